This is an optimization exercise on Yosys and OpenROAD, whose aim is small area, a short achievable clock period and few clock cycles, not a production implementation. The RTL was checked by simulation tests, not by an equivalence proof against the original design. Runs are listed by start time; runs that overlapped did not see each other's results, and the first one shown may already differ from the original design. Not every run is shown, and edits may drop behaviour that the tests do not exercise. Power is estimated from default activity; no workload was simulated.

==> design/flow/design.v <==
module folio_dec (
    input  wire        clk,
    input  wire        rst,
    input  wire        start,
    input  wire        cfg_explicit,
    input  wire [1:0]  cfg_book,
    input  wire [17:0] cfg_len,       
    output wire        idle,
    input  wire        in_valid,
    input  wire [7:0]  in_data,
    output reg         in_ready,
    output reg         tok_valid,
    input  wire        tok_ready,
    output reg         tok_copy,
    output reg  [3:0]  tok_lit,
    output reg  [15:0] tok_dist,
    output reg  [12:0] tok_len,
    output reg         done,
    output reg  [2:0]  res_code,
    output reg  [7:0]  res_detail,
    output reg  [31:0] res_nibble,
    output reg  [31:0] res_bit
);
    localparam [3:0] S_IDLE  = 4'd0,
                     S_CB    = 4'd1,
                     S_COUNT = 4'd2,
                     S_KCHK  = 4'd3,
                     S_OFFS  = 4'd4,
                     S_PLACE = 4'd5,
                     S_CODE  = 4'd6,
                     S_SYM   = 4'd7,
                     S_EXT1  = 4'd8,
                     S_EXT2  = 4'd9,
                     S_CHK   = 4'd10,
                     S_EMIT  = 4'd11,
                     S_DONE  = 4'd12;
    localparam [2:0] E_OK = 3'd0, E_CODE = 3'd1, E_DIST = 3'd2,
                     E_LEN = 3'd3, E_HDR = 3'd4, E_TRUNC = 3'd5;
    reg [3:0]  state;
    reg [17:0] len_q;
    reg [3:0]  clen   [0:120];
    reg [6:0]  cnt    [1:15];
    reg [6:0]  offs   [1:15];
    reg [6:0]  sym    [0:120];
    reg [21:0] ksum;
    reg [6:0]  sidx;
    reg [7:0]  bbuf;
    reg [3:0]  bcnt;
    reg [17:0] taken;
    reg [20:0] bitpos;
    reg [15:0] code;
    reg [15:0] first;
    reg [7:0]  index;
    reg [3:0]  nbits;
    reg [20:0] sym_bit;
    reg [6:0]  cur;
    reg [15:0] ext;
    reg [4:0]  ext_left;
    reg [12:0] n_base;
    reg [15:0] d_base;
    reg [12:0] n_val;
    reg [15:0] d_val;
    reg [16:0] pos;
    integer i;
    reg [6:0]  acc;
    function [3:0] book_len;
        input [1:0] b;
        input [6:0] s;
        begin
            case (b)
                2'd0: begin
                    if (s == 0) book_len = 2;
                    else if (s <= 14) book_len = 9;
                    else if (s == 15) book_len = 4;
                    else if (s <= 27) book_len = 8;
                    else if (s <= 47) book_len = 6;
                    else if (s <= 59) book_len = 8;
                    else if (s <= 79) book_len = 7;
                    else if (s <= 88) book_len = 8;
                    else book_len = 9;
                end
                2'd1: begin
                    if (s <= 15) book_len = 6;
                    else if (s <= 27) book_len = 8;
                    else if (s <= 47) book_len = 9;
                    else if (s <= 91) book_len = 7 - (s >= 80 ? 1 : 0);
                    else book_len = 7;
                end
                2'd2: begin
                    if (s <= 15) book_len = 5;
                    else if (s <= 27) book_len = 7;
                    else if (s <= 47) book_len = 9;
                    else if (s <= 59) book_len = 6;
                    else if (s <= 79) book_len = 9;
                    else if (s <= 110) book_len = 8;
                    else book_len = 9;
                end
                default: begin
                    if (s <= 15) book_len = 6;
                    else if (s <= 102) book_len = 7;
                    else book_len = 8;
                end
            endcase
        end
    endfunction
    assign idle = (state == S_IDLE);
    wire       have_bit = (bcnt != 0);
    wire       bit_in   = bbuf[7];
    wire       no_more  = (taken == len_q);
    wire [15:0] code_n  = code | {15'd0, bit_in};
    wire [6:0]  cnt_n   = cnt[nbits];
    wire        hit     = (code_n - first) < {9'd0, cnt_n};
    wire [7:0]  sel     = index + code_n[7:0] - first[7:0];
    wire        is_lit   = (cur <= 7'd15);
    wire        is_run   = (cur >= 7'd16) && (cur <= 7'd47);
    wire        is_up    = (cur >= 7'd48) && (cur <= 7'd79);
    wire        is_match = (cur >= 7'd80) && (cur <= 7'd119);
    wire [6:0]  jrel     = is_run ? (cur - 7'd16) : (cur - 7'd48);
    wire [4:0]  j        = jrel[4:0];
    wire [6:0]  mrel     = cur - 7'd80;
    wire [6:0]  mk_w     = mrel % 7'd10;
    wire [6:0]  mg_w     = mrel / 7'd10;
    wire [3:0]  mk       = mk_w[3:0];
    wire [1:0]  mg       = mg_w[1:0];
    reg [4:0]  e1_bits;
    reg [12:0] e1_base;
    reg [4:0]  e2_bits;
    reg [15:0] e2_base;
    reg [3:0]  je;
    reg [4:0]  je_w;
    always @(*) begin
        e1_bits = 5'd0;
        e1_base = 13'd0;
        e2_bits = 5'd0;
        e2_base = 16'd0;
        je      = 4'd0;
        je_w    = 5'd0;
        if (is_run || is_up) begin
            if (j < 12) begin
                e1_bits = 5'd0;
                e1_base = 13'd2 + {8'd0, j};
            end else begin
                je_w    = (j - 5'd10) >> 1;
                je      = je_w[3:0];
                e1_bits = {1'b0, je};
                e1_base = 13'd10 + (13'd1 << (je + 4'd1)) + (j[0] ? (13'd1 << je) : 13'd0);
            end
            if (is_up)
                e1_base = e1_base - 13'd1;
        end else if (is_match) begin
            case (mk)
                4'd0: begin e1_bits = 5'd0;  e1_base = 13'd3;   end
                4'd1: begin e1_bits = 5'd0;  e1_base = 13'd4;   end
                4'd2: begin e1_bits = 5'd1;  e1_base = 13'd5;   end
                4'd3: begin e1_bits = 5'd2;  e1_base = 13'd7;   end
                4'd4: begin e1_bits = 5'd3;  e1_base = 13'd11;  end
                4'd5: begin e1_bits = 5'd4;  e1_base = 13'd19;  end
                4'd6: begin e1_bits = 5'd5;  e1_base = 13'd35;  end
                4'd7: begin e1_bits = 5'd6;  e1_base = 13'd67;  end
                4'd8: begin e1_bits = 5'd7;  e1_base = 13'd131; end
                default: begin e1_bits = 5'd10; e1_base = 13'd259; end
            endcase
            case (mg)
                2'd0: begin e2_bits = 5'd4;  e2_base = 16'd1;    end
                2'd1: begin e2_bits = 5'd8;  e2_base = 16'd17;   end
                2'd2: begin e2_bits = 5'd12; e2_base = 16'd273;  end
                default: begin e2_bits = 5'd16; e2_base = 16'd4369; end
            endcase
        end
    end
    wire len_reserved = (is_run && j == 5'd31 && ext >= 16'd1015) ||
                        (is_up && j == 5'd31 && ext >= 16'd1016) ||
                        (is_match && mk == 4'd9 && ext >= 16'd766);
    wire dist_reserved = (mg == 2'd3) && (ext >= 16'd61167);
    wire [17:0] pos_end = {1'b0, pos} + {5'd0, n_val};
    task end_tile;
        input [2:0]  c;
        input [7:0]  d;
        input [31:0] nib;
        input [31:0] b;
        begin
            res_code   <= c;
            res_detail <= d;
            res_nibble <= nib;
            res_bit    <= b;
            state      <= S_DONE;
        end
    endtask
    always @(*) begin
        in_ready = 1'b0;
        case (state)
            S_CB:   in_ready = 1'b1;
            S_CODE:
                    in_ready = !have_bit && !no_more;
            S_EXT1, S_EXT2:
                    in_ready = !have_bit && !no_more && (ext_left != 5'd0);
            default: in_ready = 1'b0;
        endcase
    end
    always @(posedge clk) begin
        if (rst) begin
            state      <= S_IDLE;
            tok_valid  <= 1'b0;
            done       <= 1'b0;
            res_code   <= 3'd0;
            res_detail <= 8'd0;
            res_nibble <= 32'd0;
            res_bit    <= 32'd0;
        end else begin
            done <= 1'b0;
            case (state)
                S_IDLE: begin
                    if (start) begin
                        len_q      <= cfg_len;
                        sidx       <= 7'd0;
                        if (cfg_explicit) begin
                            state <= S_CB;
                        end else begin
                            for (i = 0; i < 121; i = i + 1)
                                clen[i] <= book_len(cfg_book, i[6:0]);
                            state <= S_COUNT;
                        end
                        for (i = 1; i < 16; i = i + 1)
                            cnt[i] <= 7'd0;
                        ksum <= 22'd0;
                    end
                end
                S_CB: begin
                    if (in_valid) begin
                        clen[{sidx[5:0], 1'b0}] <= in_data[7:4];
                        if (sidx != 7'd60)
                            clen[{sidx[5:0], 1'b1}] <= in_data[3:0];
                        if (sidx == 7'd60) begin
                            sidx  <= 7'd0;
                            state <= S_COUNT;
                        end else begin
                            sidx <= sidx + 7'd1;
                        end
                    end
                end
                S_COUNT: begin
                    if (clen[sidx] != 4'd0) begin
                        cnt[clen[sidx]] <= cnt[clen[sidx]] + 7'd1;
                        ksum <= ksum + (22'd1 << (4'd15 - clen[sidx]));
                    end
                    if (sidx == 7'd120) begin
                        sidx  <= 7'd0;
                        state <= S_KCHK;
                    end else begin
                        sidx <= sidx + 7'd1;
                    end
                end
                S_KCHK: begin
                    if (ksum > 22'd32768)
                        end_tile(E_CODE, 8'h11, 32'hFFFF_FFFF, 32'hFFFF_FFFF);
                    else if (ksum < 22'd32768)
                        end_tile(E_CODE, 8'h10, 32'hFFFF_FFFF, 32'hFFFF_FFFF);
                    else if (clen[120] == 4'd0)
                        end_tile(E_CODE, 8'h18, 32'hFFFF_FFFF, 32'hFFFF_FFFF);
                    else
                        state <= S_OFFS;
                end
                S_OFFS: begin
                    acc = 7'd0;
                    for (i = 1; i < 16; i = i + 1) begin
                        offs[i] <= acc;
                        acc = acc + cnt[i];
                    end
                    state <= S_PLACE;
                end
                S_PLACE: begin
                    if (clen[sidx] != 4'd0) begin
                        sym[offs[clen[sidx]]] <= sidx;
                        offs[clen[sidx]] <= offs[clen[sidx]] + 7'd1;
                    end
                    if (sidx == 7'd120) begin
                        sidx    <= 7'd0;
                        bcnt    <= 4'd0;
                        taken   <= 18'd0;
                        bitpos  <= 21'd0;
                        pos     <= 17'd0;
                        code    <= 16'd0;
                        first   <= 16'd0;
                        index   <= 8'd0;
                        nbits   <= 4'd1;
                        sym_bit <= 21'd0;
                        state   <= S_CODE;
                    end else begin
                        sidx <= sidx + 7'd1;
                    end
                end
                S_CODE: begin
                    if (have_bit) begin
                        bbuf   <= {bbuf[6:0], 1'b0};
                        bcnt   <= bcnt - 4'd1;
                        bitpos <= bitpos + 21'd1;
                        if (hit) begin
                            cur   <= sym[sel[6:0]];
                            state <= S_SYM;
                        end else begin
                            index <= index + {1'b0, cnt_n};
                            first <= (first + {9'd0, cnt_n}) << 1;
                            code  <= code_n << 1;
                            nbits <= nbits + 4'd1;
                        end
                    end else if (no_more) begin
                        end_tile(E_TRUNC, 8'h40, {15'd0, pos}, {11'd0, bitpos});
                    end else if (in_valid) begin
                        bbuf  <= in_data;
                        bcnt  <= 4'd8;
                        taken <= taken + 18'd1;
                    end
                end
                S_SYM: begin
                    ext <= 16'd0;
                    if (cur == 7'd120) begin
                        if (pos != 17'd65536)
                            end_tile(E_LEN, 8'h31, {15'd0, pos}, {11'd0, sym_bit});
                        else if (taken != len_q)
                            end_tile(E_HDR, 8'h09, {15'd0, pos}, {11'd0, taken, 3'd0});
                        else
                            end_tile(E_OK, 8'h00, {15'd0, pos}, {11'd0, bitpos});
                    end else if (is_lit) begin
                        n_val <= 13'd1;
                        state <= S_CHK;
                    end else begin
                        n_base   <= e1_base;
                        d_base   <= e2_base;
                        ext_left <= e1_bits;
                        state    <= S_EXT1;
                    end
                end
                S_EXT1: begin
                    if (ext_left == 5'd0) begin
                        if (len_reserved) begin
                            end_tile(E_CODE, 8'h12, {15'd0, pos}, {11'd0, sym_bit});
                        end else begin
                            n_val <= n_base + ext[12:0];
                            ext   <= 16'd0;
                            if (is_match) begin
                                ext_left <= e2_bits;
                                state    <= S_EXT2;
                            end else begin
                                d_val <= is_run ? 16'd1 : 16'd2048;
                                state <= S_CHK;
                            end
                        end
                    end else if (have_bit) begin
                        bbuf     <= {bbuf[6:0], 1'b0};
                        bcnt     <= bcnt - 4'd1;
                        bitpos   <= bitpos + 21'd1;
                        ext      <= {ext[14:0], bit_in};
                        ext_left <= ext_left - 5'd1;
                    end else if (no_more) begin
                        end_tile(E_TRUNC, 8'h40, {15'd0, pos}, {11'd0, bitpos});
                    end else if (in_valid) begin
                        bbuf  <= in_data;
                        bcnt  <= 4'd8;
                        taken <= taken + 18'd1;
                    end
                end
                S_EXT2: begin
                    if (ext_left == 5'd0) begin
                        if (dist_reserved)
                            end_tile(E_CODE, 8'h12, {15'd0, pos}, {11'd0, sym_bit});
                        else begin
                            d_val <= d_base + ext;
                            state <= S_CHK;
                        end
                    end else if (have_bit) begin
                        bbuf     <= {bbuf[6:0], 1'b0};
                        bcnt     <= bcnt - 4'd1;
                        bitpos   <= bitpos + 21'd1;
                        ext      <= {ext[14:0], bit_in};
                        ext_left <= ext_left - 5'd1;
                    end else if (no_more) begin
                        end_tile(E_TRUNC, 8'h40, {15'd0, pos}, {11'd0, bitpos});
                    end else if (in_valid) begin
                        bbuf  <= in_data;
                        bcnt  <= 4'd8;
                        taken <= taken + 18'd1;
                    end
                end
                S_CHK: begin
                    if (is_lit) begin
                        if (pos == 17'd65536)
                            end_tile(E_LEN, 8'h30, {15'd0, pos}, {11'd0, sym_bit});
                        else
                            state <= S_EMIT;
                    end else if (is_run && pos == 17'd0)
                        end_tile(E_DIST, 8'h21, {15'd0, pos}, {11'd0, sym_bit});
                    else if (is_up && pos < 17'd2048)
                        end_tile(E_DIST, 8'h22, {15'd0, pos}, {11'd0, sym_bit});
                    else if (is_match && {1'b0, d_val} > pos)
                        end_tile(E_DIST, 8'h20, {15'd0, pos}, {11'd0, sym_bit});
                    else if (pos_end > 18'd65536)
                        end_tile(E_LEN, 8'h30, {15'd0, pos}, {11'd0, sym_bit});
                    else
                        state <= S_EMIT;
                    tok_copy <= !is_lit;
                    tok_lit  <= cur[3:0];
                    tok_dist <= d_val;
                    tok_len  <= n_val;
                end
                S_EMIT: begin
                    if (!tok_valid) begin
                        tok_valid <= 1'b1;
                    end else if (tok_ready) begin
                        tok_valid <= 1'b0;
                        pos       <= pos_end[16:0];
                        code      <= 16'd0;
                        first     <= 16'd0;
                        index     <= 8'd0;
                        nbits     <= 4'd1;
                        sym_bit   <= bitpos;
                        state     <= S_CODE;
                    end
                end
                S_DONE: begin
                    done  <= 1'b1;
                    state <= S_IDLE;
                end
                default: state <= S_IDLE;
            endcase
        end
    end
endmodule
==> design/flow/run.sh <==
#!/bin/bash
# synth_recipe.tcl (not shown) runs the flow's synth.tcl, then flattens the netlist and writes it again
# the make line also repeats each setting of config.mk as NAME=value (left out here)
make -C /OpenROAD-flow-scripts/flow DESIGN_CONFIG=/design/flow/config.mk WORK_HOME=/design/flow/orfs CLKGATE_MAP_FILE= SYNTH_SCRIPT=/design/flow/synth_recipe.tcl finish
==> design/flow/config.mk <==
export PLATFORM = sky130hd
export DESIGN_NAME = folio_dec
export DESIGN_NICKNAME = folio_dec
export VERILOG_FILES = /design/flow/design.v
export SDC_FILE = /design/flow/constraint.sdc
export NUM_CORES = 4
export LEC_CHECK = 0
export CAP_MARGIN = 20
export CORE_MARGIN = 2
export CORE_UTILIZATION = 40
export SLEW_MARGIN = 20
==> design/flow/constraint.sdc <==
create_clock -name core_clock -period 10.0 [get_ports {clk}]
set_input_delay 2.0000 -clock core_clock [delete_from_list [all_inputs] [get_ports {clk}]]
set_output_delay 2.0000 -clock core_clock [all_outputs]
set_load 0.01 [all_outputs]
==> results of run 1 <==
-- timing repair --
action,4_1_cts,5_1_grt
endpoints found under the setup margin,1,4
resized for setup,1,42
endpoints found under the hold margin,0,0
pin swaps,0,2
hold buffers,0,0
-- per-layer routing --
layer	up-vias	wire, µm	track usage, %
met3	677	30700	6.52
li1	25700	-	-
met2	3278	134000	38.4
met1	31000	129000	37.2
met5	-	85	0
met4	12	16000	12.1
-- worst max path at each step --
stage | from | endpoint | cells past startpoint
final | cnt[1][0] | offs[15][6] | 34
after CTS | cnt[1][0] | offs[15][6] | 35
after global routing | cnt[1][0] | offs[15][6] | 36
after detailed placement | cnt[1][0] | offs[15][6] | 35
after floorplan | sidx[0] | ksum[0] | 16
after global placement | cnt[1][0] | offs[15][6] | 25
-- flip-flops by register name, indices dropped and copies added, names as in the netlist, 13 cells and up, named ones only --
register    flops
taken          18
clen          484
res_bit        32
bitpos         21
res_nibble     32
cnt           112
len_q          18
tok_dist       16
tok_len        13
ext            16
code           15
d_val          16
n_val          13
pos            17
sym_bit        21
sym           847
ksum           22
first          15
n_base         13
offs          112
-- layout by cell type (no fill, tap or decap), drive strengths merged, types with 23 or more instances in the layout --
cell              n
a211oi           29
buf             245
a21o             83
mux2i            94
a21oi           343
nor2b            49
o2bb2ai          32
a31oi            28
fa               25
a22oi            32
inv             223
clkinv           79
mux4            301
ha              254
edfxtp         1840
xnor2           161
xor2             76
and2             77
mux2             40
or3              30
nand2           339
nor4             43
nor3             80
o21bai           40
and3             65
o21ai           138
nor2            734
clkbuf          265
nand3           454
and4             23
dfxtp            85
nand4           130
clkdlybuf4s50   145
-- through the flow --
| step | instances | worst slack (ns) | hold WS [ns] | cell area, µm² |
|---|---|---|---|---|
| finish | 9995 | 0.405 | 0.449 | 104000 |
| detailed placement | 9608 | -0.0571 | 0.439 | 96300 |
| global placement | 9607 | 0.320 | 0.433 | 96300 |
| CTS | 9985 | 0.0707 | 0.453 | 103000 |
| floorplan | 6635 | 0.611 | 0.426 | 90400 |
| global route | 9992 | -0.0112 | 0.466 | 104000 |
-- cell families after synthesis --
family / count (synthesis) / share of synthesized area, %
AOI/OAI and AO/OA: 974 / 7.19
xor gates and xnor gates: 240 / 2.38
adders and majority gates: 279 / 4.07
buffers and inverters: 627 / 2.80
DFF: 1925 / 63.0
muxes: 435 / 9.05
other: 1 / 0.00415
and+or+nand+nor: 2141 / 11.5
-- area by class of cell --
type	count	share of cell area (%)
clock buffer	265	5.28
inverter	221	0.801
clock inverter	112	1.34
antenna	7	0.0169
sequential	1925	55.0
timing repair buffer	390	3.28
multi-input combinational	4083	30.6
tap	2992	3.62
==> impl_metrics.toml, run 1 <==
[run_status]
run_status = "complete, no violations"

[critical_path]
reg2reg_from = "cnt[1][0]"
timing.critical_path.mode_cell = "ha_1"
critPathRequiredTime_ns = 10.58
reg2reg_setup_slack_ns = 0.41
worst_path_max_delay_cell = "fa_2"
critPathArrivalTime_ns = 10.17
critPathLaunchType = "flop"
critical_path_buf_inv_count = 4
reg2reg_path_depth = 34
critical_path.max_stage_delay_ns = 0.64
type_of_the_worst_setup_path = "flop to flop"
endpoint_kind = "flop"
timing.critical_path.max_delay_family = "adder cells"
cp_max_fo = 4
worst_r2r_endpoint = "offs[15][6]"

[synth]
share_of_the_synthesized_area_in_the_top_cell_type_pct = 61.1
synth_top_cells_by_area = "edfxtp_1, mux4_2, ha_1, nor2_1, nand3_1"
synth_common_cells = "edfxtp_1, nor2_1, nand3_1, a21oi_1, nand2_1"
netlist_instances = 6622
synth_top_flop_cell = "edfxtp_1"
seq_area_frac_synth_pct = 63.0
post-synth-top-count-cell = "edfxtp_1"
yosys_register_bits = 1925
async_flop_share_pct = 0
syn_area_per_cell_um2 = 13.7
synth.largest_area_cell = "edfxtp_1"
netlist-cell-type-count = 96
yosys_warnings = 3
number_of_synthesized_flops_with_an_enable_pin = 1840
synth.cell_area_um2 = 90400

[sta]
timing_worst_slew_pin_value_ns = 1.34
fin_crit_sh_pct = 95.9
drv_slew = 0
totalNegativeSetupSlack_ns = 0
slew-limit-headroom_pct = 10.5
min_period_ns = 9.59
report.final.setup_viol = 0
fin_worst_skew_ns = 0.0778
clock.fmax_ghz = 0.104
finalHoldViolations = 0

[clock_network]
clock-sinks = 1925
tritoncts = "done"
cts_made_buffers = 202
ctsHtreeMaxLevel = 4
clock_latency_ns = 0.89
clkSlewWorstSetupHoldPaths_ns = 0.06
cts.root.buffer_cell = "clkbuf_16"
cts.path.max_buffers = 3
post-cts-setup-buffer-count = 0

[hold_path]
whs_endpoint = "res_bit[29]"
hold_path.startpoint = "res_bit[29]"
number_of_cells_traversed_by_the_worst_hold_path = 1
min-delay-path-class = "flop to flop"

[routing]
detail_route.drc_violations = 0
finalWirelength_um = 309000
final_antenna_net_count = 0
via_total_after_detailed_routing = 60700
routed_via_density = 6.07
drt-wirelength-per-cell_um = 30.9
detailedRoute.firstPassIterationCount = 8
drt_iter0_drc = 8463

[global_routing]
grt_antenna_before_repair = 20
all_layer_gr_usage_pct = 26.4
residual_overflow_from_global_routing = 0
grt_max_degree = 126
grt_first_pass_wirelength_um = 437000
grt_pass1_vias = 58500

[finish]
number_of_fillers_in_the_final_layout = 19800
layout.core_utilization_pct = 46.1
drive_gt1_share_pct = 15.0
syn_to_final_growth_pct = 14.5
area_of_the_multi_input_gates_um2 = 31700
num-nets-final = 7136
final-seq-area_um2 = 57000

[placement]
finalWeightedCongestion = 1.04
io_buffers = 146
dp.final_hpwl_um = 216000

[flow_run]
max_cap_viol_count = 0

[floorplan]
die_area_um2 = 230000
die_height_um = 479
io_pins = 147
fp.dieW_um = 479
floorplan.core_area_um2 = 225000
num_rows = 174
initial_utilization_pct = 40.2
Testbench counts, summed over its fixed seeds: cycles 522,981.
Power of run 1 is left out: the tool's default activity adds up to more than one toggle a clock period on the data nets, which glitch-free logic cannot reach.
==> run 2, diff against run 1 <==
==> design/flow/design.v (replaced) <==
module folio_dec (
    input  wire        clk,
    input  wire        rst,
    input  wire        start,
    input  wire        cfg_explicit,
    input  wire [1:0]  cfg_book,
    input  wire [17:0] cfg_len,       
    output wire        idle,
    input  wire        in_valid,
    input  wire [7:0]  in_data,
    output reg         in_ready,
    output reg         tok_valid,
    input  wire        tok_ready,
    output reg         tok_copy,
    output wire [3:0]  tok_lit,
    output reg  [15:0] tok_dist,
    output reg  [12:0] tok_len,
    output reg         done,
    output reg  [2:0]  res_code,
    output reg  [7:0]  res_detail,
    output wire [31:0] res_nibble,
    output wire [31:0] res_bit
);
    localparam integer W = 34;           
    reg        st_idle, st_load, st_setup, st_dec, st_fin;
    reg        expl;
    reg [1:0]  book;
    reg [6:0]  sidx;         
    reg        half;         
    reg [5:0]  cbn;          
    reg        eotp;         
    reg [3:0]  step;         
    reg [8:0]  rprev;        
    reg [6:0]  eprev;        
    reg        kneg, kbig;   
    reg [6:0]  tab  [0:120];
    reg [6:0]  ends [1:15];      
    reg [6:0]  r1 [1:15];        
    reg [7:0]  ib;
    reg        ibv;
    reg [17:0] remain;           
    reg [W-1:0] bb;
    reg [5:0]  bc;
    reg        bv, btr;
    reg [6:0]  bidx;
    reg [3:0]  bL;
    reg        cv, ctr;
    reg [6:0]  csym;
    reg [25:0] cext;
    reg [5:0]  ctot;
    reg        dv, dtr, dres;
    reg        dlit, drun, dup, dmat, deot;
    reg [12:0] dn;
    reg [15:0] dd;
    reg [5:0]  dtot;
    reg [16:0] pos;
    reg [20:0] committed;
    reg [7:0]  ahead;
    reg        sv, scopy;
    reg [15:0] sdist;
    reg [12:0] slen;
    reg        rff;
    integer i;
    assign idle = st_idle;
    assign tok_lit = tok_dist[3:0];
    assign res_nibble = rff ? 32'hFFFF_FFFF : {15'd0, pos};
    assign res_bit    = rff ? 32'hFFFF_FFFF : {11'd0, committed};
    function [3:0] book_len;
        input [1:0] b;
        input [6:0] s;
        begin
            case (b)
                2'd0: begin
                    if (s == 0) book_len = 2;
                    else if (s <= 14) book_len = 9;
                    else if (s == 15) book_len = 4;
                    else if (s <= 27) book_len = 8;
                    else if (s <= 47) book_len = 6;
                    else if (s <= 59) book_len = 8;
                    else if (s <= 79) book_len = 7;
                    else if (s <= 88) book_len = 8;
                    else book_len = 9;
                end
                2'd1: begin
                    if (s <= 15) book_len = 6;
                    else if (s <= 27) book_len = 8;
                    else if (s <= 47) book_len = 9;
                    else if (s <= 79) book_len = 7;
                    else if (s <= 91) book_len = 6;
                    else book_len = 7;
                end
                2'd2: begin
                    if (s <= 15) book_len = 5;
                    else if (s <= 27) book_len = 7;
                    else if (s <= 47) book_len = 9;
                    else if (s <= 59) book_len = 6;
                    else if (s <= 79) book_len = 9;
                    else if (s <= 110) book_len = 8;
                    else book_len = 9;
                end
                default: begin
                    if (s <= 15) book_len = 6;
                    else if (s <= 102) book_len = 7;
                    else book_len = 8;
                end
            endcase
        end
    endfunction
    function [8:0] sym_extra;
        input [6:0] s;
        reg [6:0] m;
        reg [3:0] e1;
        reg [4:0] e2;
        begin
            e1 = 4'd0;
            e2 = 5'd0;
            if (s >= 7'd28 && s <= 7'd47)
                e1 = (s - 7'd26) >> 1;
            else if (s >= 7'd60 && s <= 7'd79)
                e1 = (s - 7'd58) >> 1;
            else if (s >= 7'd80 && s <= 7'd119) begin
                m = (s - 7'd80) % 7'd10;
                case (m[3:0])
                    4'd0, 4'd1: e1 = 4'd0;
                    4'd9:       e1 = 4'd10;
                    default:    e1 = m[3:0] - 4'd1;
                endcase
                m = (s - 7'd80) / 7'd10;
                e2 = ({3'b000, m[1:0]} + 5'd1) << 2;
            end
            sym_extra = {e1, e2};
        end
    endfunction
    reg [15:1] hit;
    reg [15:1] oh;
    reg [6:0]  a_w;
    reg [6:0]  a_base;
    reg [3:0]  a_L;
    reg        a_le;       
    reg [14:0] wn;
    always @(*) begin
        for (i = 1; i <= 15; i = i + 1) begin
            wn = (~bb[W-1 -: 15]) >> (15 - i);
            hit[i] = ({1'b0, wn} >= {9'd0, r1[i] & ((i >= 6) ? 7'h7f : ((7'd1 << (i + 1)) - 7'd1))});
        end
        oh[1] = hit[1];
        for (i = 2; i <= 15; i = i + 1)
            oh[i] = hit[i] && !(|(hit & ((15'd1 << (i - 1)) - 15'd1)));
        a_w    = 7'd0;
        a_base = 7'd0;
        a_L    = 4'd0;
        a_le   = 1'b0;
        for (i = 1; i <= 15; i = i + 1) begin
            wn = bb[W-1 -: 15] >> (15 - i);
            if (oh[i]) begin
                a_w    = a_w | wn[6:0];
                a_base = a_base | ends[i];
                a_L    = a_L | i[3:0];
                a_le   = a_le | (bc >= i);
            end
        end
    end
    wire [6:0] a_idx = a_w + a_base;
    wire nomore = (remain == 18'd0) && !ibv;
    wire [6:0] b_sym = tab[bidx];
    wire [8:0] b_ex  = sym_extra(b_sym);
    wire [5:0] b_E   = {2'b00, b_ex[8:5]} + {1'b0, b_ex[4:0]};
    wire       b_k9r = (b_ex[8:5] == 4'd10) && (b_sym >= 7'd80) && (bc >= 6'd10) &&
                       (bb[W-1 -: 10] >= 10'd766);
    wire       b_enough = (bc >= b_E) || b_k9r;
    wire       b_e0  = (b_E == 6'd0);
    wire       stall = sv;
    wire       b_go   = bv && !stall && (btr || b_e0 || b_enough || nomore);
    wire       b_shift = bv && !btr && !b_e0 && (bc >= b_E) && !stall;
    wire       a_ok   = st_dec && !stall && (!bv || (b_go && b_e0 && !btr));
    wire       a_go   = a_ok && (a_le || nomore);
    wire       a_tr   = !a_le;
    wire       merge  = st_dec && ibv && (bc <= W - 8);
    wire [W-1:0] bb_m = merge ? (bb | ({ib, {(W-8){1'b0}}} >> bc)) : bb;
    wire [5:0] bc_m   = merge ? bc + 6'd8 : bc;
    wire [5:0] k      = b_shift ? b_E : ((a_go && a_le) ? {2'b00, a_L} : 6'd0);
    wire [8:0]  c_ex = sym_extra(csym);
    wire [3:0]  c_e1 = c_ex[8:5];
    wire [4:0]  c_e2 = c_ex[4:0];
    wire [9:0]  c_x1 = cext[25:16] >> (4'd10 - c_e1);
    wire [25:0] c_sh = cext << c_e1;
    wire [15:0] c_x2 = c_sh[25:10] >> (5'd16 - c_e2);
    wire        c_lit = (csym <= 7'd15);
    wire        c_run = (csym >= 7'd16) && (csym <= 7'd47);
    wire        c_up  = (csym >= 7'd48) && (csym <= 7'd79);
    wire        c_mat = (csym >= 7'd80) && (csym <= 7'd119);
    wire        c_eot = (csym == 7'd120);
    wire [6:0]  c_mr  = csym - 7'd80;
    wire [6:0]  c_k   = c_mr % 7'd10;
    wire [6:0]  c_g   = c_mr / 7'd10;
    wire [4:0]  c_j   = c_run ? (csym[4:0] - 5'd16) : (csym[4:0] - 5'd16);
    reg  [12:0] c_b1;
    reg  [15:0] c_b2;
    reg  [3:0]  c_je;
    always @(*) begin
        c_b1 = 13'd0;
        c_b2 = 16'd0;
        c_je = 4'd0;
        if (c_run || c_up) begin
            if (c_j < 5'd12)
                c_b1 = 13'd2 + {8'd0, c_j};
            else begin
                c_je = (c_j - 5'd10) >> 1;
                c_b1 = 13'd10 + (13'd1 << (c_je + 4'd1)) + (c_j[0] ? (13'd1 << c_je) : 13'd0);
            end
            if (c_up) c_b1 = c_b1 - 13'd1;
            c_b2 = c_run ? 16'd1 : 16'd2048;
        end else if (c_mat) begin
            case (c_k[3:0])
                4'd0: c_b1 = 13'd3;
                4'd1: c_b1 = 13'd4;
                4'd2: c_b1 = 13'd5;
                4'd3: c_b1 = 13'd7;
                4'd4: c_b1 = 13'd11;
                4'd5: c_b1 = 13'd19;
                4'd6: c_b1 = 13'd35;
                4'd7: c_b1 = 13'd67;
                4'd8: c_b1 = 13'd131;
                default: c_b1 = 13'd259;
            endcase
            case (c_g[1:0])
                2'd0: c_b2 = 16'd1;
                2'd1: c_b2 = 16'd17;
                2'd2: c_b2 = 16'd273;
                default: c_b2 = 16'd4369;
            endcase
        end else if (c_lit) begin
            c_b1 = 13'd1;
            c_b2 = {12'd0, csym[3:0]};
        end
    end
    wire c_res = (c_run && c_j == 5'd31 && c_x1 >= 10'd1015) ||
                 (c_up  && c_j == 5'd31 && c_x1 >= 10'd1016) ||
                 (c_mat && c_k[3:0] == 4'd9 && c_x1 >= 10'd766) ||
                 (c_mat && c_g[1:0] == 2'd3 && c_x2 >= 16'd61167);
    wire [12:0] c_n = c_b1 + {3'd0, c_x1};
    wire [15:0] c_d = c_b2 + (c_mat ? c_x2 : 16'd0);
    wire [17:0] d_end  = {1'b0, pos} + {5'd0, dn};
    wire        d_go   = dv && !stall;
    reg         d_err;
    reg  [2:0]  d_code;
    reg  [7:0]  d_det;
    always @(*) begin
        d_err  = 1'b1;
        d_code = 3'd0;
        d_det  = 8'h00;
        if (dtr) begin
            d_code = 3'd5; d_det = 8'h40;
        end else if (dres) begin
            d_code = 3'd1; d_det = 8'h12;
        end else if (drun && pos == 17'd0) begin
            d_code = 3'd2; d_det = 8'h21;
        end else if (dup && pos < 17'd2048) begin
            d_code = 3'd2; d_det = 8'h22;
        end else if (dmat && {1'b0, dd} > pos) begin
            d_code = 3'd2; d_det = 8'h20;
        end else if (deot && pos != 17'd65536) begin
            d_code = 3'd3; d_det = 8'h31;
        end else if (deot && ((remain != 18'd0) || (ahead >= {2'b00, dtot} + 8'd8))) begin
            d_code = 3'd4; d_det = 8'h09;
        end else if (deot) begin
            d_code = 3'd0; d_det = 8'h00;
        end else if (d_end > 18'd65536) begin
            d_code = 3'd3; d_det = 8'h30;
        end else
            d_err = 1'b0;
    end
    wire        d_tok  = d_go && !d_err;
    wire        d_stop = d_go && d_err;
    wire [20:0] d_cadd = committed + {13'd0, dtr ? ahead : {2'b00, dtot}};
    wire [20:0] d_cup  = (d_cadd + 21'd7) & ~21'd7;
    wire        t_free  = !tok_valid || tok_ready;
    wire        all_out = !sv && t_free;
    wire        acc = in_valid && in_ready;
    wire [3:0]  l_len = expl ? (half ? ib[3:0] : ib[7:4]) : book_len(book, sidx);
    wire        l_go  = st_load && (!expl || ibv);
    wire        l_ins = l_go && (l_len != 4'd0);
    wire        l_last = (sidx == 7'd120);
    reg  [6:0]  l_P;
    always @(*) begin
        l_P = 7'd0;
        for (i = 1; i <= 15; i = i + 1)
            if (l_len == i) l_P = ends[i];
    end
    wire [6:0]  s_e    = ends[1];
    wire [6:0]  s_cnt  = s_e - eprev;
    wire [8:0]  s_r    = {rprev[7:0], 1'b0} - {2'b00, s_cnt};
    wire [6:0]  s_pow  = (step <= 4'd6) ? (7'd1 << step) : 7'd0;
    wire [6:0]  s_base = eprev + {rprev[5:0], 1'b0} - s_pow;
    wire        s_neg  = kneg || (!kbig && s_r[8]);
    wire        s_big  = kbig || (!kneg && !s_r[8] && s_r[7]);
    always @(posedge clk) begin
        if (l_ins) begin
            for (i = 0; i < 121; i = i + 1)
                if (i >= l_P)
                    tab[i] <= (i == l_P) ? sidx : tab[(i == 0) ? 0 : i - 1];
            for (i = 1; i <= 15; i = i + 1)
                if (i >= l_len)
                    ends[i] <= ends[i] + 7'd1;
        end
        if (st_setup) begin
            for (i = 1; i < 15; i = i + 1)
                ends[i] <= ends[i + 1];
            ends[15] <= s_base;
            for (i = 1; i <= 15; i = i + 1)
                if (step == i)
                    r1[i] <= s_r[6:0];
        end
        if (st_idle && start) begin
            for (i = 1; i <= 15; i = i + 1)
                ends[i] <= 7'd0;
        end
        if (rst) begin
            st_idle   <= 1'b1;
            st_load   <= 1'b0;
            st_setup  <= 1'b0;
            st_dec    <= 1'b0;
            st_fin    <= 1'b0;
            ibv       <= 1'b0;
            bv        <= 1'b0;
            cv        <= 1'b0;
            dv        <= 1'b0;
            tok_valid <= 1'b0;
            sv        <= 1'b0;
            done      <= 1'b0;
        end else begin
            done <= 1'b0;
            if (st_idle && start) begin
                st_idle   <= 1'b0;
                st_load   <= 1'b1;
                expl      <= cfg_explicit;
                book      <= cfg_book;
                remain    <= cfg_len;
                sidx      <= 7'd0;
                half      <= 1'b0;
                cbn       <= 6'd0;
                eotp      <= 1'b0;
                step      <= 4'd1;
                rprev     <= 9'd1;
                eprev     <= 7'd0;
                kneg      <= 1'b0;
                kbig      <= 1'b0;
                bb        <= {W{1'b0}};
                bc        <= 6'd0;
                pos       <= 17'd0;
                committed <= 21'd0;
                ahead     <= 8'd0;
                rff       <= 1'b0;
                ibv       <= 1'b0;
            end
            if (l_go) begin
                if (l_last && l_len != 4'd0) eotp <= 1'b1;
                sidx <= sidx + 7'd1;
                if (expl) half <= !half;
                if (l_last) begin
                    st_load  <= 1'b0;
                    st_setup <= 1'b1;
                end
            end
            if (st_setup) begin
                step  <= step + 4'd1;
                rprev <= s_r;
                eprev <= s_e;
                kneg  <= s_neg;
                kbig  <= s_big;
                if (step == 4'd15) begin
                    st_setup <= 1'b0;
                    if (s_neg || s_big || s_r != 9'd0 || !eotp) begin
                        res_code   <= 3'd1;
                        res_detail <= s_neg ? 8'h11 : (s_big || s_r != 9'd0) ? 8'h10 : 8'h18;
                        rff        <= 1'b1;
                        done       <= 1'b1;
                        st_idle    <= 1'b1;
                    end else begin
                        st_dec <= 1'b1;
                    end
                end
            end
            if (st_load && expl) begin
                if (acc) begin
                    ib  <= in_data;
                    ibv <= 1'b1;
                    cbn <= cbn + 6'd1;
                end else if (l_go && (half || l_last)) begin
                    ibv <= 1'b0;
                end
            end else if (!st_idle) begin
                if (acc) begin
                    ib     <= in_data;
                    ibv    <= 1'b1;
                    remain <= remain - 18'd1;
                end else if (merge) begin
                    ibv <= 1'b0;
                end
            end
            if (st_dec) begin
                bb <= bb_m << k;
                bc <= bc_m - k;
            end
            if (a_ok) begin
                bv <= a_go;
                if (a_go) begin
                    btr  <= a_tr;
                    bidx <= a_idx;
                    bL   <= a_L;
                end
            end else if (b_go) begin
                bv <= 1'b0;
            end
            if (!stall) begin
                cv <= b_go;
                if (b_go) begin
                    ctr  <= btr || !(b_e0 || b_enough);
                    csym <= b_sym;
                    cext <= bb[W-1 -: 26];
                    ctot <= {2'b00, bL} + b_E;
                end
            end
            if (!stall) begin
                dv <= cv;
                if (cv) begin
                    dtr  <= ctr;
                    dres <= c_res;
                    dlit <= c_lit;
                    drun <= c_run;
                    dup  <= c_up;
                    dmat <= c_mat;
                    deot <= c_eot;
                    dn   <= c_n;
                    dd   <= c_d;
                    dtot <= ctot;
                end
            end
            if (!st_idle)
                ahead <= ahead + ((acc && !(st_load && expl)) ? 8'd8 : 8'd0) - (d_tok ? {2'b00, dtot} : 8'd0);
            if (d_tok) begin
                pos       <= d_end[16:0];
                committed <= committed + {15'd0, dtot};
            end
            if (d_stop) begin
                res_code   <= d_code;
                res_detail <= d_det;
                if (dtr)
                    committed <= d_cadd;
                else if (deot && d_code == 3'd0)
                    committed <= d_cadd;
                else if (deot && d_code == 3'd4)
                    committed <= d_cup;
                st_dec <= 1'b0;
                bv     <= 1'b0;
                cv     <= 1'b0;
                dv     <= 1'b0;
                if (all_out) begin
                    done    <= 1'b1;
                    st_idle <= 1'b1;
                end else begin
                    st_fin <= 1'b1;
                end
            end
            if (st_fin && all_out) begin
                st_fin  <= 1'b0;
                done    <= 1'b1;
                st_idle <= 1'b1;
            end
            if (t_free) begin
                if (sv) begin
                    tok_valid <= 1'b1;
                    tok_copy  <= scopy;
                    tok_dist  <= sdist;
                    tok_len   <= slen;
                    sv        <= 1'b0;
                end else begin
                    tok_valid <= d_tok;
                    tok_copy  <= !dlit;
                    tok_dist  <= dd;
                    tok_len   <= dn;
                end
            end else if (d_tok) begin
                sv    <= 1'b1;
                scopy <= !dlit;
                sdist <= dd;
                slen  <= dn;
            end
        end
    end
    reg rdy_n;
    always @(*) begin
        rdy_n = 1'b0;
        if (!rst) begin
            if (st_idle) begin
                rdy_n = start;
            end else if (st_load && expl) begin
                rdy_n = (cbn + (acc ? 6'd1 : 6'd0) < 6'd61) &&
                        !(acc) && (ibv ? (l_go && !half && !l_last) : 1'b1);
            end else if ((st_load || st_setup || st_dec) && !d_stop) begin
                rdy_n = ((remain - (acc ? 18'd1 : 18'd0)) != 18'd0) &&
                        (!(acc || (ibv && !merge)) || (st_dec && bc_m <= W - 8));
            end
        end
    end
    always @(posedge clk) in_ready <= rdy_n;
endmodule
==> impl_metrics.toml, run 2 <==
[finish]
num-nets-final = 9454
highest_count_cells_in_the_layout_ignoring_fill_and_taps = "edfxtp_1, buf_4, mux2_2"
drive_gt1_share_pct = 30.7
mostFrequentLayoutCell = "edfxtp_1"
final_cell_count_no_fill = 12100
largest_register_ffs = 847
syn_to_final_growth_pct = 25.0

[run_status]
run_status = "failed layout checks"
check-failures = "negative setup slack"

[hold_path]
min-delay-path-class = "flop to flop"
number_of_cells_traversed_by_the_worst_hold_path = 0

[critical_path]
timing.critical_path.mode_cell = "buf_4"
reg2reg_path_depth = 55
cp_max_fo = 7
critical_path_cell_count = 55
endpoint_kind = "flop"
critPathRequiredTime_ns = 10.56
type_of_the_worst_setup_path = "flop to flop"
critPathLaunchType = "flop"
timing.critical_path.max_delay_family = "compound AO/OA/AOI/OAI gates"
worst_path_max_delay_cell = "nor4_1"
critical_path.max_stage_delay_ns = 0.81
critical_path_buf_inv_count = 11
critPathArrivalTime_ns = 11.83

[floorplan]
die_height_um = 468
num_rows = 170
die_area_um2 = 219000
initial_utilization_pct = 40.1
floorplan.core_area_um2 = 214000
fp.dieW_um = 468
io_pins = 147

[routing]
drt_iter0_drc = 12200
routed_via_density = 6.56
via_total_after_detailed_routing = 79500
detail_route.drc_violations = 0
finalWirelength_um = 484000
detailedRoute.firstPassIterationCount = 7
drt-wirelength-per-cell_um = 40.0
final_antenna_net_count = 0

[sta]
totalNegativeSetupSlack_ns = -57.46
timing_worst_slew_pin_value_ns = 1.24
finalHoldViolations = 0
slew-limit-headroom_pct = 17.4
fin_crit_sh_pct = 113
drv_slew = 0
final.setup.worst_slack_ns = -1.27
clock.fmax_ghz = 0.0887
grt_setup_unrepaired = "true"
min_period_ns = 11.27
report.final.setup_viol = 92
fin_worst_skew_ns = 0.0627

[placement]
finalWeightedCongestion = 1.17
io_buffers = 144
placed_cells_incl_taps = 11600
dp.final_hpwl_um = 381000
post-place-ws_ns = -1.92

[clock_network]
tritoncts = "done"
clock_latency_ns = 0.89
ctsHtreeMaxLevel = 4
clock-sinks = 1370
cts.path.max_buffers = 3
clkSlewWorstSetupHoldPaths_ns = 0.06
cts_made_buffers = 158
cts.root.buffer_cell = "clkbuf_16"
cts_hold_repair.buffers = 0

[power_and_ir_drop]
cellPowerDensity_nw_per_um2 = 134
cellLeakagePower_nw = 39.8
p_total_mw = 14.4
vdd_drop_max_uv = 194

[global_routing]
grt_first_pass_wirelength_um = 641000
grt_antenna_before_repair = 85
all_layer_gr_usage_pct = 43.1
grt_max_degree = 122
grt_pass1_vias = 72300
residual_overflow_from_global_routing = 0

[synth]
yosys_warnings = 4
syn_area_per_cell_um2 = 10.6
synth.largest_area_cell = "edfxtp_1"
netlist-cell-type-count = 116
yosys_register_bits = 1370
number_of_synthesized_flops_with_an_enable_pin = 1252
synth_common_cells = "edfxtp_1, mux2_2, nor2_1, nand2_1, a21oi_1"
share_of_the_synthesized_area_in_the_top_cell_type_pct = 43.7
synth_top_flop_cell = "edfxtp_1"
seq_area_frac_synth_pct = 46.5
synth.cell_area_um2 = 86000
async_flop_share_pct = 0
post-synth-top-count-cell = "edfxtp_1"
netlist_instances = 8075
synth_top_cells_by_area = "edfxtp_1, mux2_2, ha_1, nor2_1, dfxtp_1"

[flow_run]
max_cap_viol_count = 0
-- run 2: stage by stage --
step | instance area [µm²] | hold WS, ns | util (%)
after floorplan | 86300 | 0.400 | -
after global placement | 98700 | 0.431 | 46.1
after detailed placement | 98800 | 0.425 | 46.1
after CTS | 107000 | 0.422 | 49.8
after global routing | 107000 | 0.430 | 50.1
final | 107000 | 0.429 | 50.2
-- run 2: kinds of logic after synthesis --
| family | synth area share, % |
|---|---|
| and+or+nand+nor | 13.4 |
| AOI/OAI and AO/OA | 14.0 |
| DFF | 46.5 |
| muxes | 14.4 |
| buffers and inverters | 4.46 |
| adders and majority gates | 5.03 |
| xor gates and xnor gates | 2.20 |
| other | 0.00436 |
-- run 2: where the power goes --
part / leakage [nW] / internal (mW) / switching [mW]
clock network: 2.59 / 3.52 / 2.63
logic: 24.8 / 0.505 / 0.962
registers: 12.5 / 6.46 / 0.281
total: 39.8 / 10.5 / 3.88
-- run 2: final timing paths --
check	start	to	slack (ns)
worst min register to register	ctot[2]	dtot[2]	0.43
worst max register to register	bidx[2]	bb[33]	-1.27
worst min-delay path	ctot[2]	dtot[2]	0.43
worst max-delay path	bidx[2]	bb[33]	-1.27
-- run 2: area by class of cell --
cell class	instances	area [µm²]
repair buffers	1431	12900
well taps	2838	3550
clock inverters	93	1270
fillers	19300	107000
flip-flops and latches	1370	40000
diodes	57	143
clock buffers	198	4170
multi-input cells	5803	44200
inverters	324	1220
-- run 2: routing by layer --
| layer | vias up | GRT usage (%) | wire length (µm) |
|---|---|---|---|
| met5 | - | 0 | 271 |
| met4 | 40 | 21.2 | 27900 |
| met3 | 1142 | 17.2 | 67000 |
| met2 | 5648 | 56.8 | 186000 |
| met1 | 40100 | 60.3 | 203000 |
| li1 | 32500 | - | - |
-- run 2: what timing repair did --
action,in CTS,in global routing
setup endpoints to repair,97,100
resized for setup,277,122
pin swaps,89,56
gates cloned,10,1
setup buffers,91,29
Testbench counts for the RTL of run 2, summed over its fixed seeds: cycles 53,666.
==> run 3, diff against run 2 <==
==> design/flow/design.v (replaced) <==
module folio_dec (
    input  wire        clk,
    input  wire        rst,
    input  wire        start,
    input  wire        cfg_explicit,
    input  wire [1:0]  cfg_book,
    input  wire [17:0] cfg_len,       
    output wire        idle,
    input  wire        in_valid,
    input  wire [7:0]  in_data,
    output reg         in_ready,
    output reg         tok_valid,
    input  wire        tok_ready,
    output reg         tok_copy,
    output wire [3:0]  tok_lit,
    output reg  [15:0] tok_dist,
    output reg  [12:0] tok_len,
    output reg         done,
    output reg  [2:0]  res_code,
    output reg  [7:0]  res_detail,
    output wire [31:0] res_nibble,
    output wire [31:0] res_bit
);
    localparam integer W = 34;           
    integer i;
    function [24:0] ksa;
        input [23:0] a;
        input [23:0] b;
        input        ci;
        reg   [23:0] g, p, gg, pp;
        integer s, t;
        begin
            g  = a & b;
            p  = a ^ b;
            gg = g;
            pp = p;
            gg[0] = g[0] | (p[0] & ci);
            for (s = 1; s < 24; s = s * 2)
                for (t = 23; t >= s; t = t - 1) begin
                    gg[t] = gg[t] | (pp[t] & gg[t - s]);
                    pp[t] = pp[t] & pp[t - s];
                end
            ksa = {gg[23], p ^ {gg[22:0], ci}};
        end
    endfunction
    function ge;
        input [23:0] a;
        input [23:0] b;
        reg   [24:0] r;
        begin
            r  = ksa(a, ~b, 1'b1);
            ge = r[24];
        end
    endfunction
    reg        st_idle, st_load, st_setup, st_dec, st_fin;
    reg        expl;
    reg [1:0]  book;
    reg [6:0]  sidx;         
    reg        half;         
    reg [5:0]  cbn;          
    reg        eotp;         
    reg [8:0]  rprev;        
    reg [6:0]  eprev;        
    reg        kneg, kbig;   
    reg [6:0]  tab  [0:120];
    reg [6:0]  ends [1:15];      
    reg [6:0]  r1 [1:15];        
    reg [7:0]  ib0, ib1;         
    reg [1:0]  nib;
    reg [17:0] remain;           
    reg [W-1:0] bb;              
    reg [5:0]  bc;               
    reg        bv, btr;
    reg [6:0]  bidx;
    reg [3:0]  bL;
    reg        cv, ctr;
    reg [6:0]  csym;
    reg [25:0] cext;
    reg [3:0]  cL;
    reg        dv, dtr, dres;
    reg        dlit, drun, dup, dmat, deot;
    reg [12:0] dn;
    reg [15:0] dd;
    reg [5:0]  dtot;
    reg [16:0] pos;
    reg [20:0] committed;
    reg [7:0]  ahead;
    reg        sv, scopy;
    reg [15:0] sdist;
    reg [12:0] slen;
    reg        rff;
    assign idle = st_idle;
    assign tok_lit = tok_dist[3:0];
    assign res_nibble = rff ? 32'hFFFF_FFFF : {15'd0, pos};
    assign res_bit    = rff ? 32'hFFFF_FFFF : {11'd0, committed};
    function [5:0] sym_e;
        input [6:0] s;
        reg [6:0] k;
        begin
            k = {s};
            sym_e[0] = (k == 7'd89) |
                (k == 7'd99) |
                (k == 7'd109) |
                (k == 7'd119);
            sym_e[1] = (k == 7'd28) |
                (k == 7'd29) |
                (k == 7'd32) |
                (k == 7'd33) |
                (k == 7'd36) |
                (k == 7'd37) |
                (k == 7'd40) |
                (k == 7'd41) |
                (k == 7'd44) |
                (k == 7'd45) |
                (k == 7'd60) |
                (k == 7'd61) |
                (k == 7'd64) |
                (k == 7'd65) |
                (k == 7'd68) |
                (k == 7'd69) |
                (k == 7'd72) |
                (k == 7'd73) |
                (k == 7'd76) |
                (k == 7'd77) |
                (k == 7'd82) |
                (k == 7'd84) |
                (k == 7'd86) |
                (k == 7'd88) |
                (k == 7'd92) |
                (k == 7'd94) |
                (k == 7'd96) |
                (k == 7'd98) |
                (k == 7'd102) |
                (k == 7'd104) |
                (k == 7'd106) |
                (k == 7'd108) |
                (k == 7'd112) |
                (k == 7'd114) |
                (k == 7'd116) |
                (k == 7'd118);
            sym_e[2] = (k == 7'd30) |
                (k == 7'd31) |
                (k == 7'd32) |
                (k == 7'd33) |
                (k == 7'd38) |
                (k == 7'd39) |
                (k == 7'd40) |
                (k == 7'd41) |
                (k == 7'd46) |
                (k == 7'd47) |
                (k == 7'd62) |
                (k == 7'd63) |
                (k == 7'd64) |
                (k == 7'd65) |
                (k == 7'd70) |
                (k == 7'd71) |
                (k == 7'd72) |
                (k == 7'd73) |
                (k == 7'd78) |
                (k == 7'd79) |
                (k == 7'd83) |
                (k == 7'd84) |
                (k == 7'd87) |
                (k == 7'd88) |
                (k == 7'd89) |
                (k == 7'd93) |
                (k == 7'd94) |
                (k == 7'd97) |
                (k == 7'd98) |
                (k == 7'd99) |
                (k == 7'd103) |
                (k == 7'd104) |
                (k == 7'd107) |
                (k == 7'd108) |
                (k == 7'd109) |
                (k == 7'd113) |
                (k == 7'd114) |
                (k == 7'd117) |
                (k == 7'd118) |
                (k == 7'd119);
            sym_e[3] = (k == 7'd34) |
                (k == 7'd35) |
                (k == 7'd36) |
                (k == 7'd37) |
                (k == 7'd38) |
                (k == 7'd39) |
                (k == 7'd40) |
                (k == 7'd41) |
                (k == 7'd66) |
                (k == 7'd67) |
                (k == 7'd68) |
                (k == 7'd69) |
                (k == 7'd70) |
                (k == 7'd71) |
                (k == 7'd72) |
                (k == 7'd73) |
                (k == 7'd80) |
                (k == 7'd81) |
                (k == 7'd82) |
                (k == 7'd83) |
                (k == 7'd84) |
                (k == 7'd89) |
                (k == 7'd95) |
                (k == 7'd96) |
                (k == 7'd97) |
                (k == 7'd98) |
                (k == 7'd100) |
                (k == 7'd101) |
                (k == 7'd102) |
                (k == 7'd103) |
                (k == 7'd104) |
                (k == 7'd109) |
                (k == 7'd115) |
                (k == 7'd116) |
                (k == 7'd117) |
                (k == 7'd118);
            sym_e[4] = (k == 7'd42) |
                (k == 7'd43) |
                (k == 7'd44) |
                (k == 7'd45) |
                (k == 7'd46) |
                (k == 7'd47) |
                (k == 7'd74) |
                (k == 7'd75) |
                (k == 7'd76) |
                (k == 7'd77) |
                (k == 7'd78) |
                (k == 7'd79) |
                (k == 7'd85) |
                (k == 7'd86) |
                (k == 7'd87) |
                (k == 7'd88) |
                (k == 7'd89) |
                (k == 7'd90) |
                (k == 7'd91) |
                (k == 7'd92) |
                (k == 7'd93) |
                (k == 7'd94) |
                (k == 7'd95) |
                (k == 7'd96) |
                (k == 7'd97) |
                (k == 7'd98) |
                (k == 7'd100) |
                (k == 7'd101) |
                (k == 7'd102) |
                (k == 7'd103) |
                (k == 7'd104) |
                (k == 7'd119);
            sym_e[5] = (k == 7'd99) |
                (k == 7'd105) |
                (k == 7'd106) |
                (k == 7'd107) |
                (k == 7'd108) |
                (k == 7'd109) |
                (k == 7'd110) |
                (k == 7'd111) |
                (k == 7'd112) |
                (k == 7'd113) |
                (k == 7'd114) |
                (k == 7'd115) |
                (k == 7'd116) |
                (k == 7'd117) |
                (k == 7'd118) |
                (k == 7'd119);
        end
    endfunction
    function [43:0] sym_c;
        input [6:0] s;
        reg [6:0] k;
        begin
            k = {s};
            sym_c[0] = (k == 7'd1) |
                (k == 7'd3) |
                (k == 7'd5) |
                (k == 7'd7) |
                (k == 7'd9) |
                (k == 7'd11) |
                (k == 7'd13) |
                (k == 7'd15) |
                (k == 7'd16) |
                (k == 7'd17) |
                (k == 7'd18) |
                (k == 7'd19) |
                (k == 7'd20) |
                (k == 7'd21) |
                (k == 7'd22) |
                (k == 7'd23) |
                (k == 7'd24) |
                (k == 7'd25) |
                (k == 7'd26) |
                (k == 7'd27) |
                (k == 7'd28) |
                (k == 7'd29) |
                (k == 7'd30) |
                (k == 7'd31) |
                (k == 7'd32) |
                (k == 7'd33) |
                (k == 7'd34) |
                (k == 7'd35) |
                (k == 7'd36) |
                (k == 7'd37) |
                (k == 7'd38) |
                (k == 7'd39) |
                (k == 7'd40) |
                (k == 7'd41) |
                (k == 7'd42) |
                (k == 7'd43) |
                (k == 7'd44) |
                (k == 7'd45) |
                (k == 7'd46) |
                (k == 7'd47) |
                (k == 7'd80) |
                (k == 7'd81) |
                (k == 7'd82) |
                (k == 7'd83) |
                (k == 7'd84) |
                (k == 7'd85) |
                (k == 7'd86) |
                (k == 7'd87) |
                (k == 7'd88) |
                (k == 7'd89) |
                (k == 7'd90) |
                (k == 7'd91) |
                (k == 7'd92) |
                (k == 7'd93) |
                (k == 7'd94) |
                (k == 7'd95) |
                (k == 7'd96) |
                (k == 7'd97) |
                (k == 7'd98) |
                (k == 7'd99) |
                (k == 7'd100) |
                (k == 7'd101) |
                (k == 7'd102) |
                (k == 7'd103) |
                (k == 7'd104) |
                (k == 7'd105) |
                (k == 7'd106) |
                (k == 7'd107) |
                (k == 7'd108) |
                (k == 7'd109) |
                (k == 7'd110) |
                (k == 7'd111) |
                (k == 7'd112) |
                (k == 7'd113) |
                (k == 7'd114) |
                (k == 7'd115) |
                (k == 7'd116) |
                (k == 7'd117) |
                (k == 7'd118) |
                (k == 7'd119);
            sym_c[1] = (k == 7'd2) |
                (k == 7'd3) |
                (k == 7'd6) |
                (k == 7'd7) |
                (k == 7'd10) |
                (k == 7'd11) |
                (k == 7'd14) |
                (k == 7'd15);
            sym_c[2] = (k == 7'd4) |
                (k == 7'd5) |
                (k == 7'd6) |
                (k == 7'd7) |
                (k == 7'd12) |
                (k == 7'd13) |
                (k == 7'd14) |
                (k == 7'd15);
            sym_c[3] = (k == 7'd8) |
                (k == 7'd9) |
                (k == 7'd10) |
                (k == 7'd11) |
                (k == 7'd12) |
                (k == 7'd13) |
                (k == 7'd14) |
                (k == 7'd15);
            sym_c[4] = (k == 7'd90) |
                (k == 7'd91) |
                (k == 7'd92) |
                (k == 7'd93) |
                (k == 7'd94) |
                (k == 7'd95) |
                (k == 7'd96) |
                (k == 7'd97) |
                (k == 7'd98) |
                (k == 7'd99) |
                (k == 7'd100) |
                (k == 7'd101) |
                (k == 7'd102) |
                (k == 7'd103) |
                (k == 7'd104) |
                (k == 7'd105) |
                (k == 7'd106) |
                (k == 7'd107) |
                (k == 7'd108) |
                (k == 7'd109) |
                (k == 7'd110) |
                (k == 7'd111) |
                (k == 7'd112) |
                (k == 7'd113) |
                (k == 7'd114) |
                (k == 7'd115) |
                (k == 7'd116) |
                (k == 7'd117) |
                (k == 7'd118) |
                (k == 7'd119);
            sym_c[5] = 1'b0;
            sym_c[6] = 1'b0;
            sym_c[7] = 1'b0;
            sym_c[8] = (k == 7'd100) |
                (k == 7'd101) |
                (k == 7'd102) |
                (k == 7'd103) |
                (k == 7'd104) |
                (k == 7'd105) |
                (k == 7'd106) |
                (k == 7'd107) |
                (k == 7'd108) |
                (k == 7'd109) |
                (k == 7'd110) |
                (k == 7'd111) |
                (k == 7'd112) |
                (k == 7'd113) |
                (k == 7'd114) |
                (k == 7'd115) |
                (k == 7'd116) |
                (k == 7'd117) |
                (k == 7'd118) |
                (k == 7'd119);
            sym_c[9] = 1'b0;
            sym_c[10] = 1'b0;
            sym_c[11] = (k == 7'd48) |
                (k == 7'd49) |
                (k == 7'd50) |
                (k == 7'd51) |
                (k == 7'd52) |
                (k == 7'd53) |
                (k == 7'd54) |
                (k == 7'd55) |
                (k == 7'd56) |
                (k == 7'd57) |
                (k == 7'd58) |
                (k == 7'd59) |
                (k == 7'd60) |
                (k == 7'd61) |
                (k == 7'd62) |
                (k == 7'd63) |
                (k == 7'd64) |
                (k == 7'd65) |
                (k == 7'd66) |
                (k == 7'd67) |
                (k == 7'd68) |
                (k == 7'd69) |
                (k == 7'd70) |
                (k == 7'd71) |
                (k == 7'd72) |
                (k == 7'd73) |
                (k == 7'd74) |
                (k == 7'd75) |
                (k == 7'd76) |
                (k == 7'd77) |
                (k == 7'd78) |
                (k == 7'd79);
            sym_c[12] = (k == 7'd110) |
                (k == 7'd111) |
                (k == 7'd112) |
                (k == 7'd113) |
                (k == 7'd114) |
                (k == 7'd115) |
                (k == 7'd116) |
                (k == 7'd117) |
                (k == 7'd118) |
                (k == 7'd119);
            sym_c[13] = 1'b0;
            sym_c[14] = 1'b0;
            sym_c[15] = 1'b0;
            sym_c[16] = (k == 7'd0) |
                (k == 7'd1) |
                (k == 7'd2) |
                (k == 7'd3) |
                (k == 7'd4) |
                (k == 7'd5) |
                (k == 7'd6) |
                (k == 7'd7) |
                (k == 7'd8) |
                (k == 7'd9) |
                (k == 7'd10) |
                (k == 7'd11) |
                (k == 7'd12) |
                (k == 7'd13) |
                (k == 7'd14) |
                (k == 7'd15) |
                (k == 7'd17) |
                (k == 7'd19) |
                (k == 7'd21) |
                (k == 7'd23) |
                (k == 7'd25) |
                (k == 7'd27) |
                (k == 7'd48) |
                (k == 7'd50) |
                (k == 7'd52) |
                (k == 7'd54) |
                (k == 7'd56) |
                (k == 7'd58) |
                (k == 7'd60) |
                (k == 7'd61) |
                (k == 7'd62) |
                (k == 7'd63) |
                (k == 7'd64) |
                (k == 7'd65) |
                (k == 7'd66) |
                (k == 7'd67) |
                (k == 7'd68) |
                (k == 7'd69) |
                (k == 7'd70) |
                (k == 7'd71) |
                (k == 7'd72) |
                (k == 7'd73) |
                (k == 7'd74) |
                (k == 7'd75) |
                (k == 7'd76) |
                (k == 7'd77) |
                (k == 7'd78) |
                (k == 7'd79) |
                (k == 7'd80) |
                (k == 7'd82) |
                (k == 7'd83) |
                (k == 7'd84) |
                (k == 7'd85) |
                (k == 7'd86) |
                (k == 7'd87) |
                (k == 7'd88) |
                (k == 7'd89) |
                (k == 7'd90) |
                (k == 7'd92) |
                (k == 7'd93) |
                (k == 7'd94) |
                (k == 7'd95) |
                (k == 7'd96) |
                (k == 7'd97) |
                (k == 7'd98) |
                (k == 7'd99) |
                (k == 7'd100) |
                (k == 7'd102) |
                (k == 7'd103) |
                (k == 7'd104) |
                (k == 7'd105) |
                (k == 7'd106) |
                (k == 7'd107) |
                (k == 7'd108) |
                (k == 7'd109) |
                (k == 7'd110) |
                (k == 7'd112) |
                (k == 7'd113) |
                (k == 7'd114) |
                (k == 7'd115) |
                (k == 7'd116) |
                (k == 7'd117) |
                (k == 7'd118) |
                (k == 7'd119);
            sym_c[17] = (k == 7'd16) |
                (k == 7'd17) |
                (k == 7'd20) |
                (k == 7'd21) |
                (k == 7'd24) |
                (k == 7'd25) |
                (k == 7'd28) |
                (k == 7'd30) |
                (k == 7'd31) |
                (k == 7'd32) |
                (k == 7'd33) |
                (k == 7'd34) |
                (k == 7'd35) |
                (k == 7'd36) |
                (k == 7'd37) |
                (k == 7'd38) |
                (k == 7'd39) |
                (k == 7'd40) |
                (k == 7'd41) |
                (k == 7'd42) |
                (k == 7'd43) |
                (k == 7'd44) |
                (k == 7'd45) |
                (k == 7'd46) |
                (k == 7'd47) |
                (k == 7'd49) |
                (k == 7'd50) |
                (k == 7'd53) |
                (k == 7'd54) |
                (k == 7'd57) |
                (k == 7'd58) |
                (k == 7'd61) |
                (k == 7'd80) |
                (k == 7'd83) |
                (k == 7'd84) |
                (k == 7'd85) |
                (k == 7'd86) |
                (k == 7'd87) |
                (k == 7'd88) |
                (k == 7'd89) |
                (k == 7'd90) |
                (k == 7'd93) |
                (k == 7'd94) |
                (k == 7'd95) |
                (k == 7'd96) |
                (k == 7'd97) |
                (k == 7'd98) |
                (k == 7'd99) |
                (k == 7'd100) |
                (k == 7'd103) |
                (k == 7'd104) |
                (k == 7'd105) |
                (k == 7'd106) |
                (k == 7'd107) |
                (k == 7'd108) |
                (k == 7'd109) |
                (k == 7'd110) |
                (k == 7'd113) |
                (k == 7'd114) |
                (k == 7'd115) |
                (k == 7'd116) |
                (k == 7'd117) |
                (k == 7'd118) |
                (k == 7'd119);
            sym_c[18] = (k == 7'd18) |
                (k == 7'd19) |
                (k == 7'd20) |
                (k == 7'd21) |
                (k == 7'd26) |
                (k == 7'd27) |
                (k == 7'd28) |
                (k == 7'd31) |
                (k == 7'd51) |
                (k == 7'd52) |
                (k == 7'd53) |
                (k == 7'd54) |
                (k == 7'd59) |
                (k == 7'd60) |
                (k == 7'd61) |
                (k == 7'd63) |
                (k == 7'd81) |
                (k == 7'd82) |
                (k == 7'd83) |
                (k == 7'd91) |
                (k == 7'd92) |
                (k == 7'd93) |
                (k == 7'd101) |
                (k == 7'd102) |
                (k == 7'd103) |
                (k == 7'd111) |
                (k == 7'd112) |
                (k == 7'd113);
            sym_c[19] = (k == 7'd22) |
                (k == 7'd23) |
                (k == 7'd24) |
                (k == 7'd25) |
                (k == 7'd26) |
                (k == 7'd27) |
                (k == 7'd28) |
                (k == 7'd32) |
                (k == 7'd34) |
                (k == 7'd35) |
                (k == 7'd36) |
                (k == 7'd37) |
                (k == 7'd38) |
                (k == 7'd39) |
                (k == 7'd40) |
                (k == 7'd41) |
                (k == 7'd42) |
                (k == 7'd43) |
                (k == 7'd44) |
                (k == 7'd45) |
                (k == 7'd46) |
                (k == 7'd47) |
                (k == 7'd55) |
                (k == 7'd56) |
                (k == 7'd57) |
                (k == 7'd58) |
                (k == 7'd59) |
                (k == 7'd60) |
                (k == 7'd61) |
                (k == 7'd64) |
                (k == 7'd66) |
                (k == 7'd67) |
                (k == 7'd68) |
                (k == 7'd69) |
                (k == 7'd70) |
                (k == 7'd71) |
                (k == 7'd72) |
                (k == 7'd73) |
                (k == 7'd74) |
                (k == 7'd75) |
                (k == 7'd76) |
                (k == 7'd77) |
                (k == 7'd78) |
                (k == 7'd79) |
                (k == 7'd84) |
                (k == 7'd94) |
                (k == 7'd104) |
                (k == 7'd114);
            sym_c[20] = (k == 7'd29) |
                (k == 7'd30) |
                (k == 7'd31) |
                (k == 7'd32) |
                (k == 7'd35) |
                (k == 7'd62) |
                (k == 7'd63) |
                (k == 7'd64) |
                (k == 7'd67) |
                (k == 7'd85) |
                (k == 7'd95) |
                (k == 7'd105) |
                (k == 7'd115);
            sym_c[21] = (k == 7'd33) |
                (k == 7'd34) |
                (k == 7'd35) |
                (k == 7'd37) |
                (k == 7'd65) |
                (k == 7'd66) |
                (k == 7'd67) |
                (k == 7'd69) |
                (k == 7'd86) |
                (k == 7'd96) |
                (k == 7'd106) |
                (k == 7'd116);
            sym_c[22] = (k == 7'd36) |
                (k == 7'd37) |
                (k == 7'd39) |
                (k == 7'd68) |
                (k == 7'd69) |
                (k == 7'd71) |
                (k == 7'd87) |
                (k == 7'd97) |
                (k == 7'd107) |
                (k == 7'd117);
            sym_c[23] = (k == 7'd38) |
                (k == 7'd39) |
                (k == 7'd41) |
                (k == 7'd70) |
                (k == 7'd71) |
                (k == 7'd73) |
                (k == 7'd88) |
                (k == 7'd98) |
                (k == 7'd108) |
                (k == 7'd118);
            sym_c[24] = (k == 7'd40) |
                (k == 7'd41) |
                (k == 7'd43) |
                (k == 7'd72) |
                (k == 7'd73) |
                (k == 7'd75) |
                (k == 7'd89) |
                (k == 7'd99) |
                (k == 7'd109) |
                (k == 7'd119);
            sym_c[25] = (k == 7'd42) |
                (k == 7'd43) |
                (k == 7'd45) |
                (k == 7'd74) |
                (k == 7'd75) |
                (k == 7'd77);
            sym_c[26] = (k == 7'd44) |
                (k == 7'd45) |
                (k == 7'd47) |
                (k == 7'd76) |
                (k == 7'd77) |
                (k == 7'd79);
            sym_c[27] = (k == 7'd46) |
                (k == 7'd47) |
                (k == 7'd78) |
                (k == 7'd79);
            sym_c[28] = 1'b0;
            sym_c[29] = (k == 7'd80) |
                (k == 7'd81) |
                (k == 7'd82) |
                (k == 7'd83) |
                (k == 7'd84) |
                (k == 7'd85) |
                (k == 7'd86) |
                (k == 7'd87) |
                (k == 7'd88) |
                (k == 7'd89) |
                (k == 7'd100) |
                (k == 7'd101) |
                (k == 7'd102) |
                (k == 7'd103) |
                (k == 7'd104) |
                (k == 7'd105) |
                (k == 7'd106) |
                (k == 7'd107) |
                (k == 7'd108) |
                (k == 7'd109);
            sym_c[30] = (k == 7'd90) |
                (k == 7'd91) |
                (k == 7'd92) |
                (k == 7'd93) |
                (k == 7'd94) |
                (k == 7'd95) |
                (k == 7'd96) |
                (k == 7'd97) |
                (k == 7'd98) |
                (k == 7'd99) |
                (k == 7'd100) |
                (k == 7'd101) |
                (k == 7'd102) |
                (k == 7'd103) |
                (k == 7'd104) |
                (k == 7'd105) |
                (k == 7'd106) |
                (k == 7'd107) |
                (k == 7'd108) |
                (k == 7'd109);
            sym_c[31] = (k == 7'd110) |
                (k == 7'd111) |
                (k == 7'd112) |
                (k == 7'd113) |
                (k == 7'd114) |
                (k == 7'd115) |
                (k == 7'd116) |
                (k == 7'd117) |
                (k == 7'd118) |
                (k == 7'd119);
            sym_c[32] = (k == 7'd28) |
                (k == 7'd29) |
                (k == 7'd32) |
                (k == 7'd33) |
                (k == 7'd36) |
                (k == 7'd37) |
                (k == 7'd40) |
                (k == 7'd41) |
                (k == 7'd44) |
                (k == 7'd45) |
                (k == 7'd60) |
                (k == 7'd61) |
                (k == 7'd64) |
                (k == 7'd65) |
                (k == 7'd68) |
                (k == 7'd69) |
                (k == 7'd72) |
                (k == 7'd73) |
                (k == 7'd76) |
                (k == 7'd77) |
                (k == 7'd82) |
                (k == 7'd84) |
                (k == 7'd86) |
                (k == 7'd88) |
                (k == 7'd92) |
                (k == 7'd94) |
                (k == 7'd96) |
                (k == 7'd98) |
                (k == 7'd102) |
                (k == 7'd104) |
                (k == 7'd106) |
                (k == 7'd108) |
                (k == 7'd112) |
                (k == 7'd114) |
                (k == 7'd116) |
                (k == 7'd118);
            sym_c[33] = (k == 7'd30) |
                (k == 7'd31) |
                (k == 7'd32) |
                (k == 7'd33) |
                (k == 7'd38) |
                (k == 7'd39) |
                (k == 7'd40) |
                (k == 7'd41) |
                (k == 7'd46) |
                (k == 7'd47) |
                (k == 7'd62) |
                (k == 7'd63) |
                (k == 7'd64) |
                (k == 7'd65) |
                (k == 7'd70) |
                (k == 7'd71) |
                (k == 7'd72) |
                (k == 7'd73) |
                (k == 7'd78) |
                (k == 7'd79) |
                (k == 7'd83) |
                (k == 7'd84) |
                (k == 7'd87) |
                (k == 7'd88) |
                (k == 7'd89) |
                (k == 7'd93) |
                (k == 7'd94) |
                (k == 7'd97) |
                (k == 7'd98) |
                (k == 7'd99) |
                (k == 7'd103) |
                (k == 7'd104) |
                (k == 7'd107) |
                (k == 7'd108) |
                (k == 7'd109) |
                (k == 7'd113) |
                (k == 7'd114) |
                (k == 7'd117) |
                (k == 7'd118) |
                (k == 7'd119);
            sym_c[34] = (k == 7'd34) |
                (k == 7'd35) |
                (k == 7'd36) |
                (k == 7'd37) |
                (k == 7'd38) |
                (k == 7'd39) |
                (k == 7'd40) |
                (k == 7'd41) |
                (k == 7'd66) |
                (k == 7'd67) |
                (k == 7'd68) |
                (k == 7'd69) |
                (k == 7'd70) |
                (k == 7'd71) |
                (k == 7'd72) |
                (k == 7'd73) |
                (k == 7'd85) |
                (k == 7'd86) |
                (k == 7'd87) |
                (k == 7'd88) |
                (k == 7'd95) |
                (k == 7'd96) |
                (k == 7'd97) |
                (k == 7'd98) |
                (k == 7'd105) |
                (k == 7'd106) |
                (k == 7'd107) |
                (k == 7'd108) |
                (k == 7'd115) |
                (k == 7'd116) |
                (k == 7'd117) |
                (k == 7'd118);
            sym_c[35] = (k == 7'd42) |
                (k == 7'd43) |
                (k == 7'd44) |
                (k == 7'd45) |
                (k == 7'd46) |
                (k == 7'd47) |
                (k == 7'd74) |
                (k == 7'd75) |
                (k == 7'd76) |
                (k == 7'd77) |
                (k == 7'd78) |
                (k == 7'd79) |
                (k == 7'd89) |
                (k == 7'd99) |
                (k == 7'd109) |
                (k == 7'd119);
            sym_c[36] = (k == 7'd110) |
                (k == 7'd111) |
                (k == 7'd112) |
                (k == 7'd113) |
                (k == 7'd114) |
                (k == 7'd115) |
                (k == 7'd116) |
                (k == 7'd117) |
                (k == 7'd118) |
                (k == 7'd119);
            sym_c[37] = (k == 7'd89) |
                (k == 7'd99) |
                (k == 7'd109) |
                (k == 7'd119);
            sym_c[38] = (k == 7'd47) |
                (k == 7'd79);
            sym_c[39] = (k == 7'd120);
            sym_c[40] = (k == 7'd80) |
                (k == 7'd81) |
                (k == 7'd82) |
                (k == 7'd83) |
                (k == 7'd84) |
                (k == 7'd85) |
                (k == 7'd86) |
                (k == 7'd87) |
                (k == 7'd88) |
                (k == 7'd89) |
                (k == 7'd90) |
                (k == 7'd91) |
                (k == 7'd92) |
                (k == 7'd93) |
                (k == 7'd94) |
                (k == 7'd95) |
                (k == 7'd96) |
                (k == 7'd97) |
                (k == 7'd98) |
                (k == 7'd99) |
                (k == 7'd100) |
                (k == 7'd101) |
                (k == 7'd102) |
                (k == 7'd103) |
                (k == 7'd104) |
                (k == 7'd105) |
                (k == 7'd106) |
                (k == 7'd107) |
                (k == 7'd108) |
                (k == 7'd109) |
                (k == 7'd110) |
                (k == 7'd111) |
                (k == 7'd112) |
                (k == 7'd113) |
                (k == 7'd114) |
                (k == 7'd115) |
                (k == 7'd116) |
                (k == 7'd117) |
                (k == 7'd118) |
                (k == 7'd119);
            sym_c[41] = (k == 7'd48) |
                (k == 7'd49) |
                (k == 7'd50) |
                (k == 7'd51) |
                (k == 7'd52) |
                (k == 7'd53) |
                (k == 7'd54) |
                (k == 7'd55) |
                (k == 7'd56) |
                (k == 7'd57) |
                (k == 7'd58) |
                (k == 7'd59) |
                (k == 7'd60) |
                (k == 7'd61) |
                (k == 7'd62) |
                (k == 7'd63) |
                (k == 7'd64) |
                (k == 7'd65) |
                (k == 7'd66) |
                (k == 7'd67) |
                (k == 7'd68) |
                (k == 7'd69) |
                (k == 7'd70) |
                (k == 7'd71) |
                (k == 7'd72) |
                (k == 7'd73) |
                (k == 7'd74) |
                (k == 7'd75) |
                (k == 7'd76) |
                (k == 7'd77) |
                (k == 7'd78) |
                (k == 7'd79);
            sym_c[42] = (k == 7'd16) |
                (k == 7'd17) |
                (k == 7'd18) |
                (k == 7'd19) |
                (k == 7'd20) |
                (k == 7'd21) |
                (k == 7'd22) |
                (k == 7'd23) |
                (k == 7'd24) |
                (k == 7'd25) |
                (k == 7'd26) |
                (k == 7'd27) |
                (k == 7'd28) |
                (k == 7'd29) |
                (k == 7'd30) |
                (k == 7'd31) |
                (k == 7'd32) |
                (k == 7'd33) |
                (k == 7'd34) |
                (k == 7'd35) |
                (k == 7'd36) |
                (k == 7'd37) |
                (k == 7'd38) |
                (k == 7'd39) |
                (k == 7'd40) |
                (k == 7'd41) |
                (k == 7'd42) |
                (k == 7'd43) |
                (k == 7'd44) |
                (k == 7'd45) |
                (k == 7'd46) |
                (k == 7'd47);
            sym_c[43] = (k == 7'd0) |
                (k == 7'd1) |
                (k == 7'd2) |
                (k == 7'd3) |
                (k == 7'd4) |
                (k == 7'd5) |
                (k == 7'd6) |
                (k == 7'd7) |
                (k == 7'd8) |
                (k == 7'd9) |
                (k == 7'd10) |
                (k == 7'd11) |
                (k == 7'd12) |
                (k == 7'd13) |
                (k == 7'd14) |
                (k == 7'd15);
        end
    endfunction
    function [6:0] book_sym;
        input [1:0] b;
        input [6:0] x;
        reg [8:0] k;
        begin
            k = {b, x};
            book_sym[0] = (k == 9'd1) |
                (k == 9'd3) |
                (k == 9'd5) |
                (k == 9'd7) |
                (k == 9'd9) |
                (k == 9'd11) |
                (k == 9'd13) |
                (k == 9'd15) |
                (k == 9'd17) |
                (k == 9'd19) |
                (k == 9'd21) |
                (k == 9'd23) |
                (k == 9'd25) |
                (k == 9'd27) |
                (k == 9'd29) |
                (k == 9'd31) |
                (k == 9'd33) |
                (k == 9'd35) |
                (k == 9'd37) |
                (k == 9'd39) |
                (k == 9'd41) |
                (k == 9'd43) |
                (k == 9'd45) |
                (k == 9'd47) |
                (k == 9'd49) |
                (k == 9'd51) |
                (k == 9'd53) |
                (k == 9'd55) |
                (k == 9'd57) |
                (k == 9'd59) |
                (k == 9'd61) |
                (k == 9'd63) |
                (k == 9'd65) |
                (k == 9'd67) |
                (k == 9'd69) |
                (k == 9'd71) |
                (k == 9'd73) |
                (k == 9'd75) |
                (k == 9'd77) |
                (k == 9'd79) |
                (k == 9'd81) |
                (k == 9'd83) |
                (k == 9'd85) |
                (k == 9'd87) |
                (k == 9'd89) |
                (k == 9'd91) |
                (k == 9'd93) |
                (k == 9'd95) |
                (k == 9'd97) |
                (k == 9'd99) |
                (k == 9'd101) |
                (k == 9'd103) |
                (k == 9'd105) |
                (k == 9'd107) |
                (k == 9'd109) |
                (k == 9'd111) |
                (k == 9'd113) |
                (k == 9'd115) |
                (k == 9'd117) |
                (k == 9'd119) |
                (k == 9'd129) |
                (k == 9'd131) |
                (k == 9'd133) |
                (k == 9'd135) |
                (k == 9'd137) |
                (k == 9'd139) |
                (k == 9'd141) |
                (k == 9'd143) |
                (k == 9'd145) |
                (k == 9'd147) |
                (k == 9'd149) |
                (k == 9'd151) |
                (k == 9'd153) |
                (k == 9'd155) |
                (k == 9'd157) |
                (k == 9'd159) |
                (k == 9'd161) |
                (k == 9'd163) |
                (k == 9'd165) |
                (k == 9'd167) |
                (k == 9'd169) |
                (k == 9'd171) |
                (k == 9'd173) |
                (k == 9'd175) |
                (k == 9'd177) |
                (k == 9'd179) |
                (k == 9'd181) |
                (k == 9'd183) |
                (k == 9'd185) |
                (k == 9'd187) |
                (k == 9'd189) |
                (k == 9'd191) |
                (k == 9'd193) |
                (k == 9'd195) |
                (k == 9'd197) |
                (k == 9'd199) |
                (k == 9'd201) |
                (k == 9'd203) |
                (k == 9'd205) |
                (k == 9'd207) |
                (k == 9'd209) |
                (k == 9'd211) |
                (k == 9'd213) |
                (k == 9'd215) |
                (k == 9'd218) |
                (k == 9'd220) |
                (k == 9'd222) |
                (k == 9'd224) |
                (k == 9'd226) |
                (k == 9'd228) |
                (k == 9'd230) |
                (k == 9'd232) |
                (k == 9'd234) |
                (k == 9'd236) |
                (k == 9'd238) |
                (k == 9'd240) |
                (k == 9'd242) |
                (k == 9'd244) |
                (k == 9'd246) |
                (k == 9'd248) |
                (k == 9'd257) |
                (k == 9'd259) |
                (k == 9'd261) |
                (k == 9'd263) |
                (k == 9'd265) |
                (k == 9'd267) |
                (k == 9'd269) |
                (k == 9'd271) |
                (k == 9'd273) |
                (k == 9'd275) |
                (k == 9'd277) |
                (k == 9'd279) |
                (k == 9'd281) |
                (k == 9'd283) |
                (k == 9'd285) |
                (k == 9'd287) |
                (k == 9'd289) |
                (k == 9'd291) |
                (k == 9'd293) |
                (k == 9'd295) |
                (k == 9'd297) |
                (k == 9'd299) |
                (k == 9'd301) |
                (k == 9'd303) |
                (k == 9'd305) |
                (k == 9'd307) |
                (k == 9'd309) |
                (k == 9'd311) |
                (k == 9'd313) |
                (k == 9'd315) |
                (k == 9'd317) |
                (k == 9'd319) |
                (k == 9'd321) |
                (k == 9'd323) |
                (k == 9'd325) |
                (k == 9'd328) |
                (k == 9'd330) |
                (k == 9'd332) |
                (k == 9'd334) |
                (k == 9'd336) |
                (k == 9'd338) |
                (k == 9'd340) |
                (k == 9'd342) |
                (k == 9'd344) |
                (k == 9'd346) |
                (k == 9'd348) |
                (k == 9'd350) |
                (k == 9'd352) |
                (k == 9'd354) |
                (k == 9'd356) |
                (k == 9'd358) |
                (k == 9'd360) |
                (k == 9'd362) |
                (k == 9'd364) |
                (k == 9'd366) |
                (k == 9'd367) |
                (k == 9'd369) |
                (k == 9'd371) |
                (k == 9'd373) |
                (k == 9'd375) |
                (k == 9'd385) |
                (k == 9'd387) |
                (k == 9'd389) |
                (k == 9'd391) |
                (k == 9'd393) |
                (k == 9'd395) |
                (k == 9'd397) |
                (k == 9'd399) |
                (k == 9'd401) |
                (k == 9'd403) |
                (k == 9'd405) |
                (k == 9'd407) |
                (k == 9'd409) |
                (k == 9'd411) |
                (k == 9'd413) |
                (k == 9'd415) |
                (k == 9'd417) |
                (k == 9'd419) |
                (k == 9'd421) |
                (k == 9'd423) |
                (k == 9'd425) |
                (k == 9'd427) |
                (k == 9'd429) |
                (k == 9'd431) |
                (k == 9'd433) |
                (k == 9'd435) |
                (k == 9'd437) |
                (k == 9'd439) |
                (k == 9'd441) |
                (k == 9'd443) |
                (k == 9'd445) |
                (k == 9'd447) |
                (k == 9'd449) |
                (k == 9'd451) |
                (k == 9'd453) |
                (k == 9'd455) |
                (k == 9'd457) |
                (k == 9'd459) |
                (k == 9'd461) |
                (k == 9'd463) |
                (k == 9'd465) |
                (k == 9'd467) |
                (k == 9'd469) |
                (k == 9'd471) |
                (k == 9'd473) |
                (k == 9'd475) |
                (k == 9'd477) |
                (k == 9'd479) |
                (k == 9'd481) |
                (k == 9'd483) |
                (k == 9'd485) |
                (k == 9'd487) |
                (k == 9'd489) |
                (k == 9'd491) |
                (k == 9'd493) |
                (k == 9'd495) |
                (k == 9'd497) |
                (k == 9'd499) |
                (k == 9'd501) |
                (k == 9'd503);
            book_sym[1] = (k == 9'd1) |
                (k == 9'd4) |
                (k == 9'd5) |
                (k == 9'd8) |
                (k == 9'd9) |
                (k == 9'd12) |
                (k == 9'd13) |
                (k == 9'd16) |
                (k == 9'd17) |
                (k == 9'd20) |
                (k == 9'd21) |
                (k == 9'd24) |
                (k == 9'd25) |
                (k == 9'd28) |
                (k == 9'd29) |
                (k == 9'd32) |
                (k == 9'd33) |
                (k == 9'd36) |
                (k == 9'd37) |
                (k == 9'd40) |
                (k == 9'd41) |
                (k == 9'd44) |
                (k == 9'd45) |
                (k == 9'd48) |
                (k == 9'd49) |
                (k == 9'd52) |
                (k == 9'd53) |
                (k == 9'd56) |
                (k == 9'd57) |
                (k == 9'd60) |
                (k == 9'd61) |
                (k == 9'd64) |
                (k == 9'd65) |
                (k == 9'd68) |
                (k == 9'd69) |
                (k == 9'd72) |
                (k == 9'd73) |
                (k == 9'd76) |
                (k == 9'd77) |
                (k == 9'd80) |
                (k == 9'd81) |
                (k == 9'd84) |
                (k == 9'd85) |
                (k == 9'd88) |
                (k == 9'd90) |
                (k == 9'd91) |
                (k == 9'd94) |
                (k == 9'd95) |
                (k == 9'd98) |
                (k == 9'd99) |
                (k == 9'd102) |
                (k == 9'd103) |
                (k == 9'd106) |
                (k == 9'd107) |
                (k == 9'd110) |
                (k == 9'd111) |
                (k == 9'd114) |
                (k == 9'd115) |
                (k == 9'd118) |
                (k == 9'd119) |
                (k == 9'd130) |
                (k == 9'd131) |
                (k == 9'd134) |
                (k == 9'd135) |
                (k == 9'd138) |
                (k == 9'd139) |
                (k == 9'd142) |
                (k == 9'd143) |
                (k == 9'd146) |
                (k == 9'd147) |
                (k == 9'd150) |
                (k == 9'd151) |
                (k == 9'd154) |
                (k == 9'd155) |
                (k == 9'd158) |
                (k == 9'd159) |
                (k == 9'd162) |
                (k == 9'd163) |
                (k == 9'd166) |
                (k == 9'd167) |
                (k == 9'd170) |
                (k == 9'd171) |
                (k == 9'd174) |
                (k == 9'd175) |
                (k == 9'd178) |
                (k == 9'd179) |
                (k == 9'd182) |
                (k == 9'd183) |
                (k == 9'd186) |
                (k == 9'd187) |
                (k == 9'd190) |
                (k == 9'd191) |
                (k == 9'd194) |
                (k == 9'd195) |
                (k == 9'd198) |
                (k == 9'd199) |
                (k == 9'd202) |
                (k == 9'd203) |
                (k == 9'd206) |
                (k == 9'd207) |
                (k == 9'd210) |
                (k == 9'd211) |
                (k == 9'd214) |
                (k == 9'd215) |
                (k == 9'd219) |
                (k == 9'd220) |
                (k == 9'd223) |
                (k == 9'd224) |
                (k == 9'd227) |
                (k == 9'd228) |
                (k == 9'd231) |
                (k == 9'd232) |
                (k == 9'd235) |
                (k == 9'd236) |
                (k == 9'd239) |
                (k == 9'd240) |
                (k == 9'd243) |
                (k == 9'd244) |
                (k == 9'd247) |
                (k == 9'd248) |
                (k == 9'd258) |
                (k == 9'd259) |
                (k == 9'd262) |
                (k == 9'd263) |
                (k == 9'd266) |
                (k == 9'd267) |
                (k == 9'd270) |
                (k == 9'd271) |
                (k == 9'd274) |
                (k == 9'd275) |
                (k == 9'd278) |
                (k == 9'd279) |
                (k == 9'd282) |
                (k == 9'd283) |
                (k == 9'd286) |
                (k == 9'd287) |
                (k == 9'd290) |
                (k == 9'd291) |
                (k == 9'd294) |
                (k == 9'd295) |
                (k == 9'd298) |
                (k == 9'd299) |
                (k == 9'd302) |
                (k == 9'd303) |
                (k == 9'd306) |
                (k == 9'd307) |
                (k == 9'd310) |
                (k == 9'd311) |
                (k == 9'd314) |
                (k == 9'd315) |
                (k == 9'd318) |
                (k == 9'd319) |
                (k == 9'd322) |
                (k == 9'd323) |
                (k == 9'd326) |
                (k == 9'd329) |
                (k == 9'd330) |
                (k == 9'd333) |
                (k == 9'd334) |
                (k == 9'd337) |
                (k == 9'd338) |
                (k == 9'd341) |
                (k == 9'd342) |
                (k == 9'd345) |
                (k == 9'd346) |
                (k == 9'd349) |
                (k == 9'd350) |
                (k == 9'd353) |
                (k == 9'd354) |
                (k == 9'd357) |
                (k == 9'd358) |
                (k == 9'd361) |
                (k == 9'd362) |
                (k == 9'd365) |
                (k == 9'd366) |
                (k == 9'd367) |
                (k == 9'd370) |
                (k == 9'd371) |
                (k == 9'd374) |
                (k == 9'd375) |
                (k == 9'd386) |
                (k == 9'd387) |
                (k == 9'd390) |
                (k == 9'd391) |
                (k == 9'd394) |
                (k == 9'd395) |
                (k == 9'd398) |
                (k == 9'd399) |
                (k == 9'd402) |
                (k == 9'd403) |
                (k == 9'd406) |
                (k == 9'd407) |
                (k == 9'd410) |
                (k == 9'd411) |
                (k == 9'd414) |
                (k == 9'd415) |
                (k == 9'd418) |
                (k == 9'd419) |
                (k == 9'd422) |
                (k == 9'd423) |
                (k == 9'd426) |
                (k == 9'd427) |
                (k == 9'd430) |
                (k == 9'd431) |
                (k == 9'd434) |
                (k == 9'd435) |
                (k == 9'd438) |
                (k == 9'd439) |
                (k == 9'd442) |
                (k == 9'd443) |
                (k == 9'd446) |
                (k == 9'd447) |
                (k == 9'd450) |
                (k == 9'd451) |
                (k == 9'd454) |
                (k == 9'd455) |
                (k == 9'd458) |
                (k == 9'd459) |
                (k == 9'd462) |
                (k == 9'd463) |
                (k == 9'd466) |
                (k == 9'd467) |
                (k == 9'd470) |
                (k == 9'd471) |
                (k == 9'd474) |
                (k == 9'd475) |
                (k == 9'd478) |
                (k == 9'd479) |
                (k == 9'd482) |
                (k == 9'd483) |
                (k == 9'd486) |
                (k == 9'd487) |
                (k == 9'd490) |
                (k == 9'd491) |
                (k == 9'd494) |
                (k == 9'd495) |
                (k == 9'd498) |
                (k == 9'd499) |
                (k == 9'd502) |
                (k == 9'd503);
            book_sym[2] = (k == 9'd1) |
                (k == 9'd2) |
                (k == 9'd3) |
                (k == 9'd4) |
                (k == 9'd5) |
                (k == 9'd10) |
                (k == 9'd11) |
                (k == 9'd12) |
                (k == 9'd13) |
                (k == 9'd18) |
                (k == 9'd19) |
                (k == 9'd20) |
                (k == 9'd21) |
                (k == 9'd22) |
                (k == 9'd23) |
                (k == 9'd24) |
                (k == 9'd25) |
                (k == 9'd30) |
                (k == 9'd31) |
                (k == 9'd32) |
                (k == 9'd33) |
                (k == 9'd38) |
                (k == 9'd39) |
                (k == 9'd40) |
                (k == 9'd41) |
                (k == 9'd46) |
                (k == 9'd47) |
                (k == 9'd48) |
                (k == 9'd49) |
                (k == 9'd58) |
                (k == 9'd59) |
                (k == 9'd60) |
                (k == 9'd61) |
                (k == 9'd70) |
                (k == 9'd71) |
                (k == 9'd72) |
                (k == 9'd73) |
                (k == 9'd78) |
                (k == 9'd79) |
                (k == 9'd80) |
                (k == 9'd81) |
                (k == 9'd86) |
                (k == 9'd87) |
                (k == 9'd88) |
                (k == 9'd92) |
                (k == 9'd93) |
                (k == 9'd94) |
                (k == 9'd95) |
                (k == 9'd100) |
                (k == 9'd101) |
                (k == 9'd102) |
                (k == 9'd103) |
                (k == 9'd108) |
                (k == 9'd109) |
                (k == 9'd110) |
                (k == 9'd111) |
                (k == 9'd116) |
                (k == 9'd117) |
                (k == 9'd118) |
                (k == 9'd119) |
                (k == 9'd132) |
                (k == 9'd133) |
                (k == 9'd134) |
                (k == 9'd135) |
                (k == 9'd140) |
                (k == 9'd141) |
                (k == 9'd142) |
                (k == 9'd143) |
                (k == 9'd148) |
                (k == 9'd149) |
                (k == 9'd150) |
                (k == 9'd151) |
                (k == 9'd160) |
                (k == 9'd161) |
                (k == 9'd162) |
                (k == 9'd163) |
                (k == 9'd168) |
                (k == 9'd169) |
                (k == 9'd170) |
                (k == 9'd171) |
                (k == 9'd176) |
                (k == 9'd177) |
                (k == 9'd178) |
                (k == 9'd179) |
                (k == 9'd184) |
                (k == 9'd185) |
                (k == 9'd186) |
                (k == 9'd187) |
                (k == 9'd188) |
                (k == 9'd189) |
                (k == 9'd190) |
                (k == 9'd191) |
                (k == 9'd196) |
                (k == 9'd197) |
                (k == 9'd198) |
                (k == 9'd199) |
                (k == 9'd204) |
                (k == 9'd205) |
                (k == 9'd206) |
                (k == 9'd207) |
                (k == 9'd212) |
                (k == 9'd213) |
                (k == 9'd214) |
                (k == 9'd215) |
                (k == 9'd221) |
                (k == 9'd222) |
                (k == 9'd223) |
                (k == 9'd224) |
                (k == 9'd229) |
                (k == 9'd230) |
                (k == 9'd231) |
                (k == 9'd232) |
                (k == 9'd237) |
                (k == 9'd238) |
                (k == 9'd239) |
                (k == 9'd240) |
                (k == 9'd245) |
                (k == 9'd246) |
                (k == 9'd247) |
                (k == 9'd248) |
                (k == 9'd260) |
                (k == 9'd261) |
                (k == 9'd262) |
                (k == 9'd263) |
                (k == 9'd268) |
                (k == 9'd269) |
                (k == 9'd270) |
                (k == 9'd271) |
                (k == 9'd276) |
                (k == 9'd277) |
                (k == 9'd278) |
                (k == 9'd279) |
                (k == 9'd288) |
                (k == 9'd289) |
                (k == 9'd290) |
                (k == 9'd291) |
                (k == 9'd300) |
                (k == 9'd301) |
                (k == 9'd302) |
                (k == 9'd303) |
                (k == 9'd308) |
                (k == 9'd309) |
                (k == 9'd310) |
                (k == 9'd311) |
                (k == 9'd316) |
                (k == 9'd317) |
                (k == 9'd318) |
                (k == 9'd319) |
                (k == 9'd324) |
                (k == 9'd325) |
                (k == 9'd326) |
                (k == 9'd327) |
                (k == 9'd328) |
                (k == 9'd329) |
                (k == 9'd330) |
                (k == 9'd335) |
                (k == 9'd336) |
                (k == 9'd337) |
                (k == 9'd338) |
                (k == 9'd343) |
                (k == 9'd344) |
                (k == 9'd345) |
                (k == 9'd346) |
                (k == 9'd347) |
                (k == 9'd348) |
                (k == 9'd349) |
                (k == 9'd350) |
                (k == 9'd355) |
                (k == 9'd356) |
                (k == 9'd357) |
                (k == 9'd358) |
                (k == 9'd363) |
                (k == 9'd364) |
                (k == 9'd365) |
                (k == 9'd366) |
                (k == 9'd367) |
                (k == 9'd372) |
                (k == 9'd373) |
                (k == 9'd374) |
                (k == 9'd375) |
                (k == 9'd388) |
                (k == 9'd389) |
                (k == 9'd390) |
                (k == 9'd391) |
                (k == 9'd396) |
                (k == 9'd397) |
                (k == 9'd398) |
                (k == 9'd399) |
                (k == 9'd404) |
                (k == 9'd405) |
                (k == 9'd406) |
                (k == 9'd407) |
                (k == 9'd412) |
                (k == 9'd413) |
                (k == 9'd414) |
                (k == 9'd415) |
                (k == 9'd420) |
                (k == 9'd421) |
                (k == 9'd422) |
                (k == 9'd423) |
                (k == 9'd428) |
                (k == 9'd429) |
                (k == 9'd430) |
                (k == 9'd431) |
                (k == 9'd436) |
                (k == 9'd437) |
                (k == 9'd438) |
                (k == 9'd439) |
                (k == 9'd444) |
                (k == 9'd445) |
                (k == 9'd446) |
                (k == 9'd447) |
                (k == 9'd452) |
                (k == 9'd453) |
                (k == 9'd454) |
                (k == 9'd455) |
                (k == 9'd460) |
                (k == 9'd461) |
                (k == 9'd462) |
                (k == 9'd463) |
                (k == 9'd468) |
                (k == 9'd469) |
                (k == 9'd470) |
                (k == 9'd471) |
                (k == 9'd476) |
                (k == 9'd477) |
                (k == 9'd478) |
                (k == 9'd479) |
                (k == 9'd484) |
                (k == 9'd485) |
                (k == 9'd486) |
                (k == 9'd487) |
                (k == 9'd492) |
                (k == 9'd493) |
                (k == 9'd494) |
                (k == 9'd495) |
                (k == 9'd500) |
                (k == 9'd501) |
                (k == 9'd502) |
                (k == 9'd503);
            book_sym[3] = (k == 9'd1) |
                (k == 9'd2) |
                (k == 9'd3) |
                (k == 9'd4) |
                (k == 9'd5) |
                (k == 9'd14) |
                (k == 9'd15) |
                (k == 9'd16) |
                (k == 9'd17) |
                (k == 9'd18) |
                (k == 9'd19) |
                (k == 9'd20) |
                (k == 9'd21) |
                (k == 9'd22) |
                (k == 9'd23) |
                (k == 9'd24) |
                (k == 9'd25) |
                (k == 9'd34) |
                (k == 9'd35) |
                (k == 9'd36) |
                (k == 9'd37) |
                (k == 9'd38) |
                (k == 9'd39) |
                (k == 9'd40) |
                (k == 9'd41) |
                (k == 9'd50) |
                (k == 9'd51) |
                (k == 9'd52) |
                (k == 9'd53) |
                (k == 9'd62) |
                (k == 9'd63) |
                (k == 9'd64) |
                (k == 9'd65) |
                (k == 9'd74) |
                (k == 9'd82) |
                (k == 9'd83) |
                (k == 9'd84) |
                (k == 9'd85) |
                (k == 9'd86) |
                (k == 9'd87) |
                (k == 9'd88) |
                (k == 9'd89) |
                (k == 9'd90) |
                (k == 9'd91) |
                (k == 9'd92) |
                (k == 9'd93) |
                (k == 9'd94) |
                (k == 9'd95) |
                (k == 9'd104) |
                (k == 9'd105) |
                (k == 9'd106) |
                (k == 9'd107) |
                (k == 9'd108) |
                (k == 9'd109) |
                (k == 9'd110) |
                (k == 9'd111) |
                (k == 9'd120) |
                (k == 9'd136) |
                (k == 9'd137) |
                (k == 9'd138) |
                (k == 9'd139) |
                (k == 9'd140) |
                (k == 9'd141) |
                (k == 9'd142) |
                (k == 9'd143) |
                (k == 9'd152) |
                (k == 9'd153) |
                (k == 9'd154) |
                (k == 9'd155) |
                (k == 9'd164) |
                (k == 9'd165) |
                (k == 9'd166) |
                (k == 9'd167) |
                (k == 9'd168) |
                (k == 9'd169) |
                (k == 9'd170) |
                (k == 9'd171) |
                (k == 9'd180) |
                (k == 9'd181) |
                (k == 9'd182) |
                (k == 9'd183) |
                (k == 9'd184) |
                (k == 9'd185) |
                (k == 9'd186) |
                (k == 9'd187) |
                (k == 9'd188) |
                (k == 9'd189) |
                (k == 9'd190) |
                (k == 9'd191) |
                (k == 9'd200) |
                (k == 9'd201) |
                (k == 9'd202) |
                (k == 9'd203) |
                (k == 9'd204) |
                (k == 9'd205) |
                (k == 9'd206) |
                (k == 9'd207) |
                (k == 9'd216) |
                (k == 9'd225) |
                (k == 9'd226) |
                (k == 9'd227) |
                (k == 9'd228) |
                (k == 9'd229) |
                (k == 9'd230) |
                (k == 9'd231) |
                (k == 9'd232) |
                (k == 9'd241) |
                (k == 9'd242) |
                (k == 9'd243) |
                (k == 9'd244) |
                (k == 9'd245) |
                (k == 9'd246) |
                (k == 9'd247) |
                (k == 9'd248) |
                (k == 9'd264) |
                (k == 9'd265) |
                (k == 9'd266) |
                (k == 9'd267) |
                (k == 9'd268) |
                (k == 9'd269) |
                (k == 9'd270) |
                (k == 9'd271) |
                (k == 9'd280) |
                (k == 9'd281) |
                (k == 9'd282) |
                (k == 9'd283) |
                (k == 9'd292) |
                (k == 9'd293) |
                (k == 9'd294) |
                (k == 9'd295) |
                (k == 9'd304) |
                (k == 9'd305) |
                (k == 9'd306) |
                (k == 9'd307) |
                (k == 9'd308) |
                (k == 9'd309) |
                (k == 9'd310) |
                (k == 9'd311) |
                (k == 9'd320) |
                (k == 9'd321) |
                (k == 9'd322) |
                (k == 9'd323) |
                (k == 9'd324) |
                (k == 9'd325) |
                (k == 9'd326) |
                (k == 9'd327) |
                (k == 9'd328) |
                (k == 9'd329) |
                (k == 9'd330) |
                (k == 9'd339) |
                (k == 9'd340) |
                (k == 9'd341) |
                (k == 9'd342) |
                (k == 9'd343) |
                (k == 9'd344) |
                (k == 9'd345) |
                (k == 9'd346) |
                (k == 9'd347) |
                (k == 9'd348) |
                (k == 9'd349) |
                (k == 9'd350) |
                (k == 9'd359) |
                (k == 9'd360) |
                (k == 9'd361) |
                (k == 9'd362) |
                (k == 9'd363) |
                (k == 9'd364) |
                (k == 9'd365) |
                (k == 9'd366) |
                (k == 9'd367) |
                (k == 9'd376) |
                (k == 9'd392) |
                (k == 9'd393) |
                (k == 9'd394) |
                (k == 9'd395) |
                (k == 9'd396) |
                (k == 9'd397) |
                (k == 9'd398) |
                (k == 9'd399) |
                (k == 9'd408) |
                (k == 9'd409) |
                (k == 9'd410) |
                (k == 9'd411) |
                (k == 9'd412) |
                (k == 9'd413) |
                (k == 9'd414) |
                (k == 9'd415) |
                (k == 9'd424) |
                (k == 9'd425) |
                (k == 9'd426) |
                (k == 9'd427) |
                (k == 9'd428) |
                (k == 9'd429) |
                (k == 9'd430) |
                (k == 9'd431) |
                (k == 9'd440) |
                (k == 9'd441) |
                (k == 9'd442) |
                (k == 9'd443) |
                (k == 9'd444) |
                (k == 9'd445) |
                (k == 9'd446) |
                (k == 9'd447) |
                (k == 9'd456) |
                (k == 9'd457) |
                (k == 9'd458) |
                (k == 9'd459) |
                (k == 9'd460) |
                (k == 9'd461) |
                (k == 9'd462) |
                (k == 9'd463) |
                (k == 9'd472) |
                (k == 9'd473) |
                (k == 9'd474) |
                (k == 9'd475) |
                (k == 9'd476) |
                (k == 9'd477) |
                (k == 9'd478) |
                (k == 9'd479) |
                (k == 9'd488) |
                (k == 9'd489) |
                (k == 9'd490) |
                (k == 9'd491) |
                (k == 9'd492) |
                (k == 9'd493) |
                (k == 9'd494) |
                (k == 9'd495) |
                (k == 9'd504);
            book_sym[4] = (k == 9'd2) |
                (k == 9'd3) |
                (k == 9'd4) |
                (k == 9'd5) |
                (k == 9'd22) |
                (k == 9'd23) |
                (k == 9'd24) |
                (k == 9'd25) |
                (k == 9'd42) |
                (k == 9'd43) |
                (k == 9'd44) |
                (k == 9'd45) |
                (k == 9'd46) |
                (k == 9'd47) |
                (k == 9'd48) |
                (k == 9'd49) |
                (k == 9'd50) |
                (k == 9'd51) |
                (k == 9'd52) |
                (k == 9'd53) |
                (k == 9'd54) |
                (k == 9'd55) |
                (k == 9'd56) |
                (k == 9'd57) |
                (k == 9'd58) |
                (k == 9'd59) |
                (k == 9'd60) |
                (k == 9'd61) |
                (k == 9'd62) |
                (k == 9'd63) |
                (k == 9'd64) |
                (k == 9'd65) |
                (k == 9'd66) |
                (k == 9'd67) |
                (k == 9'd68) |
                (k == 9'd69) |
                (k == 9'd70) |
                (k == 9'd71) |
                (k == 9'd72) |
                (k == 9'd73) |
                (k == 9'd74) |
                (k == 9'd89) |
                (k == 9'd90) |
                (k == 9'd91) |
                (k == 9'd92) |
                (k == 9'd93) |
                (k == 9'd94) |
                (k == 9'd95) |
                (k == 9'd112) |
                (k == 9'd113) |
                (k == 9'd114) |
                (k == 9'd115) |
                (k == 9'd116) |
                (k == 9'd117) |
                (k == 9'd118) |
                (k == 9'd119) |
                (k == 9'd120) |
                (k == 9'd144) |
                (k == 9'd145) |
                (k == 9'd146) |
                (k == 9'd147) |
                (k == 9'd148) |
                (k == 9'd149) |
                (k == 9'd150) |
                (k == 9'd151) |
                (k == 9'd152) |
                (k == 9'd153) |
                (k == 9'd154) |
                (k == 9'd155) |
                (k == 9'd156) |
                (k == 9'd157) |
                (k == 9'd158) |
                (k == 9'd159) |
                (k == 9'd160) |
                (k == 9'd161) |
                (k == 9'd162) |
                (k == 9'd163) |
                (k == 9'd164) |
                (k == 9'd165) |
                (k == 9'd166) |
                (k == 9'd167) |
                (k == 9'd168) |
                (k == 9'd169) |
                (k == 9'd170) |
                (k == 9'd171) |
                (k == 9'd188) |
                (k == 9'd189) |
                (k == 9'd190) |
                (k == 9'd191) |
                (k == 9'd208) |
                (k == 9'd209) |
                (k == 9'd210) |
                (k == 9'd211) |
                (k == 9'd212) |
                (k == 9'd213) |
                (k == 9'd214) |
                (k == 9'd215) |
                (k == 9'd216) |
                (k == 9'd217) |
                (k == 9'd218) |
                (k == 9'd219) |
                (k == 9'd220) |
                (k == 9'd221) |
                (k == 9'd222) |
                (k == 9'd223) |
                (k == 9'd224) |
                (k == 9'd225) |
                (k == 9'd226) |
                (k == 9'd227) |
                (k == 9'd228) |
                (k == 9'd229) |
                (k == 9'd230) |
                (k == 9'd231) |
                (k == 9'd232) |
                (k == 9'd272) |
                (k == 9'd273) |
                (k == 9'd274) |
                (k == 9'd275) |
                (k == 9'd276) |
                (k == 9'd277) |
                (k == 9'd278) |
                (k == 9'd279) |
                (k == 9'd280) |
                (k == 9'd281) |
                (k == 9'd282) |
                (k == 9'd283) |
                (k == 9'd284) |
                (k == 9'd285) |
                (k == 9'd286) |
                (k == 9'd287) |
                (k == 9'd288) |
                (k == 9'd289) |
                (k == 9'd290) |
                (k == 9'd291) |
                (k == 9'd292) |
                (k == 9'd293) |
                (k == 9'd294) |
                (k == 9'd295) |
                (k == 9'd296) |
                (k == 9'd297) |
                (k == 9'd298) |
                (k == 9'd299) |
                (k == 9'd300) |
                (k == 9'd301) |
                (k == 9'd302) |
                (k == 9'd303) |
                (k == 9'd304) |
                (k == 9'd305) |
                (k == 9'd306) |
                (k == 9'd307) |
                (k == 9'd308) |
                (k == 9'd309) |
                (k == 9'd310) |
                (k == 9'd311) |
                (k == 9'd327) |
                (k == 9'd328) |
                (k == 9'd329) |
                (k == 9'd330) |
                (k == 9'd347) |
                (k == 9'd348) |
                (k == 9'd349) |
                (k == 9'd350) |
                (k == 9'd368) |
                (k == 9'd369) |
                (k == 9'd370) |
                (k == 9'd371) |
                (k == 9'd372) |
                (k == 9'd373) |
                (k == 9'd374) |
                (k == 9'd375) |
                (k == 9'd376) |
                (k == 9'd400) |
                (k == 9'd401) |
                (k == 9'd402) |
                (k == 9'd403) |
                (k == 9'd404) |
                (k == 9'd405) |
                (k == 9'd406) |
                (k == 9'd407) |
                (k == 9'd408) |
                (k == 9'd409) |
                (k == 9'd410) |
                (k == 9'd411) |
                (k == 9'd412) |
                (k == 9'd413) |
                (k == 9'd414) |
                (k == 9'd415) |
                (k == 9'd432) |
                (k == 9'd433) |
                (k == 9'd434) |
                (k == 9'd435) |
                (k == 9'd436) |
                (k == 9'd437) |
                (k == 9'd438) |
                (k == 9'd439) |
                (k == 9'd440) |
                (k == 9'd441) |
                (k == 9'd442) |
                (k == 9'd443) |
                (k == 9'd444) |
                (k == 9'd445) |
                (k == 9'd446) |
                (k == 9'd447) |
                (k == 9'd464) |
                (k == 9'd465) |
                (k == 9'd466) |
                (k == 9'd467) |
                (k == 9'd468) |
                (k == 9'd469) |
                (k == 9'd470) |
                (k == 9'd471) |
                (k == 9'd472) |
                (k == 9'd473) |
                (k == 9'd474) |
                (k == 9'd475) |
                (k == 9'd476) |
                (k == 9'd477) |
                (k == 9'd478) |
                (k == 9'd479) |
                (k == 9'd496) |
                (k == 9'd497) |
                (k == 9'd498) |
                (k == 9'd499) |
                (k == 9'd500) |
                (k == 9'd501) |
                (k == 9'd502) |
                (k == 9'd503) |
                (k == 9'd504);
            book_sym[5] = (k == 9'd6) |
                (k == 9'd7) |
                (k == 9'd8) |
                (k == 9'd9) |
                (k == 9'd10) |
                (k == 9'd11) |
                (k == 9'd12) |
                (k == 9'd13) |
                (k == 9'd14) |
                (k == 9'd15) |
                (k == 9'd16) |
                (k == 9'd17) |
                (k == 9'd18) |
                (k == 9'd19) |
                (k == 9'd20) |
                (k == 9'd21) |
                (k == 9'd22) |
                (k == 9'd23) |
                (k == 9'd24) |
                (k == 9'd25) |
                (k == 9'd54) |
                (k == 9'd55) |
                (k == 9'd56) |
                (k == 9'd57) |
                (k == 9'd58) |
                (k == 9'd59) |
                (k == 9'd60) |
                (k == 9'd61) |
                (k == 9'd62) |
                (k == 9'd63) |
                (k == 9'd64) |
                (k == 9'd65) |
                (k == 9'd96) |
                (k == 9'd97) |
                (k == 9'd98) |
                (k == 9'd99) |
                (k == 9'd100) |
                (k == 9'd101) |
                (k == 9'd102) |
                (k == 9'd103) |
                (k == 9'd104) |
                (k == 9'd105) |
                (k == 9'd106) |
                (k == 9'd107) |
                (k == 9'd108) |
                (k == 9'd109) |
                (k == 9'd110) |
                (k == 9'd111) |
                (k == 9'd112) |
                (k == 9'd113) |
                (k == 9'd114) |
                (k == 9'd115) |
                (k == 9'd116) |
                (k == 9'd117) |
                (k == 9'd118) |
                (k == 9'd119) |
                (k == 9'd120) |
                (k == 9'd156) |
                (k == 9'd157) |
                (k == 9'd158) |
                (k == 9'd159) |
                (k == 9'd160) |
                (k == 9'd161) |
                (k == 9'd162) |
                (k == 9'd163) |
                (k == 9'd164) |
                (k == 9'd165) |
                (k == 9'd166) |
                (k == 9'd167) |
                (k == 9'd168) |
                (k == 9'd169) |
                (k == 9'd170) |
                (k == 9'd171) |
                (k == 9'd192) |
                (k == 9'd193) |
                (k == 9'd194) |
                (k == 9'd195) |
                (k == 9'd196) |
                (k == 9'd197) |
                (k == 9'd198) |
                (k == 9'd199) |
                (k == 9'd200) |
                (k == 9'd201) |
                (k == 9'd202) |
                (k == 9'd203) |
                (k == 9'd204) |
                (k == 9'd205) |
                (k == 9'd206) |
                (k == 9'd207) |
                (k == 9'd208) |
                (k == 9'd209) |
                (k == 9'd210) |
                (k == 9'd211) |
                (k == 9'd212) |
                (k == 9'd213) |
                (k == 9'd214) |
                (k == 9'd215) |
                (k == 9'd216) |
                (k == 9'd233) |
                (k == 9'd234) |
                (k == 9'd235) |
                (k == 9'd236) |
                (k == 9'd237) |
                (k == 9'd238) |
                (k == 9'd239) |
                (k == 9'd240) |
                (k == 9'd241) |
                (k == 9'd242) |
                (k == 9'd243) |
                (k == 9'd244) |
                (k == 9'd245) |
                (k == 9'd246) |
                (k == 9'd247) |
                (k == 9'd248) |
                (k == 9'd272) |
                (k == 9'd273) |
                (k == 9'd274) |
                (k == 9'd275) |
                (k == 9'd276) |
                (k == 9'd277) |
                (k == 9'd278) |
                (k == 9'd279) |
                (k == 9'd280) |
                (k == 9'd281) |
                (k == 9'd282) |
                (k == 9'd283) |
                (k == 9'd312) |
                (k == 9'd313) |
                (k == 9'd314) |
                (k == 9'd315) |
                (k == 9'd316) |
                (k == 9'd317) |
                (k == 9'd318) |
                (k == 9'd319) |
                (k == 9'd320) |
                (k == 9'd321) |
                (k == 9'd322) |
                (k == 9'd323) |
                (k == 9'd324) |
                (k == 9'd325) |
                (k == 9'd326) |
                (k == 9'd331) |
                (k == 9'd332) |
                (k == 9'd333) |
                (k == 9'd334) |
                (k == 9'd335) |
                (k == 9'd336) |
                (k == 9'd337) |
                (k == 9'd338) |
                (k == 9'd339) |
                (k == 9'd340) |
                (k == 9'd341) |
                (k == 9'd342) |
                (k == 9'd343) |
                (k == 9'd344) |
                (k == 9'd345) |
                (k == 9'd346) |
                (k == 9'd347) |
                (k == 9'd348) |
                (k == 9'd349) |
                (k == 9'd350) |
                (k == 9'd367) |
                (k == 9'd368) |
                (k == 9'd369) |
                (k == 9'd370) |
                (k == 9'd371) |
                (k == 9'd372) |
                (k == 9'd373) |
                (k == 9'd374) |
                (k == 9'd375) |
                (k == 9'd376) |
                (k == 9'd416) |
                (k == 9'd417) |
                (k == 9'd418) |
                (k == 9'd419) |
                (k == 9'd420) |
                (k == 9'd421) |
                (k == 9'd422) |
                (k == 9'd423) |
                (k == 9'd424) |
                (k == 9'd425) |
                (k == 9'd426) |
                (k == 9'd427) |
                (k == 9'd428) |
                (k == 9'd429) |
                (k == 9'd430) |
                (k == 9'd431) |
                (k == 9'd432) |
                (k == 9'd433) |
                (k == 9'd434) |
                (k == 9'd435) |
                (k == 9'd436) |
                (k == 9'd437) |
                (k == 9'd438) |
                (k == 9'd439) |
                (k == 9'd440) |
                (k == 9'd441) |
                (k == 9'd442) |
                (k == 9'd443) |
                (k == 9'd444) |
                (k == 9'd445) |
                (k == 9'd446) |
                (k == 9'd447) |
                (k == 9'd480) |
                (k == 9'd481) |
                (k == 9'd482) |
                (k == 9'd483) |
                (k == 9'd484) |
                (k == 9'd485) |
                (k == 9'd486) |
                (k == 9'd487) |
                (k == 9'd488) |
                (k == 9'd489) |
                (k == 9'd490) |
                (k == 9'd491) |
                (k == 9'd492) |
                (k == 9'd493) |
                (k == 9'd494) |
                (k == 9'd495) |
                (k == 9'd496) |
                (k == 9'd497) |
                (k == 9'd498) |
                (k == 9'd499) |
                (k == 9'd500) |
                (k == 9'd501) |
                (k == 9'd502) |
                (k == 9'd503) |
                (k == 9'd504);
            book_sym[6] = (k == 9'd26) |
                (k == 9'd27) |
                (k == 9'd28) |
                (k == 9'd29) |
                (k == 9'd30) |
                (k == 9'd31) |
                (k == 9'd32) |
                (k == 9'd33) |
                (k == 9'd34) |
                (k == 9'd35) |
                (k == 9'd36) |
                (k == 9'd37) |
                (k == 9'd38) |
                (k == 9'd39) |
                (k == 9'd40) |
                (k == 9'd41) |
                (k == 9'd66) |
                (k == 9'd67) |
                (k == 9'd68) |
                (k == 9'd69) |
                (k == 9'd70) |
                (k == 9'd71) |
                (k == 9'd72) |
                (k == 9'd73) |
                (k == 9'd74) |
                (k == 9'd89) |
                (k == 9'd90) |
                (k == 9'd91) |
                (k == 9'd92) |
                (k == 9'd93) |
                (k == 9'd94) |
                (k == 9'd95) |
                (k == 9'd96) |
                (k == 9'd97) |
                (k == 9'd98) |
                (k == 9'd99) |
                (k == 9'd100) |
                (k == 9'd101) |
                (k == 9'd102) |
                (k == 9'd103) |
                (k == 9'd104) |
                (k == 9'd105) |
                (k == 9'd106) |
                (k == 9'd107) |
                (k == 9'd108) |
                (k == 9'd109) |
                (k == 9'd110) |
                (k == 9'd111) |
                (k == 9'd112) |
                (k == 9'd113) |
                (k == 9'd114) |
                (k == 9'd115) |
                (k == 9'd116) |
                (k == 9'd117) |
                (k == 9'd118) |
                (k == 9'd119) |
                (k == 9'd120) |
                (k == 9'd144) |
                (k == 9'd145) |
                (k == 9'd146) |
                (k == 9'd147) |
                (k == 9'd148) |
                (k == 9'd149) |
                (k == 9'd150) |
                (k == 9'd151) |
                (k == 9'd152) |
                (k == 9'd153) |
                (k == 9'd154) |
                (k == 9'd155) |
                (k == 9'd172) |
                (k == 9'd173) |
                (k == 9'd174) |
                (k == 9'd175) |
                (k == 9'd176) |
                (k == 9'd177) |
                (k == 9'd178) |
                (k == 9'd179) |
                (k == 9'd180) |
                (k == 9'd181) |
                (k == 9'd182) |
                (k == 9'd183) |
                (k == 9'd184) |
                (k == 9'd185) |
                (k == 9'd186) |
                (k == 9'd187) |
                (k == 9'd188) |
                (k == 9'd189) |
                (k == 9'd190) |
                (k == 9'd191) |
                (k == 9'd192) |
                (k == 9'd193) |
                (k == 9'd194) |
                (k == 9'd195) |
                (k == 9'd196) |
                (k == 9'd197) |
                (k == 9'd198) |
                (k == 9'd199) |
                (k == 9'd200) |
                (k == 9'd201) |
                (k == 9'd202) |
                (k == 9'd203) |
                (k == 9'd204) |
                (k == 9'd205) |
                (k == 9'd206) |
                (k == 9'd207) |
                (k == 9'd208) |
                (k == 9'd209) |
                (k == 9'd210) |
                (k == 9'd211) |
                (k == 9'd212) |
                (k == 9'd213) |
                (k == 9'd214) |
                (k == 9'd215) |
                (k == 9'd216) |
                (k == 9'd296) |
                (k == 9'd297) |
                (k == 9'd298) |
                (k == 9'd299) |
                (k == 9'd300) |
                (k == 9'd301) |
                (k == 9'd302) |
                (k == 9'd303) |
                (k == 9'd304) |
                (k == 9'd305) |
                (k == 9'd306) |
                (k == 9'd307) |
                (k == 9'd308) |
                (k == 9'd309) |
                (k == 9'd310) |
                (k == 9'd311) |
                (k == 9'd312) |
                (k == 9'd313) |
                (k == 9'd314) |
                (k == 9'd315) |
                (k == 9'd316) |
                (k == 9'd317) |
                (k == 9'd318) |
                (k == 9'd319) |
                (k == 9'd320) |
                (k == 9'd321) |
                (k == 9'd322) |
                (k == 9'd323) |
                (k == 9'd324) |
                (k == 9'd325) |
                (k == 9'd326) |
                (k == 9'd351) |
                (k == 9'd352) |
                (k == 9'd353) |
                (k == 9'd354) |
                (k == 9'd355) |
                (k == 9'd356) |
                (k == 9'd357) |
                (k == 9'd358) |
                (k == 9'd359) |
                (k == 9'd360) |
                (k == 9'd361) |
                (k == 9'd362) |
                (k == 9'd363) |
                (k == 9'd364) |
                (k == 9'd365) |
                (k == 9'd366) |
                (k == 9'd367) |
                (k == 9'd368) |
                (k == 9'd369) |
                (k == 9'd370) |
                (k == 9'd371) |
                (k == 9'd372) |
                (k == 9'd373) |
                (k == 9'd374) |
                (k == 9'd375) |
                (k == 9'd376) |
                (k == 9'd448) |
                (k == 9'd449) |
                (k == 9'd450) |
                (k == 9'd451) |
                (k == 9'd452) |
                (k == 9'd453) |
                (k == 9'd454) |
                (k == 9'd455) |
                (k == 9'd456) |
                (k == 9'd457) |
                (k == 9'd458) |
                (k == 9'd459) |
                (k == 9'd460) |
                (k == 9'd461) |
                (k == 9'd462) |
                (k == 9'd463) |
                (k == 9'd464) |
                (k == 9'd465) |
                (k == 9'd466) |
                (k == 9'd467) |
                (k == 9'd468) |
                (k == 9'd469) |
                (k == 9'd470) |
                (k == 9'd471) |
                (k == 9'd472) |
                (k == 9'd473) |
                (k == 9'd474) |
                (k == 9'd475) |
                (k == 9'd476) |
                (k == 9'd477) |
                (k == 9'd478) |
                (k == 9'd479) |
                (k == 9'd480) |
                (k == 9'd481) |
                (k == 9'd482) |
                (k == 9'd483) |
                (k == 9'd484) |
                (k == 9'd485) |
                (k == 9'd486) |
                (k == 9'd487) |
                (k == 9'd488) |
                (k == 9'd489) |
                (k == 9'd490) |
                (k == 9'd491) |
                (k == 9'd492) |
                (k == 9'd493) |
                (k == 9'd494) |
                (k == 9'd495) |
                (k == 9'd496) |
                (k == 9'd497) |
                (k == 9'd498) |
                (k == 9'd499) |
                (k == 9'd500) |
                (k == 9'd501) |
                (k == 9'd502) |
                (k == 9'd503) |
                (k == 9'd504);
        end
    endfunction
    function [6:0] book_ends;
        input [1:0] b;
        input [3:0] n;
        reg [5:0] k;
        begin
            k = {b, n};
            book_ends[0] = (k == 6'd2) |
                (k == 6'd3) |
                (k == 6'd8) |
                (k == 6'd9) |
                (k == 6'd10) |
                (k == 6'd11) |
                (k == 6'd12) |
                (k == 6'd13) |
                (k == 6'd14) |
                (k == 6'd15) |
                (k == 6'd23) |
                (k == 6'd24) |
                (k == 6'd25) |
                (k == 6'd26) |
                (k == 6'd27) |
                (k == 6'd28) |
                (k == 6'd29) |
                (k == 6'd30) |
                (k == 6'd31) |
                (k == 6'd40) |
                (k == 6'd41) |
                (k == 6'd42) |
                (k == 6'd43) |
                (k == 6'd44) |
                (k == 6'd45) |
                (k == 6'd46) |
                (k == 6'd47) |
                (k == 6'd55) |
                (k == 6'd56) |
                (k == 6'd57) |
                (k == 6'd58) |
                (k == 6'd59) |
                (k == 6'd60) |
                (k == 6'd61) |
                (k == 6'd62) |
                (k == 6'd63);
            book_ends[1] = (k == 6'd4) |
                (k == 6'd5) |
                (k == 6'd6) |
                (k == 6'd7) |
                (k == 6'd8) |
                (k == 6'd40) |
                (k == 6'd55);
            book_ends[2] = (k == 6'd6) |
                (k == 6'd22) |
                (k == 6'd24) |
                (k == 6'd38) |
                (k == 6'd40) |
                (k == 6'd55);
            book_ends[3] = (k == 6'd7) |
                (k == 6'd8) |
                (k == 6'd9) |
                (k == 6'd10) |
                (k == 6'd11) |
                (k == 6'd12) |
                (k == 6'd13) |
                (k == 6'd14) |
                (k == 6'd15) |
                (k == 6'd22) |
                (k == 6'd23) |
                (k == 6'd25) |
                (k == 6'd26) |
                (k == 6'd27) |
                (k == 6'd28) |
                (k == 6'd29) |
                (k == 6'd30) |
                (k == 6'd31) |
                (k == 6'd38) |
                (k == 6'd39) |
                (k == 6'd41) |
                (k == 6'd42) |
                (k == 6'd43) |
                (k == 6'd44) |
                (k == 6'd45) |
                (k == 6'd46) |
                (k == 6'd47) |
                (k == 6'd56) |
                (k == 6'd57) |
                (k == 6'd58) |
                (k == 6'd59) |
                (k == 6'd60) |
                (k == 6'd61) |
                (k == 6'd62) |
                (k == 6'd63);
            book_ends[4] = (k == 6'd6) |
                (k == 6'd9) |
                (k == 6'd10) |
                (k == 6'd11) |
                (k == 6'd12) |
                (k == 6'd13) |
                (k == 6'd14) |
                (k == 6'd15) |
                (k == 6'd22) |
                (k == 6'd23) |
                (k == 6'd25) |
                (k == 6'd26) |
                (k == 6'd27) |
                (k == 6'd28) |
                (k == 6'd29) |
                (k == 6'd30) |
                (k == 6'd31) |
                (k == 6'd37) |
                (k == 6'd38) |
                (k == 6'd41) |
                (k == 6'd42) |
                (k == 6'd43) |
                (k == 6'd44) |
                (k == 6'd45) |
                (k == 6'd46) |
                (k == 6'd47) |
                (k == 6'd54) |
                (k == 6'd56) |
                (k == 6'd57) |
                (k == 6'd58) |
                (k == 6'd59) |
                (k == 6'd60) |
                (k == 6'd61) |
                (k == 6'd62) |
                (k == 6'd63);
            book_ends[5] = (k == 6'd7) |
                (k == 6'd9) |
                (k == 6'd10) |
                (k == 6'd11) |
                (k == 6'd12) |
                (k == 6'd13) |
                (k == 6'd14) |
                (k == 6'd15) |
                (k == 6'd24) |
                (k == 6'd25) |
                (k == 6'd26) |
                (k == 6'd27) |
                (k == 6'd28) |
                (k == 6'd29) |
                (k == 6'd30) |
                (k == 6'd31) |
                (k == 6'd39) |
                (k == 6'd41) |
                (k == 6'd42) |
                (k == 6'd43) |
                (k == 6'd44) |
                (k == 6'd45) |
                (k == 6'd46) |
                (k == 6'd47) |
                (k == 6'd55) |
                (k == 6'd56) |
                (k == 6'd57) |
                (k == 6'd58) |
                (k == 6'd59) |
                (k == 6'd60) |
                (k == 6'd61) |
                (k == 6'd62) |
                (k == 6'd63);
            book_ends[6] = (k == 6'd8) |
                (k == 6'd9) |
                (k == 6'd10) |
                (k == 6'd11) |
                (k == 6'd12) |
                (k == 6'd13) |
                (k == 6'd14) |
                (k == 6'd15) |
                (k == 6'd23) |
                (k == 6'd24) |
                (k == 6'd25) |
                (k == 6'd26) |
                (k == 6'd27) |
                (k == 6'd28) |
                (k == 6'd29) |
                (k == 6'd30) |
                (k == 6'd31) |
                (k == 6'd40) |
                (k == 6'd41) |
                (k == 6'd42) |
                (k == 6'd43) |
                (k == 6'd44) |
                (k == 6'd45) |
                (k == 6'd46) |
                (k == 6'd47) |
                (k == 6'd55) |
                (k == 6'd56) |
                (k == 6'd57) |
                (k == 6'd58) |
                (k == 6'd59) |
                (k == 6'd60) |
                (k == 6'd61) |
                (k == 6'd62) |
                (k == 6'd63);
        end
    endfunction
    wire        acc    = in_valid && in_ready;
    wire        rem_z  = (remain == 18'd0);
    wire        rem_1  = (remain == 18'd1);
    wire        nomore = rem_z && (nib == 2'd0);
    wire [W-1:0] vm = ~({W{1'b1}} >> bc);
    wire [W-1:0] fi = {1'b1, {(W-1){1'b0}}} >> bc;
    wire        merge  = st_dec && (nib != 2'd0) && !vm[7];
    reg  [W-1:0] plc;
    integer q, d;
    always @(*) begin
        plc = {W{1'b0}};
        for (q = 0; q <= W - 8; q = q + 1)
            for (d = 0; d < 8; d = d + 1)
                if (fi[W - 1 - q] && ib0[7 - d]) plc[W - 1 - q - d] = 1'b1;
    end
    wire [W-1:0] bb_m = merge ? (bb | plc) : bb;
    wire [5:0]   bc_m = merge ? bc + 6'd8 : bc;
    wire [14:0] w15 = bb[W-1 -: 15];
    reg  [15:1] hit;
    reg  [15:1] oh;
    reg  [6:0]  a_idx;
    reg  [6:0]  a_w, a_b;
    reg  [3:0]  a_L;
    reg         a_le;       
    reg  [14:0] wn;
    reg  [6:0]  rmask;
    reg  [24:0] sum_n;
    always @(*) begin
        for (i = 1; i <= 15; i = i + 1) begin
            wn    = (~w15) >> (15 - i);
            rmask = (i >= 6) ? 7'h7f : ((7'd1 << (i + 1)) - 7'd1);
            hit[i] = ge({9'd0, wn}, {17'd0, r1[i] & rmask});
        end
        oh[1] = hit[1];
        for (i = 2; i <= 15; i = i + 1)
            oh[i] = hit[i] && !(|(hit & ((15'd1 << (i - 1)) - 15'd1)));
        a_w   = 7'd0;
        a_b   = 7'd0;
        a_L   = 4'd0;
        a_le  = 1'b0;
        for (i = 1; i <= 15; i = i + 1) begin
            wn    = w15 >> (15 - i);
            if (oh[i]) begin
                a_w   = a_w | wn[6:0];
                a_b   = a_b | ends[i];
                a_L   = a_L | i[3:0];
                a_le  = a_le | vm[W - i];
            end
        end
        sum_n = ksa({17'd0, a_w}, {17'd0, a_b}, 1'b0);
        a_idx = sum_n[6:0];
    end
    wire [6:0] b_sym = expl ? tab[bidx] : book_sym(book, bidx);
    wire [5:0] b_ek  = sym_e(b_sym);
    wire [4:0] b_E   = b_ek[5:1];
    wire       b_k9  = b_ek[0];
    wire       b_e0  = (b_E == 5'd0);
    reg        b_enough;
    always @(*) begin
        b_enough = 1'b1;
        for (i = 1; i <= 26; i = i + 1)
            if (b_E == i) b_enough = vm[W - i];
    end
    wire       b_k9r = b_k9 && vm[W - 10] && ge({14'd0, bb[W-1 -: 10]}, 24'd766);
    wire       stall = sv;
    wire       b_go    = bv && !stall && (btr || b_e0 || b_enough || b_k9r || nomore);
    wire       b_shift = bv && !btr && !b_e0 && b_enough && !stall;
    wire       a_ok   = st_dec && !stall && (!bv || (b_go && b_e0 && !btr));
    wire       a_go   = a_ok && (a_le || nomore);
    wire       a_sh   = a_ok && a_le;
    wire [W-1:0] bb_e = bb_m << b_E;
    wire [24:0]  bc_es = ksa({18'd0, bc_m}, {19'h7ffff, ~b_E}, 1'b1);
    wire [W-1:0] bb_l = bb_m << a_L;
    wire [24:0]  bc_ls = ksa({18'd0, bc_m}, {20'hfffff, ~a_L}, 1'b1);
    wire [43:0] c_t   = sym_c(csym);
    wire        c_lit = c_t[43];
    wire        c_run = c_t[42];
    wire        c_up  = c_t[41];
    wire        c_mat = c_t[40];
    wire        c_eot = c_t[39];
    wire        c_j31 = c_t[38];
    wire        c_k9  = c_t[37];
    wire        c_g3  = c_t[36];
    wire [3:0]  c_e1  = c_t[35:32];
    wire [2:0]  c_e2q = c_t[31:29];
    wire [12:0] c_b1  = c_t[28:16];
    wire [15:0] c_b2  = c_t[15:0];
    wire [5:0]  c_ek  = sym_e(csym);
    wire [9:0]  c_x1  = cext[25:16] >> (4'd10 - c_e1);
    wire [25:0] c_sh  = cext << c_e1;
    wire [15:0] c_x2  = c_sh[25:10] >> {3'd4 - c_e2q, 2'b00};
    wire        c_res = (c_j31 && c_run && ge({14'd0, c_x1}, 24'd1015)) ||
                        (c_j31 && c_up  && ge({14'd0, c_x1}, 24'd1016)) ||
                        (c_k9  && ge({14'd0, c_x1}, 24'd766)) ||
                        (c_g3  && ge({8'd0, c_x2}, 24'd61167));
    wire [24:0] c_ns  = ksa({11'd0, c_b1}, {14'd0, c_x1}, 1'b0);
    wire [24:0] c_ds  = ksa({8'd0, c_b2}, {8'd0, c_mat ? c_x2 : 16'd0}, 1'b0);
    wire [24:0] c_ts  = ksa({20'd0, cL}, {19'd0, c_ek[5:1]}, 1'b0);
    wire [24:0] d_ends = ksa({7'd0, pos}, {11'd0, dn}, 1'b0);
    wire [17:0] d_end  = d_ends[17:0];
    wire        d_over = d_end[17] || (d_end[16] && (d_end[15:0] != 16'd0));
    wire        d_far  = !ge({7'd0, pos}, {8'd0, dd});
    wire        p_z    = (pos == 17'd0);
    wire        p_low  = (pos[16:11] == 6'd0);
    wire        p_full = (pos == 17'd65536);
    wire [24:0] d_ahm  = ksa({16'd0, ahead}, {18'd0, ~dtot} | 24'hFFFFC0, 1'b1);   
    wire        d_trail = !rem_z || (d_ahm[24] && (d_ahm[7:3] != 5'd0));
    wire        d_go   = dv && !stall;
    reg         d_err;
    reg  [2:0]  d_code;
    reg  [7:0]  d_det;
    always @(*) begin
        d_err  = 1'b1;
        d_code = 3'd0;
        d_det  = 8'h00;
        if (dtr) begin
            d_code = 3'd5; d_det = 8'h40;
        end else if (dres) begin
            d_code = 3'd1; d_det = 8'h12;
        end else if (drun && p_z) begin
            d_code = 3'd2; d_det = 8'h21;
        end else if (dup && p_low) begin
            d_code = 3'd2; d_det = 8'h22;
        end else if (dmat && d_far) begin
            d_code = 3'd2; d_det = 8'h20;
        end else if (deot && !p_full) begin
            d_code = 3'd3; d_det = 8'h31;
        end else if (deot && d_trail) begin
            d_code = 3'd4; d_det = 8'h09;
        end else if (deot) begin
            d_code = 3'd0; d_det = 8'h00;
        end else if (d_over) begin
            d_code = 3'd3; d_det = 8'h30;
        end else
            d_err = 1'b0;
    end
    wire        d_tok  = d_go && !d_err;
    wire        d_stop = d_go && d_err;
    wire [24:0] d_ct   = ksa({3'd0, committed}, {18'd0, dtot}, 1'b0);       
    wire [24:0] d_ca   = ksa({3'd0, committed}, {16'd0, ahead}, 1'b0);      
    wire [24:0] d_cu   = ksa({6'd0, d_ct[20:3]}, 24'd0, d_ct[2:0] != 3'd0);  
    wire [24:0] a_p8   = ksa({16'd0, ahead}, 24'd8, 1'b0);
    wire [24:0] a_m8   = ksa({16'd0, d_ahm[7:0]}, 24'd8, 1'b0);
    wire        t_free  = !tok_valid || tok_ready;
    wire        all_out = !sv && t_free;
    wire [3:0]  l_len = half ? ib0[3:0] : ib0[7:4];
    wire        l_go  = st_load && (nib != 2'd0);
    wire        l_ins = l_go && (l_len != 4'd0);
    wire        l_last = (sidx == 7'd120);
    reg  [6:0]  l_P;
    always @(*) begin
        l_P = 7'd0;
        for (i = 1; i <= 15; i = i + 1)
            if (l_len == i) l_P = ends[i];
    end
    wire        q_pop = merge || (l_go && (half || l_last));
    wire [2:0]  q_next = {1'b0, nib} + {2'b00, acc} - {2'b00, q_pop};
    wire [6:0]  s_e    = ends[1];
    wire [24:0] s_cs   = ksa({17'd0, s_e}, {17'h1ffff, ~eprev}, 1'b1);
    wire [6:0]  s_cnt  = s_cs[6:0];
    wire [24:0] s_rs   = ksa({15'd0, rprev[7:0], 1'b0}, {17'h1ffff, ~s_cnt}, 1'b1);
    wire [8:0]  s_r    = s_rs[8:0];
    wire [6:0]  s_pow  = (sidx[3:0] <= 4'd6) ? (7'd1 << sidx[3:0]) : 7'd0;
    wire [24:0] s_b0   = ksa({17'd0, eprev}, {17'd0, rprev[5:0], 1'b0}, 1'b0);
    wire [24:0] s_bs   = ksa({17'd0, s_b0[6:0]}, {17'h1ffff, ~s_pow}, 1'b1);
    wire [6:0]  s_base = s_bs[6:0];
    wire        s_neg  = kneg || (!kbig && s_r[8]);
    wire        s_big  = kbig || (!kneg && !s_r[8] && s_r[7]);
    reg  [6:0]  ends_inc [1:15];
    reg  [24:0] inc;
    always @(*) begin
        for (i = 1; i <= 15; i = i + 1) begin
            inc = ksa({17'd0, ends[i]}, 24'd1, 1'b0);
            ends_inc[i] = inc[6:0];
        end
    end
    always @(posedge clk) begin
        if (l_ins) begin
            for (i = 0; i < 121; i = i + 1)
                if (ge(i, {17'd0, l_P}))
                    tab[i] <= (i == l_P) ? sidx : tab[(i == 0) ? 0 : i - 1];
            for (i = 1; i <= 15; i = i + 1)
                if (i >= l_len)
                    ends[i] <= ends_inc[i];
        end
        if (st_setup) begin
            for (i = 1; i < 15; i = i + 1)
                ends[i] <= ends[i + 1];
            ends[15] <= s_base;
            for (i = 1; i <= 15; i = i + 1)
                if (sidx[3:0] == i)
                    r1[i] <= s_r[6:0];
        end
        if (st_idle && start) begin
            for (i = 1; i <= 15; i = i + 1)
                ends[i] <= cfg_explicit ? 7'd0 : book_ends(cfg_book, i[3:0]);
        end
        if (rst) begin
            st_idle   <= 1'b1;
            st_load   <= 1'b0;
            st_setup  <= 1'b0;
            st_dec    <= 1'b0;
            st_fin    <= 1'b0;
            nib       <= 2'd0;
            bv        <= 1'b0;
            cv        <= 1'b0;
            dv        <= 1'b0;
            tok_valid <= 1'b0;
            sv        <= 1'b0;
            done      <= 1'b0;
        end else begin
            done <= 1'b0;
            if (st_idle && start) begin
                st_idle   <= 1'b0;
                st_load   <= cfg_explicit;
                st_setup  <= !cfg_explicit;
                expl      <= cfg_explicit;
                book      <= cfg_book;
                remain    <= cfg_len;
                sidx      <= cfg_explicit ? 7'd0 : 7'd1;
                half      <= 1'b0;
                cbn       <= 6'd0;
                eotp      <= !cfg_explicit;
                rprev     <= 9'd1;
                eprev     <= 7'd0;
                kneg      <= 1'b0;
                kbig      <= 1'b0;
                bb        <= {W{1'b0}};
                bc        <= 6'd0;
                pos       <= 17'd0;
                committed <= 21'd0;
                ahead     <= 8'd0;
                rff       <= 1'b0;
                nib       <= 2'd0;
            end
            if (l_go) begin
                if (l_last && l_len != 4'd0) eotp <= 1'b1;
                sidx <= l_last ? 7'd1 : sidx + 7'd1;
                half <= !half;
                if (l_last) begin
                    st_load  <= 1'b0;
                    st_setup <= 1'b1;
                end
            end
            if (st_setup) begin
                sidx  <= sidx + 7'd1;
                rprev <= s_r;
                eprev <= s_e;
                kneg  <= s_neg;
                kbig  <= s_big;
                if (sidx[3:0] == 4'd15) begin
                    st_setup <= 1'b0;
                    if (s_neg || s_big || s_r != 9'd0 || !eotp) begin
                        res_code   <= 3'd1;
                        res_detail <= s_neg ? 8'h11 : (s_big || s_r != 9'd0) ? 8'h10 : 8'h18;
                        rff        <= 1'b1;
                        done       <= 1'b1;
                        st_idle    <= 1'b1;
                    end else begin
                        st_dec <= 1'b1;
                    end
                end
            end
            if (!st_idle) begin
                if (acc) begin
                    if (st_load) cbn <= cbn + 6'd1;
                    else remain <= remain - 18'd1;
                end
                nib <= q_next[1:0];
                if (q_pop) begin
                    ib0 <= (nib == 2'd2) ? ib1 : in_data;
                    if (nib == 2'd2) ib1 <= in_data;
                end else if (acc) begin
                    if (nib == 2'd0) ib0 <= in_data;
                    else ib1 <= in_data;
                end
            end
            if (st_dec) begin
                if (b_shift) begin
                    bb <= bb_e;
                    bc <= bc_es[5:0];
                end else if (a_sh) begin
                    bb <= bb_l;
                    bc <= bc_ls[5:0];
                end else begin
                    bb <= bb_m;
                    bc <= bc_m;
                end
            end
            if (a_ok) begin
                bv <= a_go;
                if (a_go) begin
                    btr  <= !a_le;
                    bidx <= a_idx;
                    bL   <= a_L;
                end
            end else if (b_go) begin
                bv <= 1'b0;
            end
            if (!stall) begin
                cv <= b_go;
                if (b_go) begin
                    ctr  <= btr || !(b_e0 || b_enough || b_k9r);
                    csym <= b_sym;
                    cext <= bb[W-1 -: 26];
                    cL   <= bL;
                end
            end
            if (!stall) begin
                dv <= cv;
                if (cv) begin
                    dtr  <= ctr;
                    dres <= c_res;
                    dlit <= c_lit;
                    drun <= c_run;
                    dup  <= c_up;
                    dmat <= c_mat;
                    deot <= c_eot;
                    dn   <= c_ns[12:0];
                    dd   <= c_ds[15:0];
                    dtot <= c_ts[5:0];
                end
            end
            if (!st_idle) begin
                case ({d_tok, acc && !st_load})
                    2'b00: ahead <= ahead;
                    2'b01: ahead <= a_p8[7:0];
                    2'b10: ahead <= d_ahm[7:0];
                    default: ahead <= a_m8[7:0];
                endcase
            end
            if (d_tok) begin
                pos       <= d_end[16:0];
                committed <= d_ct[20:0];
            end
            if (d_stop) begin
                res_code   <= d_code;
                res_detail <= d_det;
                if (dtr)
                    committed <= d_ca[20:0];
                else if (deot && d_code == 3'd0)
                    committed <= d_ct[20:0];
                else if (deot && d_code == 3'd4)
                    committed <= {d_cu[17:0], 3'b000};
                st_dec <= 1'b0;
                bv     <= 1'b0;
                cv     <= 1'b0;
                dv     <= 1'b0;
                if (all_out) begin
                    done    <= 1'b1;
                    st_idle <= 1'b1;
                end else begin
                    st_fin <= 1'b1;
                end
            end
            if (st_fin && all_out) begin
                st_fin  <= 1'b0;
                done    <= 1'b1;
                st_idle <= 1'b1;
            end
            if (t_free) begin
                if (sv) begin
                    tok_valid <= 1'b1;
                    tok_copy  <= scopy;
                    tok_dist  <= sdist;
                    tok_len   <= slen;
                    sv        <= 1'b0;
                end else begin
                    tok_valid <= d_tok;
                    tok_copy  <= !dlit;
                    tok_dist  <= dd;
                    tok_len   <= dn;
                end
            end else if (d_tok) begin
                sv    <= 1'b1;
                scopy <= !dlit;
                sdist <= dd;
                slen  <= dn;
            end
        end
    end
    reg rdy_n;
    always @(*) begin
        rdy_n = 1'b0;
        if (!rst) begin
            if (st_idle) begin
                rdy_n = start;
            end else if (st_load) begin
                rdy_n = (cbn != 6'd61) && !(acc && cbn == 6'd60) && !q_next[1];
            end else if ((st_setup || st_dec) && !d_stop) begin
                rdy_n = !rem_z && !(acc && rem_1) &&
                        (!q_next[1] || (!q_next[0] && st_dec && (bc_m <= 6'd26)));
            end
        end
    end
    always @(posedge clk) in_ready <= rdy_n;
endmodule
--- a/design/flow/config.mk
+++ b/design/flow/config.mk
@@ -8,4 +8,5 @@
 export CAP_MARGIN = 20
 export CORE_MARGIN = 2
 export CORE_UTILIZATION = 40
+export SETUP_SLACK_MARGIN = 5
 export SLEW_MARGIN = 20
==> impl_metrics.toml, run 3 <==
[run_status]
run_status = "complete, no violations"

[power_and_ir_drop]
vdd_drop_max_uv = 161
cellLeakagePower_nw = 41.1
cellPowerDensity_nw_per_um2 = 128

[clock_network]
cts_made_buffers = 157
clock-sinks = 1373
clock_latency_ns = 0.91
tritoncts = "done"
clkSlewWorstSetupHoldPaths_ns = 0.07
cts.root.buffer_cell = "clkbuf_16"
ctsHtreeMaxLevel = 4
cts.path.max_buffers = 3

[global_routing]
grt_max_degree = 125
all_layer_gr_usage_pct = 51.8
grt_pass1_vias = 86900
residual_overflow_from_global_routing = 0
grt_first_pass_wirelength_um = 827000
grt_antenna_before_repair = 151

[routing]
drt_iter0_drc = 18900
via_total_after_detailed_routing = 98900
detailedRoute.firstPassIterationCount = 14
routed_via_density = 7.47
drt-wirelength-per-cell_um = 48.3
finalWirelength_um = 639000
final_antenna_net_count = 0
detail_route.drc_violations = 0

[flow_run]
max_cap_viol_count = 0

[synth]
synth_common_cells = "edfxtp_1, mux2_2, nand2_1, nor2_1, o21ai_0"
synth.largest_area_cell = "edfxtp_1"
synth_top_flop_cell = "edfxtp_1"
share_of_the_synthesized_area_in_the_top_cell_type_pct = 43.4
seq_area_frac_synth_pct = 43.8
post-synth-top-count-cell = "edfxtp_1"
async_flop_share_pct = 0
number_of_synthesized_flops_with_an_enable_pin = 1352
yosys_warnings = 5
netlist-cell-type-count = 120
yosys_register_bits = 1373
synth.cell_area_um2 = 93600
synth_top_cells_by_area = "edfxtp_1, mux2_2, o21ai_0, nand2_1, ha_1"
syn_area_per_cell_um2 = 10.0
netlist_instances = 9325

[placement]
dp.final_hpwl_um = 465000
placed_cells_incl_taps = 12300
placed_area_um2 = 101000
io_buffers = 144
finalWeightedCongestion = 1.21

[sta]
slew-limit-headroom_pct = 11.3
whs_ns = 0.405
min_period_ns = 7.65
grt_setup_unrepaired = "true"
fin_crit_sh_pct = 76.5
drv_slew = 0
timing_worst_slew_pin_value_ns = 1.33
totalNegativeSetupSlack_ns = 0
clock.fmax_ghz = 0.131
fin_worst_skew_ns = 0.102
finalHoldViolations = 0
report.final.setup_viol = 0

[floorplan]
num_rows = 177
io_pins = 147
initial_utilization_pct = 40.2
die_height_um = 488
floorplan.core_area_um2 = 233000
fp.dieW_um = 488
die_area_um2 = 238000

[critical_path]
cp_max_fo = 17
critPathLaunchType = "flop"
reg2reg_path_depth = 28
critical_path.max_stage_delay_ns = 0.89
timing.critical_path.mode_cell = "buf_4"
critPathArrivalTime_ns = 8.18
endpoint_kind = "flop"
reg2reg_from = "bidx[2]"
type_of_the_worst_setup_path = "flop to flop"
worst_r2r_endpoint = "cext[25]"
reg2reg_setup_slack_ns = 2.35
crit_path_start = "bidx[2]"
critPathRequiredTime_ns = 10.53
worst_path_max_delay_cell = "a21oi_1"
critical_path.endpoint = "cext[25]"

[hold_path]
hold_path.startpoint = "dd[10]"
min-delay-path-class = "flop to flop"
number_of_cells_traversed_by_the_worst_hold_path = 0

[finish]
largest_register_ffs = 847
syn_to_final_growth_pct = 24.2
final_cell_area_um2 = 116000
drive_gt1_share_pct = 29.5
layout.core_utilization_pct = 50.0
highest_count_cells_in_the_layout_ignoring_fill_and_taps = "edfxtp_1, mux2_2, buf_4"
num-nets-final = 10200
final_cell_count_no_fill = 13200
mostFrequentLayoutCell = "edfxtp_1"
## run 3: per-layer routing
layer  track usage, %  part of all wire (%)  routed length [µm]
met1             66.0                    38              242000
met2             64.4                    36              233000
met4             30.5                   7.5               48000
met3             31.7                    18              114000
met5             7.35                  0.49                3150
## run 3: cells by family (layout without fill, tap and decap cells)
| logic type | Yosys count | after routing | share of synthesized area, % |
|---|---|---|---|
| AO/OA/AOI/OAI | 2444 | 2446 | 17.6 |
| XOR/XNOR | 216 | 216 | 2.04 |
| adder cells (fa/ha/maj) | 240 | 240 | 3.32 |
| buffers and inverters | 1047 | 1721 | 4.95 |
| flip-flops | 1373 | 1373 | 43.8 |
| multiplexers | 1030 | 1030 | 12.2 |
| other | 1 | 108 | 0.00401 |
| AND/OR/NAND/NOR | 2974 | 2977 | 16.1 |
## run 3: worst min-delay path by stage
| stage | to | slack (ns) |
|---|---|---|
| 2_1_floorplan | cL[0] | 0.40 |
| 3_3_place_gp | cL[1] | 0.41 |
| 3_5_place_dp | cL[3] | 0.41 |
| 4_1_cts | cL[1] | 0.40 |
| 5_1_grt | sdist[11] | 0.41 |
| 6_report | sdist[10] | 0.41 |
## run 3: timing repair
item | CTS | global route
setup buffers | 383 | 71
hold buffers | 0 | 0
endpoints found under the setup margin | 1815 | 990
pin swaps | 167 | 105
gates cloned | 52 | 4
resized for setup | 902 | 240
## run 3: stage by stage
step / total power [mW] / setup slack (ns)
final: 14.9 / 2.35
after global routing: 15.2 / 2.50
after floorplan: 7.81 / 3.22
after global placement: 8.72 / 0.736
after detailed placement: 8.74 / 1.21
after CTS: 14.8 / 2.88
## run 3: layout make-up
cell class | instances | area (µm²)
timing repair buffer | 1153 | 12000
inverter | 280 | 1190
timing repair inverter | 2 | 12.5
fill | 21100 | 116000
antenna | 106 | 265
tap | 3132 | 3920
sequential | 1373 | 41000
multi-input combinational | 6911 | 52600
clock buffer | 179 | 4020
clock inverter | 107 | 1240
## run 3: worst max-delay path: cells and delay by family (launching register included)
family / cells / cell delay [ns]
AOI/OAI and AO/OA: 7 / 2.17
buffers and inverters: 10 / 1.68
DFF: 1 / 0.38
and+or+nand+nor: 11 / 3.05
## run 3: report_power, final
group          switching (mW)  internal (mW)  total [mW]
Combinational            1.46          0.725        2.18
Sequential              0.239           6.50        6.74
Clock                    2.74           3.29        6.02
Testbench counts for the RTL of run 3, summed over its fixed seeds: cycles 46,686.
==> run 4, diff against run 3 <==
--- a/design/flow/design.v
+++ b/design/flow/design.v
@@ -72,6 +72,8 @@
     reg [5:0]  bc;               
     reg        bv, btr;
     reg [6:0]  bidx;
+    reg [7:0]  bhi;              
+    reg [15:0] blo;              
     reg [3:0]  bL;
     reg        cv, ctr;
     reg [6:0]  csym;
@@ -85,9 +87,6 @@
     reg [16:0] pos;
     reg [20:0] committed;
     reg [7:0]  ahead;
-    reg        sv, scopy;
-    reg [15:0] sdist;
-    reg [12:0] slen;
     reg        rff;
     assign idle = st_idle;
     assign tok_lit = tok_dist[3:0];
@@ -2722,6 +2721,670 @@
                 (k == 9'd504);
         end
     endfunction
+    function [5:0] book_e;
+        input [1:0] b;
+        input [6:0] x;
+        reg [8:0] k;
+        begin
+            k = {b, x};
+            book_e[0] = (k == 9'd89) |
+                (k == 9'd99) |
+                (k == 9'd109) |
+                (k == 9'd119) |
+                (k == 9'd153) |
+                (k == 9'd195) |
+                (k == 9'd205) |
+                (k == 9'd215) |
+                (k == 9'd305) |
+                (k == 9'd315) |
+                (k == 9'd325) |
+                (k == 9'd375) |
+                (k == 9'd473) |
+                (k == 9'd483) |
+                (k == 9'd493) |
+                (k == 9'd503);
+            book_e[1] = (k == 9'd2) |
+                (k == 9'd3) |
+                (k == 9'd6) |
+                (k == 9'd7) |
+                (k == 9'd10) |
+                (k == 9'd11) |
+                (k == 9'd14) |
+                (k == 9'd15) |
+                (k == 9'd18) |
+                (k == 9'd19) |
+                (k == 9'd22) |
+                (k == 9'd23) |
+                (k == 9'd26) |
+                (k == 9'd27) |
+                (k == 9'd30) |
+                (k == 9'd31) |
+                (k == 9'd34) |
+                (k == 9'd35) |
+                (k == 9'd38) |
+                (k == 9'd39) |
+                (k == 9'd68) |
+                (k == 9'd70) |
+                (k == 9'd72) |
+                (k == 9'd74) |
+                (k == 9'd92) |
+                (k == 9'd94) |
+                (k == 9'd96) |
+                (k == 9'd98) |
+                (k == 9'd102) |
+                (k == 9'd104) |
+                (k == 9'd106) |
+                (k == 9'd108) |
+                (k == 9'd112) |
+                (k == 9'd114) |
+                (k == 9'd116) |
+                (k == 9'd118) |
+                (k == 9'd146) |
+                (k == 9'd148) |
+                (k == 9'd150) |
+                (k == 9'd152) |
+                (k == 9'd168) |
+                (k == 9'd169) |
+                (k == 9'd172) |
+                (k == 9'd173) |
+                (k == 9'd176) |
+                (k == 9'd177) |
+                (k == 9'd180) |
+                (k == 9'd181) |
+                (k == 9'd184) |
+                (k == 9'd185) |
+                (k == 9'd188) |
+                (k == 9'd190) |
+                (k == 9'd192) |
+                (k == 9'd194) |
+                (k == 9'd198) |
+                (k == 9'd200) |
+                (k == 9'd202) |
+                (k == 9'd204) |
+                (k == 9'd208) |
+                (k == 9'd210) |
+                (k == 9'd212) |
+                (k == 9'd214) |
+                (k == 9'd229) |
+                (k == 9'd230) |
+                (k == 9'd233) |
+                (k == 9'd234) |
+                (k == 9'd237) |
+                (k == 9'd238) |
+                (k == 9'd241) |
+                (k == 9'd242) |
+                (k == 9'd245) |
+                (k == 9'd246) |
+                (k == 9'd298) |
+                (k == 9'd300) |
+                (k == 9'd302) |
+                (k == 9'd304) |
+                (k == 9'd308) |
+                (k == 9'd310) |
+                (k == 9'd312) |
+                (k == 9'd314) |
+                (k == 9'd318) |
+                (k == 9'd320) |
+                (k == 9'd322) |
+                (k == 9'd324) |
+                (k == 9'd327) |
+                (k == 9'd328) |
+                (k == 9'd331) |
+                (k == 9'd332) |
+                (k == 9'd335) |
+                (k == 9'd336) |
+                (k == 9'd339) |
+                (k == 9'd340) |
+                (k == 9'd343) |
+                (k == 9'd344) |
+                (k == 9'd347) |
+                (k == 9'd348) |
+                (k == 9'd351) |
+                (k == 9'd352) |
+                (k == 9'd355) |
+                (k == 9'd356) |
+                (k == 9'd359) |
+                (k == 9'd360) |
+                (k == 9'd363) |
+                (k == 9'd364) |
+                (k == 9'd368) |
+                (k == 9'd370) |
+                (k == 9'd372) |
+                (k == 9'd374) |
+                (k == 9'd412) |
+                (k == 9'd413) |
+                (k == 9'd416) |
+                (k == 9'd417) |
+                (k == 9'd420) |
+                (k == 9'd421) |
+                (k == 9'd424) |
+                (k == 9'd425) |
+                (k == 9'd428) |
+                (k == 9'd429) |
+                (k == 9'd444) |
+                (k == 9'd445) |
+                (k == 9'd448) |
+                (k == 9'd449) |
+                (k == 9'd452) |
+                (k == 9'd453) |
+                (k == 9'd456) |
+                (k == 9'd457) |
+                (k == 9'd460) |
+                (k == 9'd461) |
+                (k == 9'd466) |
+                (k == 9'd468) |
+                (k == 9'd470) |
+                (k == 9'd472) |
+                (k == 9'd476) |
+                (k == 9'd478) |
+                (k == 9'd480) |
+                (k == 9'd482) |
+                (k == 9'd486) |
+                (k == 9'd488) |
+                (k == 9'd490) |
+                (k == 9'd492) |
+                (k == 9'd496) |
+                (k == 9'd498) |
+                (k == 9'd500) |
+                (k == 9'd502);
+            book_e[2] = (k == 9'd4) |
+                (k == 9'd5) |
+                (k == 9'd6) |
+                (k == 9'd7) |
+                (k == 9'd12) |
+                (k == 9'd13) |
+                (k == 9'd14) |
+                (k == 9'd15) |
+                (k == 9'd20) |
+                (k == 9'd21) |
+                (k == 9'd24) |
+                (k == 9'd25) |
+                (k == 9'd26) |
+                (k == 9'd27) |
+                (k == 9'd32) |
+                (k == 9'd33) |
+                (k == 9'd34) |
+                (k == 9'd35) |
+                (k == 9'd40) |
+                (k == 9'd41) |
+                (k == 9'd69) |
+                (k == 9'd70) |
+                (k == 9'd73) |
+                (k == 9'd74) |
+                (k == 9'd89) |
+                (k == 9'd93) |
+                (k == 9'd94) |
+                (k == 9'd97) |
+                (k == 9'd98) |
+                (k == 9'd99) |
+                (k == 9'd103) |
+                (k == 9'd104) |
+                (k == 9'd107) |
+                (k == 9'd108) |
+                (k == 9'd109) |
+                (k == 9'd113) |
+                (k == 9'd114) |
+                (k == 9'd117) |
+                (k == 9'd118) |
+                (k == 9'd119) |
+                (k == 9'd147) |
+                (k == 9'd148) |
+                (k == 9'd151) |
+                (k == 9'd152) |
+                (k == 9'd153) |
+                (k == 9'd170) |
+                (k == 9'd171) |
+                (k == 9'd172) |
+                (k == 9'd173) |
+                (k == 9'd178) |
+                (k == 9'd179) |
+                (k == 9'd180) |
+                (k == 9'd181) |
+                (k == 9'd186) |
+                (k == 9'd187) |
+                (k == 9'd189) |
+                (k == 9'd190) |
+                (k == 9'd193) |
+                (k == 9'd194) |
+                (k == 9'd195) |
+                (k == 9'd199) |
+                (k == 9'd200) |
+                (k == 9'd203) |
+                (k == 9'd204) |
+                (k == 9'd205) |
+                (k == 9'd209) |
+                (k == 9'd210) |
+                (k == 9'd213) |
+                (k == 9'd214) |
+                (k == 9'd215) |
+                (k == 9'd231) |
+                (k == 9'd232) |
+                (k == 9'd233) |
+                (k == 9'd234) |
+                (k == 9'd239) |
+                (k == 9'd240) |
+                (k == 9'd241) |
+                (k == 9'd242) |
+                (k == 9'd247) |
+                (k == 9'd248) |
+                (k == 9'd299) |
+                (k == 9'd300) |
+                (k == 9'd303) |
+                (k == 9'd304) |
+                (k == 9'd305) |
+                (k == 9'd309) |
+                (k == 9'd310) |
+                (k == 9'd313) |
+                (k == 9'd314) |
+                (k == 9'd315) |
+                (k == 9'd319) |
+                (k == 9'd320) |
+                (k == 9'd323) |
+                (k == 9'd324) |
+                (k == 9'd325) |
+                (k == 9'd329) |
+                (k == 9'd330) |
+                (k == 9'd331) |
+                (k == 9'd332) |
+                (k == 9'd337) |
+                (k == 9'd338) |
+                (k == 9'd339) |
+                (k == 9'd340) |
+                (k == 9'd345) |
+                (k == 9'd346) |
+                (k == 9'd349) |
+                (k == 9'd350) |
+                (k == 9'd351) |
+                (k == 9'd352) |
+                (k == 9'd357) |
+                (k == 9'd358) |
+                (k == 9'd359) |
+                (k == 9'd360) |
+                (k == 9'd365) |
+                (k == 9'd366) |
+                (k == 9'd369) |
+                (k == 9'd370) |
+                (k == 9'd373) |
+                (k == 9'd374) |
+                (k == 9'd375) |
+                (k == 9'd414) |
+                (k == 9'd415) |
+                (k == 9'd416) |
+                (k == 9'd417) |
+                (k == 9'd422) |
+                (k == 9'd423) |
+                (k == 9'd424) |
+                (k == 9'd425) |
+                (k == 9'd430) |
+                (k == 9'd431) |
+                (k == 9'd446) |
+                (k == 9'd447) |
+                (k == 9'd448) |
+                (k == 9'd449) |
+                (k == 9'd454) |
+                (k == 9'd455) |
+                (k == 9'd456) |
+                (k == 9'd457) |
+                (k == 9'd462) |
+                (k == 9'd463) |
+                (k == 9'd467) |
+                (k == 9'd468) |
+                (k == 9'd471) |
+                (k == 9'd472) |
+                (k == 9'd473) |
+                (k == 9'd477) |
+                (k == 9'd478) |
+                (k == 9'd481) |
+                (k == 9'd482) |
+                (k == 9'd483) |
+                (k == 9'd487) |
+                (k == 9'd488) |
+                (k == 9'd491) |
+                (k == 9'd492) |
+                (k == 9'd493) |
+                (k == 9'd497) |
+                (k == 9'd498) |
+                (k == 9'd501) |
+                (k == 9'd502) |
+                (k == 9'd503);
+            book_e[3] = (k == 9'd8) |
+                (k == 9'd9) |
+                (k == 9'd10) |
+                (k == 9'd11) |
+                (k == 9'd12) |
+                (k == 9'd13) |
+                (k == 9'd14) |
+                (k == 9'd15) |
+                (k == 9'd28) |
+                (k == 9'd29) |
+                (k == 9'd30) |
+                (k == 9'd31) |
+                (k == 9'd32) |
+                (k == 9'd33) |
+                (k == 9'd34) |
+                (k == 9'd35) |
+                (k == 9'd66) |
+                (k == 9'd67) |
+                (k == 9'd68) |
+                (k == 9'd69) |
+                (k == 9'd70) |
+                (k == 9'd89) |
+                (k == 9'd95) |
+                (k == 9'd96) |
+                (k == 9'd97) |
+                (k == 9'd98) |
+                (k == 9'd100) |
+                (k == 9'd101) |
+                (k == 9'd102) |
+                (k == 9'd103) |
+                (k == 9'd104) |
+                (k == 9'd109) |
+                (k == 9'd115) |
+                (k == 9'd116) |
+                (k == 9'd117) |
+                (k == 9'd118) |
+                (k == 9'd144) |
+                (k == 9'd145) |
+                (k == 9'd146) |
+                (k == 9'd147) |
+                (k == 9'd148) |
+                (k == 9'd153) |
+                (k == 9'd174) |
+                (k == 9'd175) |
+                (k == 9'd176) |
+                (k == 9'd177) |
+                (k == 9'd178) |
+                (k == 9'd179) |
+                (k == 9'd180) |
+                (k == 9'd181) |
+                (k == 9'd191) |
+                (k == 9'd192) |
+                (k == 9'd193) |
+                (k == 9'd194) |
+                (k == 9'd196) |
+                (k == 9'd197) |
+                (k == 9'd198) |
+                (k == 9'd199) |
+                (k == 9'd200) |
+                (k == 9'd205) |
+                (k == 9'd211) |
+                (k == 9'd212) |
+                (k == 9'd213) |
+                (k == 9'd214) |
+                (k == 9'd235) |
+                (k == 9'd236) |
+                (k == 9'd237) |
+                (k == 9'd238) |
+                (k == 9'd239) |
+                (k == 9'd240) |
+                (k == 9'd241) |
+                (k == 9'd242) |
+                (k == 9'd296) |
+                (k == 9'd297) |
+                (k == 9'd298) |
+                (k == 9'd299) |
+                (k == 9'd300) |
+                (k == 9'd305) |
+                (k == 9'd311) |
+                (k == 9'd312) |
+                (k == 9'd313) |
+                (k == 9'd314) |
+                (k == 9'd316) |
+                (k == 9'd317) |
+                (k == 9'd318) |
+                (k == 9'd319) |
+                (k == 9'd320) |
+                (k == 9'd325) |
+                (k == 9'd333) |
+                (k == 9'd334) |
+                (k == 9'd335) |
+                (k == 9'd336) |
+                (k == 9'd337) |
+                (k == 9'd338) |
+                (k == 9'd339) |
+                (k == 9'd340) |
+                (k == 9'd353) |
+                (k == 9'd354) |
+                (k == 9'd355) |
+                (k == 9'd356) |
+                (k == 9'd357) |
+                (k == 9'd358) |
+                (k == 9'd359) |
+                (k == 9'd360) |
+                (k == 9'd371) |
+                (k == 9'd372) |
+                (k == 9'd373) |
+                (k == 9'd374) |
+                (k == 9'd418) |
+                (k == 9'd419) |
+                (k == 9'd420) |
+                (k == 9'd421) |
+                (k == 9'd422) |
+                (k == 9'd423) |
+                (k == 9'd424) |
+                (k == 9'd425) |
+                (k == 9'd450) |
+                (k == 9'd451) |
+                (k == 9'd452) |
+                (k == 9'd453) |
+                (k == 9'd454) |
+                (k == 9'd455) |
+                (k == 9'd456) |
+                (k == 9'd457) |
+                (k == 9'd464) |
+                (k == 9'd465) |
+                (k == 9'd466) |
+                (k == 9'd467) |
+                (k == 9'd468) |
+                (k == 9'd473) |
+                (k == 9'd479) |
+                (k == 9'd480) |
+                (k == 9'd481) |
+                (k == 9'd482) |
+                (k == 9'd484) |
+                (k == 9'd485) |
+                (k == 9'd486) |
+                (k == 9'd487) |
+                (k == 9'd488) |
+                (k == 9'd493) |
+                (k == 9'd499) |
+                (k == 9'd500) |
+                (k == 9'd501) |
+                (k == 9'd502);
+            book_e[4] = (k == 9'd16) |
+                (k == 9'd17) |
+                (k == 9'd18) |
+                (k == 9'd19) |
+                (k == 9'd20) |
+                (k == 9'd21) |
+                (k == 9'd36) |
+                (k == 9'd37) |
+                (k == 9'd38) |
+                (k == 9'd39) |
+                (k == 9'd40) |
+                (k == 9'd41) |
+                (k == 9'd71) |
+                (k == 9'd72) |
+                (k == 9'd73) |
+                (k == 9'd74) |
+                (k == 9'd89) |
+                (k == 9'd90) |
+                (k == 9'd91) |
+                (k == 9'd92) |
+                (k == 9'd93) |
+                (k == 9'd94) |
+                (k == 9'd95) |
+                (k == 9'd96) |
+                (k == 9'd97) |
+                (k == 9'd98) |
+                (k == 9'd100) |
+                (k == 9'd101) |
+                (k == 9'd102) |
+                (k == 9'd103) |
+                (k == 9'd104) |
+                (k == 9'd119) |
+                (k == 9'd149) |
+                (k == 9'd150) |
+                (k == 9'd151) |
+                (k == 9'd152) |
+                (k == 9'd153) |
+                (k == 9'd154) |
+                (k == 9'd155) |
+                (k == 9'd182) |
+                (k == 9'd183) |
+                (k == 9'd184) |
+                (k == 9'd185) |
+                (k == 9'd186) |
+                (k == 9'd187) |
+                (k == 9'd188) |
+                (k == 9'd189) |
+                (k == 9'd190) |
+                (k == 9'd191) |
+                (k == 9'd192) |
+                (k == 9'd193) |
+                (k == 9'd194) |
+                (k == 9'd196) |
+                (k == 9'd197) |
+                (k == 9'd198) |
+                (k == 9'd199) |
+                (k == 9'd200) |
+                (k == 9'd215) |
+                (k == 9'd243) |
+                (k == 9'd244) |
+                (k == 9'd245) |
+                (k == 9'd246) |
+                (k == 9'd247) |
+                (k == 9'd248) |
+                (k == 9'd301) |
+                (k == 9'd302) |
+                (k == 9'd303) |
+                (k == 9'd304) |
+                (k == 9'd305) |
+                (k == 9'd306) |
+                (k == 9'd307) |
+                (k == 9'd308) |
+                (k == 9'd309) |
+                (k == 9'd310) |
+                (k == 9'd311) |
+                (k == 9'd312) |
+                (k == 9'd313) |
+                (k == 9'd314) |
+                (k == 9'd316) |
+                (k == 9'd317) |
+                (k == 9'd318) |
+                (k == 9'd319) |
+                (k == 9'd320) |
+                (k == 9'd341) |
+                (k == 9'd342) |
+                (k == 9'd343) |
+                (k == 9'd344) |
+                (k == 9'd345) |
+                (k == 9'd346) |
+                (k == 9'd361) |
+                (k == 9'd362) |
+                (k == 9'd363) |
+                (k == 9'd364) |
+                (k == 9'd365) |
+                (k == 9'd366) |
+                (k == 9'd375) |
+                (k == 9'd426) |
+                (k == 9'd427) |
+                (k == 9'd428) |
+                (k == 9'd429) |
+                (k == 9'd430) |
+                (k == 9'd431) |
+                (k == 9'd458) |
+                (k == 9'd459) |
+                (k == 9'd460) |
+                (k == 9'd461) |
+                (k == 9'd462) |
+                (k == 9'd463) |
+                (k == 9'd469) |
+                (k == 9'd470) |
+                (k == 9'd471) |
+                (k == 9'd472) |
+                (k == 9'd473) |
+                (k == 9'd474) |
+                (k == 9'd475) |
+                (k == 9'd476) |
+                (k == 9'd477) |
+                (k == 9'd478) |
+                (k == 9'd479) |
+                (k == 9'd480) |
+                (k == 9'd481) |
+                (k == 9'd482) |
+                (k == 9'd484) |
+                (k == 9'd485) |
+                (k == 9'd486) |
+                (k == 9'd487) |
+                (k == 9'd488) |
+                (k == 9'd503);
+            book_e[5] = (k == 9'd99) |
+                (k == 9'd105) |
+                (k == 9'd106) |
+                (k == 9'd107) |
+                (k == 9'd108) |
+                (k == 9'd109) |
+                (k == 9'd110) |
+                (k == 9'd111) |
+                (k == 9'd112) |
+                (k == 9'd113) |
+                (k == 9'd114) |
+                (k == 9'd115) |
+                (k == 9'd116) |
+                (k == 9'd117) |
+                (k == 9'd118) |
+                (k == 9'd119) |
+                (k == 9'd195) |
+                (k == 9'd201) |
+                (k == 9'd202) |
+                (k == 9'd203) |
+                (k == 9'd204) |
+                (k == 9'd205) |
+                (k == 9'd206) |
+                (k == 9'd207) |
+                (k == 9'd208) |
+                (k == 9'd209) |
+                (k == 9'd210) |
+                (k == 9'd211) |
+                (k == 9'd212) |
+                (k == 9'd213) |
+                (k == 9'd214) |
+                (k == 9'd215) |
+                (k == 9'd315) |
+                (k == 9'd321) |
+                (k == 9'd322) |
+                (k == 9'd323) |
+                (k == 9'd324) |
+                (k == 9'd325) |
+                (k == 9'd326) |
+                (k == 9'd367) |
+                (k == 9'd368) |
+                (k == 9'd369) |
+                (k == 9'd370) |
+                (k == 9'd371) |
+                (k == 9'd372) |
+                (k == 9'd373) |
+                (k == 9'd374) |
+                (k == 9'd375) |
+                (k == 9'd483) |
+                (k == 9'd489) |
+                (k == 9'd490) |
+                (k == 9'd491) |
+                (k == 9'd492) |
+                (k == 9'd493) |
+                (k == 9'd494) |
+                (k == 9'd495) |
+                (k == 9'd496) |
+                (k == 9'd497) |
+                (k == 9'd498) |
+                (k == 9'd499) |
+                (k == 9'd500) |
+                (k == 9'd501) |
+                (k == 9'd502) |
+                (k == 9'd503);
+        end
+    endfunction
     function [6:0] book_ends;
         input [1:0] b;
         input [3:0] n;
@@ -2968,8 +3631,15 @@
         sum_n = ksa({17'd0, a_w}, {17'd0, a_b}, 1'b0);
         a_idx = sum_n[6:0];
     end
-    wire [6:0] b_sym = expl ? tab[bidx] : book_sym(book, bidx);
-    wire [5:0] b_ek  = sym_e(b_sym);
+    reg  [6:0] b_tsym;
+    always @(*) begin
+        b_tsym = 7'd0;
+        for (i = 0; i < 121; i = i + 1)
+            if (bhi[i / 16] && blo[i % 16])
+                b_tsym = b_tsym | tab[i];
+    end
+    wire [6:0] b_sym = expl ? b_tsym : book_sym(book, bidx);
+    wire [5:0] b_ek  = expl ? sym_e(b_tsym) : book_e(book, bidx);
     wire [4:0] b_E   = b_ek[5:1];
     wire       b_k9  = b_ek[0];
     wire       b_e0  = (b_E == 5'd0);
@@ -2980,7 +3650,7 @@
             if (b_E == i) b_enough = vm[W - i];
     end
     wire       b_k9r = b_k9 && vm[W - 10] && ge({14'd0, bb[W-1 -: 10]}, 24'd766);
-    wire       stall = sv;
+    wire       stall = tok_valid && !tok_ready;
     wire       b_go    = bv && !stall && (btr || b_e0 || b_enough || b_k9r || nomore);
     wire       b_shift = bv && !btr && !b_e0 && b_enough && !stall;
     wire       a_ok   = st_dec && !stall && (!bv || (b_go && b_e0 && !btr));
@@ -3060,7 +3730,7 @@
     wire [24:0] a_p8   = ksa({16'd0, ahead}, 24'd8, 1'b0);
     wire [24:0] a_m8   = ksa({16'd0, d_ahm[7:0]}, 24'd8, 1'b0);
     wire        t_free  = !tok_valid || tok_ready;
-    wire        all_out = !sv && t_free;
+    wire        all_out = t_free;
     wire [3:0]  l_len = half ? ib0[3:0] : ib0[7:4];
     wire        l_go  = st_load && (nib != 2'd0);
     wire        l_ins = l_go && (l_len != 4'd0);
@@ -3124,7 +3794,6 @@
             cv        <= 1'b0;
             dv        <= 1'b0;
             tok_valid <= 1'b0;
-            sv        <= 1'b0;
             done      <= 1'b0;
         end else begin
             done <= 1'b0;
@@ -3207,37 +3876,33 @@
             end
             if (a_ok) begin
                 bv <= a_go;
-                if (a_go) begin
-                    btr  <= !a_le;
-                    bidx <= a_idx;
-                    bL   <= a_L;
-                end
+                btr  <= !a_le;
+                bidx <= a_idx;
+                bhi  <= 8'd1 << a_idx[6:4];
+                blo  <= 16'd1 << a_idx[3:0];
+                bL   <= a_L;
             end else if (b_go) begin
                 bv <= 1'b0;
             end
             if (!stall) begin
-                cv <= b_go;
-                if (b_go) begin
-                    ctr  <= btr || !(b_e0 || b_enough || b_k9r);
-                    csym <= b_sym;
-                    cext <= bb[W-1 -: 26];
-                    cL   <= bL;
-                end
+                cv   <= b_go;
+                ctr  <= btr || !(b_e0 || b_enough || b_k9r);
+                csym <= b_sym;
+                cext <= bb[W-1 -: 26];
+                cL   <= bL;
             end
             if (!stall) begin
-                dv <= cv;
-                if (cv) begin
-                    dtr  <= ctr;
-                    dres <= c_res;
-                    dlit <= c_lit;
-                    drun <= c_run;
-                    dup  <= c_up;
-                    dmat <= c_mat;
-                    deot <= c_eot;
-                    dn   <= c_ns[12:0];
-                    dd   <= c_ds[15:0];
-                    dtot <= c_ts[5:0];
-                end
+                dv   <= cv;
+                dtr  <= ctr;
+                dres <= c_res;
+                dlit <= c_lit;
+                drun <= c_run;
+                dup  <= c_up;
+                dmat <= c_mat;
+                deot <= c_eot;
+                dn   <= c_ns[12:0];
+                dd   <= c_ds[15:0];
+                dtot <= c_ts[5:0];
             end
             if (!st_idle) begin
                 case ({d_tok, acc && !st_load})
@@ -3277,23 +3942,10 @@
                 st_idle <= 1'b1;
             end
             if (t_free) begin
-                if (sv) begin
-                    tok_valid <= 1'b1;
-                    tok_copy  <= scopy;
-                    tok_dist  <= sdist;
-                    tok_len   <= slen;
-                    sv        <= 1'b0;
-                end else begin
-                    tok_valid <= d_tok;
-                    tok_copy  <= !dlit;
-                    tok_dist  <= dd;
-                    tok_len   <= dn;
-                end
-            end else if (d_tok) begin
-                sv    <= 1'b1;
-                scopy <= !dlit;
-                sdist <= dd;
-                slen  <= dn;
+                tok_valid <= d_tok;
+                tok_copy  <= !dlit;
+                tok_dist  <= dd;
+                tok_len   <= dn;
             end
         end
     end
--- a/design/flow/config.mk
+++ b/design/flow/config.mk
@@ -7,6 +7,7 @@
 export LEC_CHECK = 0
 export CAP_MARGIN = 20
 export CORE_MARGIN = 2
-export CORE_UTILIZATION = 40
+export CORE_UTILIZATION = 35
+export PLACE_DENSITY = 0.5
 export SETUP_SLACK_MARGIN = 5
 export SLEW_MARGIN = 20
==> impl_metrics.toml, run 4 <==
[synth]
async_flop_share_pct = 0
post-synth-top-count-cell = "edfxtp_1"
share_of_the_synthesized_area_in_the_top_cell_type_pct = 45.4
netlist-cell-type-count = 101
seq_area_frac_synth_pct = 45.8
yosys_warnings = 5
yosys_register_bits = 1366
syn_area_per_cell_um2 = 9.85
synth.largest_area_cell = "edfxtp_1"
number_of_synthesized_flops_with_an_enable_pin = 1346
synth_common_cells = "edfxtp_1, nand2_1, nor2_1, mux2_2, o21ai_0"
synth_top_flop_cell = "edfxtp_1"
synth_top_cells_by_area = "edfxtp_1, mux2_2, nand2_1, o21ai_0, a22oi_1"
synth.cell_area_um2 = 89100
netlist_instances = 9039

[sta]
drv_slew = 0
finalHoldViolations = 0
clock.fmax_ghz = 0.162
grt_setup_unrepaired = "true"
totalNegativeSetupSlack_ns = 0
slew-limit-headroom_pct = 17.0
timing_worst_slew_pin_value_ns = 1.25
fin_worst_skew_ns = 0.0955
fin_crit_sh_pct = 61.9
final.setup.worst_slack_ns = 3.81
min_period_ns = 6.19
report.final.setup_viol = 0

[routing]
top_signal_layer_used = "met5"
finalWirelength_um = 516000
via_total_after_detailed_routing = 87500
final_antenna_net_count = 0
dr_wl_met3_um = 71300
met2WireLength_um = 209000
detail_route.drc_violations = 0
drt-wirelength-per-cell_um = 39.6
drt_iter0_drc = 14700
met1_length_um = 207000
detailedRoute.firstPassIterationCount = 8
routed_via_density = 6.71

[critical_path]
reg2reg_from = "bhi[3]"
critPathRequiredTime_ns = 10.66
crit_path_start = "bhi[3]"
critPathArrivalTime_ns = 6.85
type_of_the_worst_setup_path = "flop to flop"
endpoint_kind = "flop"
cp_max_fo = 19
critPathLaunchType = "flop"

[hold_path]
min-delay-path-class = "flop to flop"
hold_path.startpoint = "bL[1]"

[power_and_ir_drop]
clock_power_share_pct = 39.4
cellLeakagePower_nw = 39.7
vdd_drop_max_uv = 194
power.switching_mw = 4.74
seq_power_share_pct = 43.0
power.share.switching_pct = 30.1
cellPowerDensity_nw_per_um2 = 142
internal_power_mw = 11.0
combPwrFrac_pct = 17.6

[floorplan]
io_pins = 147
die_area_um2 = 258000
num_rows = 185
fp.dieW_um = 508
floorplan.core_area_um2 = 253000
die_height_um = 508
initial_utilization_pct = 35.1

[run_status]
run_status = "complete, no violations"

[finish]
layout.core_utilization_pct = 43.7
drive_gt1_share_pct = 27.6
largest_register_ffs = 847
highest_count_cells_in_the_layout_ignoring_fill_and_taps = "edfxtp_1, nand2_1, mux2_2"
num-nets-final = 9783
final_cell_area_um2 = 111000
syn_to_final_growth_pct = 24.3
mostFrequentLayoutCell = "edfxtp_1"

[clock_network]
tritoncts = "done"
cts.root.buffer_cell = "clkbuf_16"
cts_hold_repair.buffers = 0
clock-sinks = 1366
cts.path.max_buffers = 3
clkSlewWorstSetupHoldPaths_ns = 0.09
ctsHtreeMaxLevel = 4
clock_latency_ns = 0.89
cts_made_buffers = 165

[flow_run]
max_cap_viol_count = 0

[placement]
io_buffers = 144
post-place-ws_ns = 2.04
dp.final_hpwl_um = 370000
finalWeightedCongestion = 1.10
placed_area_um2 = 95100

[global_routing]
all_layer_gr_usage_pct = 38.1
grt_pass1_vias = 79600
grt_first_pass_wirelength_um = 687000
grt_max_degree = 91
grt_antenna_before_repair = 66
residual_overflow_from_global_routing = 0
run 4: cell type report:
type                            count  area, µm²
Antenna cell                       27       67.6
Clock buffer                      198       4260
Clock inverter                    101       1200
Fill cell                       24300     143000
Inverter                          292       1260
Multi-Input combinational cell   6701      49100
Sequential cell                  1366      40800
Tap cell                         3366       4210
Timing Repair Buffer              984       9810
Timing Repair inverter              1       7.51
run 4: power by group through the flow:
stage | sequential, mW | clock (mW) | combinational [mW]
after floorplan | 6.76 | 0 | 1.34
after global routing | 6.78 | 6.47 | 2.92
after global placement | 6.88 | 0 | 2.19
final | 6.77 | 6.21 | 2.77
after detailed placement | 6.88 | 0 | 2.21
after CTS | 6.76 | 6.26 | 2.53
run 4: worst paths after layout:
| check | cells after the start | endpoint | slack (ns) |
|---|---|---|---|
| max | 25 | bb[7] | 3.81 |
| max reg2reg | 25 | bb[7] | 3.81 |
| min reg2reg | 0 | cL[1] | 0.42 |
| min | 0 | cL[1] | 0.42 |
run 4: stage by stage:
| step | hold slack [ns] | power (mW) | std cells |
|---|---|---|---|
| 2_1_floorplan | 0.400 | 8.10 | 9040 |
| 3_3_place_gp | 0.403 | 9.07 | 12200 |
| 3_5_place_dp | 0.409 | 9.09 | 12200 |
| 4_1_cts | 0.422 | 15.5 | 12800 |
| 5_1_grt | 0.426 | 16.2 | 13000 |
| 6_report | 0.420 | 15.7 | 13000 |
run 4: routing by layer:
| layer | global-route usage [%] | up-vias |
|---|---|---|
| li1 | - | 35400 |
| met1 | 51.7 | 44100 |
| met2 | 53.6 | 6601 |
| met3 | 14.5 | 1330 |
| met4 | 15.9 | 52 |
| met5 | 0.704 | - |
run 4: kinds of logic after synthesis:
kind of cell | after synthesis | share of synthesized area, %
AND/OR/NAND/NOR | 2817 | 14.5
flip-flops | 1366 | 45.8
AO/OA/AOI/OAI | 2586 | 19.1
multiplexers | 831 | 10.3
XOR/XNOR | 222 | 2.18
adder cells (fa/ha/maj) | 239 | 3.47
buffers and inverters | 977 | 4.53
other | 1 | 0.00421
run 4: worst max-delay path: stages (launching register included):
cell	delay (ns)
edfxtp_1	0.36
clkinv_1	0.66
a21oi_1	0.87
a2111oi_4	0.06
nand4_1	0.30
nor4b_4	0.09
buf_6	0.15
bufbuf_16	0.27
nand2_1	0.13
nor4_1	0.06
a31oi_1	0.27
nand3_2	0.14
o31ai_4	0.32
buf_6	0.17
buf_6	0.11
buf_4	0.12
buf_4	0.12
o21ai_0	0.08
a21oi_1	0.27
a21oi_4	0.09
o22ai_2	0.15
o21ai_2	0.10
or2_4	0.34
buf_12	0.16
or3_1	0.37
a21oi_2	0.13
run 4: timing repair:
action | CTS | global route
setup buffers | 310 | 158
setup endpoints to repair | 1793 | 1421
gates resized for setup | 696 | 549
gates cloned | 22 | 16
pin swaps | 174 | 175
Testbench counts for the RTL of run 4, summed over its fixed seeds: cycles 46,686.
==> run 5, diff against run 4 <==
--- a/design/flow/design.v
+++ b/design/flow/design.v
@@ -3653,13 +3653,21 @@
     wire       stall = tok_valid && !tok_ready;
     wire       b_go    = bv && !stall && (btr || b_e0 || b_enough || b_k9r || nomore);
     wire       b_shift = bv && !btr && !b_e0 && b_enough && !stall;
-    wire       a_ok   = st_dec && !stall && (!bv || (b_go && b_e0 && !btr));
+    wire       a_ok   = st_dec && !stall && (!bv || (b_e0 && !btr));
     wire       a_go   = a_ok && (a_le || nomore);
     wire       a_sh   = a_ok && a_le;
     wire [W-1:0] bb_e = bb_m << b_E;
     wire [24:0]  bc_es = ksa({18'd0, bc_m}, {19'h7ffff, ~b_E}, 1'b1);
     wire [W-1:0] bb_l = bb_m << a_L;
-    wire [24:0]  bc_ls = ksa({18'd0, bc_m}, {20'hfffff, ~a_L}, 1'b1);
+    reg  [5:0]   bc_lsel;
+    reg  [24:0]  bc_sub;
+    always @(*) begin
+        bc_lsel = 6'd0;
+        for (i = 1; i <= 15; i = i + 1) begin
+            bc_sub = ksa({18'd0, bc_m}, ~(24'd0 + i), 1'b1);
+            if (oh[i]) bc_lsel = bc_lsel | bc_sub[5:0];
+        end
+    end
     wire [43:0] c_t   = sym_c(csym);
     wire        c_lit = c_t[43];
     wire        c_run = c_t[42];
@@ -3868,7 +3876,7 @@
                     bc <= bc_es[5:0];
                 end else if (a_sh) begin
                     bb <= bb_l;
-                    bc <= bc_ls[5:0];
+                    bc <= bc_lsel;
                 end else begin
                     bb <= bb_m;
                     bc <= bc_m;
==> impl_metrics.toml, run 5 <==
[critical_path]
cp_max_fo = 28
critPathRequiredTime_ns = 10.59
type_of_the_worst_setup_path = "flop to flop"
endpoint_kind = "flop"
critPathArrivalTime_ns = 6.81
worst_r2r_endpoint = "bb[1]"
critPathLaunchType = "flop"
reg2reg_setup_slack_ns = 3.78
reg2reg_path_depth = 18
reg2reg_from = "book[1]"

[power_and_ir_drop]
vdd_drop_max_uv = 141
cellLeakagePower_nw = 40.6
cellPowerDensity_nw_per_um2 = 142

[placement]
dp.final_hpwl_um = 413000
io_buffers = 144
finalWeightedCongestion = 1.12
placed_cells_incl_taps = 12300

[sta]
grt_setup_unrepaired = "true"
totalNegativeSetupSlack_ns = 0
drv_slew = 0
whs_ns = 0.419
min_period_ns = 6.22
fin_worst_skew_ns = 0.0952
timing_worst_slew_pin_value_ns = 1.25
fin_crit_sh_pct = 62.2
report.final.setup_viol = 0
clock.fmax_ghz = 0.161
slew-limit-headroom_pct = 15.6
finalHoldViolations = 0

[synth]
yosys_register_bits = 1366
synth_top_cells_by_area = "edfxtp_1, mux2_2, nand2_1, o21ai_0, mux2i_1"
synth_common_cells = "edfxtp_1, nand2_1, nor2_1, mux2_2, o21ai_0"
synth_top_flop_cell = "edfxtp_1"
synth.largest_area_cell = "edfxtp_1"
number_of_synthesized_flops_with_an_enable_pin = 1346
netlist-cell-type-count = 107
synth.cell_area_um2 = 90400
netlist_instances = 9178
yosys_warnings = 5
post-synth-top-count-cell = "edfxtp_1"
syn_area_per_cell_um2 = 9.85
async_flop_share_pct = 0
seq_area_frac_synth_pct = 45.1
share_of_the_synthesized_area_in_the_top_cell_type_pct = 44.7

[finish]
num-nets-final = 9938
largest_register_ffs = 847
highest_count_cells_in_the_layout_ignoring_fill_and_taps = "edfxtp_1, nand2_1, buf_4"
final_cell_count_no_fill = 13200
layout.core_utilization_pct = 43.7
syn_to_final_growth_pct = 24.2
mostFrequentLayoutCell = "edfxtp_1"
drive_gt1_share_pct = 26.7

[run_status]
run_status = "complete, no violations"

[routing]
finalWirelength_um = 562000
detail_route.drc_violations = 0
via_total_after_detailed_routing = 90100
drt-wirelength-per-cell_um = 42.5
drt_iter0_drc = 14500
final_antenna_net_count = 0
detailedRoute.firstPassIterationCount = 10
routed_via_density = 6.82

[flow_run]
max_cap_viol_count = 0

[floorplan]
initial_utilization_pct = 35.2
io_pins = 147
floorplan.core_area_um2 = 257000
die_height_um = 512
die_area_um2 = 262000
fp.dieW_um = 512
num_rows = 186

[clock_network]
cts.path.max_buffers = 3
ctsHtreeMaxLevel = 4
clock_latency_ns = 0.90
tritoncts = "done"
clock-sinks = 1366
clkSlewWorstSetupHoldPaths_ns = 0.06
cts_made_buffers = 161
cts.root.buffer_cell = "clkbuf_16"
cts_hold_repair.buffers = 0

[global_routing]
residual_overflow_from_global_routing = 0
grt_max_degree = 135
grt_first_pass_wirelength_um = 743000
grt_antenna_before_repair = 81
grt_pass1_vias = 81600
all_layer_gr_usage_pct = 41.0

[hold_path]
whs_endpoint = "cL[2]"
hold_path.startpoint = "bL[2]"
number_of_cells_traversed_by_the_worst_hold_path = 0
min-delay-path-class = "flop to flop"
[run 5: cell types whose count changed after synthesis, sizes merged, moves of 20 or more]
cell	delta
mux2i	+126
a221o	-49
a22oi	-21
a31oi	+41
and3	+25
and2	+20
nor2b	+21
nand2	-98
o21ai	-32
[run 5: layer usage]
layer	track usage (%)	share of wire (%)
met2	59.2	41
met3	13.5	12
met4	21.9	6.9
met1	54.1	39
met5	0	0.036
[run 5: cell type report]
type | instances | area [µm²]
Tap cell | 3384 | 4230
Fill cell | 24500 | 145000
Timing Repair inverter | 4 | 43.8
Sequential cell | 1366 | 40800
Clock inverter | 112 | 1510
Multi-Input combinational cell | 6810 | 50100
Timing Repair Buffer | 1015 | 10100
Inverter | 296 | 1240
Antenna cell | 53 | 133
Clock buffer | 184 | 4140
[run 5: power breakdown]
group / switching (mW) / internal, mW / total, mW
Sequential: 0.284 / 6.53 / 6.81
Combinational: 1.77 / 0.988 / 2.76
Clock: 2.73 / 3.71 / 6.43
Total: 4.78 / 11.2 / 16.0
[run 5: through the flow]
| stage | setup slack, ns | power, mW | area, µm² |
|---|---|---|---|
| after floorplan | 4.79 | 8.09 | 90800 |
| after global placement | 1.88 | 9.15 | 96300 |
| after detailed placement | 2.12 | 9.16 | 96400 |
| after CTS | 3.97 | 15.8 | 109000 |
| after global routing | 3.83 | 16.4 | 112000 |
| final | 3.78 | 16.0 | 112000 |
[run 5: critical path, stage by stage (launching register included)]
cell and delay, ns:
edfxtp_1 0.45, buf_6 0.35, nor2_1 0.28, nand2_1 0.56
nand2_1 0.27, a2111oi_1 0.78, nand3b_1 0.22, nor4_2 0.36
nand4_1 0.46, a2111oi_0 0.85, o32ai_1 0.17, nand3_1 0.17
o2111ai_4 0.17, o2111ai_4 0.16, buf_12 0.21, buf_6 0.12
buf_8 0.12, mux2i_1 0.19, nor2b_1 0.07
[run 5: cell families after synthesis]
family,count (synthesis),synth area share (%)
AOI/OAI and AO/OA,2565,18.5
xor gates and xnor gates,227,2.20
buffers and inverters,1010,4.55
DFF,1366,45.1
muxes,941,11.4
and+or+nand+nor,2817,14.6
adders and majority gates,251,3.58
other,1,0.00415
[run 5: worst max-delay path by stage]
stage,cells after the start,end,slack (ns),from
after detailed placement,18,bb[28],2.12,blo[5]
after CTS,26,bb[10],3.97,blo[8]
final,18,bb[1],3.78,book[1]
after global routing,25,bb[1],3.83,blo[1]
after global placement,20,bb[32],1.88,blo[5]
after floorplan,31,dn[10],4.79,csym[4]
[run 5: timing repair]
item	CTS	global route
gates resized for setup	785	386
pin swaps	175	161
endpoints found under the setup margin	1700	1280
setup buffers	352	138
gates cloned	27	10
Testbench counts for the RTL of run 5, summed over its fixed seeds: cycles 46,686.
==> run 6, diff against run 5 <==
--- a/design/flow/config.mk
+++ b/design/flow/config.mk
@@ -11,3 +11,4 @@
 export PLACE_DENSITY = 0.5
 export SETUP_SLACK_MARGIN = 5
 export SLEW_MARGIN = 20
+export TNS_END_PERCENT = 5
==> impl_metrics.toml, run 6 <==
[clock_network]
ctsHtreeMaxLevel = 4
clkSlewWorstSetupHoldPaths_ns = 0.06
cts_made_buffers = 163
clock-sinks = 1366
tritoncts = "done"
cts_hold_repair.buffers = 0
cts.path.max_buffers = 3
cts.root.buffer_cell = "clkbuf_16"
clock_latency_ns = 0.90

[sta]
timing_worst_slew_pin_value_ns = 1.24
fin_crit_sh_pct = 63.8
slew-limit-headroom_pct = 15.9
grt_setup_unrepaired = "true"
whs_ns = 0.437
drv_slew = 0
report.final.setup_viol = 0
fin_worst_skew_ns = 0.0869
clock.fmax_ghz = 0.157
min_period_ns = 6.38
totalNegativeSetupSlack_ns = 0
finalHoldViolations = 0

[finish]
final_cell_count_no_fill = 13100
syn_to_final_growth_pct = 21.2
drive_gt1_share_pct = 23.5
mostFrequentLayoutCell = "edfxtp_1"
highest_count_cells_in_the_layout_ignoring_fill_and_taps = "edfxtp_1, nand2_1, nor2_1"
largest_register_ffs = 847
num-nets-final = 9835

[placement]
dp.final_hpwl_um = 384000
io_buffers = 144
placed_cells_incl_taps = 12300
finalWeightedCongestion = 1.15

[power_and_ir_drop]
clock_power_share_pct = 40.0
vdd_drop_max_uv = 191
power.share.switching_pct = 29.9
power.switching_mw = 4.62
p_total_mw = 15.5
internal_power_mw = 10.8
cellPowerDensity_nw_per_um2 = 141
cellLeakagePower_nw = 39.6
seq_power_share_pct = 44.0
combPwrFrac_pct = 16.0

[routing]
final_antenna_net_count = 0
finalWirelength_um = 538000
dr_wl_met3_um = 74100
routed_via_density = 6.85
drt-wirelength-per-cell_um = 41.0
drt_iter0_drc = 14700
via_total_after_detailed_routing = 89900
met1_length_um = 209000
detailedRoute.firstPassIterationCount = 11
top_signal_layer_used = "met5"
detail_route.drc_violations = 0
met2WireLength_um = 216000

[floorplan]
io_pins = 147
die_area_um2 = 262000
initial_utilization_pct = 35.2
fp.dieW_um = 512
floorplan.core_area_um2 = 257000
num_rows = 186
die_height_um = 512

[synth]
synth.largest_area_cell = "edfxtp_1"
share_of_the_synthesized_area_in_the_top_cell_type_pct = 44.7
async_flop_share_pct = 0
netlist-cell-type-count = 107
netlist_instances = 9178
yosys_warnings = 5
synth_top_flop_cell = "edfxtp_1"
seq_area_frac_synth_pct = 45.1
yosys_register_bits = 1366
synth_common_cells = "edfxtp_1, nand2_1, nor2_1, mux2_2, o21ai_0"
number_of_synthesized_flops_with_an_enable_pin = 1346
synth_top_cells_by_area = "edfxtp_1, mux2_2, nand2_1, o21ai_0, mux2i_1"
post-synth-top-count-cell = "edfxtp_1"
syn_area_per_cell_um2 = 9.85
synth.cell_area_um2 = 90400

[flow_run]
max_cap_viol_count = 0

[global_routing]
grt_max_degree = 135
grt_antenna_before_repair = 75
residual_overflow_from_global_routing = 0
grt_pass1_vias = 81900
grt_first_pass_wirelength_um = 718000
all_layer_gr_usage_pct = 39.3

[critical_path]
type_of_the_worst_setup_path = "flop to flop"
critPathLaunchType = "flop"
critPathArrivalTime_ns = 6.92
cp_max_fo = 23
critPathRequiredTime_ns = 10.54
endpoint_kind = "flop"

[hold_path]
min-delay-path-class = "flop to flop"

[run_status]
run_status = "complete, no violations"
run 6: cell counts after synthesis:
No cell type changed its count.
run 6: power by group through the flow:
| stage | Clock, mW | Sequential [mW] | Combinational (mW) |
|---|---|---|---|
| global route | 6.43 | 6.80 | 2.61 |
| finish | 6.18 | 6.80 | 2.48 |
| CTS | 6.24 | 6.79 | 2.36 |
| global placement | 0 | 6.91 | 2.18 |
| detailed placement | 0 | 6.91 | 2.20 |
| floorplan | 0 | 6.76 | 1.32 |
run 6: stage by stage:
| step | area, µm² | util (%) | setup slack [ns] |
|---|---|---|---|
| floorplan | 90500 | - | 4.45 |
| global placement | 96000 | 37.4 | 1.97 |
| detailed placement | 96100 | 37.4 | 1.91 |
| CTS | 108000 | 42.0 | 4.10 |
| global route | 109000 | 42.6 | 3.82 |
| finish | 110000 | 42.7 | 3.62 |
run 6: area by class of cell:
type	count	area [µm²]
Antenna cell	52	130
Clock buffer	193	4210
Clock inverter	106	1170
Fill cell	24800	147000
Inverter	296	1200
Multi-Input combinational cell	6809	48500
Sequential cell	1366	40800
Tap cell	3384	4230
Timing Repair Buffer	914	9270
Timing Repair inverter	1	5.00
run 6: final timing paths:
kind | startpoint | endpoint | slack (ns) | cells after the start
min reg2reg | bL[1] | cL[1] | 0.44 | 0
max reg2reg | bidx[4] | bb[15] | 3.62 | 21
min | bL[1] | cL[1] | 0.44 | 0
max | bidx[4] | bb[15] | 3.62 | 21
run 6: cells by family (layout without fill, tap and decap cells):
group	after synthesis	after routing	share of synthesized area, %
XOR/XNOR	227	227	2.20
other	1	54	0.00415
buffers and inverters	1010	1510	4.55
adder cells (fa/ha/maj)	251	251	3.58
AND/OR/NAND/NOR	2817	2822	14.6
AO/OA/AOI/OAI	2565	2566	18.5
flip-flops	1366	1366	45.1
multiplexers	941	941	11.4
run 6: routing by layer:
metal	vias to the layer above	GRT usage (%)
met3	1910	15.6
met5	-	1.44
met2	7380	55.2
li1	35700	-
met4	72	21.6
met1	44900	51.0
run 6: worst max-delay path: stages, from the launching register on:
cell,delay (ns)
edfxtp_1,0.41
buf_12,0.17
buf_4,0.23
buf_4,0.26
nor2b_2,0.25
nand2_1,0.31
nor2_1,0.11
buf_4,0.20
a21oi_1,0.13
o221ai_1,0.23
nor4_1,0.65
o2111a_1,0.42
nand4_1,0.40
a2111oi_0,1.01
o32ai_2,0.14
nand3_1,0.21
o2111ai_4,0.18
o2111ai_4,0.13
buf_12,0.19
buf_12,0.14
or2_4,0.18
o22ai_2,0.08
run 6: repair_timing:
| action | 4_1_cts | 5_1_grt |
|---|---|---|
| setup buffers | 327 | 74 |
| gates resized for setup | 660 | 142 |
| pin swaps | 151 | 65 |
| cloned | 42 | 4 |
| setup endpoints to repair | 1695 | 1861 |
==> run 7, diff against run 6 <==
--- a/design/flow/design.v
+++ b/design/flow/design.v
@@ -3653,21 +3653,13 @@
     wire       stall = tok_valid && !tok_ready;
     wire       b_go    = bv && !stall && (btr || b_e0 || b_enough || b_k9r || nomore);
     wire       b_shift = bv && !btr && !b_e0 && b_enough && !stall;
-    wire       a_ok   = st_dec && !stall && (!bv || (b_e0 && !btr));
+    wire       a_ok   = st_dec && !stall && (!bv || (b_go && b_e0 && !btr));
     wire       a_go   = a_ok && (a_le || nomore);
     wire       a_sh   = a_ok && a_le;
     wire [W-1:0] bb_e = bb_m << b_E;
     wire [24:0]  bc_es = ksa({18'd0, bc_m}, {19'h7ffff, ~b_E}, 1'b1);
     wire [W-1:0] bb_l = bb_m << a_L;
-    reg  [5:0]   bc_lsel;
-    reg  [24:0]  bc_sub;
-    always @(*) begin
-        bc_lsel = 6'd0;
-        for (i = 1; i <= 15; i = i + 1) begin
-            bc_sub = ksa({18'd0, bc_m}, ~(24'd0 + i), 1'b1);
-            if (oh[i]) bc_lsel = bc_lsel | bc_sub[5:0];
-        end
-    end
+    wire [24:0]  bc_ls = ksa({18'd0, bc_m}, {20'hfffff, ~a_L}, 1'b1);
     wire [43:0] c_t   = sym_c(csym);
     wire        c_lit = c_t[43];
     wire        c_run = c_t[42];
@@ -3876,7 +3868,7 @@
                     bc <= bc_es[5:0];
                 end else if (a_sh) begin
                     bb <= bb_l;
-                    bc <= bc_lsel;
+                    bc <= bc_ls[5:0];
                 end else begin
                     bb <= bb_m;
                     bc <= bc_m;
--- a/design/flow/config.mk
+++ b/design/flow/config.mk
@@ -11,4 +11,4 @@
 export PLACE_DENSITY = 0.5
 export SETUP_SLACK_MARGIN = 5
 export SLEW_MARGIN = 20
-export TNS_END_PERCENT = 5
+export TNS_END_PERCENT = 0
==> impl_metrics.toml, run 7 <==
[power_and_ir_drop]
power.switching_mw = 4.58
p_total_mw = 15.4
combPwrFrac_pct = 16.1
cellPowerDensity_nw_per_um2 = 146
clock_power_share_pct = 39.8
power.share.switching_pct = 29.8
internal_power_mw = 10.8
seq_power_share_pct = 44.1
vdd_drop_max_uv = 182
cellLeakagePower_nw = 37.8

[synth]
netlist_instances = 9039
synth_top_flop_cell = "edfxtp_1"
synth.largest_area_cell = "edfxtp_1"
share_of_the_synthesized_area_in_the_top_cell_type_pct = 45.4
number_of_synthesized_flops_with_an_enable_pin = 1346
syn_area_per_cell_um2 = 9.85
synth.cell_area_um2 = 89100
synth_top_cells_by_area = "edfxtp_1, mux2_2, nand2_1, o21ai_0, a22oi_1"
post-synth-top-count-cell = "edfxtp_1"
seq_area_frac_synth_pct = 45.8
yosys_register_bits = 1366
netlist-cell-type-count = 101
async_flop_share_pct = 0
synth_common_cells = "edfxtp_1, nand2_1, nor2_1, mux2_2, o21ai_0"
yosys_warnings = 5

[routing]
final_antenna_net_count = 0
detailedRoute.firstPassIterationCount = 9
routed_via_density = 6.71
via_total_after_detailed_routing = 86200
finalWirelength_um = 533000
drt-wirelength-per-cell_um = 41.6
detail_route.drc_violations = 0
drt_iter0_drc = 13600

[sta]
drv_slew = 0
timing_worst_slew_pin_value_ns = 1.39
fin_crit_sh_pct = 62.9
slew-limit-headroom_pct = 7.64
report.final.setup_viol = 0
fin_worst_skew_ns = 0.0733
clock.fmax_ghz = 0.159
finalHoldViolations = 0
min_period_ns = 6.29
grt_setup_unrepaired = "true"
totalNegativeSetupSlack_ns = 0

[clock_network]
cts.path.max_buffers = 3
clock-sinks = 1366
cts.root.buffer_cell = "clkbuf_16"
tritoncts = "done"
clkSlewWorstSetupHoldPaths_ns = 0.06
cts_made_buffers = 160
ctsHtreeMaxLevel = 4
clock_latency_ns = 0.88

[critical_path]
path_cells = "buf_12 -> a222oi_1 -> o22ai_2 -> nor4_4 -> and4_4 -> buf_6 -> nor2_1 -> a32o_2 -> a31oi_4 -> o2111ai_4 -> o31ai_4 -> buf_6 -> buf_12 -> o22ai_2 -> a21oi_2 -> o41ai_4 -> a2111oi_4 -> o21ai_2 -> buf_4 -> or3_4 -> buf_12 -> a211o_1 -> o21ai_1"
type_of_the_worst_setup_path = "flop to flop"
critPathArrivalTime_ns = 6.97
timing.critical_path.mode_cell = "buf_12"
critPathRequiredTime_ns = 10.68
timing.critical_path.max_delay_family = "compound AO/OA/AOI/OAI gates"
cp_max_fo = 36
endpoint_kind = "flop"
critical_path_buf_inv_count = 6
worst_path_max_delay_cell = "a222oi_1"
critical_path.max_stage_delay_ns = 1.14
critPathLaunchType = "flop"

[floorplan]
num_rows = 185
initial_utilization_pct = 35.1
floorplan.core_area_um2 = 253000
die_height_um = 508
io_pins = 147
die_area_um2 = 258000
fp.dieW_um = 508

[finish]
highest_count_cells_in_the_layout_ignoring_fill_and_taps = "edfxtp_1, nand2_1, nor2_1"
syn_to_final_growth_pct = 18.6
num-nets-final = 9571
final_cell_count_no_fill = 12800
mostFrequentLayoutCell = "edfxtp_1"
number_of_fillers_in_the_final_layout = 24700
largest_register_ffs = 847
final_cell_area_um2 = 106000
drive_gt1_share_pct = 21.5

[global_routing]
grt_first_pass_wirelength_um = 706000
grt_antenna_before_repair = 63
residual_overflow_from_global_routing = 0
all_layer_gr_usage_pct = 39.6
grt_max_degree = 130
grt_pass1_vias = 79400

[placement]
placed_area_um2 = 95300
dp.final_hpwl_um = 390000
placed_cells_incl_taps = 12200
io_buffers = 144
finalWeightedCongestion = 1.09

[hold_path]
min-delay-path-class = "flop to flop"

[flow_run]
max_cap_viol_count = 0

[run_status]
run_status = "complete, no violations"
==> run 7: changes by cell type in the layout (fill, tap and decap cells not counted), moves of 25 or more <==
cell,change
o21ai_0,+32
a221o_1,+49
mux2i_1,-129
buf_4,-67
nand2_1,+97
a22oi_2,-25
a22oi_1,+46
a31oi_1,-40
==> run 7: worst reg2reg max path, stage by stage (launching register included) <==
cell and delay [ns]:
edfxtp_1 0.41, buf_12 0.21, a222oi_1 1.24, o22ai_2 0.28, nor4_4 0.34, and4_4 0.37, buf_6 0.13, nor2_1 0.03
a32o_2 0.25, a31oi_4 0.19, o2111ai_4 0.17, o31ai_4 0.26, buf_6 0.19, buf_12 0.14, o22ai_2 0.08, a21oi_2 0.21
o41ai_4 0.13, a2111oi_4 0.30, o21ai_2 0.13, buf_4 0.15, or3_4 0.44, buf_12 0.16, a211o_1 0.22, o21ai_1 0.09
==> run 7: metal layers <==
layer	up-vias	share of wire [%]	GRT usage [%]
met4	44	6.2	20.0
met5	-	0.12	0
met2	6004	42	57.3
li1	35000	-	-
met3	1345	12	12.2
met1	43800	40	53.0
==> run 7: power groups by stage <==
stage / Sequential (mW) / Clock (mW) / Combinational, mW
finish: 6.78 / 6.11 / 2.48
CTS: 6.77 / 6.16 / 2.39
global route: 6.79 / 6.36 / 2.61
detailed placement: 6.89 / 0 / 2.27
floorplan: 6.76 / 0 / 1.32
global placement: 6.89 / 0 / 2.25
==> run 7: area by class of cell <==
class / instances / area, µm² / area share, %
sequential: 1366 / 40800 / 38.7
tap: 3366 / 4210 / 3.99
clock buffer: 197 / 4250 / 4.02
timing repair buffer: 782 / 7560 / 7.16
clock inverter: 97 / 1100 / 1.04
inverter: 292 / 1180 / 1.12
multi-input combinational: 6697 / 46400 / 43.9
antenna: 35 / 87.6 / 0.0829
==> run 7: path summary, 6_finish.rpt <==
| path | endpoint | depth (start not counted) | start | slack (ns) |
|---|---|---|---|---|
| max reg2reg | bb[25] | 23 | blo[12] | 3.71 |
| max | bb[25] | 23 | blo[12] | 3.71 |
| min | cL[3] | 0 | bL[3] | 0.43 |
| min reg2reg | cL[3] | 0 | bL[3] | 0.43 |
==> run 7: cell families after synthesis <==
logic type	after synthesis	share of synthesized area, %
adder cells (fa/ha/maj)	239	3.47
flip-flops	1366	45.8
AO/OA/AOI/OAI	2586	19.1
other	1	0.00421
AND/OR/NAND/NOR	2817	14.5
multiplexers	831	10.3
buffers and inverters	977	4.53
XOR/XNOR	222	2.18
==> run 7: repair_timing <==
item                        CTS  global route
hold buffers                  0             0
cloned                       13             7
setup buffers               187            50
setup endpoints to repair  1926          1916
pin swaps                    88            73
resized for setup           404           137
==> run 7: per-stage QoR <==
stage	hold slack [ns]	utilization, %	setup WS [ns]
after floorplan	0.400	-	4.47
after global placement	0.441	37.6	1.77
after detailed placement	0.440	37.6	1.78
after CTS	0.464	41.2	4.03
after global routing	0.466	41.6	3.76
final	0.430	41.7	3.71
Testbench counts for the RTL of run 7, summed over its fixed seeds: cycles 46,686.

## afterwards: timing with drivers on the ports
No port has a modelled driver above. Below, the same layouts with a new extraction and two added sets of constraints. Step 1, drivers: a clkbuf_16 drives clk and a buf_2 each remaining input, both assumed. Step 2 also shifts input and output timing later by t, the mid clock arrival at the registers, as if the neighbouring blocks saw the same clock. Slacks: ideal ports / drivers / drivers and shift; pairs: ideal ports / drivers.
run	t, ns	setup WS [ns]	hold slack, ns	pins driven straight from the clock port
run 1	0.947	0.405 / 0.405 / 0.405	0.449 / 0.449 / 0.449	1
run 2	0.946	-1.274 / -1.274 / -1.274	0.429 / 0.429 / 0.429	1
run 3	0.949	2.353 / 2.353 / 2.353	0.405 / 0.405 / 0.405	1
run 4	0.945	3.813 / 3.813 / 3.813	0.420 / 0.420 / 0.420	1
run 5	0.941	3.780 / 3.780 / 3.780	0.419 / 0.419 / 0.419	1
run 6	0.949	3.622 / 3.622 / 3.622	0.437 / 0.437 / 0.437	1
run 7	0.955	3.706 / 3.706 / 3.706	0.430 / 0.430 / 0.430	1
